Context: an optimization exercise on an open-source flow, tuned for small area. The choices shown serve that exercise and are no tape-out recipe.
At most, simulation tests tie the RTL to the original design; equivalence was not proved.
Runs are listed by start time; runs that overlapped did not see each other's results, and the first one shown may already differ from the original design.
Some runs may be left out. An edit can pass the tests and still lose a function that they never use.
The RTL of runs 1 to 4 and 6 to 8 was laid out without a check of its function.
Power and IR drop assume default switching activity.

[design/flow/config.mk]
export PLATFORM = sky130hd
export DESIGN_NAME = fil_nchan
export DESIGN_NICKNAME = fil_nchan
export VERILOG_FILES = /design/flow/design.v
export SDC_FILE = /design/flow/constraint.sdc
export NUM_CORES = 4
export LEC_CHECK = 0
export CAP_MARGIN = 20
export CORE_MARGIN = 2
export CORE_UTILIZATION = 25
export GPL_ROUTABILITY_DRIVEN = 1
export SLEW_MARGIN = 20
[design/flow/constraint.sdc]
create_clock -name core_clock -period 15.0 [get_ports {clk}]
set_input_delay 3.0000 -clock core_clock [delete_from_list [all_inputs] [get_ports {clk}]]
set_output_delay 3.0000 -clock core_clock [all_outputs]
set_load 0.01 [all_outputs]
[design/flow/design.v]
module fil_nchan (
    input             clk,
    input             rst,           
    input      [8:0]  cfg_d,         
    input      [3:0]  cfg_shift1,    
    input      [6:0]  cfg_taps,      
    input      [3:0]  cfg_dfir,      
    input      [4:0]  cfg_shift2,    
    input      [1:0]  cfg_msel,      
    input             coef_we,
    input      [5:0]  coef_addr,
    input      [23:0] coef_wdata,
    input             bs_valid,
    input             bs_bit,
    output reg        out_valid,
    output reg [23:0] out_data,
    output reg        out_sat1,
    output reg        out_sat2
);
    localparam signed [31:0] SAT_MAX32 = 32'sd8388607;
    localparam signed [31:0] SAT_MIN32 = -32'sd8388608;
    localparam signed [55:0] SAT_MAX56 = 56'sd8388607;
    localparam signed [55:0] SAT_MIN56 = -56'sd8388608;
    integer i, j;
    reg  signed [31:0] int1, int2, int3;
    reg  signed [31:0] int3_d, comb1_d, comb2_d;
    reg         [8:0]  dcnt;
    reg  signed [31:0] sinc_y;
    reg                sinc_v;
    wire signed [31:0] bs_x   = bs_bit ? 32'sd1 : -32'sd1;
    wire signed [31:0] int1_n = int1 + bs_x;
    wire signed [31:0] int2_n = int2 + int1_n;
    wire signed [31:0] int3_n = int3 + int2_n;
    wire signed [31:0] comb1_n = int3_n - int3_d;
    wire signed [31:0] comb2_n = comb1_n - comb1_d;
    wire signed [31:0] comb3_n = comb2_n - comb2_d;
    always @(posedge clk) begin
        if (rst) begin
            int1 <= 0; int2 <= 0; int3 <= 0;
            int3_d <= 0; comb1_d <= 0; comb2_d <= 0;
            dcnt <= 0;
            sinc_y <= 0;
            sinc_v <= 1'b0;
        end else begin
            sinc_v <= 1'b0;
            if (bs_valid) begin
                int1 <= int1_n;
                int2 <= int2_n;
                int3 <= int3_n;
                if (dcnt == cfg_d - 9'd1) begin
                    dcnt    <= 0;
                    int3_d  <= int3_n;
                    comb1_d <= comb1_n;
                    comb2_d <= comb2_n;
                    sinc_y  <= comb3_n;
                    sinc_v  <= 1'b1;
                end else begin
                    dcnt <= dcnt + 9'd1;
                end
            end
        end
    end
    wire signed [31:0] rnd1   = (cfg_shift1 == 0) ? 32'sd0 : (32'sd1 <<< (cfg_shift1 - 4'd1));
    wire signed [31:0] sh1    = (sinc_y + rnd1) >>> cfg_shift1;
    wire               sat1_hi = sh1 > SAT_MAX32;
    wire               sat1_lo = sh1 < SAT_MIN32;
    reg  signed [23:0] s1_y;
    reg                s1_sat;
    reg                s1_v;
    always @(posedge clk) begin
        if (rst) begin
            s1_y   <= 0;
            s1_sat <= 1'b0;
            s1_v   <= 1'b0;
        end else begin
            s1_v <= sinc_v;
            if (sinc_v) begin
                s1_y   <= sat1_hi ? 24'sh7fffff : sat1_lo ? 24'sh800000 : sh1[23:0];
                s1_sat <= sat1_hi | sat1_lo;
            end
        end
    end
    reg  signed [23:0] coef [0:63];
    reg  signed [23:0] xd   [0:63];    
    reg                xs   [0:63];    
    always @(posedge clk) begin
        if (coef_we)
            coef[coef_addr] <= coef_wdata;
    end
    always @(posedge clk) begin
        if (rst) begin
            for (i = 0; i < 64; i = i + 1) begin
                xd[i] <= 0;
                xs[i] <= 1'b0;
            end
        end else if (s1_v) begin
            xd[0] <= s1_y;
            xs[0] <= s1_sat;
            for (i = 1; i < 64; i = i + 1) begin
                xd[i] <= xd[i-1];
                xs[i] <= xs[i-1];
            end
        end
    end
    reg         [3:0]  fcnt;
    reg                fir_start;
    reg                fir_busy;
    reg         [5:0]  tap;
    reg  signed [55:0] acc;
    reg                acc_sat1;
    reg                fir_v;
    wire signed [47:0] prod = coef[tap] * xd[tap];
    always @(posedge clk) begin
        if (rst) begin
            fcnt      <= 0;
            fir_start <= 1'b0;
            fir_busy  <= 1'b0;
            tap       <= 0;
            acc       <= 0;
            acc_sat1  <= 1'b0;
            fir_v     <= 1'b0;
        end else begin
            fir_start <= 1'b0;
            fir_v     <= 1'b0;
            if (s1_v) begin
                if (fcnt == cfg_dfir - 4'd1) begin
                    fcnt      <= 0;
                    fir_start <= 1'b1;
                end else begin
                    fcnt <= fcnt + 4'd1;
                end
            end
            if (fir_start) begin
                fir_busy <= 1'b1;
                tap      <= 0;
                acc      <= 0;
                acc_sat1 <= 1'b0;
            end else if (fir_busy) begin
                acc      <= acc + {{8{prod[47]}}, prod};
                acc_sat1 <= acc_sat1 | xs[tap];
                tap      <= tap + 6'd1;
                if ({1'b0, tap} == cfg_taps - 7'd1) begin
                    fir_busy <= 1'b0;
                    fir_v    <= 1'b1;
                end
            end
        end
    end
    wire signed [55:0] rnd2    = (cfg_shift2 == 0) ? 56'sd0 : (56'sd1 <<< (cfg_shift2 - 5'd1));
    wire signed [55:0] sh2     = (acc + rnd2) >>> cfg_shift2;
    wire               sat2_hi = sh2 > SAT_MAX56;
    wire               sat2_lo = sh2 < SAT_MIN56;
    reg  signed [23:0] s2_y;
    reg                s2_sat1, s2_sat2;
    reg                s2_v;
    always @(posedge clk) begin
        if (rst) begin
            s2_y    <= 0;
            s2_sat1 <= 1'b0;
            s2_sat2 <= 1'b0;
            s2_v    <= 1'b0;
        end else begin
            s2_v <= fir_v;
            if (fir_v) begin
                s2_y    <= sat2_hi ? 24'sh7fffff : sat2_lo ? 24'sh800000 : sh2[23:0];
                s2_sat1 <= acc_sat1;
                s2_sat2 <= sat2_hi | sat2_lo;
            end
        end
    end
    reg  signed [23:0] hv [0:6];    
    reg                h1 [0:6];
    reg                h2 [0:6];
    reg                med_go;
    always @(posedge clk) begin
        if (rst) begin
            for (i = 0; i < 7; i = i + 1) begin
                hv[i] <= 0;
                h1[i] <= 1'b0;
                h2[i] <= 1'b0;
            end
            med_go <= 1'b0;
        end else begin
            med_go <= s2_v;
            if (s2_v) begin
                hv[0] <= s2_y;
                h1[0] <= s2_sat1;
                h2[0] <= s2_sat2;
                for (i = 1; i < 7; i = i + 1) begin
                    hv[i] <= hv[i-1];
                    h1[i] <= h1[i-1];
                    h2[i] <= h2[i-1];
                end
            end
        end
    end
    wire [2:0] m_len = {cfg_msel, 1'b1};
    reg  [2:0] rank;
    reg signed [23:0] med_y;
    reg        med_s1, med_s2;
    always @(*) begin
        med_y  = hv[0];
        med_s1 = 1'b0;
        med_s2 = 1'b0;
        rank   = 0;
        for (i = 0; i < 7; i = i + 1) begin
            if (i < m_len) begin
                med_s1 = med_s1 | h1[i];
                med_s2 = med_s2 | h2[i];
                rank = 0;
                for (j = 0; j < 7; j = j + 1) begin
                    if (j < m_len && j != i &&
                        ((hv[j] < hv[i]) || (hv[j] == hv[i] && j < i)))
                        rank = rank + 3'd1;
                end
                if (rank == {1'b0, cfg_msel})
                    med_y = hv[i];
            end
        end
    end
    always @(posedge clk) begin
        if (rst) begin
            out_valid <= 1'b0;
            out_data  <= 0;
            out_sat1  <= 1'b0;
            out_sat2  <= 1'b0;
        end else begin
            out_valid <= med_go;
            if (med_go) begin
                out_data <= med_y;
                out_sat1 <= med_s1;
                out_sat2 <= med_s2;
            end
        end
    end
endmodule
[design/flow/run.sh]
#!/bin/bash
# synth_recipe.tcl (not shown) runs the flow's synth.tcl, then flattens the netlist and writes it again
# the make line also repeats each setting of config.mk as NAME=value (left out here)
make -C /OpenROAD-flow-scripts/flow DESIGN_CONFIG=/design/flow/config.mk WORK_HOME=/design/flow/orfs CLKGATE_MAP_FILE= SYNTH_SCRIPT=/design/flow/synth_recipe.tcl finish
==> results of run 1 <==
==> power breakdown <==
| group | leakage, nW | internal, W | switching, W |
|---|---|---|---|
| clock network | 6.31 | 0.00565 | 0.00432 |
| logic | 43.4 | 0.00849 | 0.0110 |
| registers | 31.3 | 0.0106 | 0.0000607 |
| total | 81.0 | 0.0248 | 0.0154 |
==> registers in the layout (all words and copies together), names as in the netlist, 4 cells and up, named ones only <==
name	flops
comb1_d	32
s1_y	24
fcnt	4
coef	1536
out_data	24
hv	168
int3	32
comb2_d	32
acc	56
xd	1536
h2	7
xs	64
tap	6
dcnt	9
int2	32
int1	32
h1	7
int3_d	32
sinc_y	32
s2_y	24
==> cells in the mapped netlist (all sizes together), types with 33 or more instances <==
cell type     n
mux4        518
and3         66
a211o        51
mux2i      2054
a21oi       571
a211oi      130
and2         59
o211ai       95
buf         285
clkbuf      753
nand3       215
ha          970
a21boi       35
or3          51
xnor2       275
o21ai       331
o31ai        65
nand2b      277
fa          617
nor2       2610
nor2b       238
o21a         94
nand2       730
dfxtp      2173
a21o        223
a31oi        70
o21bai       44
xor2        105
inv        1099
mux2         33
a22oi       390
nor4         60
a22o        201
nor3        203
a221oi      201
or2         145
nand4       252
edfxtp     1536
==> layer usage <==
metal	track usage, %	vias to the layer above	share of wire (%)
li1	-	65560	-
met5	0	-	0.031
met3	2.917	1377	8.6
met1	20.64	72550	43
met4	5.055	28	4.0
met2	23.38	6044	44
==> worst max path at each step <==
stage | start | end | slack (ns)
after floorplan | tap[2] | acc[55] | 2.27
after global placement | tap[4] | acc[55] | 0.63
after detailed placement | tap[4] | acc[55] | 0.66
after CTS | tap[4] | acc[55] | 0.65
after global routing | tap[4] | acc[55] | 0.11
final | tap[4] | acc[55] | 0.89
==> stage by stage <==
step / hold WS (ns) / power (W) / util [%] / setup slack (ns)
after floorplan: 0.4362 / 0.02664 / - / 2.272
after global placement: 0.4425 / 0.03007 / 26.87 / 0.6263
after detailed placement: 0.4471 / 0.03009 / 26.88 / 0.6644
after CTS: 0.4299 / 0.04032 / 28.52 / 0.6467
after global routing: 0.4378 / 0.04323 / 28.55 / 0.1135
final: 0.4221 / 0.04018 / 28.55 / 0.8862
==> worst max-delay path, delay by kind of cell (launching register included) <==
| kind | cells | cell delay [ns] |
|---|---|---|
| fa+ha+maj | 9 | 4.15 |
| compound gates | 16 | 3.64 |
| simple gates | 11 | 3.38 |
| buf+inv | 11 | 1.77 |
| flops | 1 | 0.70 |
| xor+xnor | 1 | 0.14 |
| mux | 1 | 0.12 |
==> kinds of logic after synthesis <==
group | after synthesis | synth area share [%]
AO/OA/AOI/OAI | 2808 | 9.903
AND/OR/NAND/NOR | 5023 | 11.34
multiplexers | 2605 | 16.22
adder cells (fa/ha/maj) | 1587 | 12.18
XOR/XNOR | 388 | 1.746
buffers and inverters | 2141 | 4.017
flip-flops | 3709 | 44.59
other | 1 | 0.001865
==> area by class of cell <==
type / instances / share of cell area, %
Multi-Input combinational cell: 12410 / 45.64
Antenna cell: 11 / 0.01202
Clock buffer: 516 / 4.623
Clock inverter: 184 / 1.091
Sequential cell: 3709 / 39.16
Timing Repair Buffer: 460 / 1.874
Tap cell: 10590 / 5.789
Inverter: 1103 / 1.808
==> placed cells by master, fill, tap and decap left out, types with 308 or more instances in the layout <==
master and n:
nor2_1 2485, dfxtp_1 2163, mux2i_1 2035, edfxtp_1 1536
inv_1 1094, ha_1 970, nand2_1 730, fa_1 617
a21oi_1 566, mux4_2 518, a22oi_1 390, clkbuf_16 390
buf_4 334, o21ai_0 308
==> metrics.csv, run 1 <==
metric;value;unit
outcome;finished clean;
clk_path_buf_depth;4;
wl_per_cell;21.90;microns
grt_max_degree;182;
hp-start;xd[57][13];
r2r-start;tap[4];
grt_pass1_vias;141600;
synth_top_cell_area_share;22.95;%
viasPerCell;5.022;
final_cells;28990;
layout-drive-gt1-share;10.34;%
syn-num-nets;19920;
postCtsSetupBuffers;0;
io_pins;93;
synth-edff-count;1536;
nets;19730;
antenna_found_initial;41;
worstPathArrival;15.00;ns
worst_path_largest_cell_delay;1.13;ns
wl;634.9;mm
ys.flop_type;dfxtp_1;
dpl.hpwl;425.1;mm
multi_input_area;104500;sq um
gp_congestion;0.8954;
rsz0062_at_grt;no;
syn_area;201000;sq um
crit_type;reg2reg;
rr_worst_depth;49;
dieArea;811300;sq um
maxSlewHeadroom;12.10;%
async_flop_share;0;%
whs_path_depth;2;
tightestPinTransition;1.318;ns
final_antenna_net_count;0;
max-vdd-ir-drop;788.1;uV
cp.required;15.89;ns
initial_core_util;25.07;%
ys_seq_area_share;44.59;%
syn_to_final_growth;13.89;%
yosys-top-cells-area;edfxtp_1 23%, dfxtp_1 22%, mux2i_1 10%, fa_1 6.1%, ha_1 6.0%;
cts-hold-fix-buffers;0;
fin_crit;14.11;ns
cellPowerDensity;175.5;nW/um^2
avgSynthCellArea;11.01;sq um
clk_latency;1.05;ns
drv_cap;0;
skew;0.1341;ns
port_buffers;92;
fin_setup_tns;0;ns
drc;0;
cts_root_buf;clkbuf_16;
clk_pin_slew_worst_paths;0.06;ns
htreeDepth;5;
clkSinkCount;3709;
synth-seq-cells;3709;
synth.distinct_cells;105;
regToRegSetupSlack;0.89;ns
rr_endpoint;acc[55];
fmax;70.85;MHz
crit_top_cell;inv_1;
fp-row-count;329;
drv_slew;0;
startpoint_type;register;
drtIter0Drc;16380;
cp_max_fo;17;
dp.cells;28270;
cts_tree;done;
dieWidth;900.7;microns
core_area;801900;sq um
grt_pass1_wl;936.9;mm
grt_overflow;0;
n_fill_cell;82140;
worstHoldEndpoint;xd[58][13];
hold_viol_final;0;
dr.pass1.iters;10;
setup_violations;0;
fin_area;228900;sq um
hp-class;reg2reg;
synthCells;18260;
die_h;900.7;microns
cts_resized;0;
numCtsBuffers;388;
grt_util_all_layers;14.94;%
yosysTopAreaCell;edfxtp_1;
cp-end-kind;register;
ys_warn_count;6;
regArea;89660;sq um
period_share;94.09;%
slowest_stage;nor2_4;
placed_area;215600;sq um
dr_total_vias;145600;
p_leak;81.01;nW
==> run 2: changes to the inputs <==
==> design/flow/design.v (replaced) <==
module fil_nchan (
    input             clk,
    input             rst,           
    input      [8:0]  cfg_d,         
    input      [3:0]  cfg_shift1,    
    input      [6:0]  cfg_taps,      
    input      [3:0]  cfg_dfir,      
    input      [4:0]  cfg_shift2,    
    input      [1:0]  cfg_msel,      
    input             coef_we,
    input      [5:0]  coef_addr,
    input      [23:0] coef_wdata,
    input             bs_valid,
    input             bs_bit,
    output reg        out_valid,
    output reg [23:0] out_data,
    output reg        out_sat1,
    output reg        out_sat2
);
    integer i;
    reg  [25:0] int1, int2, int3, int3_d, comb1_d, comb2_d;
    reg  [8:0]  dcnt;
    wire [25:0] int1_n, int2_n, int3_n, comb1_n, comb2_n, comb3_n;
    wire        dlast = (dcnt == cfg_d);
    fil_nchan_radd #(26) u_i1 (.a(int1), .b({{25{~bs_bit}}, 1'b1}), .cin(1'b0), .s(int1_n), .cout());
    fil_nchan_radd #(26) u_i2 (.a(int2), .b(int1_n), .cin(1'b0), .s(int2_n), .cout());
    fil_nchan_radd #(26) u_i3 (.a(int3), .b(int2_n), .cin(1'b0), .s(int3_n), .cout());
    fil_nchan_radd #(26) u_c1 (.a(int3_n),  .b(~int3_d),  .cin(1'b1), .s(comb1_n), .cout());
    fil_nchan_radd #(26) u_c2 (.a(comb1_n), .b(~comb1_d), .cin(1'b1), .s(comb2_n), .cout());
    fil_nchan_radd #(26) u_c3 (.a(comb2_n), .b(~comb2_d), .cin(1'b1), .s(comb3_n), .cout());
    always @(posedge clk) begin
        if (rst) begin
            int1 <= 0; int2 <= 0; int3 <= 0;
            int3_d <= 0; comb1_d <= 0; comb2_d <= 0;
            dcnt <= 9'd1;
        end else if (bs_valid) begin
            int1 <= int1_n;
            int2 <= int2_n;
            int3 <= int3_n;
            if (dlast) begin
                dcnt    <= 9'd1;
                int3_d  <= int3_n;
                comb1_d <= comb1_n;
                comb2_d <= comb2_n;
            end else begin
                dcnt <= dcnt + 9'd1;
            end
        end
    end
    reg  [25:0] sy;
    reg         s1ing;               
    reg  [3:0]  s1c;                 
    reg         sv;                  
    wire [25:0] sy_inc = sy + 26'd1;
    wire        sat1 = (sy[25:23] != 3'b000) && (sy[25:23] != 3'b111);
    wire [23:0] xnew = sat1 ? {sy[25], {23{~sy[25]}}} : sy[23:0];
    always @(posedge clk) begin
        if (bs_valid && dlast && !rst)
            sy <= comb3_n;
        else if (s1ing)
            sy <= (s1c == 4'd0) ? {sy_inc[25], sy_inc[25:1]} : {sy[25], sy[25:1]};
    end
    always @(posedge clk) begin
        if (rst) begin
            s1ing <= 1'b0;
            s1c   <= 0;
            sv    <= 1'b0;
        end else begin
            sv <= 1'b0;
            if (bs_valid && dlast) begin
                if (cfg_shift1 == 0)
                    sv <= 1'b1;
                else begin
                    s1ing <= 1'b1;
                    s1c   <= cfg_shift1 - 4'd1;
                end
            end else if (s1ing) begin
                if (s1c == 4'd0) begin
                    s1ing <= 1'b0;
                    sv    <= 1'b1;
                end else
                    s1c <= s1c - 4'd1;
            end
        end
    end
    reg  [5:0]  ph;
    reg  [23:0] cq [0:63];
    wire [5:0]  wslot = ph - coef_addr;
    always @(posedge clk)
        ph <= ph + 6'd1;
    always @(posedge clk) begin
        for (i = 1; i < 64; i = i + 1)
            cq[i] <= (coef_we && wslot == i) ? (coef_wdata ^ {24{i[0]}}) : ~cq[i-1];
        cq[0] <= (coef_we && wslot == 0) ? coef_wdata : ~cq[63];
    end
    reg  [23:0] xq [0:63];
    reg  [23:0] xe;                  
    reg         busy;                
    reg  [5:0]  pc;
    reg  [5:0]  nv;                  
    reg  [3:0]  fcnt;
    reg         outp;                
    reg  [6:0]  sage;                
    wire        pass = sv | busy;
    wire [23:0] w    = (ph == 6'd0) ? xnew : xe;
    always @(posedge clk) begin
        xe <= xq[63];
        for (i = 1; i < 64; i = i + 1)
            xq[i] <= xq[i-1];
        xq[0] <= pass ? w : xq[63];
    end
    always @(posedge clk) begin
        if (rst) begin
            busy <= 1'b0;
            pc   <= 0;
            nv   <= 0;
            fcnt <= 0;
            outp <= 1'b0;
            sage <= 7'd64;
        end else begin
            if (sv) begin
                busy <= 1'b1;
                pc   <= 6'd1;
                if (fcnt == cfg_dfir - 4'd1) begin
                    fcnt <= 0;
                    outp <= 1'b1;
                end else begin
                    fcnt <= fcnt + 4'd1;
                    outp <= 1'b0;
                end
                if (sat1)
                    sage <= 0;
                else if (sage != 7'd64)
                    sage <= sage + 7'd1;
            end else if (busy) begin
                pc <= pc + 6'd1;
                if (pc == 6'd63) begin
                    busy <= 1'b0;
                    if (nv != 6'd63)
                        nv <= nv + 6'd1;
                end
            end
        end
    end
    wire        ten  = pass && ({1'b0, ph} < cfg_taps) && (ph <= nv);
    wire [23:0] mx   = ten ? w : 24'd0;
    reg  [53:0] acc;
    reg         shing;
    reg  [4:0]  sc;
    reg         s2go;
    reg         fsat;                
    wire        rnd   = shing && (sc == 5'd0);
    wire [53:0] accin = sv ? 54'd0 : acc;
    wire [53:0] ra, rb;
    wire [26:0] slo, shi0;
    wire        clo;
    fil_nchan_mac u_mac (.acc(accin), .c(~cq[63]), .x(mx), .cin(rnd), .ra(ra), .rb(rb));
    fil_nchan_radd #(27) u_lo (.a(ra[26:0]),  .b(rb[26:0]),  .cin(1'b0), .s(slo),  .cout(clo));
    fil_nchan_radd #(27) u_hi (.a(ra[53:27]), .b(rb[53:27]), .cin(1'b0), .s(shi0), .cout());
    reg  [26:0] hcar;
    always @(*) begin
        hcar[0] = clo;
        for (i = 1; i < 27; i = i + 1)
            hcar[i] = hcar[i-1] & shi0[i-1];
    end
    wire [53:0] sum = {shi0 ^ hcar, slo};
    always @(posedge clk) begin
        if (shing && sc >= 5'd2)
            acc <= {{2{sum[53]}}, sum[53:2]};
        else if (shing)
            acc <= {sum[53], sum[53:1]};
        else
            acc <= sum;
    end
    always @(posedge clk) begin
        if (rst) begin
            shing <= 1'b0;
            sc    <= 0;
            s2go  <= 1'b0;
            fsat  <= 1'b0;
        end else begin
            s2go <= 1'b0;
            if (busy && pc == 6'd63 && outp) begin
                fsat <= ({1'b0, sage} < {1'b0, cfg_taps});
                if (cfg_shift2 == 0)
                    s2go <= 1'b1;
                else begin
                    shing <= 1'b1;
                    sc    <= cfg_shift2 - 5'd1;
                end
            end else if (shing) begin
                if (sc == 5'd0) begin
                    shing <= 1'b0;
                    s2go  <= 1'b1;
                end else if (sc == 5'd1)
                    sc <= 5'd0;
                else
                    sc <= sc - 5'd2;
            end
        end
    end
    wire        sat2 = (acc[53:23] != {31{1'b0}}) && (acc[53:23] != {31{1'b1}});
    wire [23:0] s2y  = sat2 ? {acc[53], {23{~acc[53]}}} : acc[23:0];
    reg  [26:0] hq [0:6];
    reg  [26:0] he;
    reg  [2:0]  hp;
    reg  [2:0]  hinit;               
    reg  [23:0] vr;                  
    reg         vpend;               
    reg         mpass;
    reg  [2:0]  rw;                  
    reg  [2:0]  cnt;                 
    reg  [2:0]  a1, a2;              
    wire [2:0]  mm1  = {cfg_msel, 1'b0};         
    wire        inw  = (hp <= mm1);              
    wire        vlt  = $signed(vr) < $signed(he[23:0]);
    wire [2:0]  rnew = he[26:24] - {2'd0, he[26:24] > rw} + {2'd0, vlt};
    reg  [26:0] hin;
    always @(*) begin
        if (hinit != 0)
            hin = {mm1 - hp, 24'd0};
        else if (mpass && hp == 3'd0)
            hin = {cnt, vr};
        else if (mpass)
            hin = {inw ? rnew : he[26:24], he[23:0]};
        else
            hin = hq[6];
    end
    always @(posedge clk) begin
        hp <= (hp == 3'd6) ? 3'd0 : hp + 3'd1;
        he <= hq[6];
        for (i = 1; i < 7; i = i + 1)
            hq[i] <= hq[i-1];
        hq[0] <= hin;
        if (!mpass && hinit == 0 && hp == mm1)
            rw <= hq[6][26:24];
        if (s2go)
            vr <= s2y;
    end
    always @(posedge clk) begin
        if (rst) begin
            hinit <= 3'd7;
            vpend <= 1'b0;
            mpass <= 1'b0;
            cnt   <= 0;
            a1    <= 3'd7;
            a2    <= 3'd7;
            out_valid <= 1'b0;
        end else begin
            out_valid <= 1'b0;
            if (hinit != 0)
                hinit <= hinit - 3'd1;
            if (s2go) begin
                vpend <= 1'b1;
                a1 <= fsat ? 3'd0 : (a1 == 3'd7) ? 3'd7 : a1 + 3'd1;
                a2 <= sat2 ? 3'd0 : (a2 == 3'd7) ? 3'd7 : a2 + 3'd1;
            end
            if (vpend && hp == 3'd0) begin
                vpend <= 1'b0;
                mpass <= 1'b1;
                cnt   <= 0;
            end
            if (mpass) begin
                if (hp == 3'd0) begin
                    mpass <= 1'b0;
                    out_valid <= 1'b1;
                end else if (inw && !vlt)
                    cnt <= cnt + 3'd1;
            end
        end
    end
    always @(posedge clk) begin
        if (mpass && hp == 3'd0 && cnt == cfg_msel)
            out_data <= vr;
        else if (mpass && hp != 3'd0 && inw && rnew == {1'b0, cfg_msel})
            out_data <= he[23:0];
        out_sat1 <= (a1 <= mm1);
        out_sat2 <= (a2 <= mm1);
    end
endmodule
module fil_nchan_radd #(parameter W = 8) (
    input  [W-1:0] a,
    input  [W-1:0] b,
    input          cin,
    output [W-1:0] s,
    output         cout
);
    wire [W:0] c;
    assign c[0] = cin;
    genvar g;
    generate
        for (g = 0; g < W; g = g + 1) begin : bit_
            assign s[g]   = a[g] ^ b[g] ^ c[g];
            assign c[g+1] = (a[g] & b[g]) | (a[g] & c[g]) | (b[g] & c[g]);
        end
    endgenerate
    assign cout = c[W];
endmodule
module fil_nchan_mac (
    input  [53:0] acc,
    input  [23:0] c,
    input  [23:0] x,
    input         cin,
    output [53:0] ra,
    output [53:0] rb
);
    wire pp0_0, pp0_1, pp0_2, pp0_3, pp0_4, pp0_5, pp0_6, pp0_7, pp0_8, pp0_9, pp0_10, pp0_11, pp0_12, pp0_13, pp0_14, pp0_15;
    wire pp0_16, pp0_17, pp0_18, pp0_19, pp0_20, pp0_21, pp0_22, pp0_23, pp0_24, pp1_0, pp1_1, pp1_2, pp1_3, pp1_4, pp1_5, pp1_6;
    wire pp1_7, pp1_8, pp1_9, pp1_10, pp1_11, pp1_12, pp1_13, pp1_14, pp1_15, pp1_16, pp1_17, pp1_18, pp1_19, pp1_20, pp1_21, pp1_22;
    wire pp1_23, pp1_24, pp2_0, pp2_1, pp2_2, pp2_3, pp2_4, pp2_5, pp2_6, pp2_7, pp2_8, pp2_9, pp2_10, pp2_11, pp2_12, pp2_13;
    wire pp2_14, pp2_15, pp2_16, pp2_17, pp2_18, pp2_19, pp2_20, pp2_21, pp2_22, pp2_23, pp2_24, pp3_0, pp3_1, pp3_2, pp3_3, pp3_4;
    wire pp3_5, pp3_6, pp3_7, pp3_8, pp3_9, pp3_10, pp3_11, pp3_12, pp3_13, pp3_14, pp3_15, pp3_16, pp3_17, pp3_18, pp3_19, pp3_20;
    wire pp3_21, pp3_22, pp3_23, pp3_24, pp4_0, pp4_1, pp4_2, pp4_3, pp4_4, pp4_5, pp4_6, pp4_7, pp4_8, pp4_9, pp4_10, pp4_11;
    wire pp4_12, pp4_13, pp4_14, pp4_15, pp4_16, pp4_17, pp4_18, pp4_19, pp4_20, pp4_21, pp4_22, pp4_23, pp4_24, pp5_0, pp5_1, pp5_2;
    wire pp5_3, pp5_4, pp5_5, pp5_6, pp5_7, pp5_8, pp5_9, pp5_10, pp5_11, pp5_12, pp5_13, pp5_14, pp5_15, pp5_16, pp5_17, pp5_18;
    wire pp5_19, pp5_20, pp5_21, pp5_22, pp5_23, pp5_24, pp6_0, pp6_1, pp6_2, pp6_3, pp6_4, pp6_5, pp6_6, pp6_7, pp6_8, pp6_9;
    wire pp6_10, pp6_11, pp6_12, pp6_13, pp6_14, pp6_15, pp6_16, pp6_17, pp6_18, pp6_19, pp6_20, pp6_21, pp6_22, pp6_23, pp6_24, pp7_0;
    wire pp7_1, pp7_2, pp7_3, pp7_4, pp7_5, pp7_6, pp7_7, pp7_8, pp7_9, pp7_10, pp7_11, pp7_12, pp7_13, pp7_14, pp7_15, pp7_16;
    wire pp7_17, pp7_18, pp7_19, pp7_20, pp7_21, pp7_22, pp7_23, pp7_24, pp8_0, pp8_1, pp8_2, pp8_3, pp8_4, pp8_5, pp8_6, pp8_7;
    wire pp8_8, pp8_9, pp8_10, pp8_11, pp8_12, pp8_13, pp8_14, pp8_15, pp8_16, pp8_17, pp8_18, pp8_19, pp8_20, pp8_21, pp8_22, pp8_23;
    wire pp8_24, pp9_0, pp9_1, pp9_2, pp9_3, pp9_4, pp9_5, pp9_6, pp9_7, pp9_8, pp9_9, pp9_10, pp9_11, pp9_12, pp9_13, pp9_14;
    wire pp9_15, pp9_16, pp9_17, pp9_18, pp9_19, pp9_20, pp9_21, pp9_22, pp9_23, pp9_24, pp10_0, pp10_1, pp10_2, pp10_3, pp10_4, pp10_5;
    wire pp10_6, pp10_7, pp10_8, pp10_9, pp10_10, pp10_11, pp10_12, pp10_13, pp10_14, pp10_15, pp10_16, pp10_17, pp10_18, pp10_19, pp10_20, pp10_21;
    wire pp10_22, pp10_23, pp10_24, pp11_0, pp11_1, pp11_2, pp11_3, pp11_4, pp11_5, pp11_6, pp11_7, pp11_8, pp11_9, pp11_10, pp11_11, pp11_12;
    wire pp11_13, pp11_14, pp11_15, pp11_16, pp11_17, pp11_18, pp11_19, pp11_20, pp11_21, pp11_22, pp11_23, pp11_24, s1, k2, s3, k4;
    wire s5, k6, s7, k8, s9, k10, s11, k12, s13, k14, s15, k16, s17, k18, s19, k20;
    wire s21, k22, s23, k24, s25, k26, s27, k28, s29, k30, s31, k32, s33, k34, s35, k36;
    wire s37, k38, s39, k40, s41, k42, s43, k44, s45, k46, s47, k48, s49, k50, s51, k52;
    wire s53, k54, s55, k56, s57, k58, s59, k60, s61, k62, s63, k64, s65, k66, s67, k68;
    wire s69, k70, s71, k72, s73, k74, s75, k76, s77, k78, s79, k80, s81, k82, s83, k84;
    wire s85, k86, s87, k88, s89, k90, s91, k92, s93, k94, s95, k96, s97, k98, s99, k100;
    wire s101, k102, s103, k104, s105, k106, s107, k108, s109, k110, s111, k112, s113, k114, s115, k116;
    wire s117, k118, s119, k120, s121, k122, s123, k124, s125, k126, s127, k128, s129, k130, s131, k132;
    wire s133, k134, s135, k136, s137, k138, s139, k140, s141, k142, s143, k144, s145, k146, s147, k148;
    wire s149, k150, s151, k152, s153, k154, s155, k156, s157, k158, s159, k160, s161, k162, s163, k164;
    wire s165, k166, s167, k168, s169, k170, s171, k172, s173, k174, s175, k176, s177, k178, s179, k180;
    wire s181, k182, s183, k184, s185, k186, s187, k188, s189, k190, s191, k192, s193, k194, s195, k196;
    wire s197, k198, s199, k200, s201, k202, s203, k204, s205, k206, s207, k208, s209, k210, s211, k212;
    wire s213, k214, s215, k216, s217, k218, s219, k220, s221, k222, s223, k224, s225, k226, s227, k228;
    wire s229, k230, s231, k232, s233, k234, s235, k236, s237, k238, s239, k240, s241, k242, s243, k244;
    wire s245, k246, s247, k248, s249, k250, s251, k252, s253, k254, s255, k256, s257, k258, s259, k260;
    wire s261, k262, s263, k264, s265, k266, s267, k268, s269, k270, s271, k272, s273, k274, s275, k276;
    wire s277, k278, s279, k280, s281, k282, s283, k284, s285, k286, s287, k288, s289, k290, s291, k292;
    wire s293, k294, s295, k296, s297, k298, s299, k300, s301, k302, s303, k304, s305, k306, s307, k308;
    wire s309, k310, s311, k312, s313, k314, s315, k316, s317, k318, s319, k320, s321, k322, s323, k324;
    wire s325, k326, s327, k328, s329, k330, s331, k332, s333, k334, s335, k336, s337, k338, s339, k340;
    wire s341, k342, s343, k344, s345, k346, s347, k348, s349, k350, s351, k352, s353, k354, s355, k356;
    wire s357, k358, s359, k360, s361, k362, s363, k364, s365, k366, s367, k368, s369, k370, s371, k372;
    wire s373, k374, s375, k376, s377, k378, s379, k380, s381, k382, s383, k384, s385, k386, s387, k388;
    wire s389, k390, s391, k392, s393, k394, s395, k396, s397, k398, s399, k400, s401, k402, s403, k404;
    wire s405, k406, s407, k408, s409, k410, s411, k412, s413, k414, s415, k416, s417, k418, s419, k420;
    wire s421, k422, s423, k424, s425, k426, s427, k428, s429, k430, s431, k432, s433, k434, s435, k436;
    wire s437, k438, s439, k440, s441, k442, s443, k444, s445, k446, s447, k448, s449, k450, s451, k452;
    wire s453, k454, s455, k456, s457, k458, s459, k460, s461, k462, s463, k464, s465, k466, s467, k468;
    wire s469, k470, s471, k472, s473, k474, s475, k476, s477, k478, s479, k480, s481, k482, s483, k484;
    wire s485, k486, s487, k488, s489, k490, s491, k492, s493, k494, s495, k496, s497, k498, s499, k500;
    wire s501, k502, s503, k504, s505, k506, s507, k508, s509, k510, s511, k512, s513, k514, s515, k516;
    wire s517, k518, s519, k520, s521, k522, s523, k524, s525, k526, s527, k528, s529, k530, s531, k532;
    wire s533, k534, s535, k536, s537, k538, s539, k540, s541, k542, s543, k544, s545, k546, s547, k548;
    wire s549, k550, s551, k552, s553, k554, s555, k556, s557, k558, s559, k560, s561, k562, s563, k564;
    wire s565, k566, s567, k568, s569, k570, s571, k572, s573, k574, s575, k576, s577, k578, s579, k580;
    wire s581, k582, s583, k584, s585, k586, s587, k588, s589, k590, s591, k592, s593, k594, s595, k596;
    wire s597, k598, s599, k600, s601, k602, s603, k604, s605, k606, s607, k608, s609, k610, s611, k612;
    wire s613, k614, s615, k616, s617, k618, s619, k620, s621, k622, s623, k624, s625, k626, s627, k628;
    wire s629, k630, s631, k632, s633, k634, s635, k636, s637, k638;
    wire one0 = x[0] ^ 1'b0;
    wire two0 = (x[1] & ~x[0] & ~1'b0) | (~x[1] & x[0] & 1'b0);
    wire neg0 = x[1];
    assign pp0_0 = ((one0 & c[0]) | (two0 & 1'b0)) ^ neg0;
    assign pp0_1 = ((one0 & c[1]) | (two0 & c[0])) ^ neg0;
    assign pp0_2 = ((one0 & c[2]) | (two0 & c[1])) ^ neg0;
    assign pp0_3 = ((one0 & c[3]) | (two0 & c[2])) ^ neg0;
    assign pp0_4 = ((one0 & c[4]) | (two0 & c[3])) ^ neg0;
    assign pp0_5 = ((one0 & c[5]) | (two0 & c[4])) ^ neg0;
    assign pp0_6 = ((one0 & c[6]) | (two0 & c[5])) ^ neg0;
    assign pp0_7 = ((one0 & c[7]) | (two0 & c[6])) ^ neg0;
    assign pp0_8 = ((one0 & c[8]) | (two0 & c[7])) ^ neg0;
    assign pp0_9 = ((one0 & c[9]) | (two0 & c[8])) ^ neg0;
    assign pp0_10 = ((one0 & c[10]) | (two0 & c[9])) ^ neg0;
    assign pp0_11 = ((one0 & c[11]) | (two0 & c[10])) ^ neg0;
    assign pp0_12 = ((one0 & c[12]) | (two0 & c[11])) ^ neg0;
    assign pp0_13 = ((one0 & c[13]) | (two0 & c[12])) ^ neg0;
    assign pp0_14 = ((one0 & c[14]) | (two0 & c[13])) ^ neg0;
    assign pp0_15 = ((one0 & c[15]) | (two0 & c[14])) ^ neg0;
    assign pp0_16 = ((one0 & c[16]) | (two0 & c[15])) ^ neg0;
    assign pp0_17 = ((one0 & c[17]) | (two0 & c[16])) ^ neg0;
    assign pp0_18 = ((one0 & c[18]) | (two0 & c[17])) ^ neg0;
    assign pp0_19 = ((one0 & c[19]) | (two0 & c[18])) ^ neg0;
    assign pp0_20 = ((one0 & c[20]) | (two0 & c[19])) ^ neg0;
    assign pp0_21 = ((one0 & c[21]) | (two0 & c[20])) ^ neg0;
    assign pp0_22 = ((one0 & c[22]) | (two0 & c[21])) ^ neg0;
    assign pp0_23 = ((one0 & c[23]) | (two0 & c[22])) ^ neg0;
    assign pp0_24 = ((one0 & c[23]) | (two0 & c[23])) ^ neg0;
    wire one1 = x[2] ^ x[1];
    wire two1 = (x[3] & ~x[2] & ~x[1]) | (~x[3] & x[2] & x[1]);
    wire neg1 = x[3];
    assign pp1_0 = ((one1 & c[0]) | (two1 & 1'b0)) ^ neg1;
    assign pp1_1 = ((one1 & c[1]) | (two1 & c[0])) ^ neg1;
    assign pp1_2 = ((one1 & c[2]) | (two1 & c[1])) ^ neg1;
    assign pp1_3 = ((one1 & c[3]) | (two1 & c[2])) ^ neg1;
    assign pp1_4 = ((one1 & c[4]) | (two1 & c[3])) ^ neg1;
    assign pp1_5 = ((one1 & c[5]) | (two1 & c[4])) ^ neg1;
    assign pp1_6 = ((one1 & c[6]) | (two1 & c[5])) ^ neg1;
    assign pp1_7 = ((one1 & c[7]) | (two1 & c[6])) ^ neg1;
    assign pp1_8 = ((one1 & c[8]) | (two1 & c[7])) ^ neg1;
    assign pp1_9 = ((one1 & c[9]) | (two1 & c[8])) ^ neg1;
    assign pp1_10 = ((one1 & c[10]) | (two1 & c[9])) ^ neg1;
    assign pp1_11 = ((one1 & c[11]) | (two1 & c[10])) ^ neg1;
    assign pp1_12 = ((one1 & c[12]) | (two1 & c[11])) ^ neg1;
    assign pp1_13 = ((one1 & c[13]) | (two1 & c[12])) ^ neg1;
    assign pp1_14 = ((one1 & c[14]) | (two1 & c[13])) ^ neg1;
    assign pp1_15 = ((one1 & c[15]) | (two1 & c[14])) ^ neg1;
    assign pp1_16 = ((one1 & c[16]) | (two1 & c[15])) ^ neg1;
    assign pp1_17 = ((one1 & c[17]) | (two1 & c[16])) ^ neg1;
    assign pp1_18 = ((one1 & c[18]) | (two1 & c[17])) ^ neg1;
    assign pp1_19 = ((one1 & c[19]) | (two1 & c[18])) ^ neg1;
    assign pp1_20 = ((one1 & c[20]) | (two1 & c[19])) ^ neg1;
    assign pp1_21 = ((one1 & c[21]) | (two1 & c[20])) ^ neg1;
    assign pp1_22 = ((one1 & c[22]) | (two1 & c[21])) ^ neg1;
    assign pp1_23 = ((one1 & c[23]) | (two1 & c[22])) ^ neg1;
    assign pp1_24 = ((one1 & c[23]) | (two1 & c[23])) ^ neg1;
    wire one2 = x[4] ^ x[3];
    wire two2 = (x[5] & ~x[4] & ~x[3]) | (~x[5] & x[4] & x[3]);
    wire neg2 = x[5];
    assign pp2_0 = ((one2 & c[0]) | (two2 & 1'b0)) ^ neg2;
    assign pp2_1 = ((one2 & c[1]) | (two2 & c[0])) ^ neg2;
    assign pp2_2 = ((one2 & c[2]) | (two2 & c[1])) ^ neg2;
    assign pp2_3 = ((one2 & c[3]) | (two2 & c[2])) ^ neg2;
    assign pp2_4 = ((one2 & c[4]) | (two2 & c[3])) ^ neg2;
    assign pp2_5 = ((one2 & c[5]) | (two2 & c[4])) ^ neg2;
    assign pp2_6 = ((one2 & c[6]) | (two2 & c[5])) ^ neg2;
    assign pp2_7 = ((one2 & c[7]) | (two2 & c[6])) ^ neg2;
    assign pp2_8 = ((one2 & c[8]) | (two2 & c[7])) ^ neg2;
    assign pp2_9 = ((one2 & c[9]) | (two2 & c[8])) ^ neg2;
    assign pp2_10 = ((one2 & c[10]) | (two2 & c[9])) ^ neg2;
    assign pp2_11 = ((one2 & c[11]) | (two2 & c[10])) ^ neg2;
    assign pp2_12 = ((one2 & c[12]) | (two2 & c[11])) ^ neg2;
    assign pp2_13 = ((one2 & c[13]) | (two2 & c[12])) ^ neg2;
    assign pp2_14 = ((one2 & c[14]) | (two2 & c[13])) ^ neg2;
    assign pp2_15 = ((one2 & c[15]) | (two2 & c[14])) ^ neg2;
    assign pp2_16 = ((one2 & c[16]) | (two2 & c[15])) ^ neg2;
    assign pp2_17 = ((one2 & c[17]) | (two2 & c[16])) ^ neg2;
    assign pp2_18 = ((one2 & c[18]) | (two2 & c[17])) ^ neg2;
    assign pp2_19 = ((one2 & c[19]) | (two2 & c[18])) ^ neg2;
    assign pp2_20 = ((one2 & c[20]) | (two2 & c[19])) ^ neg2;
    assign pp2_21 = ((one2 & c[21]) | (two2 & c[20])) ^ neg2;
    assign pp2_22 = ((one2 & c[22]) | (two2 & c[21])) ^ neg2;
    assign pp2_23 = ((one2 & c[23]) | (two2 & c[22])) ^ neg2;
    assign pp2_24 = ((one2 & c[23]) | (two2 & c[23])) ^ neg2;
    wire one3 = x[6] ^ x[5];
    wire two3 = (x[7] & ~x[6] & ~x[5]) | (~x[7] & x[6] & x[5]);
    wire neg3 = x[7];
    assign pp3_0 = ((one3 & c[0]) | (two3 & 1'b0)) ^ neg3;
    assign pp3_1 = ((one3 & c[1]) | (two3 & c[0])) ^ neg3;
    assign pp3_2 = ((one3 & c[2]) | (two3 & c[1])) ^ neg3;
    assign pp3_3 = ((one3 & c[3]) | (two3 & c[2])) ^ neg3;
    assign pp3_4 = ((one3 & c[4]) | (two3 & c[3])) ^ neg3;
    assign pp3_5 = ((one3 & c[5]) | (two3 & c[4])) ^ neg3;
    assign pp3_6 = ((one3 & c[6]) | (two3 & c[5])) ^ neg3;
    assign pp3_7 = ((one3 & c[7]) | (two3 & c[6])) ^ neg3;
    assign pp3_8 = ((one3 & c[8]) | (two3 & c[7])) ^ neg3;
    assign pp3_9 = ((one3 & c[9]) | (two3 & c[8])) ^ neg3;
    assign pp3_10 = ((one3 & c[10]) | (two3 & c[9])) ^ neg3;
    assign pp3_11 = ((one3 & c[11]) | (two3 & c[10])) ^ neg3;
    assign pp3_12 = ((one3 & c[12]) | (two3 & c[11])) ^ neg3;
    assign pp3_13 = ((one3 & c[13]) | (two3 & c[12])) ^ neg3;
    assign pp3_14 = ((one3 & c[14]) | (two3 & c[13])) ^ neg3;
    assign pp3_15 = ((one3 & c[15]) | (two3 & c[14])) ^ neg3;
    assign pp3_16 = ((one3 & c[16]) | (two3 & c[15])) ^ neg3;
    assign pp3_17 = ((one3 & c[17]) | (two3 & c[16])) ^ neg3;
    assign pp3_18 = ((one3 & c[18]) | (two3 & c[17])) ^ neg3;
    assign pp3_19 = ((one3 & c[19]) | (two3 & c[18])) ^ neg3;
    assign pp3_20 = ((one3 & c[20]) | (two3 & c[19])) ^ neg3;
    assign pp3_21 = ((one3 & c[21]) | (two3 & c[20])) ^ neg3;
    assign pp3_22 = ((one3 & c[22]) | (two3 & c[21])) ^ neg3;
    assign pp3_23 = ((one3 & c[23]) | (two3 & c[22])) ^ neg3;
    assign pp3_24 = ((one3 & c[23]) | (two3 & c[23])) ^ neg3;
    wire one4 = x[8] ^ x[7];
    wire two4 = (x[9] & ~x[8] & ~x[7]) | (~x[9] & x[8] & x[7]);
    wire neg4 = x[9];
    assign pp4_0 = ((one4 & c[0]) | (two4 & 1'b0)) ^ neg4;
    assign pp4_1 = ((one4 & c[1]) | (two4 & c[0])) ^ neg4;
    assign pp4_2 = ((one4 & c[2]) | (two4 & c[1])) ^ neg4;
    assign pp4_3 = ((one4 & c[3]) | (two4 & c[2])) ^ neg4;
    assign pp4_4 = ((one4 & c[4]) | (two4 & c[3])) ^ neg4;
    assign pp4_5 = ((one4 & c[5]) | (two4 & c[4])) ^ neg4;
    assign pp4_6 = ((one4 & c[6]) | (two4 & c[5])) ^ neg4;
    assign pp4_7 = ((one4 & c[7]) | (two4 & c[6])) ^ neg4;
    assign pp4_8 = ((one4 & c[8]) | (two4 & c[7])) ^ neg4;
    assign pp4_9 = ((one4 & c[9]) | (two4 & c[8])) ^ neg4;
    assign pp4_10 = ((one4 & c[10]) | (two4 & c[9])) ^ neg4;
    assign pp4_11 = ((one4 & c[11]) | (two4 & c[10])) ^ neg4;
    assign pp4_12 = ((one4 & c[12]) | (two4 & c[11])) ^ neg4;
    assign pp4_13 = ((one4 & c[13]) | (two4 & c[12])) ^ neg4;
    assign pp4_14 = ((one4 & c[14]) | (two4 & c[13])) ^ neg4;
    assign pp4_15 = ((one4 & c[15]) | (two4 & c[14])) ^ neg4;
    assign pp4_16 = ((one4 & c[16]) | (two4 & c[15])) ^ neg4;
    assign pp4_17 = ((one4 & c[17]) | (two4 & c[16])) ^ neg4;
    assign pp4_18 = ((one4 & c[18]) | (two4 & c[17])) ^ neg4;
    assign pp4_19 = ((one4 & c[19]) | (two4 & c[18])) ^ neg4;
    assign pp4_20 = ((one4 & c[20]) | (two4 & c[19])) ^ neg4;
    assign pp4_21 = ((one4 & c[21]) | (two4 & c[20])) ^ neg4;
    assign pp4_22 = ((one4 & c[22]) | (two4 & c[21])) ^ neg4;
    assign pp4_23 = ((one4 & c[23]) | (two4 & c[22])) ^ neg4;
    assign pp4_24 = ((one4 & c[23]) | (two4 & c[23])) ^ neg4;
    wire one5 = x[10] ^ x[9];
    wire two5 = (x[11] & ~x[10] & ~x[9]) | (~x[11] & x[10] & x[9]);
    wire neg5 = x[11];
    assign pp5_0 = ((one5 & c[0]) | (two5 & 1'b0)) ^ neg5;
    assign pp5_1 = ((one5 & c[1]) | (two5 & c[0])) ^ neg5;
    assign pp5_2 = ((one5 & c[2]) | (two5 & c[1])) ^ neg5;
    assign pp5_3 = ((one5 & c[3]) | (two5 & c[2])) ^ neg5;
    assign pp5_4 = ((one5 & c[4]) | (two5 & c[3])) ^ neg5;
    assign pp5_5 = ((one5 & c[5]) | (two5 & c[4])) ^ neg5;
    assign pp5_6 = ((one5 & c[6]) | (two5 & c[5])) ^ neg5;
    assign pp5_7 = ((one5 & c[7]) | (two5 & c[6])) ^ neg5;
    assign pp5_8 = ((one5 & c[8]) | (two5 & c[7])) ^ neg5;
    assign pp5_9 = ((one5 & c[9]) | (two5 & c[8])) ^ neg5;
    assign pp5_10 = ((one5 & c[10]) | (two5 & c[9])) ^ neg5;
    assign pp5_11 = ((one5 & c[11]) | (two5 & c[10])) ^ neg5;
    assign pp5_12 = ((one5 & c[12]) | (two5 & c[11])) ^ neg5;
    assign pp5_13 = ((one5 & c[13]) | (two5 & c[12])) ^ neg5;
    assign pp5_14 = ((one5 & c[14]) | (two5 & c[13])) ^ neg5;
    assign pp5_15 = ((one5 & c[15]) | (two5 & c[14])) ^ neg5;
    assign pp5_16 = ((one5 & c[16]) | (two5 & c[15])) ^ neg5;
    assign pp5_17 = ((one5 & c[17]) | (two5 & c[16])) ^ neg5;
    assign pp5_18 = ((one5 & c[18]) | (two5 & c[17])) ^ neg5;
    assign pp5_19 = ((one5 & c[19]) | (two5 & c[18])) ^ neg5;
    assign pp5_20 = ((one5 & c[20]) | (two5 & c[19])) ^ neg5;
    assign pp5_21 = ((one5 & c[21]) | (two5 & c[20])) ^ neg5;
    assign pp5_22 = ((one5 & c[22]) | (two5 & c[21])) ^ neg5;
    assign pp5_23 = ((one5 & c[23]) | (two5 & c[22])) ^ neg5;
    assign pp5_24 = ((one5 & c[23]) | (two5 & c[23])) ^ neg5;
    wire one6 = x[12] ^ x[11];
    wire two6 = (x[13] & ~x[12] & ~x[11]) | (~x[13] & x[12] & x[11]);
    wire neg6 = x[13];
    assign pp6_0 = ((one6 & c[0]) | (two6 & 1'b0)) ^ neg6;
    assign pp6_1 = ((one6 & c[1]) | (two6 & c[0])) ^ neg6;
    assign pp6_2 = ((one6 & c[2]) | (two6 & c[1])) ^ neg6;
    assign pp6_3 = ((one6 & c[3]) | (two6 & c[2])) ^ neg6;
    assign pp6_4 = ((one6 & c[4]) | (two6 & c[3])) ^ neg6;
    assign pp6_5 = ((one6 & c[5]) | (two6 & c[4])) ^ neg6;
    assign pp6_6 = ((one6 & c[6]) | (two6 & c[5])) ^ neg6;
    assign pp6_7 = ((one6 & c[7]) | (two6 & c[6])) ^ neg6;
    assign pp6_8 = ((one6 & c[8]) | (two6 & c[7])) ^ neg6;
    assign pp6_9 = ((one6 & c[9]) | (two6 & c[8])) ^ neg6;
    assign pp6_10 = ((one6 & c[10]) | (two6 & c[9])) ^ neg6;
    assign pp6_11 = ((one6 & c[11]) | (two6 & c[10])) ^ neg6;
    assign pp6_12 = ((one6 & c[12]) | (two6 & c[11])) ^ neg6;
    assign pp6_13 = ((one6 & c[13]) | (two6 & c[12])) ^ neg6;
    assign pp6_14 = ((one6 & c[14]) | (two6 & c[13])) ^ neg6;
    assign pp6_15 = ((one6 & c[15]) | (two6 & c[14])) ^ neg6;
    assign pp6_16 = ((one6 & c[16]) | (two6 & c[15])) ^ neg6;
    assign pp6_17 = ((one6 & c[17]) | (two6 & c[16])) ^ neg6;
    assign pp6_18 = ((one6 & c[18]) | (two6 & c[17])) ^ neg6;
    assign pp6_19 = ((one6 & c[19]) | (two6 & c[18])) ^ neg6;
    assign pp6_20 = ((one6 & c[20]) | (two6 & c[19])) ^ neg6;
    assign pp6_21 = ((one6 & c[21]) | (two6 & c[20])) ^ neg6;
    assign pp6_22 = ((one6 & c[22]) | (two6 & c[21])) ^ neg6;
    assign pp6_23 = ((one6 & c[23]) | (two6 & c[22])) ^ neg6;
    assign pp6_24 = ((one6 & c[23]) | (two6 & c[23])) ^ neg6;
    wire one7 = x[14] ^ x[13];
    wire two7 = (x[15] & ~x[14] & ~x[13]) | (~x[15] & x[14] & x[13]);
    wire neg7 = x[15];
    assign pp7_0 = ((one7 & c[0]) | (two7 & 1'b0)) ^ neg7;
    assign pp7_1 = ((one7 & c[1]) | (two7 & c[0])) ^ neg7;
    assign pp7_2 = ((one7 & c[2]) | (two7 & c[1])) ^ neg7;
    assign pp7_3 = ((one7 & c[3]) | (two7 & c[2])) ^ neg7;
    assign pp7_4 = ((one7 & c[4]) | (two7 & c[3])) ^ neg7;
    assign pp7_5 = ((one7 & c[5]) | (two7 & c[4])) ^ neg7;
    assign pp7_6 = ((one7 & c[6]) | (two7 & c[5])) ^ neg7;
    assign pp7_7 = ((one7 & c[7]) | (two7 & c[6])) ^ neg7;
    assign pp7_8 = ((one7 & c[8]) | (two7 & c[7])) ^ neg7;
    assign pp7_9 = ((one7 & c[9]) | (two7 & c[8])) ^ neg7;
    assign pp7_10 = ((one7 & c[10]) | (two7 & c[9])) ^ neg7;
    assign pp7_11 = ((one7 & c[11]) | (two7 & c[10])) ^ neg7;
    assign pp7_12 = ((one7 & c[12]) | (two7 & c[11])) ^ neg7;
    assign pp7_13 = ((one7 & c[13]) | (two7 & c[12])) ^ neg7;
    assign pp7_14 = ((one7 & c[14]) | (two7 & c[13])) ^ neg7;
    assign pp7_15 = ((one7 & c[15]) | (two7 & c[14])) ^ neg7;
    assign pp7_16 = ((one7 & c[16]) | (two7 & c[15])) ^ neg7;
    assign pp7_17 = ((one7 & c[17]) | (two7 & c[16])) ^ neg7;
    assign pp7_18 = ((one7 & c[18]) | (two7 & c[17])) ^ neg7;
    assign pp7_19 = ((one7 & c[19]) | (two7 & c[18])) ^ neg7;
    assign pp7_20 = ((one7 & c[20]) | (two7 & c[19])) ^ neg7;
    assign pp7_21 = ((one7 & c[21]) | (two7 & c[20])) ^ neg7;
    assign pp7_22 = ((one7 & c[22]) | (two7 & c[21])) ^ neg7;
    assign pp7_23 = ((one7 & c[23]) | (two7 & c[22])) ^ neg7;
    assign pp7_24 = ((one7 & c[23]) | (two7 & c[23])) ^ neg7;
    wire one8 = x[16] ^ x[15];
    wire two8 = (x[17] & ~x[16] & ~x[15]) | (~x[17] & x[16] & x[15]);
    wire neg8 = x[17];
    assign pp8_0 = ((one8 & c[0]) | (two8 & 1'b0)) ^ neg8;
    assign pp8_1 = ((one8 & c[1]) | (two8 & c[0])) ^ neg8;
    assign pp8_2 = ((one8 & c[2]) | (two8 & c[1])) ^ neg8;
    assign pp8_3 = ((one8 & c[3]) | (two8 & c[2])) ^ neg8;
    assign pp8_4 = ((one8 & c[4]) | (two8 & c[3])) ^ neg8;
    assign pp8_5 = ((one8 & c[5]) | (two8 & c[4])) ^ neg8;
    assign pp8_6 = ((one8 & c[6]) | (two8 & c[5])) ^ neg8;
    assign pp8_7 = ((one8 & c[7]) | (two8 & c[6])) ^ neg8;
    assign pp8_8 = ((one8 & c[8]) | (two8 & c[7])) ^ neg8;
    assign pp8_9 = ((one8 & c[9]) | (two8 & c[8])) ^ neg8;
    assign pp8_10 = ((one8 & c[10]) | (two8 & c[9])) ^ neg8;
    assign pp8_11 = ((one8 & c[11]) | (two8 & c[10])) ^ neg8;
    assign pp8_12 = ((one8 & c[12]) | (two8 & c[11])) ^ neg8;
    assign pp8_13 = ((one8 & c[13]) | (two8 & c[12])) ^ neg8;
    assign pp8_14 = ((one8 & c[14]) | (two8 & c[13])) ^ neg8;
    assign pp8_15 = ((one8 & c[15]) | (two8 & c[14])) ^ neg8;
    assign pp8_16 = ((one8 & c[16]) | (two8 & c[15])) ^ neg8;
    assign pp8_17 = ((one8 & c[17]) | (two8 & c[16])) ^ neg8;
    assign pp8_18 = ((one8 & c[18]) | (two8 & c[17])) ^ neg8;
    assign pp8_19 = ((one8 & c[19]) | (two8 & c[18])) ^ neg8;
    assign pp8_20 = ((one8 & c[20]) | (two8 & c[19])) ^ neg8;
    assign pp8_21 = ((one8 & c[21]) | (two8 & c[20])) ^ neg8;
    assign pp8_22 = ((one8 & c[22]) | (two8 & c[21])) ^ neg8;
    assign pp8_23 = ((one8 & c[23]) | (two8 & c[22])) ^ neg8;
    assign pp8_24 = ((one8 & c[23]) | (two8 & c[23])) ^ neg8;
    wire one9 = x[18] ^ x[17];
    wire two9 = (x[19] & ~x[18] & ~x[17]) | (~x[19] & x[18] & x[17]);
    wire neg9 = x[19];
    assign pp9_0 = ((one9 & c[0]) | (two9 & 1'b0)) ^ neg9;
    assign pp9_1 = ((one9 & c[1]) | (two9 & c[0])) ^ neg9;
    assign pp9_2 = ((one9 & c[2]) | (two9 & c[1])) ^ neg9;
    assign pp9_3 = ((one9 & c[3]) | (two9 & c[2])) ^ neg9;
    assign pp9_4 = ((one9 & c[4]) | (two9 & c[3])) ^ neg9;
    assign pp9_5 = ((one9 & c[5]) | (two9 & c[4])) ^ neg9;
    assign pp9_6 = ((one9 & c[6]) | (two9 & c[5])) ^ neg9;
    assign pp9_7 = ((one9 & c[7]) | (two9 & c[6])) ^ neg9;
    assign pp9_8 = ((one9 & c[8]) | (two9 & c[7])) ^ neg9;
    assign pp9_9 = ((one9 & c[9]) | (two9 & c[8])) ^ neg9;
    assign pp9_10 = ((one9 & c[10]) | (two9 & c[9])) ^ neg9;
    assign pp9_11 = ((one9 & c[11]) | (two9 & c[10])) ^ neg9;
    assign pp9_12 = ((one9 & c[12]) | (two9 & c[11])) ^ neg9;
    assign pp9_13 = ((one9 & c[13]) | (two9 & c[12])) ^ neg9;
    assign pp9_14 = ((one9 & c[14]) | (two9 & c[13])) ^ neg9;
    assign pp9_15 = ((one9 & c[15]) | (two9 & c[14])) ^ neg9;
    assign pp9_16 = ((one9 & c[16]) | (two9 & c[15])) ^ neg9;
    assign pp9_17 = ((one9 & c[17]) | (two9 & c[16])) ^ neg9;
    assign pp9_18 = ((one9 & c[18]) | (two9 & c[17])) ^ neg9;
    assign pp9_19 = ((one9 & c[19]) | (two9 & c[18])) ^ neg9;
    assign pp9_20 = ((one9 & c[20]) | (two9 & c[19])) ^ neg9;
    assign pp9_21 = ((one9 & c[21]) | (two9 & c[20])) ^ neg9;
    assign pp9_22 = ((one9 & c[22]) | (two9 & c[21])) ^ neg9;
    assign pp9_23 = ((one9 & c[23]) | (two9 & c[22])) ^ neg9;
    assign pp9_24 = ((one9 & c[23]) | (two9 & c[23])) ^ neg9;
    wire one10 = x[20] ^ x[19];
    wire two10 = (x[21] & ~x[20] & ~x[19]) | (~x[21] & x[20] & x[19]);
    wire neg10 = x[21];
    assign pp10_0 = ((one10 & c[0]) | (two10 & 1'b0)) ^ neg10;
    assign pp10_1 = ((one10 & c[1]) | (two10 & c[0])) ^ neg10;
    assign pp10_2 = ((one10 & c[2]) | (two10 & c[1])) ^ neg10;
    assign pp10_3 = ((one10 & c[3]) | (two10 & c[2])) ^ neg10;
    assign pp10_4 = ((one10 & c[4]) | (two10 & c[3])) ^ neg10;
    assign pp10_5 = ((one10 & c[5]) | (two10 & c[4])) ^ neg10;
    assign pp10_6 = ((one10 & c[6]) | (two10 & c[5])) ^ neg10;
    assign pp10_7 = ((one10 & c[7]) | (two10 & c[6])) ^ neg10;
    assign pp10_8 = ((one10 & c[8]) | (two10 & c[7])) ^ neg10;
    assign pp10_9 = ((one10 & c[9]) | (two10 & c[8])) ^ neg10;
    assign pp10_10 = ((one10 & c[10]) | (two10 & c[9])) ^ neg10;
    assign pp10_11 = ((one10 & c[11]) | (two10 & c[10])) ^ neg10;
    assign pp10_12 = ((one10 & c[12]) | (two10 & c[11])) ^ neg10;
    assign pp10_13 = ((one10 & c[13]) | (two10 & c[12])) ^ neg10;
    assign pp10_14 = ((one10 & c[14]) | (two10 & c[13])) ^ neg10;
    assign pp10_15 = ((one10 & c[15]) | (two10 & c[14])) ^ neg10;
    assign pp10_16 = ((one10 & c[16]) | (two10 & c[15])) ^ neg10;
    assign pp10_17 = ((one10 & c[17]) | (two10 & c[16])) ^ neg10;
    assign pp10_18 = ((one10 & c[18]) | (two10 & c[17])) ^ neg10;
    assign pp10_19 = ((one10 & c[19]) | (two10 & c[18])) ^ neg10;
    assign pp10_20 = ((one10 & c[20]) | (two10 & c[19])) ^ neg10;
    assign pp10_21 = ((one10 & c[21]) | (two10 & c[20])) ^ neg10;
    assign pp10_22 = ((one10 & c[22]) | (two10 & c[21])) ^ neg10;
    assign pp10_23 = ((one10 & c[23]) | (two10 & c[22])) ^ neg10;
    assign pp10_24 = ((one10 & c[23]) | (two10 & c[23])) ^ neg10;
    wire one11 = x[22] ^ x[21];
    wire two11 = (x[23] & ~x[22] & ~x[21]) | (~x[23] & x[22] & x[21]);
    wire neg11 = x[23];
    assign pp11_0 = ((one11 & c[0]) | (two11 & 1'b0)) ^ neg11;
    assign pp11_1 = ((one11 & c[1]) | (two11 & c[0])) ^ neg11;
    assign pp11_2 = ((one11 & c[2]) | (two11 & c[1])) ^ neg11;
    assign pp11_3 = ((one11 & c[3]) | (two11 & c[2])) ^ neg11;
    assign pp11_4 = ((one11 & c[4]) | (two11 & c[3])) ^ neg11;
    assign pp11_5 = ((one11 & c[5]) | (two11 & c[4])) ^ neg11;
    assign pp11_6 = ((one11 & c[6]) | (two11 & c[5])) ^ neg11;
    assign pp11_7 = ((one11 & c[7]) | (two11 & c[6])) ^ neg11;
    assign pp11_8 = ((one11 & c[8]) | (two11 & c[7])) ^ neg11;
    assign pp11_9 = ((one11 & c[9]) | (two11 & c[8])) ^ neg11;
    assign pp11_10 = ((one11 & c[10]) | (two11 & c[9])) ^ neg11;
    assign pp11_11 = ((one11 & c[11]) | (two11 & c[10])) ^ neg11;
    assign pp11_12 = ((one11 & c[12]) | (two11 & c[11])) ^ neg11;
    assign pp11_13 = ((one11 & c[13]) | (two11 & c[12])) ^ neg11;
    assign pp11_14 = ((one11 & c[14]) | (two11 & c[13])) ^ neg11;
    assign pp11_15 = ((one11 & c[15]) | (two11 & c[14])) ^ neg11;
    assign pp11_16 = ((one11 & c[16]) | (two11 & c[15])) ^ neg11;
    assign pp11_17 = ((one11 & c[17]) | (two11 & c[16])) ^ neg11;
    assign pp11_18 = ((one11 & c[18]) | (two11 & c[17])) ^ neg11;
    assign pp11_19 = ((one11 & c[19]) | (two11 & c[18])) ^ neg11;
    assign pp11_20 = ((one11 & c[20]) | (two11 & c[19])) ^ neg11;
    assign pp11_21 = ((one11 & c[21]) | (two11 & c[20])) ^ neg11;
    assign pp11_22 = ((one11 & c[22]) | (two11 & c[21])) ^ neg11;
    assign pp11_23 = ((one11 & c[23]) | (two11 & c[22])) ^ neg11;
    assign pp11_24 = ((one11 & c[23]) | (two11 & c[23])) ^ neg11;
    assign s1 = acc[22] ^ pp0_22;
    assign k2 = acc[22] & pp0_22;
    assign s3 = acc[23] ^ pp0_23;
    assign k4 = acc[23] & pp0_23;
    assign s5 = acc[24] ^ ~pp0_24 ^ pp1_22;
    assign k6 = (acc[24] & ~pp0_24) | (acc[24] & pp1_22) | (~pp0_24 & pp1_22);
    assign s7 = acc[25] ^ pp1_23;
    assign k8 = acc[25] & pp1_23;
    assign s9 = acc[14] ^ pp0_14;
    assign k10 = acc[14] & pp0_14;
    assign s11 = acc[15] ^ pp0_15;
    assign k12 = acc[15] & pp0_15;
    assign s13 = acc[16] ^ pp0_16 ^ pp1_14;
    assign k14 = (acc[16] & pp0_16) | (acc[16] & pp1_14) | (pp0_16 & pp1_14);
    assign s15 = pp2_12 ^ pp3_10;
    assign k16 = pp2_12 & pp3_10;
    assign s17 = acc[17] ^ pp0_17 ^ pp1_15;
    assign k18 = (acc[17] & pp0_17) | (acc[17] & pp1_15) | (pp0_17 & pp1_15);
    assign s19 = pp2_13 ^ pp3_11;
    assign k20 = pp2_13 & pp3_11;
    assign s21 = acc[18] ^ pp0_18 ^ pp1_16;
    assign k22 = (acc[18] & pp0_18) | (acc[18] & pp1_16) | (pp0_18 & pp1_16);
    assign s23 = pp2_14 ^ pp3_12 ^ pp4_10;
    assign k24 = (pp2_14 & pp3_12) | (pp2_14 & pp4_10) | (pp3_12 & pp4_10);
    assign s25 = pp5_8 ^ pp6_6;
    assign k26 = pp5_8 & pp6_6;
    assign s27 = acc[19] ^ pp0_19 ^ pp1_17;
    assign k28 = (acc[19] & pp0_19) | (acc[19] & pp1_17) | (pp0_19 & pp1_17);
    assign s29 = pp2_15 ^ pp3_13 ^ pp4_11;
    assign k30 = (pp2_15 & pp3_13) | (pp2_15 & pp4_11) | (pp3_13 & pp4_11);
    assign s31 = pp5_9 ^ pp6_7;
    assign k32 = pp5_9 & pp6_7;
    assign s33 = acc[20] ^ pp0_20 ^ pp1_18;
    assign k34 = (acc[20] & pp0_20) | (acc[20] & pp1_18) | (pp0_20 & pp1_18);
    assign s35 = pp2_16 ^ pp3_14 ^ pp4_12;
    assign k36 = (pp2_16 & pp3_14) | (pp2_16 & pp4_12) | (pp3_14 & pp4_12);
    assign s37 = pp5_10 ^ pp6_8 ^ pp7_6;
    assign k38 = (pp5_10 & pp6_8) | (pp5_10 & pp7_6) | (pp6_8 & pp7_6);
    assign s39 = pp8_4 ^ pp9_2;
    assign k40 = pp8_4 & pp9_2;
    assign s41 = acc[21] ^ pp0_21 ^ pp1_19;
    assign k42 = (acc[21] & pp0_21) | (acc[21] & pp1_19) | (pp0_21 & pp1_19);
    assign s43 = pp2_17 ^ pp3_15 ^ pp4_13;
    assign k44 = (pp2_17 & pp3_15) | (pp2_17 & pp4_13) | (pp3_15 & pp4_13);
    assign s45 = pp5_11 ^ pp6_9 ^ pp7_7;
    assign k46 = (pp5_11 & pp6_9) | (pp5_11 & pp7_7) | (pp6_9 & pp7_7);
    assign s47 = pp8_5 ^ pp9_3;
    assign k48 = pp8_5 & pp9_3;
    assign s49 = pp1_20 ^ pp2_18 ^ pp3_16;
    assign k50 = (pp1_20 & pp2_18) | (pp1_20 & pp3_16) | (pp2_18 & pp3_16);
    assign s51 = pp4_14 ^ pp5_12 ^ pp6_10;
    assign k52 = (pp4_14 & pp5_12) | (pp4_14 & pp6_10) | (pp5_12 & pp6_10);
    assign s53 = pp7_8 ^ pp8_6 ^ pp9_4;
    assign k54 = (pp7_8 & pp8_6) | (pp7_8 & pp9_4) | (pp8_6 & pp9_4);
    assign s55 = pp10_2 ^ pp11_0 ^ neg11;
    assign k56 = (pp10_2 & pp11_0) | (pp10_2 & neg11) | (pp11_0 & neg11);
    assign s57 = pp1_21 ^ pp2_19 ^ pp3_17;
    assign k58 = (pp1_21 & pp2_19) | (pp1_21 & pp3_17) | (pp2_19 & pp3_17);
    assign s59 = pp4_15 ^ pp5_13 ^ pp6_11;
    assign k60 = (pp4_15 & pp5_13) | (pp4_15 & pp6_11) | (pp5_13 & pp6_11);
    assign s61 = pp7_9 ^ pp8_7 ^ pp9_5;
    assign k62 = (pp7_9 & pp8_7) | (pp7_9 & pp9_5) | (pp8_7 & pp9_5);
    assign s63 = pp10_3 ^ pp11_1 ^ s3;
    assign k64 = (pp10_3 & pp11_1) | (pp10_3 & s3) | (pp11_1 & s3);
    assign s65 = pp2_20 ^ pp3_18 ^ pp4_16;
    assign k66 = (pp2_20 & pp3_18) | (pp2_20 & pp4_16) | (pp3_18 & pp4_16);
    assign s67 = pp5_14 ^ pp6_12 ^ pp7_10;
    assign k68 = (pp5_14 & pp6_12) | (pp5_14 & pp7_10) | (pp6_12 & pp7_10);
    assign s69 = pp8_8 ^ pp9_6 ^ pp10_4;
    assign k70 = (pp8_8 & pp9_6) | (pp8_8 & pp10_4) | (pp9_6 & pp10_4);
    assign s71 = pp11_2 ^ 1'b1 ^ s5;
    assign k72 = (pp11_2 & 1'b1) | (pp11_2 & s5) | (1'b1 & s5);
    assign s73 = pp2_21 ^ pp3_19 ^ pp4_17;
    assign k74 = (pp2_21 & pp3_19) | (pp2_21 & pp4_17) | (pp3_19 & pp4_17);
    assign s75 = pp5_15 ^ pp6_13 ^ pp7_11;
    assign k76 = (pp5_15 & pp6_13) | (pp5_15 & pp7_11) | (pp6_13 & pp7_11);
    assign s77 = pp8_9 ^ pp9_7 ^ pp10_5;
    assign k78 = (pp8_9 & pp9_7) | (pp8_9 & pp10_5) | (pp9_7 & pp10_5);
    assign s79 = pp11_3 ^ 1'b1 ^ s7;
    assign k80 = (pp11_3 & 1'b1) | (pp11_3 & s7) | (1'b1 & s7);
    assign s81 = acc[26] ^ ~pp1_24 ^ pp2_22;
    assign k82 = (acc[26] & ~pp1_24) | (acc[26] & pp2_22) | (~pp1_24 & pp2_22);
    assign s83 = pp3_20 ^ pp4_18 ^ pp5_16;
    assign k84 = (pp3_20 & pp4_18) | (pp3_20 & pp5_16) | (pp4_18 & pp5_16);
    assign s85 = pp6_14 ^ pp7_12 ^ pp8_10;
    assign k86 = (pp6_14 & pp7_12) | (pp6_14 & pp8_10) | (pp7_12 & pp8_10);
    assign s87 = pp9_8 ^ pp10_6 ^ pp11_4;
    assign k88 = (pp9_8 & pp10_6) | (pp9_8 & pp11_4) | (pp10_6 & pp11_4);
    assign s89 = acc[27] ^ pp2_23 ^ pp3_21;
    assign k90 = (acc[27] & pp2_23) | (acc[27] & pp3_21) | (pp2_23 & pp3_21);
    assign s91 = pp4_19 ^ pp5_17 ^ pp6_15;
    assign k92 = (pp4_19 & pp5_17) | (pp4_19 & pp6_15) | (pp5_17 & pp6_15);
    assign s93 = pp7_13 ^ pp8_11 ^ pp9_9;
    assign k94 = (pp7_13 & pp8_11) | (pp7_13 & pp9_9) | (pp8_11 & pp9_9);
    assign s95 = pp10_7 ^ pp11_5;
    assign k96 = pp10_7 & pp11_5;
    assign s97 = acc[28] ^ ~pp2_24 ^ pp3_22;
    assign k98 = (acc[28] & ~pp2_24) | (acc[28] & pp3_22) | (~pp2_24 & pp3_22);
    assign s99 = pp4_20 ^ pp5_18 ^ pp6_16;
    assign k100 = (pp4_20 & pp5_18) | (pp4_20 & pp6_16) | (pp5_18 & pp6_16);
    assign s101 = pp7_14 ^ pp8_12 ^ pp9_10;
    assign k102 = (pp7_14 & pp8_12) | (pp7_14 & pp9_10) | (pp8_12 & pp9_10);
    assign s103 = acc[29] ^ pp3_23 ^ pp4_21;
    assign k104 = (acc[29] & pp3_23) | (acc[29] & pp4_21) | (pp3_23 & pp4_21);
    assign s105 = pp5_19 ^ pp6_17 ^ pp7_15;
    assign k106 = (pp5_19 & pp6_17) | (pp5_19 & pp7_15) | (pp6_17 & pp7_15);
    assign s107 = pp8_13 ^ pp9_11;
    assign k108 = pp8_13 & pp9_11;
    assign s109 = acc[30] ^ ~pp3_24 ^ pp4_22;
    assign k110 = (acc[30] & ~pp3_24) | (acc[30] & pp4_22) | (~pp3_24 & pp4_22);
    assign s111 = pp5_20 ^ pp6_18 ^ pp7_16;
    assign k112 = (pp5_20 & pp6_18) | (pp5_20 & pp7_16) | (pp6_18 & pp7_16);
    assign s113 = acc[31] ^ pp4_23 ^ pp5_21;
    assign k114 = (acc[31] & pp4_23) | (acc[31] & pp5_21) | (pp4_23 & pp5_21);
    assign s115 = pp6_19 ^ pp7_17;
    assign k116 = pp6_19 & pp7_17;
    assign s117 = acc[32] ^ ~pp4_24 ^ pp5_22;
    assign k118 = (acc[32] & ~pp4_24) | (acc[32] & pp5_22) | (~pp4_24 & pp5_22);
    assign s119 = acc[33] ^ pp5_23;
    assign k120 = acc[33] & pp5_23;
    assign s121 = acc[8] ^ pp0_8;
    assign k122 = acc[8] & pp0_8;
    assign s123 = acc[9] ^ pp0_9;
    assign k124 = acc[9] & pp0_9;
    assign s125 = acc[10] ^ pp0_10 ^ pp1_8;
    assign k126 = (acc[10] & pp0_10) | (acc[10] & pp1_8) | (pp0_10 & pp1_8);
    assign s127 = pp2_6 ^ pp3_4;
    assign k128 = pp2_6 & pp3_4;
    assign s129 = acc[11] ^ pp0_11 ^ pp1_9;
    assign k130 = (acc[11] & pp0_11) | (acc[11] & pp1_9) | (pp0_11 & pp1_9);
    assign s131 = pp2_7 ^ pp3_5;
    assign k132 = pp2_7 & pp3_5;
    assign s133 = acc[12] ^ pp0_12 ^ pp1_10;
    assign k134 = (acc[12] & pp0_12) | (acc[12] & pp1_10) | (pp0_12 & pp1_10);
    assign s135 = pp2_8 ^ pp3_6 ^ pp4_4;
    assign k136 = (pp2_8 & pp3_6) | (pp2_8 & pp4_4) | (pp3_6 & pp4_4);
    assign s137 = pp5_2 ^ pp6_0;
    assign k138 = pp5_2 & pp6_0;
    assign s139 = acc[13] ^ pp0_13 ^ pp1_11;
    assign k140 = (acc[13] & pp0_13) | (acc[13] & pp1_11) | (pp0_13 & pp1_11);
    assign s141 = pp2_9 ^ pp3_7 ^ pp4_5;
    assign k142 = (pp2_9 & pp3_7) | (pp2_9 & pp4_5) | (pp3_7 & pp4_5);
    assign s143 = pp5_3 ^ pp6_1;
    assign k144 = pp5_3 & pp6_1;
    assign s145 = pp1_12 ^ pp2_10 ^ pp3_8;
    assign k146 = (pp1_12 & pp2_10) | (pp1_12 & pp3_8) | (pp2_10 & pp3_8);
    assign s147 = pp4_6 ^ pp5_4 ^ pp6_2;
    assign k148 = (pp4_6 & pp5_4) | (pp4_6 & pp6_2) | (pp5_4 & pp6_2);
    assign s149 = pp7_0 ^ neg7 ^ s9;
    assign k150 = (pp7_0 & neg7) | (pp7_0 & s9) | (neg7 & s9);
    assign s151 = pp1_13 ^ pp2_11 ^ pp3_9;
    assign k152 = (pp1_13 & pp2_11) | (pp1_13 & pp3_9) | (pp2_11 & pp3_9);
    assign s153 = pp4_7 ^ pp5_5 ^ pp6_3;
    assign k154 = (pp4_7 & pp5_5) | (pp4_7 & pp6_3) | (pp5_5 & pp6_3);
    assign s155 = pp7_1 ^ s11 ^ k10;
    assign k156 = (pp7_1 & s11) | (pp7_1 & k10) | (s11 & k10);
    assign s157 = pp4_8 ^ pp5_6 ^ pp6_4;
    assign k158 = (pp4_8 & pp5_6) | (pp4_8 & pp6_4) | (pp5_6 & pp6_4);
    assign s159 = pp7_2 ^ pp8_0 ^ neg8;
    assign k160 = (pp7_2 & pp8_0) | (pp7_2 & neg8) | (pp8_0 & neg8);
    assign s161 = s13 ^ s15 ^ k12;
    assign k162 = (s13 & s15) | (s13 & k12) | (s15 & k12);
    assign s163 = pp4_9 ^ pp5_7 ^ pp6_5;
    assign k164 = (pp4_9 & pp5_7) | (pp4_9 & pp6_5) | (pp5_7 & pp6_5);
    assign s165 = pp7_3 ^ pp8_1 ^ s17;
    assign k166 = (pp7_3 & pp8_1) | (pp7_3 & s17) | (pp8_1 & s17);
    assign s167 = s19 ^ k14 ^ k16;
    assign k168 = (s19 & k14) | (s19 & k16) | (k14 & k16);
    assign s169 = pp7_4 ^ pp8_2 ^ pp9_0;
    assign k170 = (pp7_4 & pp8_2) | (pp7_4 & pp9_0) | (pp8_2 & pp9_0);
    assign s171 = neg9 ^ s21 ^ s23;
    assign k172 = (neg9 & s21) | (neg9 & s23) | (s21 & s23);
    assign s173 = s25 ^ k18 ^ k20;
    assign k174 = (s25 & k18) | (s25 & k20) | (k18 & k20);
    assign s175 = pp7_5 ^ pp8_3 ^ pp9_1;
    assign k176 = (pp7_5 & pp8_3) | (pp7_5 & pp9_1) | (pp8_3 & pp9_1);
    assign s177 = s27 ^ s29 ^ s31;
    assign k178 = (s27 & s29) | (s27 & s31) | (s29 & s31);
    assign s179 = k22 ^ k24 ^ k26;
    assign k180 = (k22 & k24) | (k22 & k26) | (k24 & k26);
    assign s181 = pp10_0 ^ neg10 ^ s33;
    assign k182 = (pp10_0 & neg10) | (pp10_0 & s33) | (neg10 & s33);
    assign s183 = s35 ^ s37 ^ s39;
    assign k184 = (s35 & s37) | (s35 & s39) | (s37 & s39);
    assign s185 = k28 ^ k30 ^ k32;
    assign k186 = (k28 & k30) | (k28 & k32) | (k30 & k32);
    assign s187 = pp10_1 ^ s41 ^ s43;
    assign k188 = (pp10_1 & s41) | (pp10_1 & s43) | (s41 & s43);
    assign s189 = s45 ^ s47 ^ k34;
    assign k190 = (s45 & s47) | (s45 & k34) | (s47 & k34);
    assign s191 = k36 ^ k38 ^ k40;
    assign k192 = (k36 & k38) | (k36 & k40) | (k38 & k40);
    assign s193 = s1 ^ s49 ^ s51;
    assign k194 = (s1 & s49) | (s1 & s51) | (s49 & s51);
    assign s195 = s53 ^ s55 ^ k42;
    assign k196 = (s53 & s55) | (s53 & k42) | (s55 & k42);
    assign s197 = k44 ^ k46 ^ k48;
    assign k198 = (k44 & k46) | (k44 & k48) | (k46 & k48);
    assign s199 = k2 ^ s57 ^ s59;
    assign k200 = (k2 & s57) | (k2 & s59) | (s57 & s59);
    assign s201 = s61 ^ s63 ^ k50;
    assign k202 = (s61 & s63) | (s61 & k50) | (s63 & k50);
    assign s203 = k52 ^ k54 ^ k56;
    assign k204 = (k52 & k54) | (k52 & k56) | (k54 & k56);
    assign s205 = k4 ^ s65 ^ s67;
    assign k206 = (k4 & s65) | (k4 & s67) | (s65 & s67);
    assign s207 = s69 ^ s71 ^ k58;
    assign k208 = (s69 & s71) | (s69 & k58) | (s71 & k58);
    assign s209 = k60 ^ k62 ^ k64;
    assign k210 = (k60 & k62) | (k60 & k64) | (k62 & k64);
    assign s211 = k6 ^ s73 ^ s75;
    assign k212 = (k6 & s73) | (k6 & s75) | (s73 & s75);
    assign s213 = s77 ^ s79 ^ k66;
    assign k214 = (s77 & s79) | (s77 & k66) | (s79 & k66);
    assign s215 = k68 ^ k70 ^ k72;
    assign k216 = (k68 & k70) | (k68 & k72) | (k70 & k72);
    assign s217 = k8 ^ s81 ^ s83;
    assign k218 = (k8 & s81) | (k8 & s83) | (s81 & s83);
    assign s219 = s85 ^ s87 ^ k74;
    assign k220 = (s85 & s87) | (s85 & k74) | (s87 & k74);
    assign s221 = k76 ^ k78 ^ k80;
    assign k222 = (k76 & k78) | (k76 & k80) | (k78 & k80);
    assign s223 = 1'b1 ^ s89 ^ s91;
    assign k224 = (1'b1 & s89) | (1'b1 & s91) | (s89 & s91);
    assign s225 = s93 ^ s95 ^ k82;
    assign k226 = (s93 & s95) | (s93 & k82) | (s95 & k82);
    assign s227 = k84 ^ k86 ^ k88;
    assign k228 = (k84 & k86) | (k84 & k88) | (k86 & k88);
    assign s229 = pp10_8 ^ pp11_6 ^ s97;
    assign k230 = (pp10_8 & pp11_6) | (pp10_8 & s97) | (pp11_6 & s97);
    assign s231 = s99 ^ s101 ^ k90;
    assign k232 = (s99 & s101) | (s99 & k90) | (s101 & k90);
    assign s233 = k92 ^ k94 ^ k96;
    assign k234 = (k92 & k94) | (k92 & k96) | (k94 & k96);
    assign s235 = pp10_9 ^ pp11_7 ^ 1'b1;
    assign k236 = (pp10_9 & pp11_7) | (pp10_9 & 1'b1) | (pp11_7 & 1'b1);
    assign s237 = s103 ^ s105 ^ s107;
    assign k238 = (s103 & s105) | (s103 & s107) | (s105 & s107);
    assign s239 = k98 ^ k100 ^ k102;
    assign k240 = (k98 & k100) | (k98 & k102) | (k100 & k102);
    assign s241 = pp8_14 ^ pp9_12 ^ pp10_10;
    assign k242 = (pp8_14 & pp9_12) | (pp8_14 & pp10_10) | (pp9_12 & pp10_10);
    assign s243 = pp11_8 ^ s109 ^ s111;
    assign k244 = (pp11_8 & s109) | (pp11_8 & s111) | (s109 & s111);
    assign s245 = k104 ^ k106 ^ k108;
    assign k246 = (k104 & k106) | (k104 & k108) | (k106 & k108);
    assign s247 = pp8_15 ^ pp9_13 ^ pp10_11;
    assign k248 = (pp8_15 & pp9_13) | (pp8_15 & pp10_11) | (pp9_13 & pp10_11);
    assign s249 = pp11_9 ^ 1'b1 ^ s113;
    assign k250 = (pp11_9 & 1'b1) | (pp11_9 & s113) | (1'b1 & s113);
    assign s251 = s115 ^ k110 ^ k112;
    assign k252 = (s115 & k110) | (s115 & k112) | (k110 & k112);
    assign s253 = pp6_20 ^ pp7_18 ^ pp8_16;
    assign k254 = (pp6_20 & pp7_18) | (pp6_20 & pp8_16) | (pp7_18 & pp8_16);
    assign s255 = pp9_14 ^ pp10_12 ^ pp11_10;
    assign k256 = (pp9_14 & pp10_12) | (pp9_14 & pp11_10) | (pp10_12 & pp11_10);
    assign s257 = s117 ^ k114 ^ k116;
    assign k258 = (s117 & k114) | (s117 & k116) | (k114 & k116);
    assign s259 = pp6_21 ^ pp7_19 ^ pp8_17;
    assign k260 = (pp6_21 & pp7_19) | (pp6_21 & pp8_17) | (pp7_19 & pp8_17);
    assign s261 = pp9_15 ^ pp10_13 ^ pp11_11;
    assign k262 = (pp9_15 & pp10_13) | (pp9_15 & pp11_11) | (pp10_13 & pp11_11);
    assign s263 = 1'b1 ^ s119 ^ k118;
    assign k264 = (1'b1 & s119) | (1'b1 & k118) | (s119 & k118);
    assign s265 = acc[34] ^ ~pp5_24 ^ pp6_22;
    assign k266 = (acc[34] & ~pp5_24) | (acc[34] & pp6_22) | (~pp5_24 & pp6_22);
    assign s267 = pp7_20 ^ pp8_18 ^ pp9_16;
    assign k268 = (pp7_20 & pp8_18) | (pp7_20 & pp9_16) | (pp8_18 & pp9_16);
    assign s269 = pp10_14 ^ pp11_12 ^ k120;
    assign k270 = (pp10_14 & pp11_12) | (pp10_14 & k120) | (pp11_12 & k120);
    assign s271 = acc[35] ^ pp6_23 ^ pp7_21;
    assign k272 = (acc[35] & pp6_23) | (acc[35] & pp7_21) | (pp6_23 & pp7_21);
    assign s273 = pp8_19 ^ pp9_17 ^ pp10_15;
    assign k274 = (pp8_19 & pp9_17) | (pp8_19 & pp10_15) | (pp9_17 & pp10_15);
    assign s275 = pp11_13 ^ 1'b1;
    assign k276 = pp11_13 & 1'b1;
    assign s277 = acc[36] ^ ~pp6_24 ^ pp7_22;
    assign k278 = (acc[36] & ~pp6_24) | (acc[36] & pp7_22) | (~pp6_24 & pp7_22);
    assign s279 = pp8_20 ^ pp9_18 ^ pp10_16;
    assign k280 = (pp8_20 & pp9_18) | (pp8_20 & pp10_16) | (pp9_18 & pp10_16);
    assign s281 = acc[37] ^ pp7_23 ^ pp8_21;
    assign k282 = (acc[37] & pp7_23) | (acc[37] & pp8_21) | (pp7_23 & pp8_21);
    assign s283 = pp9_19 ^ pp10_17;
    assign k284 = pp9_19 & pp10_17;
    assign s285 = acc[38] ^ ~pp7_24 ^ pp8_22;
    assign k286 = (acc[38] & ~pp7_24) | (acc[38] & pp8_22) | (~pp7_24 & pp8_22);
    assign s287 = acc[39] ^ pp8_23;
    assign k288 = acc[39] & pp8_23;
    assign s289 = acc[4] ^ pp0_4;
    assign k290 = acc[4] & pp0_4;
    assign s291 = acc[5] ^ pp0_5;
    assign k292 = acc[5] & pp0_5;
    assign s293 = acc[6] ^ pp0_6 ^ pp1_4;
    assign k294 = (acc[6] & pp0_6) | (acc[6] & pp1_4) | (pp0_6 & pp1_4);
    assign s295 = pp2_2 ^ pp3_0;
    assign k296 = pp2_2 & pp3_0;
    assign s297 = acc[7] ^ pp0_7 ^ pp1_5;
    assign k298 = (acc[7] & pp0_7) | (acc[7] & pp1_5) | (pp0_7 & pp1_5);
    assign s299 = pp2_3 ^ pp3_1;
    assign k300 = pp2_3 & pp3_1;
    assign s301 = pp1_6 ^ pp2_4 ^ pp3_2;
    assign k302 = (pp1_6 & pp2_4) | (pp1_6 & pp3_2) | (pp2_4 & pp3_2);
    assign s303 = pp4_0 ^ neg4 ^ s121;
    assign k304 = (pp4_0 & neg4) | (pp4_0 & s121) | (neg4 & s121);
    assign s305 = pp1_7 ^ pp2_5 ^ pp3_3;
    assign k306 = (pp1_7 & pp2_5) | (pp1_7 & pp3_3) | (pp2_5 & pp3_3);
    assign s307 = pp4_1 ^ s123 ^ k122;
    assign k308 = (pp4_1 & s123) | (pp4_1 & k122) | (s123 & k122);
    assign s309 = pp4_2 ^ pp5_0 ^ neg5;
    assign k310 = (pp4_2 & pp5_0) | (pp4_2 & neg5) | (pp5_0 & neg5);
    assign s311 = s125 ^ s127 ^ k124;
    assign k312 = (s125 & s127) | (s125 & k124) | (s127 & k124);
    assign s313 = pp4_3 ^ pp5_1 ^ s129;
    assign k314 = (pp4_3 & pp5_1) | (pp4_3 & s129) | (pp5_1 & s129);
    assign s315 = s131 ^ k126 ^ k128;
    assign k316 = (s131 & k126) | (s131 & k128) | (k126 & k128);
    assign s317 = neg6 ^ s133 ^ s135;
    assign k318 = (neg6 & s133) | (neg6 & s135) | (s133 & s135);
    assign s319 = s137 ^ k130 ^ k132;
    assign k320 = (s137 & k130) | (s137 & k132) | (k130 & k132);
    assign s321 = s139 ^ s141 ^ s143;
    assign k322 = (s139 & s141) | (s139 & s143) | (s141 & s143);
    assign s323 = k134 ^ k136 ^ k138;
    assign k324 = (k134 & k136) | (k134 & k138) | (k136 & k138);
    assign s325 = s145 ^ s147 ^ s149;
    assign k326 = (s145 & s147) | (s145 & s149) | (s147 & s149);
    assign s327 = k140 ^ k142 ^ k144;
    assign k328 = (k140 & k142) | (k140 & k144) | (k142 & k144);
    assign s329 = s151 ^ s153 ^ s155;
    assign k330 = (s151 & s153) | (s151 & s155) | (s153 & s155);
    assign s331 = k146 ^ k148 ^ k150;
    assign k332 = (k146 & k148) | (k146 & k150) | (k148 & k150);
    assign s333 = s157 ^ s159 ^ s161;
    assign k334 = (s157 & s159) | (s157 & s161) | (s159 & s161);
    assign s335 = k152 ^ k154 ^ k156;
    assign k336 = (k152 & k154) | (k152 & k156) | (k154 & k156);
    assign s337 = s163 ^ s165 ^ s167;
    assign k338 = (s163 & s165) | (s163 & s167) | (s165 & s167);
    assign s339 = k158 ^ k160 ^ k162;
    assign k340 = (k158 & k160) | (k158 & k162) | (k160 & k162);
    assign s341 = s169 ^ s171 ^ s173;
    assign k342 = (s169 & s171) | (s169 & s173) | (s171 & s173);
    assign s343 = k164 ^ k166 ^ k168;
    assign k344 = (k164 & k166) | (k164 & k168) | (k166 & k168);
    assign s345 = s175 ^ s177 ^ s179;
    assign k346 = (s175 & s177) | (s175 & s179) | (s177 & s179);
    assign s347 = k170 ^ k172 ^ k174;
    assign k348 = (k170 & k172) | (k170 & k174) | (k172 & k174);
    assign s349 = s181 ^ s183 ^ s185;
    assign k350 = (s181 & s183) | (s181 & s185) | (s183 & s185);
    assign s351 = k176 ^ k178 ^ k180;
    assign k352 = (k176 & k178) | (k176 & k180) | (k178 & k180);
    assign s353 = s187 ^ s189 ^ s191;
    assign k354 = (s187 & s189) | (s187 & s191) | (s189 & s191);
    assign s355 = k182 ^ k184 ^ k186;
    assign k356 = (k182 & k184) | (k182 & k186) | (k184 & k186);
    assign s357 = s193 ^ s195 ^ s197;
    assign k358 = (s193 & s195) | (s193 & s197) | (s195 & s197);
    assign s359 = k188 ^ k190 ^ k192;
    assign k360 = (k188 & k190) | (k188 & k192) | (k190 & k192);
    assign s361 = s199 ^ s201 ^ s203;
    assign k362 = (s199 & s201) | (s199 & s203) | (s201 & s203);
    assign s363 = k194 ^ k196 ^ k198;
    assign k364 = (k194 & k196) | (k194 & k198) | (k196 & k198);
    assign s365 = s205 ^ s207 ^ s209;
    assign k366 = (s205 & s207) | (s205 & s209) | (s207 & s209);
    assign s367 = k200 ^ k202 ^ k204;
    assign k368 = (k200 & k202) | (k200 & k204) | (k202 & k204);
    assign s369 = s211 ^ s213 ^ s215;
    assign k370 = (s211 & s213) | (s211 & s215) | (s213 & s215);
    assign s371 = k206 ^ k208 ^ k210;
    assign k372 = (k206 & k208) | (k206 & k210) | (k208 & k210);
    assign s373 = s217 ^ s219 ^ s221;
    assign k374 = (s217 & s219) | (s217 & s221) | (s219 & s221);
    assign s375 = k212 ^ k214 ^ k216;
    assign k376 = (k212 & k214) | (k212 & k216) | (k214 & k216);
    assign s377 = s223 ^ s225 ^ s227;
    assign k378 = (s223 & s225) | (s223 & s227) | (s225 & s227);
    assign s379 = k218 ^ k220 ^ k222;
    assign k380 = (k218 & k220) | (k218 & k222) | (k220 & k222);
    assign s381 = s229 ^ s231 ^ s233;
    assign k382 = (s229 & s231) | (s229 & s233) | (s231 & s233);
    assign s383 = k224 ^ k226 ^ k228;
    assign k384 = (k224 & k226) | (k224 & k228) | (k226 & k228);
    assign s385 = s235 ^ s237 ^ s239;
    assign k386 = (s235 & s237) | (s235 & s239) | (s237 & s239);
    assign s387 = k230 ^ k232 ^ k234;
    assign k388 = (k230 & k232) | (k230 & k234) | (k232 & k234);
    assign s389 = s241 ^ s243 ^ s245;
    assign k390 = (s241 & s243) | (s241 & s245) | (s243 & s245);
    assign s391 = k236 ^ k238 ^ k240;
    assign k392 = (k236 & k238) | (k236 & k240) | (k238 & k240);
    assign s393 = s247 ^ s249 ^ s251;
    assign k394 = (s247 & s249) | (s247 & s251) | (s249 & s251);
    assign s395 = k242 ^ k244 ^ k246;
    assign k396 = (k242 & k244) | (k242 & k246) | (k244 & k246);
    assign s397 = s253 ^ s255 ^ s257;
    assign k398 = (s253 & s255) | (s253 & s257) | (s255 & s257);
    assign s399 = k248 ^ k250 ^ k252;
    assign k400 = (k248 & k250) | (k248 & k252) | (k250 & k252);
    assign s401 = s259 ^ s261 ^ s263;
    assign k402 = (s259 & s261) | (s259 & s263) | (s261 & s263);
    assign s403 = k254 ^ k256 ^ k258;
    assign k404 = (k254 & k256) | (k254 & k258) | (k256 & k258);
    assign s405 = s265 ^ s267 ^ s269;
    assign k406 = (s265 & s267) | (s265 & s269) | (s267 & s269);
    assign s407 = k260 ^ k262 ^ k264;
    assign k408 = (k260 & k262) | (k260 & k264) | (k262 & k264);
    assign s409 = s271 ^ s273 ^ s275;
    assign k410 = (s271 & s273) | (s271 & s275) | (s273 & s275);
    assign s411 = k266 ^ k268 ^ k270;
    assign k412 = (k266 & k268) | (k266 & k270) | (k268 & k270);
    assign s413 = pp11_14 ^ s277 ^ s279;
    assign k414 = (pp11_14 & s277) | (pp11_14 & s279) | (s277 & s279);
    assign s415 = k272 ^ k274 ^ k276;
    assign k416 = (k272 & k274) | (k272 & k276) | (k274 & k276);
    assign s417 = pp11_15 ^ 1'b1 ^ s281;
    assign k418 = (pp11_15 & 1'b1) | (pp11_15 & s281) | (1'b1 & s281);
    assign s419 = s283 ^ k278 ^ k280;
    assign k420 = (s283 & k278) | (s283 & k280) | (k278 & k280);
    assign s421 = pp9_20 ^ pp10_18 ^ pp11_16;
    assign k422 = (pp9_20 & pp10_18) | (pp9_20 & pp11_16) | (pp10_18 & pp11_16);
    assign s423 = s285 ^ k282 ^ k284;
    assign k424 = (s285 & k282) | (s285 & k284) | (k282 & k284);
    assign s425 = pp9_21 ^ pp10_19 ^ pp11_17;
    assign k426 = (pp9_21 & pp10_19) | (pp9_21 & pp11_17) | (pp10_19 & pp11_17);
    assign s427 = 1'b1 ^ s287 ^ k286;
    assign k428 = (1'b1 & s287) | (1'b1 & k286) | (s287 & k286);
    assign s429 = acc[40] ^ ~pp8_24 ^ pp9_22;
    assign k430 = (acc[40] & ~pp8_24) | (acc[40] & pp9_22) | (~pp8_24 & pp9_22);
    assign s431 = pp10_20 ^ pp11_18 ^ k288;
    assign k432 = (pp10_20 & pp11_18) | (pp10_20 & k288) | (pp11_18 & k288);
    assign s433 = acc[41] ^ pp9_23 ^ pp10_21;
    assign k434 = (acc[41] & pp9_23) | (acc[41] & pp10_21) | (pp9_23 & pp10_21);
    assign s435 = pp11_19 ^ 1'b1;
    assign k436 = pp11_19 & 1'b1;
    assign s437 = acc[42] ^ ~pp9_24 ^ pp10_22;
    assign k438 = (acc[42] & ~pp9_24) | (acc[42] & pp10_22) | (~pp9_24 & pp10_22);
    assign s439 = acc[43] ^ pp10_23;
    assign k440 = acc[43] & pp10_23;
    assign s441 = acc[0] ^ cin;
    assign k442 = acc[0] & cin;
    assign s443 = acc[2] ^ pp0_2;
    assign k444 = acc[2] & pp0_2;
    assign s445 = acc[3] ^ pp0_3;
    assign k446 = acc[3] & pp0_3;
    assign s447 = pp1_2 ^ pp2_0 ^ neg2;
    assign k448 = (pp1_2 & pp2_0) | (pp1_2 & neg2) | (pp2_0 & neg2);
    assign s449 = pp1_3 ^ pp2_1 ^ s291;
    assign k450 = (pp1_3 & pp2_1) | (pp1_3 & s291) | (pp2_1 & s291);
    assign s451 = neg3 ^ s293 ^ s295;
    assign k452 = (neg3 & s293) | (neg3 & s295) | (s293 & s295);
    assign s453 = s297 ^ s299 ^ k294;
    assign k454 = (s297 & s299) | (s297 & k294) | (s299 & k294);
    assign s455 = s301 ^ s303 ^ k298;
    assign k456 = (s301 & s303) | (s301 & k298) | (s303 & k298);
    assign s457 = s305 ^ s307 ^ k302;
    assign k458 = (s305 & s307) | (s305 & k302) | (s307 & k302);
    assign s459 = s309 ^ s311 ^ k306;
    assign k460 = (s309 & s311) | (s309 & k306) | (s311 & k306);
    assign s461 = s313 ^ s315 ^ k310;
    assign k462 = (s313 & s315) | (s313 & k310) | (s315 & k310);
    assign s463 = s317 ^ s319 ^ k314;
    assign k464 = (s317 & s319) | (s317 & k314) | (s319 & k314);
    assign s465 = s321 ^ s323 ^ k318;
    assign k466 = (s321 & s323) | (s321 & k318) | (s323 & k318);
    assign s467 = s325 ^ s327 ^ k322;
    assign k468 = (s325 & s327) | (s325 & k322) | (s327 & k322);
    assign s469 = s329 ^ s331 ^ k326;
    assign k470 = (s329 & s331) | (s329 & k326) | (s331 & k326);
    assign s471 = s333 ^ s335 ^ k330;
    assign k472 = (s333 & s335) | (s333 & k330) | (s335 & k330);
    assign s473 = s337 ^ s339 ^ k334;
    assign k474 = (s337 & s339) | (s337 & k334) | (s339 & k334);
    assign s475 = s341 ^ s343 ^ k338;
    assign k476 = (s341 & s343) | (s341 & k338) | (s343 & k338);
    assign s477 = s345 ^ s347 ^ k342;
    assign k478 = (s345 & s347) | (s345 & k342) | (s347 & k342);
    assign s479 = s349 ^ s351 ^ k346;
    assign k480 = (s349 & s351) | (s349 & k346) | (s351 & k346);
    assign s481 = s353 ^ s355 ^ k350;
    assign k482 = (s353 & s355) | (s353 & k350) | (s355 & k350);
    assign s483 = s357 ^ s359 ^ k354;
    assign k484 = (s357 & s359) | (s357 & k354) | (s359 & k354);
    assign s485 = s361 ^ s363 ^ k358;
    assign k486 = (s361 & s363) | (s361 & k358) | (s363 & k358);
    assign s487 = s365 ^ s367 ^ k362;
    assign k488 = (s365 & s367) | (s365 & k362) | (s367 & k362);
    assign s489 = s369 ^ s371 ^ k366;
    assign k490 = (s369 & s371) | (s369 & k366) | (s371 & k366);
    assign s491 = s373 ^ s375 ^ k370;
    assign k492 = (s373 & s375) | (s373 & k370) | (s375 & k370);
    assign s493 = s377 ^ s379 ^ k374;
    assign k494 = (s377 & s379) | (s377 & k374) | (s379 & k374);
    assign s495 = s381 ^ s383 ^ k378;
    assign k496 = (s381 & s383) | (s381 & k378) | (s383 & k378);
    assign s497 = s385 ^ s387 ^ k382;
    assign k498 = (s385 & s387) | (s385 & k382) | (s387 & k382);
    assign s499 = s389 ^ s391 ^ k386;
    assign k500 = (s389 & s391) | (s389 & k386) | (s391 & k386);
    assign s501 = s393 ^ s395 ^ k390;
    assign k502 = (s393 & s395) | (s393 & k390) | (s395 & k390);
    assign s503 = s397 ^ s399 ^ k394;
    assign k504 = (s397 & s399) | (s397 & k394) | (s399 & k394);
    assign s505 = s401 ^ s403 ^ k398;
    assign k506 = (s401 & s403) | (s401 & k398) | (s403 & k398);
    assign s507 = s405 ^ s407 ^ k402;
    assign k508 = (s405 & s407) | (s405 & k402) | (s407 & k402);
    assign s509 = s409 ^ s411 ^ k406;
    assign k510 = (s409 & s411) | (s409 & k406) | (s411 & k406);
    assign s511 = s413 ^ s415 ^ k410;
    assign k512 = (s413 & s415) | (s413 & k410) | (s415 & k410);
    assign s513 = s417 ^ s419 ^ k414;
    assign k514 = (s417 & s419) | (s417 & k414) | (s419 & k414);
    assign s515 = s421 ^ s423 ^ k418;
    assign k516 = (s421 & s423) | (s421 & k418) | (s423 & k418);
    assign s517 = s425 ^ s427 ^ k422;
    assign k518 = (s425 & s427) | (s425 & k422) | (s427 & k422);
    assign s519 = s429 ^ s431 ^ k426;
    assign k520 = (s429 & s431) | (s429 & k426) | (s431 & k426);
    assign s521 = s433 ^ s435 ^ k430;
    assign k522 = (s433 & s435) | (s433 & k430) | (s435 & k430);
    assign s523 = pp11_20 ^ s437 ^ k434;
    assign k524 = (pp11_20 & s437) | (pp11_20 & k434) | (s437 & k434);
    assign s525 = pp11_21 ^ 1'b1 ^ s439;
    assign k526 = (pp11_21 & 1'b1) | (pp11_21 & s439) | (1'b1 & s439);
    assign s527 = acc[44] ^ ~pp10_24 ^ pp11_22;
    assign k528 = (acc[44] & ~pp10_24) | (acc[44] & pp11_22) | (~pp10_24 & pp11_22);
    assign s529 = acc[45] ^ pp11_23;
    assign k530 = acc[45] & pp11_23;
    assign s531 = pp0_0 ^ neg0;
    assign k532 = pp0_0 & neg0;
    assign s533 = acc[1] ^ pp0_1 ^ k442;
    assign k534 = (acc[1] & pp0_1) | (acc[1] & k442) | (pp0_1 & k442);
    assign s535 = pp1_0 ^ neg1 ^ s443;
    assign k536 = (pp1_0 & neg1) | (pp1_0 & s443) | (neg1 & s443);
    assign s537 = pp1_1 ^ s445 ^ k444;
    assign k538 = (pp1_1 & s445) | (pp1_1 & k444) | (s445 & k444);
    assign s539 = s289 ^ s447 ^ k446;
    assign k540 = (s289 & s447) | (s289 & k446) | (s447 & k446);
    assign s541 = k290 ^ s449 ^ k448;
    assign k542 = (k290 & s449) | (k290 & k448) | (s449 & k448);
    assign s543 = k292 ^ s451 ^ k450;
    assign k544 = (k292 & s451) | (k292 & k450) | (s451 & k450);
    assign s545 = k296 ^ s453 ^ k452;
    assign k546 = (k296 & s453) | (k296 & k452) | (s453 & k452);
    assign s547 = k300 ^ s455 ^ k454;
    assign k548 = (k300 & s455) | (k300 & k454) | (s455 & k454);
    assign s549 = k304 ^ s457 ^ k456;
    assign k550 = (k304 & s457) | (k304 & k456) | (s457 & k456);
    assign s551 = k308 ^ s459 ^ k458;
    assign k552 = (k308 & s459) | (k308 & k458) | (s459 & k458);
    assign s553 = k312 ^ s461 ^ k460;
    assign k554 = (k312 & s461) | (k312 & k460) | (s461 & k460);
    assign s555 = k316 ^ s463 ^ k462;
    assign k556 = (k316 & s463) | (k316 & k462) | (s463 & k462);
    assign s557 = k320 ^ s465 ^ k464;
    assign k558 = (k320 & s465) | (k320 & k464) | (s465 & k464);
    assign s559 = k324 ^ s467 ^ k466;
    assign k560 = (k324 & s467) | (k324 & k466) | (s467 & k466);
    assign s561 = k328 ^ s469 ^ k468;
    assign k562 = (k328 & s469) | (k328 & k468) | (s469 & k468);
    assign s563 = k332 ^ s471 ^ k470;
    assign k564 = (k332 & s471) | (k332 & k470) | (s471 & k470);
    assign s565 = k336 ^ s473 ^ k472;
    assign k566 = (k336 & s473) | (k336 & k472) | (s473 & k472);
    assign s567 = k340 ^ s475 ^ k474;
    assign k568 = (k340 & s475) | (k340 & k474) | (s475 & k474);
    assign s569 = k344 ^ s477 ^ k476;
    assign k570 = (k344 & s477) | (k344 & k476) | (s477 & k476);
    assign s571 = k348 ^ s479 ^ k478;
    assign k572 = (k348 & s479) | (k348 & k478) | (s479 & k478);
    assign s573 = k352 ^ s481 ^ k480;
    assign k574 = (k352 & s481) | (k352 & k480) | (s481 & k480);
    assign s575 = k356 ^ s483 ^ k482;
    assign k576 = (k356 & s483) | (k356 & k482) | (s483 & k482);
    assign s577 = k360 ^ s485 ^ k484;
    assign k578 = (k360 & s485) | (k360 & k484) | (s485 & k484);
    assign s579 = k364 ^ s487 ^ k486;
    assign k580 = (k364 & s487) | (k364 & k486) | (s487 & k486);
    assign s581 = k368 ^ s489 ^ k488;
    assign k582 = (k368 & s489) | (k368 & k488) | (s489 & k488);
    assign s583 = k372 ^ s491 ^ k490;
    assign k584 = (k372 & s491) | (k372 & k490) | (s491 & k490);
    assign s585 = k376 ^ s493 ^ k492;
    assign k586 = (k376 & s493) | (k376 & k492) | (s493 & k492);
    assign s587 = k380 ^ s495 ^ k494;
    assign k588 = (k380 & s495) | (k380 & k494) | (s495 & k494);
    assign s589 = k384 ^ s497 ^ k496;
    assign k590 = (k384 & s497) | (k384 & k496) | (s497 & k496);
    assign s591 = k388 ^ s499 ^ k498;
    assign k592 = (k388 & s499) | (k388 & k498) | (s499 & k498);
    assign s593 = k392 ^ s501 ^ k500;
    assign k594 = (k392 & s501) | (k392 & k500) | (s501 & k500);
    assign s595 = k396 ^ s503 ^ k502;
    assign k596 = (k396 & s503) | (k396 & k502) | (s503 & k502);
    assign s597 = k400 ^ s505 ^ k504;
    assign k598 = (k400 & s505) | (k400 & k504) | (s505 & k504);
    assign s599 = k404 ^ s507 ^ k506;
    assign k600 = (k404 & s507) | (k404 & k506) | (s507 & k506);
    assign s601 = k408 ^ s509 ^ k508;
    assign k602 = (k408 & s509) | (k408 & k508) | (s509 & k508);
    assign s603 = k412 ^ s511 ^ k510;
    assign k604 = (k412 & s511) | (k412 & k510) | (s511 & k510);
    assign s605 = k416 ^ s513 ^ k512;
    assign k606 = (k416 & s513) | (k416 & k512) | (s513 & k512);
    assign s607 = k420 ^ s515 ^ k514;
    assign k608 = (k420 & s515) | (k420 & k514) | (s515 & k514);
    assign s609 = k424 ^ s517 ^ k516;
    assign k610 = (k424 & s517) | (k424 & k516) | (s517 & k516);
    assign s611 = k428 ^ s519 ^ k518;
    assign k612 = (k428 & s519) | (k428 & k518) | (s519 & k518);
    assign s613 = k432 ^ s521 ^ k520;
    assign k614 = (k432 & s521) | (k432 & k520) | (s521 & k520);
    assign s615 = k436 ^ s523 ^ k522;
    assign k616 = (k436 & s523) | (k436 & k522) | (s523 & k522);
    assign s617 = k438 ^ s525 ^ k524;
    assign k618 = (k438 & s525) | (k438 & k524) | (s525 & k524);
    assign s619 = k440 ^ s527 ^ k526;
    assign k620 = (k440 & s527) | (k440 & k526) | (s527 & k526);
    assign s621 = 1'b1 ^ s529 ^ k528;
    assign k622 = (1'b1 & s529) | (1'b1 & k528) | (s529 & k528);
    assign s623 = acc[46] ^ ~pp11_24 ^ k530;
    assign k624 = (acc[46] & ~pp11_24) | (acc[46] & k530) | (~pp11_24 & k530);
    assign s625 = acc[47] ^ 1'b1;
    assign k626 = acc[47] & 1'b1;
    assign s627 = acc[48] ^ 1'b1;
    assign k628 = acc[48] & 1'b1;
    assign s629 = acc[49] ^ 1'b1;
    assign k630 = acc[49] & 1'b1;
    assign s631 = acc[50] ^ 1'b1;
    assign k632 = acc[50] & 1'b1;
    assign s633 = acc[51] ^ 1'b1;
    assign k634 = acc[51] & 1'b1;
    assign s635 = acc[52] ^ 1'b1;
    assign k636 = acc[52] & 1'b1;
    assign s637 = acc[53] ^ 1'b1;
    assign k638 = acc[53] & 1'b1;
    assign ra = {s637, s635, s633, s631, s629, s627, s625, s623, s621, s619, s617, s615, s613, s611, s609, s607, s605, s603, s601, s599, s597, s595, s593, s591, s589, s587, s585, s583, s581, s579, s577, s575, s573, s571, s569, s567, s565, s563, s561, s559, s557, s555, s553, s551, s549, s547, s545, s543, s541, s539, s537, s535, s533, s441};
    assign rb = {k636, k634, k632, k630, k628, k626, k624, k622, k620, k618, k616, k614, k612, k610, k608, k606, k604, k602, k600, k598, k596, k594, k592, k590, k588, k586, k584, k582, k580, k578, k576, k574, k572, k570, k568, k566, k564, k562, k560, k558, k556, k554, k552, k550, k548, k546, k544, k542, k540, k538, k536, k534, k532, s531};
endmodule
--- a/design/flow/config.mk
+++ b/design/flow/config.mk
@@ -5,8 +5,9 @@
 export SDC_FILE = /design/flow/constraint.sdc
 export NUM_CORES = 4
 export LEC_CHECK = 0
+export ABC_AREA = 1
 export CAP_MARGIN = 20
 export CORE_MARGIN = 2
-export CORE_UTILIZATION = 25
+export CORE_UTILIZATION = 50
 export GPL_ROUTABILITY_DRIVEN = 1
 export SLEW_MARGIN = 20
==> run 2 against run 1 <==
  * Now fails the layout checks on setup timing
  * Critical path depth rose by 27
  * First-iteration DRC count fell by 58%
  * Core utilization rose by 29 points
  * Highest routed layer unchanged
==> metrics.csv, run 2 <==
metric;value;unit
final_cells;15630;
layout_common_cells;3594 x dfxtp_1, 1660 x nor2_1, 1508 x a21oi_1;
grt_pass1_wl;480.5;mm
hold_viol_final;0;
cts_tree;done;
hp-class;reg2reg;
core_area;240300;sq um
drv_slew;0;
grt_max_degree;112;
syn_to_final_growth;15.16;%
max-vdd-ir-drop;132.6;uV
maxSlewHeadroom;22.87;%
startpoint_type;input pin;
rsz0062_at_grt;yes;
synthCells;12050;
crit_type;in2reg;
synth_compound_area_share;11.81;%
skew;0.1302;ns
async_flop_share;0;%
synth.distinct_cells;54;
initial_core_util;50.19;%
placed_area;126300;sq um
cellPowerDensity;181.7;nW/um^2
outcome;complete, but fails checks;
antenna_found_initial;12;
final_antenna_net_count;0;
drtIter0Drc;6848;
period_share;109.3;%
synth_top_cell_area_share;59.68;%
grt_pass1_vias;78010;
nets;12850;
cts-hold-fix-buffers;0;
port_buffers;92;
synth-edff-count;77;
yosys-top-cells-area;dfxtp_1 60%, fa_1 7.6%, a21oi_1 6.3%, nor2_1 5.2%, nand2_1 4.5%;
clk_path_buf_depth;4;
crit_top_cell;ha_4;
rr_endpoint;acc[51];
drv_cap;0;
grt_overflow;0;
dieArea;245200;sq um
dieWidth;495.2;microns
io_pins;93;
cp_max_fo;5;
setup_violations;12;
worstPathArrival;17.20;ns
dr_total_vias;80200;
fp-row-count;180;
final_common_cell;dfxtp_1;
p_total;0.02523;W
worst_path_largest_cell_delay;0.50;ns
viasPerCell;5.132;
layout-drive-gt1-share;12.52;%
cts_root_buf;clkbuf_16;
avgSynthCellArea;10.01;sq um
ys_seq_area_share;61.60;%
clkSinkCount;3673;
cp.required;15.81;ns
muxShareOfSynthArea;0;%
yosysTopAreaCell;dfxtp_1;
fin_area;138900;sq um
ys.flop_type;dfxtp_1;
syn-num-nets;12730;
wl;316.0;mm
yosys.cell_count.top_type;dfxtp_1;
slowest_stage;fa_1;
die_h;495.2;microns
regToRegSetupSlack;-0.28;ns
setup_slack;-1.388;ns
synthXorXnorAreaFrac;0.5581;%
cp-end-kind;register;
ys_warn_count;4;
dr.pass1.iters;6;
wl_per_cell;20.22;microns
p_leak;56.28;nW
htreeDepth;5;
synth-seq-cells;3673;
drc;0;
syn_area;120600;sq um
clk_pin_slew_worst_paths;0.06;ns
worstSetupEndpoint;acc[51];
dpl.hpwl;210.2;mm
gp_congestion;0.9686;
so_faults;setup timing;
yosys-top-cells-count;3596 x dfxtp_1, 1670 x nor2_1, 1510 x a21oi_1;
clk_latency;1.00;ns
n_fill_cell;20310;
fin_crit;16.39;ns
numCtsBuffers;361;
startpoint;cfg_taps[4];
post-route-util;57.80;%
grt_util_all_layers;25.64;%
dp.cells;14970;
synth-simple-area-share;11.71;%
fmax;61.02;MHz
tightestPinTransition;1.145;ns
rr_worst_depth;75;
largest_registers;cq: 1536 flops, xq: 1536 flops, hq: 189 flops;
r2r-start;ph[1];
synth_fa_ha_area_share;9.193;%
synth_comb_area_leader;compound AO/OA/AOI/OAI gates;
-- run 2: changes by cell type after synthesis, sizes merged, moves of 430 or more --
cell,change
mux2i,-2054
edfxtp,-1459
dfxtp,+1423
a21oi,+944
nor2,-921
ha,-815
nand2,+739
mux4,-518
o21ai,+437
inv,-430
-- run 2: worst min-delay path by stage --
stage                     startpoint          to  slack, ns  cells past startpoint
final                     xq[18][23]  xq[19][23]       0.26                      0
after global routing      xq[36][10]  xq[37][10]       0.27                      0
after CTS                 xq[18][23]  xq[19][23]       0.25                      0
after detailed placement   hq[0][20]   hq[1][20]       0.31                      0
after global placement    xq[54][10]  xq[55][10]       0.31                      0
after floorplan             hq[0][0]    hq[1][0]       0.31                      0
-- run 2: what timing repair did --
action,in CTS,in global routing
resized for setup,66,123
setup buffers,14,12
setup endpoints to repair,18,19
pin swaps,66,145
cloned,1,0
-- run 2: through the flow --
stage	hold WS (ns)	setup TNS [ns]	worst slack, ns
finish	0.2555	-9.339	-1.388
global placement	0.3097	-40.48	-2.832
CTS	0.2525	-9.619	-1.424
floorplan	0.3096	-10.66	-1.522
global route	0.2706	-13.63	-1.718
detailed placement	0.3121	-40.58	-2.822
-- run 2: critical path: cells and delay by family --
family	cells	cell delay, ns
fa+ha+maj	54	11.88
buf+inv	9	0.62
compound gates	3	0.39
xor+xnor	3	0.45
simple gates	7	0.84
-- run 2: layout make-up --
type	instances	area, sq um	share of cell area, %
antenna	4	10.01	0.007206
clock buffer	512	10520	7.576
clock inverter	119	1341	0.9656
inverter	671	2567	1.848
multi-input combinational	6879	41420	29.82
sequential	3673	74300	53.49
tap	3185	3985	2.869
timing repair buffer	583	4750	3.419
-- run 2: cells by family (layout without fill, tap and decap cells) --
group / Yosys count / in the layout
DFF: 3673 / 3673
and+or+nand+nor: 3531 / 3532
AOI/OAI and AO/OA: 2659 / 2659
buffers and inverters: 1499 / 1885
adders and majority gates: 612 / 612
xor gates and xnor gates: 76 / 76
other: 0 / 4
-- run 2: per-layer routing --
layer	vias to the layer above	share of wire [%]	GRT usage, %
met1	38250	46	36.24
met3	598	6.1	4.001
met4	8	3.8	9.355
met5	-	0.018	0
li1	39030	-	-
met2	2314	44	39.85
-- run 2: report_power, final --
part | internal [W] | switching, W
Clock | 0.00526 | 0.00365
Combinational | 0.00214 | 0.00279
Sequential | 0.0110 | 0.000427
==> run 3: changes to the inputs <==
--- a/design/flow/config.mk
+++ b/design/flow/config.mk
@@ -5,7 +5,6 @@
 export SDC_FILE = /design/flow/constraint.sdc
 export NUM_CORES = 4
 export LEC_CHECK = 0
-export ABC_AREA = 1
 export CAP_MARGIN = 20
 export CORE_MARGIN = 2
 export CORE_UTILIZATION = 50
==> run 3 against run 2 <==
  * The layout still fails its checks (setup timing)
  * Via count down 11%
  * Critical path type unchanged
  * Final cell count decreased by 12%
  * Largest power group unchanged
  * Die area rose by 1.4%
  * Clock skew shrank 0.069 ns
==> metrics.csv, run 3 <==
metric;value;unit
synth_top_cell_area_share;58.87;%
ys.flop_type;dfxtp_1;
drv_cap;0;
met1_usage;34.61;%
synth.distinct_cells;77;
synth-edff-count;77;
p_total;0.02529;W
viasPerCell;5.211;
yosysTopAreaCell;dfxtp_1;
cellPowerDensity;178.5;nW/um^2
so_faults;setup timing;
numCtsBuffers;362;
final_cells;13720;
syn-num-nets;10670;
use_met2;37.93;%
regToRegSetupSlack;-0.93;ns
wl_per_cell;22.03;microns
fp-row-count;181;
synth-seq-cells;3673;
dr.pass1.iters;6;
io_pins;93;
startpoint_type;input pin;
syn_area;122300;sq um
drv_slew;0;
dpl.hpwl;195.3;mm
tightestPinTransition;1.164;ns
p_leak;61.16;nW
cp-end-kind;register;
crit_type;in2reg;
grt_pass1_wl;464.7;mm
yosys-top-cells-count;3596 x dfxtp_1, 1705 x mux2i_1, 674 x nand2_1;
grt_overflow;0;
avgSynthCellArea;12.24;sq um
hp-class;reg2reg;
cts_tree;done;
htreeDepth;5;
rr_worst_depth;52;
yosys.cell_count.top_type;dfxtp_1;
gp_congestion;0.9129;
core_area;243200;sq um
die_h;498.6;microns
setup_violations;10;
clkSinkCount;3673;
setup_slack;-1.461;ns
maxSlewHeadroom;22.19;%
worstSetupEndpoint;acc[51];
cts-hold-fix-buffers;0;
hold_viol_final;0;
max-vdd-ir-drop;114.6;uV
layout-drive-gt1-share;14.91;%
synthCells;9989;
worst_path_largest_cell_delay;0.58;ns
clk_path_buf_depth;4;
dieArea;248600;sq um
met3_usage;3.936;%
initial_core_util;50.28;%
drc;0;
final_antenna_net_count;0;
cp.required;15.80;ns
nets;10920;
dp.cells;13060;
ys_seq_area_share;60.76;%
grt_pass1_vias;73750;
yosys-top-cells-area;dfxtp_1 59%, mux2i_1 14%, fa_1 7.5%, nand2_1 2.1%, edfxtp_1 1.9%;
grt-busiest-layer;met2;
dieWidth;498.6;microns
crit_top_cell;fa_2;
async_flop_share;0;%
clk_pin_slew_worst_paths;0.06;ns
ys_warn_count;4;
dr_total_vias;71500;
antenna_found_initial;6;
fin_crit;16.46;ns
rr_endpoint;acc[51];
grt_max_degree;167;
largest_registers;cq: 1536 flops, xq: 1536 flops, hq: 189 flops;
r2r-start;ph[0];
cts_root_buf;clkbuf_16;
cp_top_family;adder cells;
worstPathArrival;17.26;ns
rsz0062_at_grt;yes;
cp_max_fo;6;
period_share;109.7;%
fmax;60.75;MHz
cp.depth;50;
drtIter0Drc;5230;
slowest_stage;fa_1;
clk_latency;0.96;ns
syn_to_final_growth;15.89;%
path_buf_inv;8;
grt_util_all_layers;24.21;%
final_common_cell;dfxtp_1;
outcome;complete, but fails checks;
startpoint;cfg_taps[3];
skew;0.06131;ns
layout_common_cells;3569 x dfxtp_1, 1702 x mux2i_1, 668 x nand2_1;
port_buffers;92;
wl;302.3;mm
-- run 3: per-layer routing --
layer  vias to the layer above  share of wire (%)
met1                     35270                 48
met2                      1832                 45
met3                       459                4.9
li1                      33940                  -
met4                         2                2.6
met5                         -             0.0060
-- run 3: worst register-to-register path, delay by kind of cell, from the launching register on --
kind	cells	cell delay (ns)
multiplexers	1	0.29
AND/OR/NAND/NOR	3	1.04
buffers and inverters	9	1.27
AO/OA/AOI/OAI	4	0.38
adder cells (fa/ha/maj)	32	11.64
XOR/XNOR	3	0.88
flip-flops	1	0.31
-- run 3: through the flow --
step	worst slack, ns	utilization (%)	TNS, ns	area, sq um	hold slack, ns
6_report	-1.461	58.27	-7.921	141700	0.2851
5_1_grt	-1.752	58.27	-11.40	141700	0.2812
4_1_cts	-1.439	58.24	-7.769	141700	0.2772
3_5_place_dp	-3.346	53.22	-48.83	129400	0.3121
3_3_place_gp	-3.247	53.18	-46.11	129300	0.3096
2_1_floorplan	-1.648	-	-11.22	123200	0.3096
-- run 3: cell families (layout without fill, tap and decap cells) --
logic type	Yosys count	in the layout	share of synthesized area, %
xor+xnor	141	141	1.016
buf+inv	1176	1700	3.870
flops	3673	3673	60.76
other cells	0	5	0
fa+ha+maj	612	612	9.067
compound gates	1279	1279	6.283
mux	1741	1741	14.29
simple gates	1367	1367	4.715
-- run 3: final cells by class --
| cell class | instances | area [sq um] |
|---|---|---|
| Fill cell | 19650 | 101500 |
| Clock buffer | 510 | 10430 |
| Timing Repair Buffer | 638 | 5374 |
| Sequential cell | 3673 | 74340 |
| Tap cell | 3202 | 4006 |
| Inverter | 423 | 1609 |
| Multi-Input combinational cell | 5140 | 44480 |
| Clock inverter | 129 | 1478 |
| Antenna cell | 5 | 12.51 |
-- run 3: worst min-delay path by stage --
stage                        start         to  slack (ns)  cells past startpoint
after floorplan           hq[0][0]   hq[1][0]        0.31                      0
after global placement    hq[0][2]   hq[1][2]        0.31                      0
after detailed placement  hq[4][0]   hq[5][0]        0.31                      0
after CTS                 xq[9][6]  xq[10][6]        0.28                      0
after global routing      xq[9][6]  xq[10][6]        0.28                      0
final                     xq[9][6]  xq[10][6]        0.29                      0
-- run 3: what timing repair did --
item | CTS | global route
resized for setup | 66 | 25
setup endpoints to repair | 20 | 14
pin swaps | 57 | 96
setup buffers | 11 | 3
gates cloned | 2 | 0
-- run 3: power by group --
group	leakage, nW	internal [W]	switching [W]
Clock	5.86	0.00527	0.00368
Combinational	24.3	0.00236	0.00281
Sequential	31.0	0.0108	0.000416
Total	61.2	0.0184	0.00691
==> run 4: changes to the inputs <==
--- a/design/flow/design.v
+++ b/design/flow/design.v
@@ -20,9 +20,14 @@
     integer i;
     reg  [25:0] int1, int2, int3, int3_d, comb1_d, comb2_d;
     reg  [8:0]  dcnt;
+    reg         bv, bb;              
+    always @(posedge clk) begin
+        bv <= bs_valid && !rst;
+        bb <= bs_bit;
+    end
     wire [25:0] int1_n, int2_n, int3_n, comb1_n, comb2_n, comb3_n;
     wire        dlast = (dcnt == cfg_d);
-    fil_nchan_radd #(26) u_i1 (.a(int1), .b({{25{~bs_bit}}, 1'b1}), .cin(1'b0), .s(int1_n), .cout());
+    fil_nchan_radd #(26) u_i1 (.a(int1), .b({{25{~bb}}, 1'b1}), .cin(1'b0), .s(int1_n), .cout());
     fil_nchan_radd #(26) u_i2 (.a(int2), .b(int1_n), .cin(1'b0), .s(int2_n), .cout());
     fil_nchan_radd #(26) u_i3 (.a(int3), .b(int2_n), .cin(1'b0), .s(int3_n), .cout());
     fil_nchan_radd #(26) u_c1 (.a(int3_n),  .b(~int3_d),  .cin(1'b1), .s(comb1_n), .cout());
@@ -33,7 +38,7 @@
             int1 <= 0; int2 <= 0; int3 <= 0;
             int3_d <= 0; comb1_d <= 0; comb2_d <= 0;
             dcnt <= 9'd1;
-        end else if (bs_valid) begin
+        end else if (bv) begin
             int1 <= int1_n;
             int2 <= int2_n;
             int3 <= int3_n;
@@ -55,7 +60,7 @@
     wire        sat1 = (sy[25:23] != 3'b000) && (sy[25:23] != 3'b111);
     wire [23:0] xnew = sat1 ? {sy[25], {23{~sy[25]}}} : sy[23:0];
     always @(posedge clk) begin
-        if (bs_valid && dlast && !rst)
+        if (bv && dlast && !rst)
             sy <= comb3_n;
         else if (s1ing)
             sy <= (s1c == 4'd0) ? {sy_inc[25], sy_inc[25:1]} : {sy[25], sy[25:1]};
@@ -67,7 +72,7 @@
             sv    <= 1'b0;
         end else begin
             sv <= 1'b0;
-            if (bs_valid && dlast) begin
+            if (bv && dlast) begin
                 if (cfg_shift1 == 0)
                     sv <= 1'b1;
                 else begin
@@ -102,7 +107,10 @@
     reg         outp;                
     reg  [6:0]  sage;                
     wire        pass = sv | busy;
-    wire [23:0] w    = (ph == 6'd0) ? xnew : xe;
+    reg         ph0;                 
+    wire [23:0] w    = ph0 ? xnew : xe;
+    always @(posedge clk)
+        ph0 <= (ph == 6'd63);
     always @(posedge clk) begin
         xe <= xq[63];
         for (i = 1; i < 64; i = i + 1)
@@ -142,7 +150,11 @@
             end
         end
     end
-    wire        ten  = pass && ({1'b0, ph} < cfg_taps) && (ph <= nv);
+    reg         tin;
+    wire [5:0]  ph1  = ph + 6'd1;
+    always @(posedge clk)
+        tin <= ({1'b0, ph1} < cfg_taps) && (ph1 <= nv);
+    wire        ten  = pass && tin;
     wire [23:0] mx   = ten ? w : 24'd0;
     reg  [53:0] acc;
     reg         shing;
@@ -161,7 +173,7 @@
     always @(*) begin
         hcar[0] = clo;
         for (i = 1; i < 27; i = i + 1)
-            hcar[i] = hcar[i-1] & shi0[i-1];
+            hcar[i] = clo & (&(shi0 | ~((27'd1 << i) - 27'd1)));
     end
     wire [53:0] sum = {shi0 ^ hcar, slo};
     always @(posedge clk) begin
--- a/design/flow/config.mk
+++ b/design/flow/config.mk
@@ -5,6 +5,7 @@
 export SDC_FILE = /design/flow/constraint.sdc
 export NUM_CORES = 4
 export LEC_CHECK = 0
+export ABC_AREA = 1
 export CAP_MARGIN = 20
 export CORE_MARGIN = 2
 export CORE_UTILIZATION = 50
==> run 4 against run 3 <==
  * The run now finishes clean
  * Critical path depth up 4
  * Worst setup slack better by 1.8 ns
  * Wire length up 2.7%
  * Synthesized cell count up 16%
  * Register-to-register slack better by 1.3 ns
  * Hold slack worse by 0.021 ns
  * Core utilization down 1.2 points
  * Critical endpoint is now acc[52]
==> metrics.csv, run 4 <==
metric;value;unit
outcome;finished clean;
cts-hold-fix-buffers;0;
hold_viol_final;0;
yosys-top-cells-area;dfxtp_1 58%, fa_1 7.4%, nand2_1 6.8%, o21ai_0 4.1%, o21ai_2 2.6%;
core_area;245500;sq um
max-vdd-ir-drop;182.6;uV
cts_tree;done;
layout_common_cells;3597 x dfxtp_1, 2209 x nand2_1, 993 x o21ai_0;
yosys-top-cells-count;3600 x dfxtp_1, 2241 x nand2_1, 998 x o21ai_0;
r2r-start;sy[24];
rr_worst_depth;54;
hp-start;xq[0][17];
layout-drive-gt1-share;16.97;%
n_fill_cell;20670;
port_buffers;92;
fmax;68.44;MHz
antenna_found_initial;11;
clk_pin_slew_worst_paths;0.06;ns
syn-num-nets;12280;
startpoint_type;register;
drv_cap;0;
multi_input_area;41790;sq um
cp.required;15.83;ns
htreeDepth;5;
yosys.cell_count.top_type;dfxtp_1;
async_flop_share;0;%
drv_slew;0;
wl_per_cell;20.22;microns
ys_seq_area_share;60.35;%
yosysTopAreaCell;dfxtp_1;
grt_overflow;0;
cp-end-kind;register;
grt-busiest-layer;met2;
clk_path_buf_depth;4;
synth-edff-count;77;
dp.cells;14670;
fin_setup_tns;0;ns
hp-class;reg2reg;
grt_pass1_wl;473.2;mm
final_common_cell;dfxtp_1;
skew;0.1212;ns
rr_endpoint;acc[52];
ys_warn_count;4;
drc;0;
initial_core_util;50.20;%
p_leak;55.61;nW
period_share;97.41;%
regToRegSetupSlack;0.39;ns
synth_top_cell_area_share;58.48;%
dieWidth;500.5;microns
fp-row-count;182;
fin_crit;14.61;ns
setup_violations;0;
numCtsBuffers;365;
synth-seq-cells;3677;
dpl.hpwl;210.9;mm
dr_total_vias;76660;
clkSinkCount;3677;
setup_slack;0.3882;ns
io_pins;93;
startpoint;sy[24];
drtIter0Drc;6007;
timing.hold.ws;0.2640;ns
use_met2;37.83;%
grt_util_all_layers;24.71;%
met3_usage;3.788;%
viasPerCell;4.993;
synth.distinct_cells;61;
crit_type;reg2reg;
whs_path_depth;0;
cp_top_family;adder cells;
cp_max_fo;8;
avgSynthCellArea;10.60;sq um
syn_to_final_growth;13.73;%
maxSlewHeadroom;26.60;%
worstHoldEndpoint;xq[1][17];
grt_pass1_vias;75510;
tightestPinTransition;1.096;ns
syn_area;123200;sq um
ys.flop_type;dfxtp_1;
post-place-ws;-0.7784;ns
grt_max_degree;100;
worst_path_largest_cell_delay;0.61;ns
cellPowerDensity;172.3;nW/um^2
cts_root_buf;clkbuf_16;
dieArea;250500;sq um
crit_top_cell;fa_2;
nets;12510;
final_cells;15350;
final_antenna_net_count;0;
dr.pass1.iters;5;
wl;310.4;mm
gp_congestion;0.9389;
cp.depth;54;
path_buf_inv;9;
regArea;74390;sq um
slowest_stage;fa_2;
largest_registers;cq: 1536 flops, xq: 1536 flops, hq: 189 flops;
clk_latency;0.98;ns
synthCells;11630;
worstPathArrival;15.44;ns
met1_usage;35.81;%
die_h;500.5;microns
## run 4: layout make-up
| type | instances | area share [%] |
|---|---|---|
| diodes | 7 | 0.01250 |
| clock buffers | 503 | 7.501 |
| clock inverters | 134 | 1.325 |
| inverters | 715 | 1.923 |
| multi-input cells | 6516 | 29.82 |
| flip-flops and latches | 3677 | 53.07 |
| well taps | 3220 | 2.875 |
| repair buffers | 582 | 3.473 |
## run 4: cells by family after synthesis
logic type / Yosys count / share of synthesized area, %
AND/OR/NAND/NOR: 3371 / 11.73
adder cells (fa/ha/maj): 585 / 8.711
AO/OA/AOI/OAI: 2282 / 11.04
flip-flops: 3677 / 60.35
multiplexers: 3 / 0.02437
buffers and inverters: 1437 / 6.137
XOR/XNOR: 275 / 1.997
## run 4: metrics by stage
| stage | util, % | total power [W] | cell area (sq um) |
|---|---|---|---|
| final | 57.10 | 0.02415 | 140200 |
| after global routing | 57.09 | 0.02529 | 140200 |
| after CTS | 56.88 | 0.02437 | 139600 |
| after detailed placement | 51.69 | 0.01500 | 126900 |
| after global placement | 51.67 | 0.01497 | 126800 |
| after floorplan | - | 0.01372 | 123300 |
## run 4: power breakdown
group	switching (W)	internal, W
combinational	0.00212	0.00141
clock	0.00371	0.00559
sequential	0.000416	0.0109
total	0.00625	0.0179
## run 4: layer usage
metal,wire length (microns),part of all wire [%]
met2,134600,43
met3,16770,5.4
met5,37,0.012
met1,148800,48
met4,10220,3.3
## run 4: worst max-delay path by stage
stage              end  slack (ns)
2_1_floorplan  acc[52]        0.01
3_3_place_gp   acc[51]       -0.73
3_5_place_dp   acc[52]       -0.78
4_1_cts        acc[52]        0.04
5_1_grt        acc[52]       -0.01
6_report       acc[52]        0.39
## run 4: worst register-to-register path, delay by kind of cell (launching register included)
family	cells	cell delay, ns
buf+inv	9	0.89
simple gates	10	0.90
fa+ha+maj	30	11.53
xor+xnor	1	0.21
flops	1	0.44
compound gates	4	0.58
## run 4: timing repair
action | CTS | global route
setup buffers | 9 | 16
endpoints found under the setup margin | 5 | 6
gates cloned | 2 | 0
gates resized for setup | 60 | 49
pin swaps | 33 | 31
==> run 5: changes to the inputs <==
--- a/design/flow/design.v
+++ b/design/flow/design.v
@@ -225,7 +225,8 @@
     reg  [2:0]  a1, a2;              
     wire [2:0]  mm1  = {cfg_msel, 1'b0};         
     wire        inw  = (hp <= mm1);              
-    wire        vlt  = $signed(vr) < $signed(he[23:0]);
+    wire signed [23:0] vs = vr, hs = he[23:0];
+    wire        vlt  = vs < hs;
     wire [2:0]  rnew = he[26:24] - {2'd0, he[26:24] > rw} + {2'd0, vlt};
     reg  [26:0] hin;
     always @(*) begin
==> run 5 against run 4 <==
  * Still clean on timing, DRC and antenna
  * Clock power about the same
  * Non-clock buffer count is the same
  * Synthesized area did not move
  * Combinational power hardly changed
  * Via count stayed put
  * Register-to-register slack is essentially flat
  * Total power is the same
  * Design area stayed put
  * Clock skew stayed put
  * Synthesized cell count stayed put
  * Sequential power hardly changed
==> metrics.csv, run 5 <==
metric;value;unit
period_share;97.41;%
grt_util_all_layers;24.71;%
ys.flop_type;dfxtp_1;
yosys-top-cells-count;3600 x dfxtp_1, 2241 x nand2_1, 998 x o21ai_0;
syn-num-nets;12280;
fin_area;140200;sq um
dieWidth;500.5;microns
cts-hold-fix-buffers;0;
p_leak;55.61;nW
yosys.cell_count.top_type;dfxtp_1;
post-route-util;57.10;%
initial_core_util;50.20;%
grt_max_degree;100;
synth-edff-count;77;
gp_congestion;0.9389;
drtIter0Drc;6007;
drv_slew;0;
cp_max_fo;8;
core_area;245500;sq um
fmax;68.44;MHz
fin_setup_tns;0;ns
grt_overflow;0;
placed_area;126900;sq um
synth-seq-cells;3677;
numCtsBuffers;365;
syn_area;123200;sq um
drc;0;
drv_cap;0;
viasPerCell;4.993;
hp-class;reg2reg;
setup_violations;0;
largest_registers;cq: 1536 flops, xq: 1536 flops, hq: 189 flops;
skew;0.1212;ns
synth.distinct_cells;61;
clkSinkCount;3677;
cellPowerDensity;172.3;nW/um^2
async_flop_share;0;%
fin_crit;14.61;ns
grt_pass1_vias;75510;
clk_path_buf_depth;4;
port_buffers;92;
worstPathArrival;15.44;ns
worst_path_largest_cell_delay;0.61;ns
synth_top_cell_area_share;58.48;%
outcome;finished clean;
dieArea;250500;sq um
wl;310.4;mm
hold_viol_final;0;
antenna_found_initial;11;
syn_to_final_growth;13.73;%
grt_pass1_wl;473.2;mm
dr.pass1.iters;5;
crit_top_cell;fa_2;
tightestPinTransition;1.096;ns
fp-row-count;182;
cp-end-kind;register;
dp.cells;14670;
yosys-top-cells-area;dfxtp_1 58%, fa_1 7.4%, nand2_1 6.8%, o21ai_0 4.1%, o21ai_2 2.6%;
ys_warn_count;4;
maxSlewHeadroom;26.60;%
nets;12510;
final_cells;15350;
cts_tree;done;
clk_latency;0.98;ns
slowest_stage;fa_2;
ys_seq_area_share;60.35;%
htreeDepth;5;
io_pins;93;
final_antenna_net_count;0;
synthCells;11630;
clk_pin_slew_worst_paths;0.06;ns
startpoint_type;register;
final_common_cell;dfxtp_1;
dpl.hpwl;210.9;mm
die_h;500.5;microns
yosysTopAreaCell;dfxtp_1;
wl_per_cell;20.22;microns
avgSynthCellArea;10.60;sq um
crit_type;reg2reg;
max-vdd-ir-drop;182.6;uV
cts_root_buf;clkbuf_16;
layout_common_cells;3597 x dfxtp_1, 2209 x nand2_1, 993 x o21ai_0;
cp.required;15.83;ns
layout-drive-gt1-share;16.97;%
dr_total_vias;76660;
## run 5: cell counts after synthesis
Identical to the previous run, type by type.
## run 5: layer usage
metal | share of wire [%] | up-vias | GRT usage [%] | wire length [microns]
li1 | - | 37640 | - | -
met1 | 48 | 36600 | 35.81 | 148800
met2 | 43 | 1868 | 37.83 | 134600
met3 | 5.4 | 545 | 3.788 | 16770
met4 | 3.3 | 6 | 8.085 | 10220
met5 | 0.012 | - | 0 | 37
## run 5: worst paths after layout
kind                  start   endpoint  slack, ns  cells after the start
setup / recovery     sy[24]    acc[52]       0.39                     54
hold / removal    xq[0][17]  xq[1][17]       0.26                      0
setup reg to reg     sy[24]    acc[52]       0.39                     54
hold reg to reg   xq[0][17]  xq[1][17]       0.26                      0
## run 5: through the flow
| step | setup slack [ns] | total power (W) | hold slack [ns] |
|---|---|---|---|
| after global routing | -0.01467 | 0.02529 | 0.2618 |
| after CTS | 0.04359 | 0.02437 | 0.2507 |
| after floorplan | 0.01003 | 0.01372 | 0.3096 |
| after global placement | -0.7314 | 0.01497 | 0.3096 |
| final | 0.3882 | 0.02415 | 0.2640 |
| after detailed placement | -0.7784 | 0.01500 | 0.3121 |
## run 5: power breakdown
part | leakage [nW] | total, W | switching, W | internal (W)
combinational | 18.8 | 0.00353 | 0.00212 | 0.00141
clock | 6.09 | 0.00930 | 0.00371 | 0.00559
sequential | 30.8 | 0.0113 | 0.000416 | 0.0109
total | 55.6 | 0.0242 | 0.00625 | 0.0179
## run 5: logic make-up (layout without fill, tap and decap cells)
logic type,Yosys count,in the layout,synth area share (%)
AOI/OAI and AO/OA,2282,2282,11.04
xor gates and xnor gates,275,275,1.997
DFF,3677,3677,60.35
and+or+nand+nor,3371,3371,11.73
adders and majority gates,585,585,8.711
other,0,7,0
buffers and inverters,1437,1934,6.137
muxes,3,3,0.02437
## run 5: layout make-up
class,count,area (sq um)
diodes,7,17.52
clock buffers,503,10510
clock inverters,134,1857
fillers,20670,105300
inverters,715,2695
multi-input cells,6516,41790
flip-flops and latches,3677,74390
well taps,3220,4029
repair buffers,582,4867
## run 5: worst max-delay path: cells and delay by family (launching register included)
family	cells	cell delay, ns
xor gates and xnor gates	1	0.21
AOI/OAI and AO/OA	4	0.57
and+or+nand+nor	10	0.90
adders and majority gates	30	11.53
buffers and inverters	9	0.89
DFF	1	0.44
## run 5: repair_timing
action                     CTS  global route
setup buffers                9            16
resized for setup           60            49
cloned                       2             0
setup endpoints to repair    5             6
pin swaps                   33            31
==> run 6: changes to the inputs <==
--- a/design/flow/design.v
+++ b/design/flow/design.v
@@ -18,76 +18,99 @@
     output reg        out_sat2
 );
     integer i;
-    reg  [25:0] int1, int2, int3, int3_d, comb1_d, comb2_d;
+    reg  [25:0] ir [0:2];            
+    reg  [25:0] dr [0:2];            
+    reg  [25:0] sy;                  
     reg  [8:0]  dcnt;
     reg         bv, bb;              
+    reg  [2:0]  st;                  
+    reg         dec;                 
+    reg         s1ing;               
+    reg  [3:0]  s1c;                 
+    reg         sv;                  
+    wire        dlast = (dcnt == cfg_d);
+    wire        step1 = bv;
+    wire        stepi = (st == 3'd2) || (st == 3'd3);
+    wire        stepc = (st >= 3'd4);
+    wire        abusy = step1 || (st != 3'd0);
+    wire        rstep = s1ing && (s1c == 4'd0) && !abusy;
+    wire [25:0] aa = (step1 || stepi) ? ir[0] : (st == 3'd4) ? ir[2] : sy;
+    wire [25:0] ab = step1 ? {{25{~bb}}, 1'b1} : stepi ? ir[2] : stepc ? dr[0] : 26'd0;
+    wire [25:0] as;
+    fil_nchan_radd #(26) u_sadd (.a(aa), .b(ab), .cin(stepc | rstep), .s(as), .cout());
     always @(posedge clk) begin
         bv <= bs_valid && !rst;
         bb <= bs_bit;
     end
-    wire [25:0] int1_n, int2_n, int3_n, comb1_n, comb2_n, comb3_n;
-    wire        dlast = (dcnt == cfg_d);
-    fil_nchan_radd #(26) u_i1 (.a(int1), .b({{25{~bb}}, 1'b1}), .cin(1'b0), .s(int1_n), .cout());
-    fil_nchan_radd #(26) u_i2 (.a(int2), .b(int1_n), .cin(1'b0), .s(int2_n), .cout());
-    fil_nchan_radd #(26) u_i3 (.a(int3), .b(int2_n), .cin(1'b0), .s(int3_n), .cout());
-    fil_nchan_radd #(26) u_c1 (.a(int3_n),  .b(~int3_d),  .cin(1'b1), .s(comb1_n), .cout());
-    fil_nchan_radd #(26) u_c2 (.a(comb1_n), .b(~comb1_d), .cin(1'b1), .s(comb2_n), .cout());
-    fil_nchan_radd #(26) u_c3 (.a(comb2_n), .b(~comb2_d), .cin(1'b1), .s(comb3_n), .cout());
     always @(posedge clk) begin
         if (rst) begin
-            int1 <= 0; int2 <= 0; int3 <= 0;
-            int3_d <= 0; comb1_d <= 0; comb2_d <= 0;
-            dcnt <= 9'd1;
-        end else if (bv) begin
-            int1 <= int1_n;
-            int2 <= int2_n;
-            int3 <= int3_n;
-            if (dlast) begin
-                dcnt    <= 9'd1;
-                int3_d  <= int3_n;
-                comb1_d <= comb1_n;
-                comb2_d <= comb2_n;
-            end else begin
-                dcnt <= dcnt + 9'd1;
+            for (i = 0; i < 3; i = i + 1) begin
+                ir[i] <= 0;
+                dr[i] <= {26{1'b1}};
+            end
+        end else begin
+            if (step1 || stepi) begin
+                ir[0] <= ir[1];
+                ir[1] <= ir[2];
+                ir[2] <= as;
+            end
+            if (stepc) begin
+                dr[0] <= dr[1];
+                dr[1] <= dr[2];
+                dr[2] <= ~aa;
             end
         end
     end
-    reg  [25:0] sy;
-    reg         s1ing;               
-    reg  [3:0]  s1c;                 
-    reg         sv;                  
-    wire [25:0] sy_inc = sy + 26'd1;
-    wire        sat1 = (sy[25:23] != 3'b000) && (sy[25:23] != 3'b111);
-    wire [23:0] xnew = sat1 ? {sy[25], {23{~sy[25]}}} : sy[23:0];
     always @(posedge clk) begin
-        if (bv && dlast && !rst)
-            sy <= comb3_n;
-        else if (s1ing)
-            sy <= (s1c == 4'd0) ? {sy_inc[25], sy_inc[25:1]} : {sy[25], sy[25:1]};
+        if (stepc)
+            sy <= as;
+        else if (rstep)
+            sy <= {as[25], as[25:1]};
+        else if (s1ing && s1c == 4'd1)
+            sy <= {sy[25], sy[25:1]};
+        else if (s1ing && s1c != 4'd0)
+            sy <= {{2{sy[25]}}, sy[25:2]};
     end
     always @(posedge clk) begin
         if (rst) begin
+            dcnt  <= 9'd1;
+            st    <= 0;
+            dec   <= 1'b0;
             s1ing <= 1'b0;
             s1c   <= 0;
             sv    <= 1'b0;
         end else begin
             sv <= 1'b0;
-            if (bv && dlast) begin
+            if (step1) begin
+                st  <= 3'd2;
+                dec <= dlast;
+                dcnt <= dlast ? 9'd1 : dcnt + 9'd1;
+            end else if (st == 3'd3)
+                st <= dec ? 3'd4 : 3'd0;
+            else if (st == 3'd6) begin
+                st <= 3'd0;
                 if (cfg_shift1 == 0)
                     sv <= 1'b1;
                 else begin
                     s1ing <= 1'b1;
                     s1c   <= cfg_shift1 - 4'd1;
                 end
-            end else if (s1ing) begin
-                if (s1c == 4'd0) begin
+            end else if (st != 3'd0)
+                st <= st + 3'd1;
+            if (s1ing) begin
+                if (s1c == 4'd1)
+                    s1c <= 4'd0;
+                else if (s1c != 4'd0)
+                    s1c <= s1c - 4'd2;
+                else if (rstep) begin
                     s1ing <= 1'b0;
                     sv    <= 1'b1;
-                end else
-                    s1c <= s1c - 4'd1;
+                end
             end
         end
     end
+    wire        sat1 = (sy[25:23] != 3'b000) && (sy[25:23] != 3'b111);
+    wire [23:0] xnew = sat1 ? {sy[25], {23{~sy[25]}}} : sy[23:0];
     reg  [5:0]  ph;
     reg  [23:0] cq [0:63];
     wire [5:0]  wslot = ph - coef_addr;
@@ -154,19 +177,26 @@
     wire [5:0]  ph1  = ph + 6'd1;
     always @(posedge clk)
         tin <= ({1'b0, ph1} < cfg_taps) && (ph1 <= nv);
-    wire        ten  = pass && tin;
-    wire [23:0] mx   = ten ? w : 24'd0;
+    reg  [23:0] mx;
+    reg         mv;                  
+    always @(posedge clk) begin
+        mx <= (pass && tin) ? w : 24'd0;
+        mv <= sv;
+    end
     reg  [53:0] acc;
     reg         shing;
     reg  [4:0]  sc;
     reg         s2go;
     reg         fsat;                
+    reg         mlast;               
+    always @(posedge clk)
+        mlast <= busy && (pc == 6'd63) && !rst;
     wire        rnd   = shing && (sc == 5'd0);
-    wire [53:0] accin = sv ? 54'd0 : acc;
+    wire [53:0] accin = mv ? 54'd0 : acc;
     wire [53:0] ra, rb;
     wire [26:0] slo, shi0;
     wire        clo;
-    fil_nchan_mac u_mac (.acc(accin), .c(~cq[63]), .x(mx), .cin(rnd), .ra(ra), .rb(rb));
+    fil_nchan_mac u_mac (.acc(accin), .c(cq[0]), .x(mx), .cin(rnd), .ra(ra), .rb(rb));
     fil_nchan_radd #(27) u_lo (.a(ra[26:0]),  .b(rb[26:0]),  .cin(1'b0), .s(slo),  .cout(clo));
     fil_nchan_radd #(27) u_hi (.a(ra[53:27]), .b(rb[53:27]), .cin(1'b0), .s(shi0), .cout());
     reg  [26:0] hcar;
@@ -192,7 +222,7 @@
             fsat  <= 1'b0;
         end else begin
             s2go <= 1'b0;
-            if (busy && pc == 6'd63 && outp) begin
+            if (mlast && outp) begin
                 fsat <= ({1'b0, sage} < {1'b0, cfg_taps});
                 if (cfg_shift2 == 0)
                     s2go <= 1'b1;
--- a/design/flow/config.mk
+++ b/design/flow/config.mk
@@ -5,9 +5,11 @@
 export SDC_FILE = /design/flow/constraint.sdc
 export NUM_CORES = 4
 export LEC_CHECK = 0
-export ABC_AREA = 1
 export CAP_MARGIN = 20
 export CORE_MARGIN = 2
 export CORE_UTILIZATION = 50
+export CTS_BUF_LIST = sky130_fd_sc_hd__clkbuf_16
+export CTS_CLUSTER_DIAMETER = 60
+export CTS_CLUSTER_SIZE = 25
 export GPL_ROUTABILITY_DRIVEN = 1
 export SLEW_MARGIN = 20
==> run 6 against run 5 <==
  * Still clean
  * Sequential power hardly changed
  * Clock power is 32% lower
  * Sequential share of layout area is 2.7 points higher
  * Final cell count is 6.6% lower
  * Critical path type unchanged
==> metrics.csv, run 6 <==
metric;value;unit
outcome;finished clean;
placed_area;127400;sq um
yosys-top-cells-area;dfxtp_1 59%, mux2i_1 7.8%, fa_1 5.5%, a21oi_1 4.8%, nor2_1 3.6%;
dp.cells;13970;
yosys-top-cells-count;3630 x dfxtp_1, 1178 x nor2_1, 1176 x a21oi_1;
wl_per_cell;21.42;microns
post-place-ws;-0.6392;ns
hold_viol_final;0;
nets;11500;
fmax;69.20;MHz
p_switching;0.005833;W
seqPwrFrac;53.5;%
dieArea;249500;sq um
slowest_stage;fa_2;
drtIter0Drc;5477;
core_area;243700;sq um
post-route-util;55.24;%
p_leak;51.52;nW
synthCells;11080;
internal_power;0.01512;W
cellPowerDensity;155.7;nW/um^2
grt_util_all_layers;24.14;%
ys.flop_type;dfxtp_1;
cts_tree;done;
synth-seq-cells;3707;
fin_crit;14.45;ns
crit_type;reg2reg;
fin_area;134600;sq um
viasPerCell;5.264;
timing.hold.ws;0.2910;ns
clk_pin_slew_worst_paths;0.09;ns
cts-hold-fix-buffers;0;
max-vdd-ir-drop;145.3;uV
drv_slew;0;
setup_violations;0;
drc;0;
drv_cap;0;
syn-num-nets;11610;
cts_root_buf;clkbuf_16;
layout_common_cells;3594 x dfxtp_1, 1174 x a21oi_1, 1172 x nor2_1;
power_frac_clock;30.0;%
numCtsBuffers;206;
cp-end-kind;register;
async_flop_share;0;%
dieWidth;499.5;microns
worstPathArrival;15.26;ns
die_h;499.5;microns
tightestPinTransition;1.145;ns
grt_overflow;0;
antenna_found_initial;28;
p_sw_share;27.84;%
clk_latency;0.92;ns
n_fill_cell;20750;
gp_congestion;0.9311;
cp.required;15.80;ns
dr_total_vias;75480;
maxSlewHeadroom;23.56;%
io_pins;93;
dpl.hpwl;202.5;mm
layout-drive-gt1-share;9.342;%
clkSinkCount;3707;
dr.pass1.iters;6;
yosys.cell_count.top_type;dfxtp_1;
synth_top_cell_area_share;59.20;%
crit_top_cell;fa_2;
avgSynthCellArea;11.08;sq um
skew;0.1301;ns
final_common_cell;dfxtp_1;
ys_warn_count;11;
syn_to_final_growth;9.649;%
largest_registers;cq: 1536 flops, xq: 1536 flops, hq: 189 flops;
synth-edff-count;77;
startpoint_type;register;
wl;307.2;mm
period_share;96.34;%
yosysTopAreaCell;dfxtp_1;
initial_core_util;50.38;%
fp-row-count;181;
port_buffers;92;
clk_path_buf_depth;3;
hp-class;reg2reg;
final_antenna_net_count;0;
synth.distinct_cells;79;
grt_pass1_wl;462.8;mm
final_cells;14340;
grt_max_degree;95;
htreeDepth;4;
setup_slack;0.5488;ns
worst_path_largest_cell_delay;0.57;ns
grt_pass1_vias;73340;
syn_area;122800;sq um
comb_power_share;16.5;%
cp_max_fo;7;
ys_seq_area_share;61.08;%
run 6: logic make-up (layout without fill, tap and decap cells):
group / after synthesis / after routing / synth area share [%]
AO/OA/AOI/OAI: 2143 / 2143 / 10.15
multiplexers: 988 / 988 / 8.089
adder cells (fa/ha/maj): 525 / 525 / 7.291
XOR/XNOR: 114 / 114 / 0.8307
buffers and inverters: 1297 / 1307 / 4.607
AND/OR/NAND/NOR: 2306 / 2306 / 7.950
flip-flops: 3707 / 3707 / 61.08
other: 0 / 47 / 0
run 6: layout make-up:
cell class                      instances  area (sq um)  area share (%)
Clock buffer                          208          5205           3.867
Sequential cell                      3707         75030           55.74
Inverter                              384          1441           1.071
Clock inverter                        117          1804           1.340
Tap cell                             3202          4006           2.976
Antenna cell                           47         117.6         0.08737
Timing Repair Buffer                  598          4684           3.480
Multi-Input combinational cell       6076         42320           31.44
run 6: power groups by stage:
| stage | clock network (W) | logic (W) | registers, W |
|---|---|---|---|
| after global routing | 0.00681 | 0.00384 | 0.0113 |
| after global placement | 0 | 0.00333 | 0.0114 |
| after CTS | 0.00645 | 0.00346 | 0.0112 |
| after detailed placement | 0 | 0.00340 | 0.0114 |
| final | 0.00628 | 0.00346 | 0.0112 |
| after floorplan | 0 | 0.00235 | 0.0113 |
run 6: per-layer routing:
layer / wire length [microns] / share of wire, % / up-vias / GRT usage [%]
met3: 13550 / 4.4 / 422 / 3.082
met1: 141400 / 46 / 36680 / 33.44
li1: - / - / 36570 / -
met4: 10540 / 3.4 / 16 / 8.592
met2: 141600 / 46 / 1798 / 38.86
met5: 97 / 0.032 / - / 0
run 6: path summary, 6_finish.rpt:
check	start	depth (start not counted)	slack (ns)	end
max	mx[17]	47	0.55	acc[50]
min	xq[54][19]	0	0.29	xq[55][19]
max reg2reg	mx[17]	47	0.55	acc[50]
min reg2reg	xq[54][19]	0	0.29	xq[55][19]
run 6: what timing repair did:
item                       in CTS  in global routing
pin swaps                       3                 12
setup buffers                   0                  1
setup endpoints to repair       6                  6
resized for setup              14                 13
run 6: metrics by stage:
step,TNS (ns),total power [W]
final,0,0.02095
after CTS,0,0.02112
after floorplan,0,0.01364
after global placement,-2.537,0.01476
after detailed placement,-2.671,0.01483
after global routing,-0.002892,0.02195
run 6: critical path: cells and delay by family (launching register included):
kind | cells | cell delay [ns]
compound gates | 4 | 0.42
xor+xnor | 1 | 0.17
fa+ha+maj | 31 | 12.34
buf+inv | 7 | 0.52
flops | 1 | 0.36
simple gates | 4 | 0.51
==> run 7: changes to the inputs <==
--- a/design/flow/design.v
+++ b/design/flow/design.v
@@ -177,12 +177,13 @@
     wire [5:0]  ph1  = ph + 6'd1;
     always @(posedge clk)
         tin <= ({1'b0, ph1} < cfg_taps) && (ph1 <= nv);
-    reg  [23:0] mx;
+    reg         mten;                
     reg         mv;                  
     always @(posedge clk) begin
-        mx <= (pass && tin) ? w : 24'd0;
-        mv <= sv;
+        mten <= pass && tin;
+        mv   <= sv;
     end
+    wire [23:0] mx = mten ? xq[0] : 24'd0;
     reg  [53:0] acc;
     reg         shing;
     reg  [4:0]  sc;
@@ -194,18 +195,25 @@
     wire        rnd   = shing && (sc == 5'd0);
     wire [53:0] accin = mv ? 54'd0 : acc;
     wire [53:0] ra, rb;
-    wire [26:0] slo, shi0;
-    wire        clo;
+    wire [53:0] sum;
     fil_nchan_mac u_mac (.acc(accin), .c(cq[0]), .x(mx), .cin(rnd), .ra(ra), .rb(rb));
-    fil_nchan_radd #(27) u_lo (.a(ra[26:0]),  .b(rb[26:0]),  .cin(1'b0), .s(slo),  .cout(clo));
-    fil_nchan_radd #(27) u_hi (.a(ra[53:27]), .b(rb[53:27]), .cin(1'b0), .s(shi0), .cout());
-    reg  [26:0] hcar;
-    always @(*) begin
-        hcar[0] = clo;
-        for (i = 1; i < 27; i = i + 1)
-            hcar[i] = clo & (&(shi0 | ~((27'd1 << i) - 27'd1)));
-    end
-    wire [53:0] sum = {shi0 ^ hcar, slo};
+    wire [13:0] s0a;
+    wire [13:0] s0b;
+    wire [12:0] s0c, s0d;
+    wire        c0a, c0b, c0c;
+    fil_nchan_radd #(14) u_sa (.a(ra[13:0]),  .b(rb[13:0]),  .cin(1'b0), .s(s0a), .cout(c0a));
+    fil_nchan_radd #(14) u_sb (.a(ra[27:14]), .b(rb[27:14]), .cin(1'b0), .s(s0b), .cout(c0b));
+    fil_nchan_radd #(13) u_sc (.a(ra[40:28]), .b(rb[40:28]), .cin(1'b0), .s(s0c), .cout(c0c));
+    fil_nchan_radd #(13) u_sd (.a(ra[53:41]), .b(rb[53:41]), .cin(1'b0), .s(s0d), .cout());
+    wire        cib = c0a;
+    wire        cic = c0b | (cib & (&s0b));
+    wire        cid = c0c | (cic & (&s0c));
+    wire [13:0] sb;
+    wire [12:0] sc_, sd;
+    fil_nchan_inc #(14) u_ib (.a(s0b), .c(cib), .s(sb));
+    fil_nchan_inc #(13) u_ic (.a(s0c), .c(cic), .s(sc_));
+    fil_nchan_inc #(13) u_id (.a(s0d), .c(cid), .s(sd));
+    assign sum = {sd, sc_, sb, s0a};
     always @(posedge clk) begin
         if (shing && sc >= 5'd2)
             acc <= {{2{sum[53]}}, sum[53:2]};
@@ -321,6 +329,22 @@
         out_sat2 <= (a2 <= mm1);
     end
 endmodule
+module fil_nchan_inc #(parameter W = 8) (
+    input  [W-1:0] a,
+    input          c,
+    output [W-1:0] s
+);
+    genvar g;
+    generate
+        for (g = 0; g < W; g = g + 1) begin : bit_
+            if (g == 0) begin : b0
+                assign s[g] = a[g] ^ c;
+            end else begin : bn
+                assign s[g] = a[g] ^ (c & (&a[g-1:0]));
+            end
+        end
+    endgenerate
+endmodule
 module fil_nchan_radd #(parameter W = 8) (
     input  [W-1:0] a,
     input  [W-1:0] b,
==> run 7 against run 6 <==
  * Count of clock-buffer cells in the layout fell by 9
  * Register-to-register slack improved by 0.76 ns
  * Still clean on timing, DRC and antenna
  * Worst setup slack improved by 0.76 ns
  * Synthesized cell count fell by 16%
  * Final cell count fell by 13%
  * Non-clock buffer count fell by 321
  * Sequential cell count fell by 23
==> metrics.csv, run 7 <==
metric;value;unit
outcome;finished clean;
port_buffers;92;
ys_warn_count;11;
wl_per_cell;21.14;microns
cts-hold-fix-buffers;0;
drc;0;
cp_max_fo;27;
synth.distinct_cells;74;
drtIter0Drc;3767;
regToRegSetupSlack;1.31;ns
skew;0.07544;ns
hp-class;reg2reg;
n_fill_cell;19610;
grt-busiest-layer;met2;
max-vdd-ir-drop;177.6;uV
avgSynthCellArea;12.71;sq um
setup_violations;0;
largest_registers;cq: 1536 flops, xq: 1536 flops, hq: 189 flops;
r2r-start;st[2];
htreeDepth;4;
cts_tree;done;
die_h;491.5;microns
clk_latency;0.89;ns
worstPathArrival;14.43;ns
grt_overflow;0;
rr_worst_depth;33;
tightestPinTransition;1.158;ns
syn_area;118900;sq um
cp.required;15.74;ns
grt_max_degree;88;
crit_top_cell;fa_1;
startpoint_type;register;
startpoint;st[2];
postCtsSetupBuffers;0;
viasPerCell;5.176;
fin_crit;13.69;ns
cts_root_buf;clkbuf_16;
async_flop_share;0;%
synthCells;9353;
yosys.cell_count.top_type;dfxtp_1;
wl;262.9;mm
crit_type;reg2reg;
use_met2;36.62;%
drv_cap;0;
syn_to_final_growth;8.829;%
met3_usage;2.802;%
drv_slew;0;
initial_core_util;50.39;%
rsz0062_at_grt;no;
grt_pass1_wl;407.3;mm
cp-end-kind;register;
dr_total_vias;64360;
rr_endpoint;ir[2][25];
grt_pass1_vias;66410;
yosys-top-cells-area;dfxtp_1 61%, mux2i_1 14%, fa_1 5.7%, xnor2_1 2.1%, edfxtp_1 1.9%;
core_area;235900;sq um
dieArea;241600;sq um
p_leak;54.83;nW
ys.flop_type;dfxtp_1;
grt_util_all_layers;21.67;%
worstSetupEndpoint;ir[2][25];
layout-drive-gt1-share;7.318;%
cp_top_family;adder cells;
ys_seq_area_share;62.70;%
worst_path_largest_cell_delay;0.53;ns
dp.cells;12110;
clk_path_buf_depth;3;
period_share;91.25;%
io_pins;93;
synth_top_cell_area_share;60.76;%
yosysTopAreaCell;dfxtp_1;
clk_pin_slew_worst_paths;0.10;ns
cts_resized;0;
yosys-top-cells-count;3607 x dfxtp_1, 1603 x mux2i_1, 471 x clkbuf_1;
nets;9689;
gp_congestion;0.8734;
antenna_found_initial;14;
dpl.hpwl;163.8;mm
clkSinkCount;3684;
fmax;73.06;MHz
numCtsBuffers;198;
hold_viol_final;0;
cellPowerDensity;156.7;nW/um^2
layout_common_cells;3597 x dfxtp_1, 1603 x mux2i_1, 359 x inv_1;
fp-row-count;178;
cp.depth;33;
synth-edff-count;77;
synth-seq-cells;3684;
maxSlewHeadroom;22.57;%
syn-num-nets;9883;
met1_usage;28.84;%
slowest_stage;fa_1;
final_cells;12440;
final_antenna_net_count;0;
path_buf_inv;1;
fin_setup_tns;0;ns
final_common_cell;dfxtp_1;
dr.pass1.iters;6;
dieWidth;491.5;microns
## run 7: changes by cell type in the layout (fill, tap and decap cells not counted), moves of 227 or more
| cell | delta |
|---|---|
| xnor2_1 | +227 |
| nand2_1 | -416 |
| nor2_1 | -871 |
| buf_4 | -313 |
| mux2i_1 | +648 |
| a21oi_1 | -931 |
## run 7: area by class of cell
class / instances / area, sq um / area share, %
inverters: 371 / 1393 / 1.077
flip-flops and latches: 3684 / 74540 / 57.63
clock buffers: 199 / 4980 / 3.850
repair buffers: 277 / 2205 / 1.704
well taps: 3150 / 3941 / 3.047
multi-input cells: 4627 / 40650 / 31.43
clock inverters: 121 / 1627 / 1.258
diodes: 6 / 15.01 / 0.01161
## run 7: worst min path at each step
stage / start / to / slack (ns) / cells past startpoint
after detailed placement: hq[1][20] / hq[2][20] / 0.31 / 0
after CTS: xq[37][11] / xq[38][11] / 0.25 / 0
after global placement: xq[37][20] / xq[38][20] / 0.31 / 0
after global routing: xq[37][11] / xq[38][11] / 0.24 / 0
after floorplan: hq[0][0] / hq[1][0] / 0.31 / 0
final: xq[31][11] / xq[32][11] / 0.26 / 0
## run 7: stage by stage
step	instance area [sq um]	total power [W]	setup WS [ns]	hold slack, ns	utilization [%]
2_1_floorplan	118900	0.01341	1.370	0.3096	-
3_3_place_gp	122700	0.01436	1.212	0.3096	52.02
3_5_place_dp	122700	0.01442	1.265	0.3121	52.03
4_1_cts	129300	0.02044	1.225	0.2468	54.83
5_1_grt	129300	0.02124	0.6568	0.2378	54.84
6_report	129300	0.02026	1.313	0.2578	54.84
## run 7: kinds of logic after synthesis
| kind of cell | count (synthesis) | share of synthesized area, % |
|---|---|---|
| flip-flops | 3684 | 62.70 |
| multiplexers | 1633 | 13.78 |
| AND/OR/NAND/NOR | 1093 | 4.424 |
| buffers and inverters | 1042 | 3.446 |
| AO/OA/AOI/OAI | 1031 | 5.645 |
| adder cells (fa/ha/maj) | 464 | 7.007 |
| XOR/XNOR | 406 | 2.992 |
## run 7: routing by layer
layer	wire length [microns]	vias to the layer above	share of wire, %
met5	24	-	0.0091
li1	-	30770	-
met4	8530	4	3.2
met3	9617	456	3.7
met1	119100	31900	45
met2	125600	1242	48
## run 7: worst register-to-register path: cells and delay by family (launching register included)
kind / cells / cell delay (ns)
adders and majority gates: 24 / 11.23
xor gates and xnor gates: 2 / 0.38
buffers and inverters: 1 / 0.49
DFF: 1 / 0.52
muxes: 1 / 0.24
and+or+nand+nor: 3 / 0.40
AOI/OAI and AO/OA: 2 / 0.31
## run 7: power by group
| part | total [W] | internal [W] | switching [W] |
|---|---|---|---|
| Combinational | 0.00317 | 0.00127 | 0.00190 |
| Clock | 0.00605 | 0.00270 | 0.00335 |
| Sequential | 0.0110 | 0.0107 | 0.000331 |
==> run 8: changes to the inputs <==
--- a/design/flow/config.mk
+++ b/design/flow/config.mk
@@ -10,6 +10,7 @@
 export CORE_UTILIZATION = 50
 export CTS_BUF_LIST = sky130_fd_sc_hd__clkbuf_16
 export CTS_CLUSTER_DIAMETER = 60
-export CTS_CLUSTER_SIZE = 25
+export CTS_CLUSTER_SIZE = 30
 export GPL_ROUTABILITY_DRIVEN = 1
+export GPL_TIMING_DRIVEN = 0
 export SLEW_MARGIN = 20
==> run 8 against run 7 <==
  * Critical path type unchanged
  * Core utilization up 0.31 points
  * Clock skew is 0.015 ns higher
  * Via count grew 2.4%
  * Die area did not move
  * Still clean
==> metrics.csv, run 8 <==
metric;value;unit
outcome;finished clean;
layout-drive-gt1-share;5.821;%
numCtsBuffers;182;
dr_total_vias;65920;
rsz0062_at_grt;no;
clkSinkCount;3684;
synth-edff-count;77;
cp_top_family;adder cells;
p_leak;55.05;nW
async_flop_share;0;%
syn-num-nets;9883;
tightestPinTransition;1.175;ns
drv_cap;0;
yosys-top-cells-area;dfxtp_1 61%, mux2i_1 14%, fa_1 5.7%, xnor2_1 2.1%, edfxtp_1 1.9%;
cp_max_fo;10;
met1_usage;32.04;%
fp-row-count;178;
viasPerCell;5.110;
syn_area;118900;sq um
die_h;491.5;microns
worstPathArrival;15.22;ns
dpl.hpwl;210.5;mm
layout_common_cells;3606 x dfxtp_1, 1603 x mux2i_1, 459 x clkbuf_1;
synth_top_cell_area_share;60.76;%
yosysTopAreaCell;dfxtp_1;
wl_per_cell;22.30;microns
dieWidth;491.5;microns
postCtsSetupBuffers;0;
skew;0.09032;ns
hold_viol_final;0;
grt_overflow;0;
ys.flop_type;dfxtp_1;
largest_registers;cq: 1536 flops, xq: 1536 flops, hq: 189 flops;
cellPowerDensity;156.2;nW/um^2
maxSlewHeadroom;21.69;%
synthCells;9353;
met3_usage;3.945;%
clk_latency;0.88;ns
final_antenna_net_count;0;
port_buffers;67;
crit_top_cell;fa_1;
drv_slew;0;
hp-class;reg2reg;
grt_pass1_vias;66910;
setup_violations;0;
final_common_cell;dfxtp_1;
dieArea;241600;sq um
grt_pass1_wl;432.6;mm
grt-busiest-layer;met2;
yosys.cell_count.top_type;dfxtp_1;
max-vdd-ir-drop;154.6;uV
yosys-top-cells-count;3607 x dfxtp_1, 1603 x mux2i_1, 471 x clkbuf_1;
cts_tree;done;
htreeDepth;4;
cts_root_buf;clkbuf_16;
avgSynthCellArea;12.71;sq um
clk_pin_slew_worst_paths;0.11;ns
cp.required;15.69;ns
ys_warn_count;11;
antenna_found_initial;19;
ys_seq_area_share;62.70;%
grt_max_degree;32;
crit_type;reg2reg;
dr.pass1.iters;6;
path_buf_inv;5;
wl;287.6;mm
drc;0;
slowest_stage;clkbuf_1;
drtIter0Drc;4517;
grt_util_all_layers;23.60;%
nets;10140;
synth-seq-cells;3684;
startpoint_type;register;
initial_core_util;50.39;%
fin_crit;14.54;ns
p_total;0.02032;W
synth.distinct_cells;74;
cts_resized;1;
fmax;68.79;MHz
cp-end-kind;register;
core_area;235900;sq um
syn_to_final_growth;9.452;%
use_met2;38.09;%
cts-hold-fix-buffers;0;
worst_path_largest_cell_delay;0.73;ns
period_share;96.92;%
clk_path_buf_depth;3;
fin_setup_tns;0;ns
io_pins;93;
gp_congestion;1.040;
## run 8: cell counts after synthesis
No cell type changed its count.
## run 8: cell type report
type / instances / area, sq um
fillers: 19820 / 105800
flip-flops and latches: 3684 / 74520
multi-input cells: 4627 / 40250
clock buffers: 188 / 4705
well taps: 3150 / 3941
plain buffers: 671 / 2725
clock inverters: 127 / 1814
inverters: 371 / 1393
repair buffers: 72 / 701.9
diodes: 11 / 27.53
## run 8: worst reg2reg max path, delay by kind of cell, from the launching register on
| family | cells | cell delay, ns |
|---|---|---|
| adder cells (fa/ha/maj) | 19 | 8.72 |
| buffers and inverters | 5 | 2.08 |
| AND/OR/NAND/NOR | 6 | 1.57 |
| AO/OA/AOI/OAI | 3 | 0.76 |
| flip-flops | 1 | 0.63 |
| XOR/XNOR | 2 | 0.31 |
| multiplexers | 1 | 0.30 |
## run 8: path summary, 6_finish.rpt
path,endpoint,slack [ns],depth (start not counted),from
setup / recovery,acc[41],0.46,36,mten
hold / removal,xq[11][4],0.27,0,xq[10][4]
setup reg to reg,acc[41],0.46,36,mten
hold reg to reg,xq[11][4],0.27,0,xq[10][4]
## run 8: cell families after synthesis
| logic type | after synthesis | share of synthesized area (%) |
|---|---|---|
| AO/OA/AOI/OAI | 1031 | 5.645 |
| XOR/XNOR | 406 | 2.992 |
| adder cells (fa/ha/maj) | 464 | 7.007 |
| buffers and inverters | 1042 | 3.446 |
| flip-flops | 3684 | 62.70 |
| multiplexers | 1633 | 13.78 |
| AND/OR/NAND/NOR | 1093 | 4.424 |
## run 8: metal layers
layer / vias to the layer above / part of all wire [%]
li1: 31650 / -
met1: 32150 / 46
met2: 1605 / 46
met3: 501 / 5.1
met4: 8 / 3.5
met5: - / 0.038
## run 8: power breakdown
part | internal (W) | switching, W | leakage (nW)
combinational | 0.00128 | 0.00205 | 20.8
sequential | 0.0107 | 0.000291 | 31.1
clock | 0.00257 | 0.00342 | 3.17
total | 0.0146 | 0.00577 | 55.0
## run 8: through the flow
stage                     utilization [%]  instance area [sq um]  worst slack [ns]  instances  hold WS, ns
after global placement              52.35                 123500           0.02787      12570       0.3096
final                               55.15                 130100            0.4626      12900       0.2721
after CTS                           55.13                 130000            0.1781      12890       0.2649
after detailed placement            52.37                 123500          -0.03622      12580       0.3121
after floorplan                         -                 118900             1.370       9353       0.3096
after global routing                55.14                 130100           0.02855      12890       0.2942
==> run 9: changes to the inputs <==
--- a/design/flow/design.v
+++ b/design/flow/design.v
@@ -13,7 +13,7 @@
     input             bs_valid,
     input             bs_bit,
     output reg        out_valid,
-    output reg [23:0] out_data,
+    output     [23:0] out_data,
     output reg        out_sat1,
     output reg        out_sat2
 );
@@ -29,18 +29,20 @@
     reg  [3:0]  s1c;                 
     reg         sv;                  
     wire        dlast = (dcnt == cfg_d);
-    wire        step1 = bv;
-    wire        stepi = (st == 3'd2) || (st == 3'd3);
-    wire        stepc = (st >= 3'd4);
-    wire        abusy = step1 || (st != 3'd0);
-    wire        rstep = s1ing && (s1c == 4'd0) && !abusy;
-    wire [25:0] aa = (step1 || stepi) ? ir[0] : (st == 3'd4) ? ir[2] : sy;
+    wire        rstep = s1ing && (s1c == 4'd0);
+    wire [2:0]  cur   = bv ? 3'd1 : st;          
+    wire        go    = (cur != 3'd0) && !rstep;
+    wire        step1 = go && (cur == 3'd1);
+    wire        stepi = go && ((cur == 3'd2) || (cur == 3'd3));
+    wire        stepc = go && (cur >= 3'd4);
+    wire [25:0] aa = (step1 || stepi) ? ir[0] : (cur == 3'd4) ? ir[2] : sy;
     wire [25:0] ab = step1 ? {{25{~bb}}, 1'b1} : stepi ? ir[2] : stepc ? dr[0] : 26'd0;
     wire [25:0] as;
     fil_nchan_radd #(26) u_sadd (.a(aa), .b(ab), .cin(stepc | rstep), .s(as), .cout());
     always @(posedge clk) begin
         bv <= bs_valid && !rst;
-        bb <= bs_bit;
+        if (bs_valid)
+            bb <= bs_bit;
     end
     always @(posedge clk) begin
         if (rst) begin
@@ -81,28 +83,33 @@
             sv    <= 1'b0;
         end else begin
             sv <= 1'b0;
-            if (step1) begin
-                st  <= 3'd2;
-                dec <= dlast;
+            if (bv) begin
+                dec  <= dlast;
                 dcnt <= dlast ? 9'd1 : dcnt + 9'd1;
-            end else if (st == 3'd3)
-                st <= dec ? 3'd4 : 3'd0;
-            else if (st == 3'd6) begin
-                st <= 3'd0;
+            end
+            if (go) begin
+                if (cur == 3'd3)
+                    st <= (bv ? dlast : dec) ? 3'd4 : 3'd0;
+                else if (cur == 3'd6)
+                    st <= 3'd0;
+                else
+                    st <= cur + 3'd1;
+            end else
+                st <= cur;
+            if (go && cur == 3'd6) begin
                 if (cfg_shift1 == 0)
                     sv <= 1'b1;
                 else begin
                     s1ing <= 1'b1;
                     s1c   <= cfg_shift1 - 4'd1;
                 end
-            end else if (st != 3'd0)
-                st <= st + 3'd1;
+            end
             if (s1ing) begin
                 if (s1c == 4'd1)
                     s1c <= 4'd0;
                 else if (s1c != 4'd0)
                     s1c <= s1c - 4'd2;
-                else if (rstep) begin
+                else begin
                     s1ing <= 1'b0;
                     sv    <= 1'b1;
                 end
@@ -258,6 +265,8 @@
     reg  [23:0] vr;                  
     reg         vpend;               
     reg         mpass;
+    reg         mwait;               
+    reg  [2:0]  mph;
     reg  [2:0]  rw;                  
     reg  [2:0]  cnt;                 
     reg  [2:0]  a1, a2;              
@@ -265,6 +274,7 @@
     wire        inw  = (hp <= mm1);              
     wire signed [23:0] vs = vr, hs = he[23:0];
     wire        vlt  = vs < hs;
+    assign out_data = vr;
     wire [2:0]  rnew = he[26:24] - {2'd0, he[26:24] > rw} + {2'd0, vlt};
     reg  [26:0] hin;
     always @(*) begin
@@ -287,12 +297,15 @@
             rw <= hq[6][26:24];
         if (s2go)
             vr <= s2y;
+        else if (mwait && hp == mph)
+            vr <= hq[6][23:0];
     end
     always @(posedge clk) begin
         if (rst) begin
             hinit <= 3'd7;
             vpend <= 1'b0;
             mpass <= 1'b0;
+            mwait <= 1'b0;
             cnt   <= 0;
             a1    <= 3'd7;
             a2    <= 3'd7;
@@ -314,17 +327,22 @@
             if (mpass) begin
                 if (hp == 3'd0) begin
                     mpass <= 1'b0;
-                    out_valid <= 1'b1;
+                    if (cnt == cfg_msel)
+                        out_valid <= 1'b1;
+                    else
+                        mwait <= 1'b1;
                 end else if (inw && !vlt)
                     cnt <= cnt + 3'd1;
             end
+            if (mwait && hp == mph) begin
+                mwait <= 1'b0;
+                out_valid <= 1'b1;
+            end
         end
     end
     always @(posedge clk) begin
-        if (mpass && hp == 3'd0 && cnt == cfg_msel)
-            out_data <= vr;
-        else if (mpass && hp != 3'd0 && inw && rnew == {1'b0, cfg_msel})
-            out_data <= he[23:0];
+        if (mpass && hp != 3'd0 && inw && rnew == {1'b0, cfg_msel})
+            mph <= hp;
         out_sat1 <= (a1 <= mm1);
         out_sat2 <= (a2 <= mm1);
     end
--- a/design/flow/config.mk
+++ b/design/flow/config.mk
@@ -10,7 +10,6 @@
 export CORE_UTILIZATION = 50
 export CTS_BUF_LIST = sky130_fd_sc_hd__clkbuf_16
 export CTS_CLUSTER_DIAMETER = 60
-export CTS_CLUSTER_SIZE = 30
+export CTS_CLUSTER_SIZE = 25
 export GPL_ROUTABILITY_DRIVEN = 1
-export GPL_TIMING_DRIVEN = 0
 export SLEW_MARGIN = 20
==> run 9 against run 8 <==
  * Still clean
  * Clock skew is 0.032 ns lower
  * Core utilization is 0.85 points lower
  * Clock power is 0.8% lower
  * Register-to-register slack better by 0.26 ns
  * Final cell count is 3.1% higher
  * Worst setup slack better by 0.26 ns
  * Via count is 4.5% higher
  * Critical endpoint is now sy[24]
  * Largest cell class unchanged
  * Highest routed layer unchanged
==> metrics.csv, run 9 <==
metric;value;unit
layout-drive-gt1-share;6.109;%
dr_total_vias;68910;
yosys.cell_count.top_type;dfxtp_1;
final_antenna_net_count;0;
viasPerCell;5.179;
io_pins;93;
final_common_cell;dfxtp_1;
startpoint_type;register;
n_fill_cell;20050;
grt_overflow;0;
fp-row-count;178;
nets;10570;
hold_viol_final;0;
rr_worst_depth;35;
cts_tree;done;
crit_type;reg2reg;
initial_core_util;50.30;%
cts_resized;0;
yosysTopAreaCell;dfxtp_1;
grt_util_all_layers;22.06;%
grt_max_degree;123;
wl;268.8;mm
maxSlewHeadroom;22.32;%
cp.required;15.57;ns
synthCells;10310;
port_buffers;92;
post-route-util;54.30;%
ys_seq_area_share;62.42;%
drv_cap;0;
avgSynthCellArea;11.48;sq um
whs_path_depth;0;
max-vdd-ir-drop;143.9;uV
worstPathArrival;14.85;ns
drc;0;
postCtsSetupBuffers;0;
syn_to_final_growth;7.943;%
worst_path_largest_cell_delay;0.51;ns
clk_path_buf_depth;3;
crit_top_cell;fa_1;
tightestPinTransition;1.165;ns
syn_area;118400;sq um
rr_endpoint;sy[24];
ys_warn_count;11;
worstHoldEndpoint;xq[3][12];
hp-start;xq[2][12];
clk_latency;0.88;ns
fin_crit;14.28;ns
clk_pin_slew_worst_paths;0.09;ns
skew;0.05862;ns
async_flop_share;0;%
synth_top_cell_area_share;60.98;%
core_area;235400;sq um
numCtsBuffers;193;
die_h;490.7;microns
gp_congestion;0.8977;
wl_per_cell;20.20;microns
period_share;95.19;%
synth.distinct_cells;89;
dpl.hpwl;167.7;mm
regToRegSetupSlack;0.72;ns
setup_violations;0;
clkSinkCount;3664;
ys.flop_type;dfxtp_1;
hp-class;reg2reg;
largest_registers;cq: 1536 flops, xq: 1536 flops, hq: 189 flops;
slowest_stage;dfxtp_1;
dieWidth;490.7;microns
synth-seq-cells;3664;
fmax;70.03;MHz
cts_root_buf;clkbuf_16;
drtIter0Drc;4446;
drv_slew;0;
cp-end-kind;register;
grt_pass1_wl;416.7;mm
synth-edff-count;57;
r2r-start;st[1];
dieArea;240700;sq um
cp_max_fo;8;
fin_setup_tns;0;ns
htreeDepth;4;
outcome;finished clean;
cellPowerDensity;160.3;nW/um^2
yosys-top-cells-count;3607 x dfxtp_1, 1056 x nor2_1, 1028 x a21oi_1;
layout_common_cells;3600 x dfxtp_1, 1055 x nor2_1, 1026 x a21oi_1;
syn-num-nets;10840;
grt_pass1_vias;69600;
dr.pass1.iters;6;
p_leak;48.82;nW
cts-hold-fix-buffers;0;
yosys-top-cells-area;dfxtp_1 61%, mux2i_1 7.1%, fa_1 5.7%, a21oi_1 4.3%, nor2_1 3.3%;
rsz0062_at_grt;no;
antenna_found_initial;6;
[run 9: cell types whose count changed in the layout (fill, tap and decap cells not counted), moves of 27 or more]
| cell | previous run | this run |
|---|---|---|
| mux2i_1 | 1603 | 837 |
| nor2_1 | 303 | 1055 |
| a211o_1 | 55 | 28 |
| buf_4 | 0 | 205 |
| nand3_1 | 59 | 89 |
| nor2b_1 | 104 | 52 |
| clkbuf_1 | 459 | 0 |
| a21oi_1 | 251 | 1026 |
| nand2_1 | 340 | 539 |
| nand3b_1 | 8 | 61 |
| buf_2 | 152 | 24 |
| buf_1 | 49 | 0 |
[run 9: through the flow]
step | setup slack (ns) | area [sq um] | cells | hold slack (ns) | power (W)
2_1_floorplan | 1.069 | 118400 | 10310 | 0.3096 | 0.01367
3_3_place_gp | 0.7922 | 121400 | 12990 | 0.3097 | 0.01469
3_5_place_dp | 0.7414 | 121400 | 13000 | 0.3121 | 0.01476
4_1_cts | 0.6668 | 127800 | 13300 | 0.2820 | 0.02067
6_report | 0.7208 | 127800 | 13310 | 0.2891 | 0.02049
5_1_grt | 0.1746 | 127800 | 13300 | 0.2978 | 0.02148
[run 9: kinds of logic after synthesis]
group | synth area share [%]
flip-flops | 62.42
AND/OR/NAND/NOR | 7.949
multiplexers | 7.160
XOR/XNOR | 3.032
adder cells (fa/ha/maj) | 7.035
buffers and inverters | 4.026
AO/OA/AOI/OAI | 8.376
[run 9: worst max-delay path by stage]
stage / start / end / slack, ns / cells after the start
floorplan: st[1] / sy[24] / 1.07 / 35
global placement: st[1] / sy[24] / 0.79 / 35
detailed placement: st[1] / sy[24] / 0.74 / 35
CTS: st[1] / sy[24] / 0.67 / 35
global route: st[1] / sy[24] / 0.17 / 35
finish: st[1] / sy[24] / 0.72 / 35
[run 9: area by class of cell]
class,count,area (sq um),area share (%)
antenna,7,17.52,0.01370
clock buffer,195,4880,3.817
clock inverter,108,1493,1.168
inverter,351,1318,1.031
multi-input combinational,5532,39860,31.18
sequential,3664,73930,57.84
tap,3150,3941,3.083
timing repair buffer,299,2389,1.869
[run 9: metal layers]
layer / up-vias / share of wire (%) / global-route usage (%)
met2: 1469 / 47 / 37.05
met4: 2 / 2.9 / 6.645
met5: - / 0.0052 / 0
li1: 33230 / - / -
met1: 33770 / 45 / 29.32
met3: 438 / 4.7 / 3.404
[run 9: power breakdown]
group	internal, W	switching, W	total, W
Sequential	0.0108	0.000399	0.0112
Combinational	0.00136	0.00202	0.00337
Clock	0.00268	0.00325	0.00594
Total	0.0148	0.00567	0.0205
[run 9: worst max-delay path: cells and delay by family, from the launching register on]
family                     cells  cell delay [ns]
xor gates and xnor gates       2             0.44
adders and majority gates     26            11.88
AOI/OAI and AO/OA              4             0.63
DFF                            1             0.51
and+or+nand+nor                3             0.54
==> run 10: changes to the inputs <==
--- a/design/flow/config.mk
+++ b/design/flow/config.mk
@@ -7,7 +7,7 @@
 export LEC_CHECK = 0
 export CAP_MARGIN = 20
 export CORE_MARGIN = 2
-export CORE_UTILIZATION = 50
+export CORE_UTILIZATION = 65
 export CTS_BUF_LIST = sky130_fd_sc_hd__clkbuf_16
 export CTS_CLUSTER_DIAMETER = 60
 export CTS_CLUSTER_SIZE = 25
==> run 10 against run 9 <==
  * Largest cell class unchanged
  * Wire length fell by 0.59%
  * Clock skew fell by 0.021 ns
  * Combinational power fell by 2%
  * Total power fell by 1.6%
  * Via count rose by 1.0%
  * Count of clock-buffer cells in the layout fell by 8
==> metrics.csv, run 10 <==
metric;value;unit
layout_common_cells;3596 x dfxtp_1, 1053 x nor2_1, 1027 x a21oi_1;
antenna_found_initial;7;
synth-seq-cells;3664;
cts_resized;0;
drv_cap;0;
synth.distinct_cells;89;
yosys-top-cells-count;3607 x dfxtp_1, 1056 x nor2_1, 1028 x a21oi_1;
yosysTopAreaCell;dfxtp_1;
grt_pass1_wl;413.5;mm
io_pins;93;
synthCells;10310;
numCtsBuffers;186;
cp-end-kind;register;
htreeDepth;4;
fp-row-count;156;
syn_area;118400;sq um
outcome;finished clean;
rr_worst_depth;36;
ys_warn_count;11;
dpl.hpwl;164.7;mm
final_antenna_net_count;0;
synth_top_cell_area_share;60.98;%
worstPathArrival;14.82;ns
yosys.cell_count.top_type;dfxtp_1;
fin_setup_tns;0;ns
regToRegSetupSlack;0.76;ns
grt_overflow;0;
setup_violations;0;
hp-class;reg2reg;
max-vdd-ir-drop;151.8;uV
synth_fa_ha_area_share;7.035;%
grt_pass1_vias;70430;
synth-edff-count;57;
cellPowerDensity;159.7;nW/um^2
clkSinkCount;3664;
nets;10540;
clk_pin_slew_worst_paths;0.09;ns
final_common_cell;dfxtp_1;
clk_path_buf_depth;3;
cp_max_fo;11;
ys_seq_area_share;62.42;%
dieWidth;430.8;microns
fin_crit;14.24;ns
r2r-start;bv;
cts_tree;done;
cts_root_buf;clkbuf_16;
async_flop_share;0;%
wl;267.2;mm
tightestPinTransition;1.187;ns
die_h;430.8;microns
slowest_stage;dfxtp_1;
fmax;70.21;MHz
period_share;94.95;%
p_leak;48.45;nW
grt_util_all_layers;28.76;%
syn_to_final_growth;6.534;%
startpoint_type;register;
syn-num-nets;10840;
drtIter0Drc;5401;
cp.required;15.58;ns
gp_congestion;0.9164;
worst_path_largest_cell_delay;0.57;ns
cts-hold-fix-buffers;0;
whs_path_depth;0;
drc;0;
avgSynthCellArea;11.48;sq um
dieArea;185600;sq um
postCtsSetupBuffers;0;
drv_slew;0;
largest_registers;cq: 1536 flops, xq: 1536 flops, hq: 189 flops;
hp-start;xq[3][13];
setup_slack;0.7574;ns
muxShareOfSynthArea;7.160;%
rr_endpoint;sy[24];
synth_comb_area_leader;compound AO/OA/AOI/OAI gates;
worstHoldEndpoint;xq[4][13];
wl_per_cell;21.42;microns
crit_top_cell;fa_1;
rsz0062_at_grt;no;
synth-simple-area-share;7.949;%
clk_latency;0.87;ns
synth_compound_area_share;8.376;%
port_buffers;92;
layout-drive-gt1-share;5.783;%
dr_total_vias;69620;
viasPerCell;5.582;
synthXorXnorAreaFrac;3.032;%
maxSlewHeadroom;20.52;%
grt_max_degree;123;
post-place-ws;0.6744;ns
core_area;180900;sq um
yosys-top-cells-area;dfxtp_1 61%, mux2i_1 7.1%, fa_1 5.7%, a21oi_1 4.3%, nor2_1 3.3%;
dr.pass1.iters;6;
crit_type;reg2reg;
ys.flop_type;dfxtp_1;
hold_viol_final;0;
path_buf_inv;1;
initial_core_util;65.45;%
skew;0.03797;ns
cp_top_family;adder cells;
-- run 10: cell counts after synthesis --
No cell type changed its count.
-- run 10: cells by family after synthesis --
family,after synthesis
buffers and inverters,1117
and+or+nand+nor,2096
adders and majority gates,465
AOI/OAI and AO/OA,1715
xor gates and xnor gates,410
muxes,846
DFF,3664
-- run 10: per-layer routing --
metal	routed length [microns]	vias up	track usage (%)	share of wire, %
met1	114400	33990	37.68	43
li1	-	33180	-	-
met4	9413	2	10.00	3.5
met2	129600	1922	49.15	48
met5	16	-	0	0.0060
met3	13750	525	3.785	5.1
-- run 10: final cells by class --
class,instances,area [sq um]
inverter,351,1318
clock inverter,90,1164
tap,2370,2965
multi-input combinational,5532,39880
sequential,3664,73940
fill,13160,54780
antenna,3,7.507
timing repair buffer,275,2205
clock buffer,187,4679
-- run 10: where the power goes --
group	switching (W)	leakage (nW)	internal [W]
registers	0.000429	30.8	0.0108
clock network	0.00316	2.86	0.00249
logic	0.00195	14.8	0.00134
-- run 10: how the worst max path moves through the flow --
stage,cells past startpoint,endpoint,start,slack [ns]
6_report,36,sy[24],bv,0.76
5_1_grt,36,sy[24],bv,0.14
4_1_cts,36,sy[24],bv,0.66
3_5_place_dp,36,sy[24],bv,0.67
3_3_place_gp,36,sy[24],bv,0.78
2_1_floorplan,35,sy[24],st[1],1.07
-- run 10: metrics by stage --
stage | area (sq um) | power (W) | instances | hold WS [ns] | utilization [%]
after floorplan | 118400 | 0.01367 | 10310 | 0.3096 | -
after global placement | 120200 | 0.01461 | 12190 | 0.3095 | 66.46
after detailed placement | 120200 | 0.01470 | 12190 | 0.3121 | 66.46
after CTS | 126100 | 0.02026 | 12470 | 0.3079 | 69.69
after global routing | 126200 | 0.02106 | 12470 | 0.3008 | 69.72
final | 126200 | 0.02015 | 12470 | 0.3098 | 69.72
==> run 11: changes to the inputs <==
==> design/flow/config.mk (replaced) <==
export PLATFORM = sky130hd
export DESIGN_NAME = fil_nchan
export DESIGN_NICKNAME = fil_nchan
export VERILOG_FILES = /design/flow/design.v
export SDC_FILE = /design/flow/constraint.sdc
export NUM_CORES = 4
export LEC_CHECK = 0
export CAP_MARGIN = 10
export CORE_MARGIN = 2
export CORE_UTILIZATION = 75
export CTS_BUF_LIST = sky130_fd_sc_hd__clkbuf_16
export CTS_CLUSTER_DIAMETER = 60
export CTS_CLUSTER_SIZE = 25
export GPL_ROUTABILITY_DRIVEN = 1
export SLEW_MARGIN = 10
==> run 11 against run 10 <==
  * Total power up 0.14%
  * Hold slack worse by 0.027 ns
  * Via count up 4.1%
  * Sequential power about the same
  * Synthesized cell count unchanged
  * Clock power down 2%
  * Sequential share of layout area up 0.32 points
  * Highest routed layer unchanged
==> metrics.csv, run 11 <==
metric;value;unit
timing.hold.ws;0.2826;ns
cts_root_buf;clkbuf_16;
layout-drive-gt1-share;5.298;%
setup_slack;0.7168;ns
grt_max_degree;115;
p_sw_share;28.31;%
largest_registers;cq: 1536 flops, xq: 1536 flops, hq: 189 flops;
crit_type;reg2reg;
p_switching;0.005712;W
skew;0.05159;ns
viasPerCell;5.970;
dpl.hpwl;170.6;mm
yosysTopAreaCell;dfxtp_1;
startpoint_type;register;
synth-edff-count;57;
p_leak;48.31;nW
syn_to_final_growth;5.952;%
cts_resized;0;
final_common_cell;dfxtp_1;
post-place-ws;0.7458;ns
clk_pin_slew_worst_paths;0.09;ns
cp_max_fo;8;
comb_power_share;16.8;%
clk_latency;0.88;ns
power_frac_clock;27.5;%
drc;0;
gp_congestion;0.9327;
hold_viol_final;0;
htreeDepth;4;
avgSynthCellArea;11.48;sq um
syn-num-nets;10840;
worst_path_largest_cell_delay;0.49;ns
drtIter0Drc;6661;
postCtsSetupBuffers;0;
grt_pass1_wl;437.3;mm
outcome;finished clean;
rsz0062_at_grt;no;
setup_violations;0;
max-vdd-ir-drop;182.7;uV
port_buffers;92;
dr_total_vias;72480;
syn_area;118400;sq um
worstPathArrival;14.86;ns
async_flop_share;0;%
synth-seq-cells;3664;
slowest_stage;fa_1;
seqPwrFrac;55.6;%
clkSinkCount;3664;
period_share;95.22;%
wl_per_cell;23.54;microns
yosys-top-cells-count;3607 x dfxtp_1, 1056 x nor2_1, 1028 x a21oi_1;
yosys.cell_count.top_type;dfxtp_1;
fin_crit;14.28;ns
tightestPinTransition;1.328;ns
antenna_found_initial;7;
yosys-top-cells-area;dfxtp_1 61%, mux2i_1 7.1%, fa_1 5.7%, a21oi_1 4.3%, nor2_1 3.3%;
hp-class;reg2reg;
drv_slew;0;
ys_seq_area_share;62.42;%
dieWidth;401.4;microns
maxSlewHeadroom;11.50;%
dr.pass1.iters;8;
n_fill_cell;9054;
die_h;401.4;microns
cp.required;15.58;ns
grt_overflow;0;
layout_common_cells;3600 x dfxtp_1, 1054 x nor2_1, 1027 x a21oi_1;
regArea;73930;sq um
dieArea;161100;sq um
synth_top_cell_area_share;60.98;%
io_pins;93;
fin_setup_tns;0;ns
cts_tree;done;
initial_core_util;75.63;%
grt_util_all_layers;35.18;%
clk_path_buf_depth;3;
internal_power;0.01447;W
fmax;70.01;MHz
synthCells;10310;
wl;285.8;mm
ys_warn_count;11;
post-route-util;80.14;%
numCtsBuffers;182;
core_area;156600;sq um
fp-row-count;145;
cts-hold-fix-buffers;0;
grt_pass1_vias;74280;
ys.flop_type;dfxtp_1;
nets;10530;
final_antenna_net_count;0;
cp-end-kind;register;
cellPowerDensity;160.8;nW/um^2
drv_cap;0;
crit_top_cell;fa_1;
multi_input_area;39820;sq um
synth.distinct_cells;89;
[run 11: worst paths after layout]
check | cells past startpoint | slack, ns | startpoint | to
worst max register to register | 35 | 0.72 | st[1] | sy[24]
worst max-delay path | 35 | 0.72 | st[1] | sy[24]
worst min register to register | 0 | 0.28 | hq[2][18] | hq[3][18]
worst min-delay path | 0 | 0.28 | hq[2][18] | hq[3][18]
[run 11: area by class of cell]
class,count,area share (%)
Inverter,351,1.050
Multi-Input combinational cell,5532,31.74
Sequential cell,3664,58.92
Clock inverter,78,0.8097
Antenna cell,3,0.005983
Clock buffer,183,3.650
Timing Repair Buffer,272,1.768
Tap cell,2058,2.052
[run 11: cells by family (layout without fill, tap and decap cells)]
| kind of cell | Yosys count | after routing | synth area share (%) |
|---|---|---|---|
| fa+ha+maj | 465 | 465 | 7.035 |
| compound gates | 1715 | 1715 | 8.376 |
| simple gates | 2096 | 2096 | 7.949 |
| flops | 3664 | 3664 | 62.42 |
| buf+inv | 1117 | 884 | 4.026 |
| other cells | 0 | 3 | 0 |
| xor+xnor | 410 | 410 | 3.032 |
| mux | 846 | 846 | 7.160 |
[run 11: worst max-delay path, delay by kind of cell, from the launching register on]
| kind | cells | cell delay (ns) |
|---|---|---|
| compound gates | 2 | 0.31 |
| simple gates | 4 | 0.68 |
| xor+xnor | 2 | 0.41 |
| flops | 1 | 0.48 |
| buf+inv | 1 | 0.19 |
| fa+ha+maj | 26 | 11.97 |
[run 11: metrics by stage]
step | power, W | instance area (sq um) | instances
global route | 0.02093 | 125500 | 12140
detailed placement | 0.01470 | 119900 | 11880
global placement | 0.01454 | 119900 | 11880
floorplan | 0.01367 | 118400 | 10310
finish | 0.02018 | 125500 | 12140
CTS | 0.02016 | 125500 | 12140
[run 11: power groups by stage]
stage | clock network [W] | registers, W | logic (W)
2_1_floorplan | 0 | 0.0112 | 0.00247
3_3_place_gp | 0 | 0.0114 | 0.00317
3_5_place_dp | 0 | 0.0114 | 0.00330
4_1_cts | 0.00558 | 0.0112 | 0.00336
5_1_grt | 0.00590 | 0.0113 | 0.00374
6_report | 0.00556 | 0.0112 | 0.00340
[run 11: routing by layer]
metal  up-vias  wire length, microns  track usage (%)
li1      33100                     -                -
met1     35420                110800            43.80
met2      3054                138500            59.19
met3       905                 19900            5.680
met4         2                 16490            18.69
met5         -                    20                0

## port drivers added, routing unchanged
In the flow no input, the clock included, has a driving cell. The finished layouts below were timed again as built, in two steps.
Step 1 assumes that a clkbuf_16 drives the clock port and a buf_2 every other input.
Step 2 also shifts input and output timing later by t, the mid clock arrival at the registers, as if the neighbouring blocks saw the same clock.
Three values: ideal ports, drivers, drivers and shift; two values: the first two.
run	shift t [ns]	slack for setup (ns)	hold WS [ns]	worst setup path after step 2
run 1	1.111	0.886 / 0.886 / 0.784	0.422 / 0.422 / 0.422	input to register
run 2	1.022	-1.388 / -1.357 / -2.379	0.255 / 0.255 / 0.255	input to register
run 3	1.040	-1.461 / -1.411 / -2.451	0.285 / 0.285 / 0.285	input to register
run 4	1.016	0.388 / 0.388 / 0.388	0.264 / 0.264 / 0.264	register to register
run 5	1.016	0.388 / 0.388 / 0.388	0.264 / 0.264 / 0.264	register to register
run 6	0.951	0.549 / 0.549 / 0.549	0.291 / 0.291 / 0.291	register to register
run 7	0.945	1.313 / 1.313 / 1.313	0.258 / 0.258 / 0.258	register to register
run 8	0.925	0.463 / 0.463 / 0.463	0.272 / 0.272 / 0.272	register to register
run 9	0.940	0.721 / 0.721 / 0.721	0.289 / 0.289 / 0.289	register to register
run 10	0.939	0.757 / 0.757 / 0.757	0.310 / 0.310 / 0.310	register to register
run 11	0.946	0.717 / 0.717 / 0.717	0.283 / 0.283 / 0.283	register to register
For run 2, which loses most, drivers alone change the setup slack by +0.031 ns; drivers and shift together by -0.991 ns.
